Source: an optimization exercise on an open RTL-to-GDS flow (aim: small area, a short achievable clock period and few clock cycles per item). Production flows keep margins and buffers that such runs may drop. Function was checked by simulation only, so behaviour that the tests miss may differ from the original. Order is by start time. A run may have started before the one above it ended, and the first run may already hold edits. Some runs may be left out. An edit can pass the tests and still lose a function that they never use. Power figures rest on the tool's default switching activity, not on a simulated workload.

==> flow/design.v <==
module servo_loop (
    input  wire         clk,
    input  wire         rst,
    input  wire         in_valid,
    output wire         in_ready,
    input  wire         fb_ok,        
    input  wire [31:0]  posa,         
    input  wire [31:0]  vel_fb,       
    input  wire [31:0]  qref,         
    input  wire [31:0]  vref,         
    input  wire [15:0]  tff,          
    input  wire         en,           
    input  wire [14:0]  safe_lim,     
    input  wire         pv2,          
    input  wire [3:0]   shp,
    input  wire [3:0]   shv,
    input  wire [15:0]  kp,
    input  wire [3:0]   kp_e,
    input  wire [15:0]  kv,
    input  wire [3:0]   kv_e,
    input  wire [15:0]  ki,
    input  wire [3:0]   ki_e,
    input  wire [14:0]  ilim,
    input  wire [14:0]  trq_lim,
    input  wire [1:0]   ff_mode,      
    input  wire [319:0] bq_coef,      
    output reg          out_valid,
    output reg  [15:0]  trq,
    output reg  [15:0]  tlim,
    output reg          sat,
    output reg          clamped
);
    function [15:0] sat16;
        input [39:0] v;           
        begin
            if ($signed(v) > 40'sd32767)
                sat16 = 16'h7FFF;
            else if ($signed(v) < -40'sd32768)
                sat16 = 16'h8000;
            else
                sat16 = v[15:0];
        end
    endfunction
    function is_sat16;
        input [39:0] v;
        begin
            is_sat16 = ($signed(v) > 40'sd32767) || ($signed(v) < -40'sd32768);
        end
    endfunction
    function [1:0] sgn16;         
        input [15:0] v;
        begin
            if (v == 16'd0)
                sgn16 = 2'b00;
            else if (v[15])
                sgn16 = 2'b11;
            else
                sgn16 = 2'b01;
        end
    endfunction
    localparam S_IDLE = 4'd0,
               S_PRE  = 4'd1,    
               S_KP   = 4'd2,    
               S_EV   = 4'd3,    
               S_KV   = 4'd4,    
               S_KI   = 4'd5,    
               S_SUM  = 4'd6,    
               S_BMAC = 4'd7,    
               S_BWB  = 4'd8,    
               S_OUT  = 4'd9;    
    reg  [3:0]  state;
    reg  [2:0]  tap;             
    reg  [1:0]  bq;              
    assign in_ready = (state == S_IDLE);
    reg         s_fb_ok;
    reg  [31:0] s_posa, s_vel, s_qref, s_vref;
    reg  [15:0] s_tff;
    reg         s_en;
    reg  [14:0] s_safe_lim;
    reg  [31:0] pos_last, vel_last;
    reg  [39:0] ext;             
    reg  [1:0]  miss;            
    reg  [31:0] ic;              
    reg         clamped_q;
    reg  [15:0] trq_last;
    reg  [15:0] bx1 [0:3];
    reg  [15:0] bx2 [0:3];
    reg  [15:0] by1 [0:3];
    reg  [15:0] by2 [0:3];
    reg  [15:0] ep, vfb, vff, vc, ev, tp, x;
    reg         hold, tff_only, sat_q;
    reg  [39:0] acc;
    wire [1:0]  miss_inc = (miss == 2'd3) ? 2'd3 : miss + 2'd1;
    wire [39:0] ext_inc  = ext + {{8{vel_last[31]}}, vel_last};
    wire [31:0] pos_ext  = pos_last + ext_inc[39:8];
    wire [31:0] pos_now  = s_fb_ok ? s_posa : pos_ext;
    wire [31:0] vel_now  = s_fb_ok ? s_vel  : vel_last;
    wire [31:0] perr     = s_qref - pos_now;
    wire [31:0] perr_sh  = $signed(perr) >>> shp;
    wire [31:0] vel_sh   = $signed(vel_now) >>> shv;
    wire [31:0] vref_sh  = $signed(s_vref) >>> shv;
    reg  [15:0] mul_a, mul_b;
    wire [31:0] prod = $signed(mul_a) * $signed(mul_b);
    reg  [79:0] bq_sel;
    reg  [15:0] coef;
    always @* begin
        case (bq)
            2'd0: bq_sel = bq_coef[79:0];
            2'd1: bq_sel = bq_coef[159:80];
            2'd2: bq_sel = bq_coef[239:160];
            default: bq_sel = bq_coef[319:240];
        endcase
        case (tap)
            3'd0: coef = bq_sel[15:0];      
            3'd1: coef = bq_sel[31:16];     
            3'd2: coef = bq_sel[47:32];     
            3'd3: coef = bq_sel[63:48];     
            default: coef = bq_sel[79:64];  
        endcase
    end
    always @* begin
        mul_a = 16'd0;
        mul_b = 16'd0;
        case (state)
            S_KP: begin mul_a = ep; mul_b = kp; end
            S_KV: begin mul_a = ev; mul_b = kv; end
            S_KI: begin mul_a = ev; mul_b = ki; end
            S_BMAC: begin
                mul_b = coef;
                case (tap)
                    3'd0: mul_a = x;
                    3'd1: mul_a = bx1[bq];
                    3'd2: mul_a = bx2[bq];
                    3'd3: mul_a = by1[bq];
                    default: mul_a = by2[bq];
                endcase
            end
            default: ;
        endcase
    end
    reg  [3:0]  gain_e;
    always @* begin
        case (state)
            S_KP: gain_e = kp_e;
            S_KV: gain_e = kv_e;
            default: gain_e = ki_e;
        endcase
    end
    wire [31:0] prod_sh = $signed(prod) >>> (4'd15 - gain_e);
    wire [39:0] vc_sum   = {{24{vff[15]}}, vff} + {{8{prod_sh[31]}}, prod_sh};
    wire [39:0] ev_diff  = {{24{vc[15]}}, vc} - {{24{vfb[15]}}, vfb};
    wire [32:0] ic_sum   = {ic[31], ic} + {prod_sh[31], prod_sh};
    wire [32:0] ic_lim   = {2'b00, ilim, 16'd0};
    wire [32:0] ic_clmp  = ($signed(ic_sum) > $signed(ic_lim))  ? ic_lim :
                           ($signed(ic_sum) < -$signed(ic_lim)) ? -ic_lim : ic_sum;
    wire        ic_upd   = !hold && !(clamped_q && (sgn16(ev) == sgn16(trq_last)));
    wire [15:0] ti       = ic[31:16];
    wire [15:0] tff_use  = ff_mode[1] ? s_tff : 16'd0;
    wire [39:0] x_sum    = {{24{tp[15]}}, tp} + {{24{ti[15]}}, ti} + {{24{tff_use[15]}}, tff_use};
    wire [39:0] prod40   = {{8{prod[31]}}, prod};
    wire [39:0] acc_next = (tap >= 3'd3) ? acc - prod40 : acc + prod40;
    wire [39:0] bq_sh    = $signed(acc) >>> 14;
    wire [15:0] bq_y     = sat16(bq_sh);
    wire [14:0] lim_eff  = (trq_lim < s_safe_lim) ? trq_lim : s_safe_lim;
    wire [15:0] lim_p    = {1'b0, lim_eff};
    wire [15:0] lim_n    = -lim_p;
    wire [15:0] x_fin    = tff_only ? s_tff : x;
    wire [15:0] trq_c    = ($signed(x_fin) > $signed(lim_p)) ? lim_p :
                           ($signed(x_fin) < $signed(lim_n)) ? lim_n : x_fin;
    integer i;
    always @(posedge clk) begin
        if (rst) begin
            state     <= S_IDLE;
            tap       <= 3'd0;
            bq        <= 2'd0;
            out_valid <= 1'b0;
            trq       <= 16'd0;
            tlim      <= 16'd0;
            sat       <= 1'b0;
            clamped   <= 1'b0;
            pos_last  <= 32'd0;
            vel_last  <= 32'd0;
            ext       <= 40'd0;
            miss      <= 2'd0;
            ic        <= 32'd0;
            clamped_q <= 1'b0;
            trq_last  <= 16'd0;
            for (i = 0; i < 4; i = i + 1) begin
                bx1[i] <= 16'd0;
                bx2[i] <= 16'd0;
                by1[i] <= 16'd0;
                by2[i] <= 16'd0;
            end
        end else begin
            out_valid <= 1'b0;
            case (state)
                S_IDLE: begin
                    if (in_valid) begin
                        s_fb_ok    <= fb_ok;
                        s_posa     <= posa;
                        s_vel      <= vel_fb;
                        s_qref     <= qref;
                        s_vref     <= vref;
                        s_tff      <= tff;
                        s_en       <= en;
                        s_safe_lim <= safe_lim;
                        state      <= S_PRE;
                    end
                end
                S_PRE: begin
                    if (s_fb_ok) begin
                        miss     <= 2'd0;
                        ext      <= 40'd0;
                        pos_last <= s_posa;
                        vel_last <= s_vel;
                        tff_only <= 1'b0;
                    end else begin
                        miss     <= miss_inc;
                        ext      <= ext_inc;
                        tff_only <= (miss_inc == 2'd3);
                    end
                    hold  <= !s_fb_ok;
                    ep    <= sat16({{8{perr_sh[31]}}, perr_sh});
                    vfb   <= sat16({{8{vel_sh[31]}}, vel_sh});
                    vff   <= ff_mode[0] ? sat16({{8{vref_sh[31]}}, vref_sh}) : 16'd0;
                    sat_q <= is_sat16({{8{perr_sh[31]}}, perr_sh}) ||
                             is_sat16({{8{vel_sh[31]}}, vel_sh}) ||
                             (ff_mode[0] && is_sat16({{8{vref_sh[31]}}, vref_sh}));
                    state <= S_KP;
                end
                S_KP: begin
                    vc    <= sat16(vc_sum);
                    sat_q <= sat_q | is_sat16(vc_sum);
                    state <= S_EV;
                end
                S_EV: begin
                    ev    <= sat16(ev_diff);
                    sat_q <= sat_q | is_sat16(ev_diff);
                    state <= S_KV;
                end
                S_KV: begin
                    tp    <= sat16({{8{prod_sh[31]}}, prod_sh});
                    sat_q <= sat_q | is_sat16({{8{prod_sh[31]}}, prod_sh});
                    state <= S_KI;
                end
                S_KI: begin
                    if (ic_upd)
                        ic <= ic_clmp[31:0];
                    state <= S_SUM;
                end
                S_SUM: begin
                    x     <= sat16(x_sum);
                    sat_q <= sat_q | is_sat16(x_sum);
                    acc   <= 40'd0;
                    tap   <= 3'd0;
                    bq    <= 2'd0;
                    state <= S_BMAC;
                end
                S_BMAC: begin
                    acc <= acc_next;
                    if (tap == 3'd4) begin
                        tap   <= 3'd0;
                        state <= S_BWB;
                    end else begin
                        tap <= tap + 3'd1;
                    end
                end
                S_BWB: begin
                    bx2[bq] <= bx1[bq];
                    bx1[bq] <= x;
                    by2[bq] <= by1[bq];
                    by1[bq] <= bq_y;
                    x       <= bq_y;
                    sat_q   <= sat_q | is_sat16(bq_sh);
                    acc     <= 40'd0;
                    if (!pv2 || bq == 2'd3) begin
                        state <= S_OUT;
                    end else begin
                        bq    <= bq + 2'd1;
                        state <= S_BMAC;
                    end
                end
                S_OUT: begin
                    out_valid <= 1'b1;
                    sat       <= sat_q;
                    if (s_en) begin
                        trq       <= trq_c;
                        tlim      <= lim_p;
                        clamped   <= (trq_c != x_fin);
                        clamped_q <= (trq_c != x_fin);
                        trq_last  <= trq_c;
                    end else begin
                        trq       <= 16'd0;
                        tlim      <= 16'd0;
                        clamped   <= 1'b0;
                        clamped_q <= 1'b0;
                        trq_last  <= 16'd0;
                        ic        <= 32'd0;
                        for (i = 0; i < 4; i = i + 1) begin
                            bx1[i] <= 16'd0;
                            bx2[i] <= 16'd0;
                            by1[i] <= 16'd0;
                            by2[i] <= 16'd0;
                        end
                    end
                    state <= S_IDLE;
                end
                default: state <= S_IDLE;
            endcase
        end
    end
endmodule
==> flow/run.sh <==
#!/bin/bash
# synth_recipe.tcl (not shown) runs the flow's synth.tcl, then flattens the netlist and writes it again
# the make line also repeats each setting of config.mk as NAME=value (left out here)
make -C /OpenROAD-flow-scripts/flow DESIGN_CONFIG=/design/flow/config.mk WORK_HOME=/design/flow/orfs CLKGATE_MAP_FILE= SYNTH_SCRIPT=/design/flow/synth_recipe.tcl finish
==> flow/config.mk <==
export PLATFORM = sky130hd
export DESIGN_NAME = servo_loop
export DESIGN_NICKNAME = servo_loop
export VERILOG_FILES = /design/flow/design.v
export SDC_FILE = /design/flow/constraint.sdc
export NUM_CORES = 4
export LEC_CHECK = 0
export CAP_MARGIN = 20
export CORE_MARGIN = 2
export CORE_UTILIZATION = 40
export PLACE_DENSITY = 0.6
export SLEW_MARGIN = 20
==> flow/constraint.sdc <==
create_clock -name core_clock -period 17.0 [get_ports {clk}]
set_input_delay 3.4000 -clock core_clock [delete_from_list [all_inputs] [get_ports {clk}]]
set_output_delay 3.4000 -clock core_clock [all_outputs]
set_load 0.01 [all_outputs]
==> impl_metrics.tcl, run 1 <==
set metrics [dict create \
    post_synth_and_or_nand_nor_area_fraction_pct 15.8 \
    skew_ns 0.0833 \
    crit_path_frequent_cell "buf_4" \
    netSwitchingPower_mw 2.66 \
    yosys-mux-area-fraction_pct 7.73 \
    synth-xor-area-share_pct 4.05 \
    die_x_um 405 \
    power_frac_comb_pct 43.9 \
    residual_drc 0 \
    wl_per_cell_um 24.6 \
    startpoint_type_of_the_worst_setup_path "input port" \
    layout_common_cells "nor2_1, nand2_1, clkdlybuf4s50_1, edfxtp_1, buf_4" \
    core_region_area_um2 160000 \
    maxSlewHeadroom_pct 19.1 \
    fin_cells 10082 \
    fin_crit_sh_pct 97.8 \
    ys_ff_latch 755 \
    total_routed_length_um 248000 \
    detail_route.vias_per_cell 5.74 \
    synthArstFlopShare_pct 0 \
    power.total_mw 7.29 \
    cts_tree "built" \
    crit_path_end_kind "flop" \
    worstMarginPinSlew_ns 1.20 \
    yosys.cell_types.count 109 \
    clk_latency_ns 0.73 \
    mappedNetlistNets 8180 \
    p_int_mw 4.63 \
    avgSynthCellArea_um2 9.33 \
    final-setup-viol-count 0 \
    slowest_stage "fa_1" \
    cts-buffers-inserted 86 \
    clk_pin_slew_worst_paths_ns 0.06 \
    drv_cap 0 \
    crit_arrival_ns 17.17 \
    tritoncts_num_sinks 755 \
    seq_power_share_pct 29.8 \
    place.detailed.instances 9875 \
    clk_pwr_share_pct 26.4 \
    synth_comb_area_leader "compound AO/OA/AOI/OAI gates" \
    route.vias.total 57883 \
    min-delay-path-class "reg2reg" \
    clock_tree.buffer_depth 3 \
    die-area_um2 164000 \
    grt-ovfl-total 0 \
    power_density_nw_per_um2 91.1 \
    number_of_global_route_vias_before_repair 56323 \
    initial_core_util_pct 40.2 \
    worst_path_largest_cell_delay_ns 0.58 \
    p_leak_nw 33.8 \
    ir_drop_mv 0.0908 \
    nNetsFinal 9095 \
    ctsRootBufferMaster "clkbuf_16" \
    timing_worst_setup_path_type "in2reg" \
    critical_path.top_delay_family "compound AO/OA/AOI/OAI gates" \
    grt_pass1_wl_um 364000 \
    synth_enable_flop_cells 572 \
    post-route-util_pct 50.0 \
    half_perimeter_wire_length_after_placement_um 190000 \
    htree_num_levels 3 \
    detailedRoute.firstPassIterationCount 10 \
    power.switching_fraction_pct 36.4 \
    grt_start_max_net_pins 116 \
    number_of_antenna_violations_at_the_first_check_in_global_routing 57 \
    warnings_synthesis 1 \
    detailedRoute.firstIterationViolations 5283 \
    die-height_um 405 \
    maxSlewViolCount 0 \
    post_synth_fa_ha_maj_area_fraction_pct 16.8 \
    report.final.hold_viol_count 0 \
    ioPinCount 621 \
    most_common_cell_after_layout_fill_and_taps_aside "nor2_1" \
    fp_rows 147 \
    synthToLayoutAreaGrowth_pct 24.3 \
    critPathRequiredTime_ns 17.55 \
    synth-compound-area-share_pct 17.9 \
    io_buffers 619 \
    cts_hold_buffers 0 \
    critical_path_peak_fanout 5 \
    synthesis.instances 6902 \
    synth_sequential_area_ratio_pct 32.4 \
    gp_routability_congestion 0.955 \
    globalRouteTotalUtil_pct 29.7 \
    share_of_cells_above_drive_strength_1_pct 14.5 \
    synth_ff_type "edfxtp_1" \
    antenna_violating_nets_post_route 0 \
    netlist_area_um2 64400 \
    outcome "complete, no violations" \
    worst-path-buf-inv 10 \
    max_freq_mhz 60.2 \
    timing.final.crit_period_ns 16.62 \
]
## per-stage QoR
stage | hold WS [ns] | setup TNS [ns] | setup WS, ns | cell area (um^2)
6_report | 0.461 | 0 | 0.379 | 80000
5_1_grt | 0.470 | -1.02 | -0.0898 | 80000
4_1_cts | 0.461 | 0 | 0.0316 | 79300
3_5_place_dp | 0.453 | -36.23 | -1.24 | 76400
3_3_place_gp | 0.446 | -36.28 | -1.24 | 76400
2_1_floorplan | 0.441 | 0 | 0.974 | 64400
## cell families after synthesis
group | after synthesis
and+or+nand+nor | 2204
AOI/OAI and AO/OA | 1713
buffers and inverters | 902
DFF | 755
adders and majority gates | 693
muxes | 336
xor gates and xnor gates | 298
other | 1
## routing by layer
metal / vias up / GRT usage, % / part of all wire, %
met1: 28027 / 34.5 / 38
met2: 2325 / 47.8 / 47
met4: 32 / 19.9 / 7.0
li1: 26955 / - / -
met3: 544 / 8.15 / 8.1
met5: - / 0 / 0.083
## power by group through the flow
stage / clock [mW] / sequential, mW / combinational [mW]
after floorplan: 0 / 2.19 / 1.98
after global placement: 0 / 2.21 / 3.07
after detailed placement: 0 / 2.21 / 3.10
after CTS: 1.95 / 2.17 / 3.12
after global routing: 2.02 / 2.18 / 3.49
final: 1.92 / 2.17 / 3.20
## area by class of cell
class / instances / area, um^2
clock inverters: 46 / 578
diodes: 33 / 82.6
clock buffers: 114 / 2320
fillers: 14892 / 80200
multi-input cells: 5245 / 40900
well taps: 2160 / 2700
inverters: 528 / 1980
repair buffers: 1201 / 10700
flip-flops and latches: 755 / 20800
## registers in the layout, summed over array words and instances, names as in the netlist, 40 cells and up, named ones only
signal  count
bx2        64
acc        40
by2        64
by1        64
ext        40
bx1        64
## final timing paths
| kind | to | depth (start not counted) | startpoint | slack, ns |
|---|---|---|---|---|
| max reg2reg | ic[24] | 58 | bq[0] | 1.99 |
| min reg2reg | tlim[8] | 2 | tlim[8] | 0.46 |
| min | tlim[8] | 2 | tlim[8] | 0.46 |
| max | ic[24] | 56 | bq_coef[15] | 0.38 |
## timing repair
item,4_1_cts,5_1_grt
pin swaps,2,48
endpoints found under the setup margin,32,32
resized for setup,6,146
endpoints found under the hold margin,0,0
cloned,0,1
setup buffers,0,12
## synthesized netlist by cell type (all sizes together), types with 119 or more instances
cell type / number / area, um^2
mux4: 121 / 2730
a22oi: 119 / 898
nor2: 780 / 2940
ha: 406 / 5080
nor3: 135 / 696
and3: 230 / 1440
inv: 524 / 1970
o21ai: 315 / 1610
dfxtp: 183 / 3660
edfxtp: 572 / 17200
a21oi: 488 / 2460
mux2i: 135 / 1350
a21o: 140 / 1050
xnor2: 198 / 1730
nand2: 620 / 2330
fa: 287 / 5750
clkbuf: 311 / 1170
## worst min-delay path, stage by stage, from the launching register on
cell and delay (ns):
dfxtp_1 0.31, nand2_1 0.05, a21oi_1 0.05
Testbench counts, summed over its fixed seeds: cycles 226,296, items 9,600.
--- run 2: outline of the changes from run 1 ---
flow/design.v: 312 -> 4863 lines; modules unchanged: 0
  servo_loop: edited, 312 -> 365 lines
  servo_mac_c: new, 784 lines, not shown
  servo_mac_p: new, 3029 lines, shown in part
  servo_mul16: new, 685 lines, not shown
==> module servo_loop as of run 2 <==
module servo_loop (
    input  wire         clk,
    input  wire         rst,
    input  wire         in_valid,
    output wire         in_ready,
    input  wire         fb_ok,
    input  wire [31:0]  posa,
    input  wire [31:0]  vel_fb,
    input  wire [31:0]  qref,
    input  wire [31:0]  vref,
    input  wire [15:0]  tff,
    input  wire         en,
    input  wire [14:0]  safe_lim,
    input  wire         pv2,
    input  wire [3:0]   shp,
    input  wire [3:0]   shv,
    input  wire [15:0]  kp,
    input  wire [3:0]   kp_e,
    input  wire [15:0]  kv,
    input  wire [3:0]   kv_e,
    input  wire [15:0]  ki,
    input  wire [3:0]   ki_e,
    input  wire [14:0]  ilim,
    input  wire [14:0]  trq_lim,
    input  wire [1:0]   ff_mode,
    input  wire [319:0] bq_coef,
    output reg          out_valid,
    output reg  [15:0]  trq,
    output reg  [15:0]  tlim,
    output reg          sat,
    output reg          clamped
);
    function [15:0] sat16;
        input [39:0] v;
        begin
            if ($signed(v) > 40'sd32767)
                sat16 = 16'h7FFF;
            else if ($signed(v) < -40'sd32768)
                sat16 = 16'h8000;
            else
                sat16 = v[15:0];
        end
    endfunction
    function is_sat16;
        input [39:0] v;
        begin
            is_sat16 = ($signed(v) > 40'sd32767) || ($signed(v) < -40'sd32768);
        end
    endfunction
    function [1:0] sgn16;         
        input [15:0] v;
        begin
            if (v == 16'd0)
                sgn16 = 2'b00;
            else if (v[15])
                sgn16 = 2'b11;
            else
                sgn16 = 2'b01;
        end
    endfunction
    reg  [1:0]  cool;            
    reg         v2, v3, v4, v5;  
    reg  [2:0]  inflight;
    reg         be_busy;         
    reg  [1:0]  be_b;
    reg         o_v;             
    assign in_ready = (cool == 2'd0);
    wire acc_s = in_valid && in_ready;
    wire fresh = acc_s && (inflight == 3'd0);
    reg  [31:0] pl, vl;          
    reg  [39:0] extn;            
    reg  [31:0] pos_pred;        
    reg  [1:0]  miss;            
    reg  [31:0] ic;
    reg         cl_q;            
    reg  [1:0]  tsgn_q;          
    reg  [15:0] bx1 [0:3];
    reg  [15:0] bx2 [0:3];
    reg  [15:0] by1 [0:3];
    reg  [15:0] by2 [0:3];
    reg  [33:0] pr  [0:3];       
    wire [1:0]  miss_inc = (miss == 2'd3) ? 2'd3 : miss + 2'd1;
    wire [31:0] pos_now  = fb_ok ? posa : pos_pred;
    wire [31:0] vel_now  = fb_ok ? vel_fb : vl;
    wire [31:0] perr     = qref - pos_now;
    wire [31:0] perr_sh  = $signed(perr) >>> shp;
    wire [31:0] vel_sh   = $signed(vel_now) >>> shv;
    wire [31:0] vref_sh  = $signed(vref) >>> shv;
    wire [14:0] lim_eff  = (trq_lim < safe_lim) ? trq_lim : safe_lim;
    reg  [15:0] f1_vfb, f1_vff, f1_tff;
    reg         f1_sat, f1_hold, f1_tffo, f1_en;
    reg  [14:0] f1_lim;
    reg  [15:0] m1_a;            
    reg  [15:0] m1_g;            
    reg  [3:0]  m1_s;            
    reg  [15:0] m2_g;            
    reg  [3:0]  m2_s;            
    wire [31:0] m1_p, m2_p;
    servo_mul16 u_m1 (.a0(m1_a), .b0(m1_g), .y(m1_p));
    servo_mul16 u_m2 (.a0(m1_a), .b0(m2_g), .y(m2_p));
    wire [31:0] m1_sh    = $signed(m1_p) >>> m1_s;
    wire [31:0] m2_sh    = $signed(m2_p) >>> m2_s;
    wire [39:0] vc_sum   = {{24{f1_vff[15]}}, f1_vff} + {{8{m1_sh[31]}}, m1_sh};
    wire        vc_hi    = $signed(vc_sum) > 40'sd32767;
    wire        vc_lo    = $signed(vc_sum) < -40'sd32768;
    wire [39:0] ev_raw   = ({{24{f1_vff[15]}}, f1_vff} - {{24{f1_vfb[15]}}, f1_vfb}) + {{8{m1_sh[31]}}, m1_sh};
    wire [39:0] ev_hi    = 40'sd32767 - {{24{f1_vfb[15]}}, f1_vfb};
    wire [39:0] ev_lo    = -40'sd32768 - {{24{f1_vfb[15]}}, f1_vfb};
    wire [15:0] ev       = vc_hi ? sat16(ev_hi) : vc_lo ? sat16(ev_lo) : sat16(ev_raw);
    wire        ev_sat   = vc_hi ? is_sat16(ev_hi) : vc_lo ? is_sat16(ev_lo) : is_sat16(ev_raw);
    reg  [15:0] f2_tff;
    reg         f2_sat, f2_hold, f2_tffo, f2_en;
    reg  [14:0] f2_lim;
    reg  [15:0] f3_tp, f3_tff;
    reg  [31:0] f3_di;
    reg  [1:0]  f3_sev;
    reg         f3_sat, f3_hold, f3_tffo, f3_en;
    reg  [14:0] f3_lim;
    reg  [14:0] ilim_r;
    reg         ffm1_r;
    wire [15:0] tff_use  = ffm1_r ? f3_tff : 16'd0;
    wire [32:0] ic_sum   = {ic[31], ic} + {f3_di[31], f3_di};
    wire [32:0] ic_lim   = {2'b00, ilim_r, 16'd0};
    wire [32:0] ic_clmp  = ($signed(ic_sum) > $signed(ic_lim))  ? ic_lim :
                           ($signed(ic_sum) < -$signed(ic_lim)) ? -ic_lim : ic_sum;
    wire [15:0] tia      = ic_clmp[31:16];
    wire [15:0] tib      = ic[31:16];
    wire [39:0] xa_sum   = {{24{f3_tp[15]}}, f3_tp} + {{24{tia[15]}}, tia} + {{24{tff_use[15]}}, tff_use};
    wire [39:0] xb_sum   = {{24{f3_tp[15]}}, f3_tp} + {{24{tib[15]}}, tib} + {{24{tff_use[15]}}, tff_use};
    reg  [15:0] f4_xa, f4_xb, f4_tff;
    reg  [31:0] f4_ica;
    reg         f4_sata, f4_satb, f4_sat, f4_hold, f4_tffo, f4_en, f4_tgt, f4_tlt;
    reg  [14:0] f4_lim;
    reg  [15:0] c_b0;            
    reg  [15:0] c_tff, c_y;
    reg         c_sat, c_tffo, c_en, c_tgt, c_tlt;
    reg         upd_r;           
    reg  [14:0] c_lim;
    wire        upd      = upd_r;
    wire        be_start = v5;
    wire [1:0]  cb       = be_start ? 2'd0 : be_b;
    wire [15:0] cx       = be_start ? (upd ? f4_xa : f4_xb) : c_y;
    wire [35:0] c_ra, c_rb;
    servo_mac_c u_mc (.a0(c_b0), .b0(cx), .c0(pr[cb]), .ra(c_ra), .rb(c_rb));
    wire [35:0] c_acc    = c_ra + c_rb;
    wire [21:0] c_sh     = c_acc[35:14];
    wire [15:0] c_yn     = sat16({{18{c_sh[21]}}, c_sh});
    wire        c_ysat   = is_sat16({{18{c_sh[21]}}, c_sh});
    wire        c_last   = be_start ? !pv2 : (be_b == 2'd3);
    wire        c_act    = be_start || be_busy;
    wire        y_tffo   = be_start ? f4_tffo : c_tffo;
    wire [15:0] y_tff    = be_start ? f4_tff  : c_tff;
    wire [14:0] y_lim    = be_start ? f4_lim  : c_lim;
    wire        y_en     = be_start ? f4_en   : c_en;
    wire        y_sat    = (be_start ? (f4_sat | (upd ? f4_sata : f4_satb)) : c_sat) | c_ysat;
    wire [15:0] x_fin    = y_tffo ? y_tff : c_yn;
    wire [15:0] y_limp   = {1'b0, y_lim};
    wire [35:0] k_gt     = -({21'd0, y_lim} + 36'd1) << 14;
    wire [35:0] k_lt     = {21'd0, y_lim} << 14;
    wire [35:0] gs_s     = c_ra ^ c_rb ^ k_gt;
    wire [35:0] gs_c     = ((c_ra & c_rb) | (c_ra & k_gt) | (c_rb & k_gt)) << 1;
    wire [35:0] ls_s     = c_ra ^ c_rb ^ k_lt;
    wire [35:0] ls_c     = ((c_ra & c_rb) | (c_ra & k_lt) | (c_rb & k_lt)) << 1;
    wire [35:0] g_t      = gs_s + gs_c;
    wire [35:0] l_t      = ls_s + ls_c;
    wire        pos_ovf  = !c_sh[21] && (c_sh[20:15] != 6'd0);
    wire        acc_gt   = !g_t[35] && !(pos_ovf && (y_lim == 15'h7FFF));
    wire        acc_lt   = l_t[35];
    wire        y_tgt    = be_start ? f4_tgt : c_tgt;
    wire        y_tlt    = be_start ? f4_tlt : c_tlt;
    wire        y_gt     = y_tffo ? y_tgt : acc_gt;
    wire        y_lt     = y_tffo ? y_tlt : acc_lt;
    wire        y_cl     = y_en && (y_gt || y_lt);
    wire [1:0]  y_tsgn   = (!y_en || y_lim == 15'd0) ? 2'b00 : y_gt ? 2'b01 : 2'b11;
    wire        cl_now   = (c_act && c_last) ? y_cl : cl_q;
    wire [1:0]  tsgn_now = (c_act && c_last) ? y_tsgn : tsgn_q;
    wire [1:0]  cb_next  = v4 ? 2'd0 : cb + 2'd1;
    reg  [15:0] o_x;
    reg  [14:0] o_lim;
    reg         o_gt, o_lt, o_en, o_sat;
    reg         p_req;           
    reg  [1:0]  p_b;
    reg  [3:0]  p_fresh;         
    reg  [63:0] p_coef;          
    wire        p_act    = p_req || (p_fresh != 4'd0);
    wire [1:0]  pb       = p_req ? p_b : p_fresh[0] ? 2'd0 :
                           p_fresh[1] ? 2'd1 : p_fresh[2] ? 2'd2 : 2'd3;
    wire [1:0]  pb_next  = c_act ? cb : fresh ? 2'd0 :
                           p_fresh[0] ? 2'd1 : p_fresh[1] ? 2'd2 : 2'd3;
    wire [33:0] p_new;
    servo_mac_p u_mp (.a0(p_coef[15:0]),  .b0(bx1[pb]),
                      .a1(p_coef[31:16]), .b1(bx2[pb]),
                      .a2(p_coef[47:32]), .b2(by1[pb]),
                      .a3(p_coef[63:48]), .b3(by2[pb]),
                      .y(p_new));
    integer i;
    always @(posedge clk) begin
        c_b0   <= bq_coef[cb_next*80 +: 16];
        p_coef <= bq_coef[pb_next*80 + 16 +: 64];
        m1_g   <= acc_s ? kp : kv;
        m1_s   <= acc_s ? (4'd15 - kp_e) : (4'd15 - kv_e);
        m2_g   <= ki;
        m2_s   <= 4'd15 - ki_e;
        ilim_r <= ilim;
        ffm1_r <= ff_mode[1];
        m1_a    <= acc_s ? sat16({{8{perr_sh[31]}}, perr_sh}) : ev;
        f1_tffo <= !fb_ok && (miss_inc == 2'd3);
        f1_hold <= !fb_ok;
        f1_vfb  <= sat16({{8{vel_sh[31]}}, vel_sh});
        f1_vff  <= ff_mode[0] ? sat16({{8{vref_sh[31]}}, vref_sh}) : 16'd0;
        f1_sat  <= is_sat16({{8{perr_sh[31]}}, perr_sh}) ||
                   is_sat16({{8{vel_sh[31]}}, vel_sh}) ||
                   (ff_mode[0] && is_sat16({{8{vref_sh[31]}}, vref_sh}));
        f1_tff  <= tff;
        f1_en   <= en;
        f1_lim  <= lim_eff;
        f2_sat  <= f1_sat | vc_hi | vc_lo | ev_sat;
        f2_hold <= f1_hold;
        f2_tffo <= f1_tffo;
        f2_tff  <= f1_tff;
        f2_en   <= f1_en;
        f2_lim  <= f1_lim;
        f3_tp   <= sat16({{8{m1_sh[31]}}, m1_sh});
        f3_di   <= m2_sh;
        f3_sev  <= sgn16(m1_a);
        f3_sat  <= f2_sat | is_sat16({{8{m1_sh[31]}}, m1_sh});
        f3_hold <= f2_hold;
        f3_tffo <= f2_tffo;
        f3_tff  <= f2_tff;
        f3_en   <= f2_en;
        f3_lim  <= f2_lim;
        f4_tgt  <= $signed(f3_tff) > $signed({1'b0, f3_lim});
        f4_tlt  <= $signed(f3_tff) < -$signed({1'b0, f3_lim});
        f4_xa   <= sat16(xa_sum);
        f4_xb   <= sat16(xb_sum);
        f4_sata <= is_sat16(xa_sum);
        f4_satb <= is_sat16(xb_sum);
        f4_ica  <= ic_clmp[31:0];
        f4_sat  <= f3_sat;
        f4_hold <= f3_hold;
        f4_tffo <= f3_tffo;
        f4_tff  <= f3_tff;
        f4_en   <= f3_en;
        f4_lim  <= f3_lim;
        upd_r   <= !f3_hold && !(cl_now && (f3_sev == tsgn_now));
        if (be_start) begin
            c_tff  <= f4_tff;
            c_tffo <= f4_tffo;
            c_en   <= f4_en;
            c_lim  <= f4_lim;
            c_tgt  <= f4_tgt;
            c_tlt  <= f4_tlt;
        end
        c_y   <= c_yn;
        c_sat <= y_sat;
        p_b   <= cb;
        o_x   <= x_fin;
        o_lim <= y_lim;
        o_gt  <= y_gt;
        o_lt  <= y_lt;
        o_en  <= y_en;
        o_sat <= y_sat;
        sat   <= o_sat;
        if (o_en) begin
            trq     <= o_gt ? {1'b0, o_lim} : o_lt ? -{1'b0, o_lim} : o_x;
            tlim    <= {1'b0, o_lim};
            clamped <= o_gt | o_lt;
        end else begin
            trq     <= 16'd0;
            tlim    <= 16'd0;
            clamped <= 1'b0;
        end
    end
    always @(posedge clk) begin
        if (rst) begin
            cool      <= 2'd0;
            v2        <= 1'b0;
            v3        <= 1'b0;
            v4        <= 1'b0;
            v5        <= 1'b0;
            inflight  <= 3'd0;
            be_busy   <= 1'b0;
            be_b      <= 2'd0;
            o_v       <= 1'b0;
            out_valid <= 1'b0;
            pl        <= 32'd0;
            vl        <= 32'd0;
            extn      <= 40'd0;
            pos_pred  <= 32'd0;
            miss      <= 2'd0;
            ic        <= 32'd0;
            cl_q      <= 1'b0;
            tsgn_q    <= 2'b00;
            p_req     <= 1'b0;
            p_fresh   <= 4'd0;
            for (i = 0; i < 4; i = i + 1) begin
                bx1[i] <= 16'd0;
                bx2[i] <= 16'd0;
                by1[i] <= 16'd0;
                by2[i] <= 16'd0;
                pr[i]  <= 34'd0;
            end
        end else begin
            v2 <= acc_s;
            v3 <= v2;
            v4 <= v3;
            v5 <= v4;
            inflight <= inflight + (acc_s ? 3'd1 : 3'd0) - (o_v ? 3'd1 : 3'd0);
            pos_pred <= pl + extn[39:8];
            if (acc_s) begin
                cool <= pv2 ? 2'd3 : 2'd1;
                if (fb_ok) begin
                    miss <= 2'd0;
                    pl   <= posa;
                    vl   <= vel_fb;
                    extn <= {{8{vel_fb[31]}}, vel_fb};
                end else begin
                    miss <= miss_inc;
                    extn <= extn + {{8{vl[31]}}, vl};
                end
            end else if (cool != 2'd0) begin
                cool <= cool - 2'd1;
            end
            p_req <= c_act;
            if (c_act) begin
                bx2[cb] <= bx1[cb];
                bx1[cb] <= cx;
                by2[cb] <= by1[cb];
                by1[cb] <= c_yn;
                if (be_start) begin
                    if (!f4_en)
                        ic <= 32'd0;
                    else if (upd)
                        ic <= f4_ica;
                end
                be_b    <= cb + 2'd1;
                be_busy <= !c_last;
            end
            o_v <= c_act && c_last;
            out_valid <= o_v;
            if (c_act && c_last) begin
                cl_q   <= y_cl;
                tsgn_q <= y_tsgn;
                if (!y_en) begin
                    for (i = 0; i < 4; i = i + 1) begin
                        bx1[i] <= 16'd0;
                        bx2[i] <= 16'd0;
                        by1[i] <= 16'd0;
                        by2[i] <= 16'd0;
                    end
                end
            end
            if (fresh)
                p_fresh <= 4'b0001;
            else
                p_fresh <= {p_fresh[2:0], 1'b0};
            if (p_act)
                pr[pb] <= p_new;
            if (c_act && c_last && !y_en) begin
                for (i = 0; i < 4; i = i + 1)
                    pr[i] <= 34'd0;
            end
        end
    end
endmodule
==> module servo_mac_p as of run 2, first 58 of 3029 lines <==
module servo_mac_p (
    input wire [15:0] a0,
    input wire [15:0] b0,
    input wire [15:0] a1,
    input wire [15:0] b1,
    input wire [15:0] a2,
    input wire [15:0] b2,
    input wire [15:0] a3,
    input wire [15:0] b3,
    output wire [33:0] y
);
    wire t1 = (a0[0] & b0[0]);
    wire t2 = (a1[0] & b1[0]);
    wire t3 = ~(a2[0] & b2[0]);
    wire t4 = ~(a3[0] & b3[0]);
    wire t5 = (a0[0] & b0[1]);
    wire t6 = (a0[1] & b0[0]);
    wire t7 = (a1[0] & b1[1]);
    wire t8 = (a1[1] & b1[0]);
    wire t9 = ~(a2[0] & b2[1]);
    wire t10 = ~(a2[1] & b2[0]);
    wire t11 = ~(a3[0] & b3[1]);
    wire t12 = ~(a3[1] & b3[0]);
    wire t13 = (a0[0] & b0[2]);
    wire t14 = (a0[1] & b0[1]);
    wire t15 = (a0[2] & b0[0]);
    wire t16 = (a1[0] & b1[2]);
    wire t17 = (a1[1] & b1[1]);
    wire t18 = (a1[2] & b1[0]);
    wire t19 = ~(a2[0] & b2[2]);
    wire t20 = ~(a2[1] & b2[1]);
    wire t21 = ~(a2[2] & b2[0]);
    wire t22 = ~(a3[0] & b3[2]);
    wire t23 = ~(a3[1] & b3[1]);
    wire t24 = ~(a3[2] & b3[0]);
    wire t25 = (a0[0] & b0[3]);
    wire t26 = (a0[1] & b0[2]);
    wire t27 = (a0[2] & b0[1]);
    wire t28 = (a0[3] & b0[0]);
    wire t29 = (a1[0] & b1[3]);
    wire t30 = (a1[1] & b1[2]);
    wire t31 = (a1[2] & b1[1]);
    wire t32 = (a1[3] & b1[0]);
    wire t33 = ~(a2[0] & b2[3]);
    wire t34 = ~(a2[1] & b2[2]);
    wire t35 = ~(a2[2] & b2[1]);
    wire t36 = ~(a2[3] & b2[0]);
    wire t37 = ~(a3[0] & b3[3]);
    wire t38 = ~(a3[1] & b3[2]);
    wire t39 = ~(a3[2] & b3[1]);
    wire t40 = ~(a3[3] & b3[0]);
    wire t41 = (a0[0] & b0[4]);
    wire t42 = (a0[1] & b0[3]);
    wire t43 = (a0[2] & b0[2]);
    wire t44 = (a0[3] & b0[1]);
    wire t45 = (a0[4] & b0[0]);
    wire t46 = (a1[0] & b1[4]);
    wire t47 = (a1[1] & b1[3]);
==> run 2 against run 1 <==
  * Still clean
  * Non-clock buffer count decreased by 390
  * Via count increased by 67%
  * Critical path type is now reg2reg
  * Clock skew increased by 0.0011 ns
==> impl_metrics.tcl, run 2 <==
set metrics [dict create \
    outcome "complete, no violations" \
    most_common_cell_after_layout_fill_and_taps_aside "inv_1" \
    maxSlewViolCount 0 \
    globalRouteTotalUtil_pct 25.3 \
    reg2reg_to "m1_a[4]" \
    timing.rr.start "m1_g[14]" \
    antenna_violating_nets_post_route 0 \
    worstMarginPinSlew_ns 1.26 \
    cts.repair_timing.setup_buffer_count 0 \
    number_of_global_route_vias_before_repair 96891 \
    io_buffers 619 \
    total_routed_length_um 399000 \
    synthArstFlopShare_pct 0 \
    final-setup-viol-count 0 \
    clock_tree.buffer_depth 4 \
    synthesis.instances 13355 \
    synth_largest_area_cell "fa_1" \
    gr-usage-met3_pct 4.60 \
    grt-ovfl-total 0 \
    die-height_um 558 \
    crit_path_end_kind "flop" \
    max_freq_mhz 78.0 \
    met2_routing_resource_usage_after_global_routing_pct 41.4 \
    setup.worst_path.start "m1_g[14]" \
    tritoncts_num_sinks 1131 \
    skew_ns 0.0843 \
    maxSlewHeadroom_pct 15.9 \
    gp_routability_congestion 0.942 \
    worst_r2r_path_depth 40 \
    synthMostInstantiatedCell "inv_1" \
    synthToLayoutAreaGrowth_pct 12.4 \
    cts_tree "built" \
    report.final.hold_viol_count 0 \
    hold-worst-slack_ns 0.325 \
    layout_common_cells "inv_1, fa_1, nand2_1, and2_1, nor2_1" \
    timing_worst_setup_path_type "reg2reg" \
    netlist_area_um2 123000 \
    multi_input_area_um2 86200 \
    timing.critical_path.to "m1_a[4]" \
    crit_path_frequent_cell "fa_1" \
    avgSynthCellArea_um2 9.20 \
    critPathRequiredTime_ns 17.69 \
    die_x_um 558 \
    globalRoute.busiestLayer "met2" \
    grt_start_max_net_pins 139 \
    route.vias.total 96699 \
    core_region_area_um2 306000 \
    ys_ff_latch 1131 \
    synth_sequential_area_ratio_pct 21.6 \
    share_of_cells_above_drive_strength_1_pct 6.19 \
    synth_enable_flop_cells 392 \
    wl_per_cell_um 22.3 \
    mappedNetlistNets 16214 \
    fin_crit_sh_pct 75.4 \
    detail_route.vias_per_cell 5.40 \
    synth_ff_type "dfxtp_1" \
    htree_num_levels 4 \
    nNetsFinal 16531 \
    setup-tns-final_ns 0 \
    grt_pass1_wl_um 602000 \
    resized_gates_after_cts 0 \
    residual_drc 0 \
    rsz0062_at_grt "false" \
    crit_arrival_ns 13.51 \
    largest_register_ff_count 136 \
    global_route.usage.met1_pct 33.6 \
    worst_path_largest_cell_delay_ns 0.71 \
    fp_rows 203 \
    cts-buffers-inserted 141 \
    detailedRoute.firstPassIterationCount 6 \
    die-area_um2 312000 \
    detailedRoute.firstIterationViolations 8089 \
    warnings_synthesis 1 \
    min-delay-path-class "reg2reg" \
    holdCritStartpoint "f1_tff[10]" \
    critical_path_peak_fanout 16 \
    half_perimeter_wire_length_after_placement_um 298000 \
    synthDominantCellAreaShare_pct 27.6 \
    final-seq-area_um2 26600 \
    max_flop_register "pr" \
    synth_top_cells_by_area "fa_1, dfxtp_1, edfxtp_1" \
    cts_hold_buffers 0 \
    num-fill-cells 29809 \
    slowest_stage "dfxtp_1" \
    clk_latency_ns 0.86 \
    ctsRootBufferMaster "clkbuf_16" \
    post_synth_most_frequent_cells "inv_1, fa_1, nand2_1" \
    yosys.cell_types.count 102 \
    startpoint_type_of_the_worst_setup_path "flop" \
    clk_pin_slew_worst_paths_ns 0.06 \
    initial_core_util_pct 40.2 \
    timing.final.crit_period_ns 12.82 \
    ioPinCount 621 \
    number_of_antenna_violations_at_the_first_check_in_global_routing 52 \
    r2r_slack_ns 4.18 \
    drv_cap 0 \
]
[run 2: critical path: cells and delay by family, from the launching register on]
family,cells,cell delay (ns)
AO/OA/AOI/OAI,14,3.76
multiplexers,2,0.86
flip-flops,1,0.71
buffers and inverters,5,0.39
adder cells (fa/ha/maj),9,4.20
AND/OR/NAND/NOR,10,2.80
[run 2: worst min-delay path by stage]
stage                       endpoint  slack [ns]  cells past startpoint
final                     f2_tff[10]        0.33                      0
after global routing         f4_tffo        0.33                      0
after CTS                  f2_tff[0]        0.33                      0
after detailed placement  f3_lim[13]        0.31                      0
after global placement    f3_lim[13]        0.31                      0
after floorplan                f2_en        0.31                      0
[run 2: through the flow]
stage	std cells	setup WS (ns)	cell area, um^2	utilization (%)
floorplan	13355	5.76	123000	-
global placement	17629	4.46	133000	43.6
detailed placement	17629	4.33	133000	43.6
CTS	17883	4.28	138000	45.2
global route	17886	3.42	138000	45.2
finish	17914	4.18	138000	45.2
[run 2: metal layers]
metal / part of all wire (%) / routed length [um] / vias up
met3: 8.0 / 31800 / 801
met4: 3.9 / 15600 / 18
met5: 0.031 / 123 / -
li1: - / - / 43960
met1: 41 / 165000 / 48169
met2: 47 / 187000 / 3751
[run 2: cell families after synthesis]
kind of cell / synth area share [%]
AO/OA/AOI/OAI: 10.7
XOR/XNOR: 2.04
adder cells (fa/ha/maj): 33.5
buffers and inverters: 8.38
flip-flops: 21.6
multiplexers: 6.63
other: 0.00305
AND/OR/NAND/NOR: 17.2
[run 2: area by class of cell]
| cell class | instances | area share, % |
|---|---|---|
| inverters | 2096 | 5.70 |
| well taps | 4100 | 3.71 |
| diodes | 31 | 0.0561 |
| repair buffers | 811 | 5.52 |
| clock inverters | 70 | 0.541 |
| flip-flops and latches | 1131 | 19.2 |
| multi-input cells | 9491 | 62.4 |
| clock buffers | 184 | 2.87 |
Testbench counts for the RTL of run 2, summed over its fixed seeds: cycles 29,931, items 9,600.
Power of run 2 is left out: the tool's default activity adds up to more than one toggle a clock period on the data nets, which glitch-free logic cannot reach.
==> run 3: changes to the inputs <==
--- a/flow/design.v
+++ b/flow/design.v
@@ -58,13 +58,14 @@
                 sgn16 = 2'b01;
         end
     endfunction
-    reg  [1:0]  cool;            
-    reg         v2, v3, v4, v5;  
+    integer i;
+    reg  [2:0]  since;           
+    reg         v2, v3, v4, v5, v6, v7;
     reg  [2:0]  inflight;
     reg         be_busy;         
     reg  [1:0]  be_b;
     reg         o_v;             
-    assign in_ready = (cool == 2'd0);
+    assign in_ready = (since == 3'd4) || (since == 3'd2 && !pv2);
     wire acc_s = in_valid && in_ready;
     wire fresh = acc_s && (inflight == 3'd0);
     reg  [31:0] pl, vl;          
@@ -79,10 +80,15 @@
     reg  [15:0] by1 [0:3];
     reg  [15:0] by2 [0:3];
     reg  [33:0] pr  [0:3];       
+    reg  [15:0] kv_r;
+    reg  [3:0]  kp_s, kv_s, ki_s;
+    reg  [14:0] ilim_r;
+    reg         ffm1_r;
     wire [1:0]  miss_inc = (miss == 2'd3) ? 2'd3 : miss + 2'd1;
-    wire [31:0] pos_now  = fb_ok ? posa : pos_pred;
+    wire [31:0] perr_a   = qref - posa;
+    wire [31:0] perr_b   = qref - pos_pred;
+    wire [31:0] perr     = fb_ok ? perr_a : perr_b;
     wire [31:0] vel_now  = fb_ok ? vel_fb : vl;
-    wire [31:0] perr     = qref - pos_now;
     wire [31:0] perr_sh  = $signed(perr) >>> shp;
     wire [31:0] vel_sh   = $signed(vel_now) >>> shv;
     wire [31:0] vref_sh  = $signed(vref) >>> shv;
@@ -92,54 +98,66 @@
     reg  [14:0] f1_lim;
     reg  [15:0] m1_a;            
     reg  [15:0] m1_g;            
-    reg  [3:0]  m1_s;            
-    reg  [15:0] m2_g;            
-    reg  [3:0]  m2_s;            
+    reg  [15:0] m2_a;            
     wire [31:0] m1_p, m2_p;
     servo_mul16 u_m1 (.a0(m1_a), .b0(m1_g), .y(m1_p));
-    servo_mul16 u_m2 (.a0(m1_a), .b0(m2_g), .y(m2_p));
-    wire [31:0] m1_sh    = $signed(m1_p) >>> m1_s;
-    wire [31:0] m2_sh    = $signed(m2_p) >>> m2_s;
-    wire [39:0] vc_sum   = {{24{f1_vff[15]}}, f1_vff} + {{8{m1_sh[31]}}, m1_sh};
+    servo_mul16 u_m2 (.a0(m2_a), .b0(kv_r), .y(m2_p));
+    reg  [31:0] s2_pk;
+    reg  [15:0] s2_vfb, s2_vff, s2_tff;
+    reg         s2_sat, s2_hold, s2_tffo, s2_en;
+    reg  [14:0] s2_lim;
+    wire [31:0] s3_sh    = $signed(s2_pk) >>> kp_s;
+    wire [39:0] vc_sum   = {{24{s2_vff[15]}}, s2_vff} + {{8{s3_sh[31]}}, s3_sh};
     wire        vc_hi    = $signed(vc_sum) > 40'sd32767;
     wire        vc_lo    = $signed(vc_sum) < -40'sd32768;
-    wire [39:0] ev_raw   = ({{24{f1_vff[15]}}, f1_vff} - {{24{f1_vfb[15]}}, f1_vfb}) + {{8{m1_sh[31]}}, m1_sh};
-    wire [39:0] ev_hi    = 40'sd32767 - {{24{f1_vfb[15]}}, f1_vfb};
-    wire [39:0] ev_lo    = -40'sd32768 - {{24{f1_vfb[15]}}, f1_vfb};
+    wire [39:0] ev_raw   = ({{24{s2_vff[15]}}, s2_vff} - {{24{s2_vfb[15]}}, s2_vfb}) + {{8{s3_sh[31]}}, s3_sh};
+    wire [39:0] ev_hi    = 40'sd32767 - {{24{s2_vfb[15]}}, s2_vfb};
+    wire [39:0] ev_lo    = -40'sd32768 - {{24{s2_vfb[15]}}, s2_vfb};
     wire [15:0] ev       = vc_hi ? sat16(ev_hi) : vc_lo ? sat16(ev_lo) : sat16(ev_raw);
     wire        ev_sat   = vc_hi ? is_sat16(ev_hi) : vc_lo ? is_sat16(ev_lo) : is_sat16(ev_raw);
-    reg  [15:0] f2_tff;
-    reg         f2_sat, f2_hold, f2_tffo, f2_en;
-    reg  [14:0] f2_lim;
-    reg  [15:0] f3_tp, f3_tff;
-    reg  [31:0] f3_di;
-    reg  [1:0]  f3_sev;
-    reg         f3_sat, f3_hold, f3_tffo, f3_en;
-    reg  [14:0] f3_lim;
-    reg  [14:0] ilim_r;
-    reg         ffm1_r;
-    wire [15:0] tff_use  = ffm1_r ? f3_tff : 16'd0;
-    wire [32:0] ic_sum   = {ic[31], ic} + {f3_di[31], f3_di};
+    reg  [15:0] s3_tff;
+    reg  [1:0]  s3_sev;
+    reg         s3_sat, s3_hold, s3_tffo, s3_en;
+    reg  [14:0] s3_lim;
+    reg  [31:0] s4_pv;
+    reg  [15:0] s4_tff;
+    reg  [1:0]  s4_sev;
+    reg         s4_sat, s4_hold, s4_tffo, s4_en;
+    reg  [14:0] s4_lim;
+    wire [31:0] s5_sh    = $signed(s4_pv) >>> kv_s;
+    reg  [31:0] s5_pi;
+    reg  [15:0] s5_tp, s5_tff;
+    reg  [1:0]  s5_sev;
+    reg         s5_sat, s5_hold, s5_tffo, s5_en;
+    reg  [14:0] s5_lim;
+    wire [31:0] s6_di    = s5_pi;
+    wire [15:0] tff_use  = ffm1_r ? s5_tff : 16'd0;
+    wire [32:0] ic_sum   = {ic[31], ic} + {s6_di[31], s6_di};
     wire [32:0] ic_lim   = {2'b00, ilim_r, 16'd0};
     wire [32:0] ic_clmp  = ($signed(ic_sum) > $signed(ic_lim))  ? ic_lim :
                            ($signed(ic_sum) < -$signed(ic_lim)) ? -ic_lim : ic_sum;
-    wire [15:0] tia      = ic_clmp[31:16];
+    wire        ic_hi    = $signed(ic_sum) > $signed(ic_lim);
+    wire        ic_lo    = $signed(ic_sum) < -$signed(ic_lim);
+    wire [17:0] tpf      = {{2{s5_tp[15]}}, s5_tp} + {{2{tff_use[15]}}, tff_use};
+    wire        c16      = ({1'b0, ic[15:0]} + {1'b0, s6_di[15:0]}) >> 16;
+    wire [39:0] xs_sum   = {{22{tpf[17]}}, tpf} + {{24{ic[31]}}, ic[31:16]} + {{24{s6_di[31]}}, s6_di[31:16]} + {39'd0, c16};
+    wire [39:0] xh_sum   = {{22{tpf[17]}}, tpf} + {25'd0, ilim_r};
+    wire [39:0] xl_sum   = {{22{tpf[17]}}, tpf} - {25'd0, ilim_r};
     wire [15:0] tib      = ic[31:16];
-    wire [39:0] xa_sum   = {{24{f3_tp[15]}}, f3_tp} + {{24{tia[15]}}, tia} + {{24{tff_use[15]}}, tff_use};
-    wire [39:0] xb_sum   = {{24{f3_tp[15]}}, f3_tp} + {{24{tib[15]}}, tib} + {{24{tff_use[15]}}, tff_use};
-    reg  [15:0] f4_xa, f4_xb, f4_tff;
-    reg  [31:0] f4_ica;
-    reg         f4_sata, f4_satb, f4_sat, f4_hold, f4_tffo, f4_en, f4_tgt, f4_tlt;
-    reg  [14:0] f4_lim;
+    wire [39:0] xa_sum   = ic_hi ? xh_sum : ic_lo ? xl_sum : xs_sum;
+    wire [39:0] xb_sum   = {{22{tpf[17]}}, tpf} + {{24{tib[15]}}, tib};
+    reg  [15:0] f6_xa, f6_xb, f6_tff;
+    reg  [31:0] f6_ica;
+    reg         f6_sata, f6_satb, f6_sat, f6_tffo, f6_en, f6_tgt, f6_tlt;
+    reg  [14:0] f6_lim;
+    reg         upd_r;           
     reg  [15:0] c_b0;            
     reg  [15:0] c_tff, c_y;
     reg         c_sat, c_tffo, c_en, c_tgt, c_tlt;
-    reg         upd_r;           
     reg  [14:0] c_lim;
-    wire        upd      = upd_r;
-    wire        be_start = v5;
+    wire        be_start = v7;
     wire [1:0]  cb       = be_start ? 2'd0 : be_b;
-    wire [15:0] cx       = be_start ? (upd ? f4_xa : f4_xb) : c_y;
+    wire [15:0] cx       = be_start ? (upd_r ? f6_xa : f6_xb) : c_y;
     wire [35:0] c_ra, c_rb;
     servo_mac_c u_mc (.a0(c_b0), .b0(cx), .c0(pr[cb]), .ra(c_ra), .rb(c_rb));
     wire [35:0] c_acc    = c_ra + c_rb;
@@ -148,13 +166,12 @@
     wire        c_ysat   = is_sat16({{18{c_sh[21]}}, c_sh});
     wire        c_last   = be_start ? !pv2 : (be_b == 2'd3);
     wire        c_act    = be_start || be_busy;
-    wire        y_tffo   = be_start ? f4_tffo : c_tffo;
-    wire [15:0] y_tff    = be_start ? f4_tff  : c_tff;
-    wire [14:0] y_lim    = be_start ? f4_lim  : c_lim;
-    wire        y_en     = be_start ? f4_en   : c_en;
-    wire        y_sat    = (be_start ? (f4_sat | (upd ? f4_sata : f4_satb)) : c_sat) | c_ysat;
+    wire        y_tffo   = be_start ? f6_tffo : c_tffo;
+    wire [15:0] y_tff    = be_start ? f6_tff  : c_tff;
+    wire [14:0] y_lim    = be_start ? f6_lim  : c_lim;
+    wire        y_en     = be_start ? f6_en   : c_en;
+    wire        y_sat    = (be_start ? (f6_sat | (upd_r ? f6_sata : f6_satb)) : c_sat) | c_ysat;
     wire [15:0] x_fin    = y_tffo ? y_tff : c_yn;
-    wire [15:0] y_limp   = {1'b0, y_lim};
     wire [35:0] k_gt     = -({21'd0, y_lim} + 36'd1) << 14;
     wire [35:0] k_lt     = {21'd0, y_lim} << 14;
     wire [35:0] gs_s     = c_ra ^ c_rb ^ k_gt;
@@ -166,15 +183,15 @@
     wire        pos_ovf  = !c_sh[21] && (c_sh[20:15] != 6'd0);
     wire        acc_gt   = !g_t[35] && !(pos_ovf && (y_lim == 15'h7FFF));
     wire        acc_lt   = l_t[35];
-    wire        y_tgt    = be_start ? f4_tgt : c_tgt;
-    wire        y_tlt    = be_start ? f4_tlt : c_tlt;
+    wire        y_tgt    = be_start ? f6_tgt : c_tgt;
+    wire        y_tlt    = be_start ? f6_tlt : c_tlt;
     wire        y_gt     = y_tffo ? y_tgt : acc_gt;
     wire        y_lt     = y_tffo ? y_tlt : acc_lt;
     wire        y_cl     = y_en && (y_gt || y_lt);
     wire [1:0]  y_tsgn   = (!y_en || y_lim == 15'd0) ? 2'b00 : y_gt ? 2'b01 : 2'b11;
     wire        cl_now   = (c_act && c_last) ? y_cl : cl_q;
     wire [1:0]  tsgn_now = (c_act && c_last) ? y_tsgn : tsgn_q;
-    wire [1:0]  cb_next  = v4 ? 2'd0 : cb + 2'd1;
+    wire [1:0]  cb_next  = v6 ? 2'd0 : cb + 2'd1;
     reg  [15:0] o_x;
     reg  [14:0] o_lim;
     reg         o_gt, o_lt, o_en, o_sat;
@@ -193,17 +210,17 @@
                       .a2(p_coef[47:32]), .b2(by1[pb]),
                       .a3(p_coef[63:48]), .b3(by2[pb]),
                       .y(p_new));
-    integer i;
     always @(posedge clk) begin
         c_b0   <= bq_coef[cb_next*80 +: 16];
         p_coef <= bq_coef[pb_next*80 + 16 +: 64];
-        m1_g   <= acc_s ? kp : kv;
-        m1_s   <= acc_s ? (4'd15 - kp_e) : (4'd15 - kv_e);
-        m2_g   <= ki;
-        m2_s   <= 4'd15 - ki_e;
+        kv_r   <= kv;
+        kp_s   <= 4'd15 - kp_e;
+        kv_s   <= 4'd15 - kv_e;
+        ki_s   <= 4'd15 - ki_e;
         ilim_r <= ilim;
         ffm1_r <= ff_mode[1];
-        m1_a    <= acc_s ? sat16({{8{perr_sh[31]}}, perr_sh}) : ev;
+        m1_a    <= acc_s ? sat16({{8{perr_sh[31]}}, perr_sh}) : m2_a;
+        m1_g    <= acc_s ? kp : ki;
         f1_tffo <= !fb_ok && (miss_inc == 2'd3);
         f1_hold <= !fb_ok;
         f1_vfb  <= sat16({{8{vel_sh[31]}}, vel_sh});
@@ -214,46 +231,64 @@
         f1_tff  <= tff;
         f1_en   <= en;
         f1_lim  <= lim_eff;
-        f2_sat  <= f1_sat | vc_hi | vc_lo | ev_sat;
-        f2_hold <= f1_hold;
-        f2_tffo <= f1_tffo;
-        f2_tff  <= f1_tff;
-        f2_en   <= f1_en;
-        f2_lim  <= f1_lim;
-        f3_tp   <= sat16({{8{m1_sh[31]}}, m1_sh});
-        f3_di   <= m2_sh;
-        f3_sev  <= sgn16(m1_a);
-        f3_sat  <= f2_sat | is_sat16({{8{m1_sh[31]}}, m1_sh});
-        f3_hold <= f2_hold;
-        f3_tffo <= f2_tffo;
-        f3_tff  <= f2_tff;
-        f3_en   <= f2_en;
-        f3_lim  <= f2_lim;
-        f4_tgt  <= $signed(f3_tff) > $signed({1'b0, f3_lim});
-        f4_tlt  <= $signed(f3_tff) < -$signed({1'b0, f3_lim});
-        f4_xa   <= sat16(xa_sum);
-        f4_xb   <= sat16(xb_sum);
-        f4_sata <= is_sat16(xa_sum);
-        f4_satb <= is_sat16(xb_sum);
-        f4_ica  <= ic_clmp[31:0];
-        f4_sat  <= f3_sat;
-        f4_hold <= f3_hold;
-        f4_tffo <= f3_tffo;
-        f4_tff  <= f3_tff;
-        f4_en   <= f3_en;
-        f4_lim  <= f3_lim;
-        upd_r   <= !f3_hold && !(cl_now && (f3_sev == tsgn_now));
+        s2_pk   <= m1_p;
+        s2_vfb  <= f1_vfb;
+        s2_vff  <= f1_vff;
+        s2_sat  <= f1_sat;
+        s2_hold <= f1_hold;
+        s2_tffo <= f1_tffo;
+        s2_tff  <= f1_tff;
+        s2_en   <= f1_en;
+        s2_lim  <= f1_lim;
+        m2_a    <= ev;
+        s3_sev  <= sgn16(ev);
+        s3_sat  <= s2_sat | vc_hi | vc_lo | ev_sat;
+        s3_hold <= s2_hold;
+        s3_tffo <= s2_tffo;
+        s3_tff  <= s2_tff;
+        s3_en   <= s2_en;
+        s3_lim  <= s2_lim;
+        s4_pv   <= m2_p;
+        s4_sev  <= s3_sev;
+        s4_sat  <= s3_sat;
+        s4_hold <= s3_hold;
+        s4_tffo <= s3_tffo;
+        s4_tff  <= s3_tff;
+        s4_en   <= s3_en;
+        s4_lim  <= s3_lim;
+        s5_pi   <= $signed(m1_p) >>> ki_s;
+        s5_tp   <= sat16({{8{s5_sh[31]}}, s5_sh});
+        s5_sat  <= s4_sat | is_sat16({{8{s5_sh[31]}}, s5_sh});
+        s5_sev  <= s4_sev;
+        s5_hold <= s4_hold;
+        s5_tffo <= s4_tffo;
+        s5_tff  <= s4_tff;
+        s5_en   <= s4_en;
+        s5_lim  <= s4_lim;
+        f6_tgt  <= $signed(s5_tff) > $signed({1'b0, s5_lim});
+        f6_tlt  <= $signed(s5_tff) < -$signed({1'b0, s5_lim});
+        f6_xa   <= sat16(xa_sum);
+        f6_xb   <= sat16(xb_sum);
+        f6_sata <= is_sat16(xa_sum);
+        f6_satb <= is_sat16(xb_sum);
+        f6_ica  <= ic_clmp[31:0];
+        f6_sat  <= s5_sat;
+        f6_tffo <= s5_tffo;
+        f6_tff  <= s5_tff;
+        f6_en   <= s5_en;
+        f6_lim  <= s5_lim;
+        upd_r   <= !s5_hold && !(cl_now && (s5_sev == tsgn_now));
         if (be_start) begin
-            c_tff  <= f4_tff;
-            c_tffo <= f4_tffo;
-            c_en   <= f4_en;
-            c_lim  <= f4_lim;
-            c_tgt  <= f4_tgt;
-            c_tlt  <= f4_tlt;
+            c_tff  <= f6_tff;
+            c_tffo <= f6_tffo;
+            c_en   <= f6_en;
+            c_lim  <= f6_lim;
+            c_tgt  <= f6_tgt;
+            c_tlt  <= f6_tlt;
         end
         c_y   <= c_yn;
         c_sat <= y_sat;
-        p_b   <= cb;
+        p_b    <= cb;
         o_x   <= x_fin;
         o_lim <= y_lim;
         o_gt  <= y_gt;
@@ -273,11 +308,13 @@
     end
     always @(posedge clk) begin
         if (rst) begin
-            cool      <= 2'd0;
+            since     <= 3'd4;
             v2        <= 1'b0;
             v3        <= 1'b0;
             v4        <= 1'b0;
             v5        <= 1'b0;
+            v6        <= 1'b0;
+            v7        <= 1'b0;
             inflight  <= 3'd0;
             be_busy   <= 1'b0;
             be_b      <= 2'd0;
@@ -291,8 +328,8 @@
             ic        <= 32'd0;
             cl_q      <= 1'b0;
             tsgn_q    <= 2'b00;
-            p_req     <= 1'b0;
             p_fresh   <= 4'd0;
+            p_req     <= 1'b0;
             for (i = 0; i < 4; i = i + 1) begin
                 bx1[i] <= 16'd0;
                 bx2[i] <= 16'd0;
@@ -305,10 +342,12 @@
             v3 <= v2;
             v4 <= v3;
             v5 <= v4;
+            v6 <= v5;
+            v7 <= v6;
             inflight <= inflight + (acc_s ? 3'd1 : 3'd0) - (o_v ? 3'd1 : 3'd0);
             pos_pred <= pl + extn[39:8];
             if (acc_s) begin
-                cool <= pv2 ? 2'd3 : 2'd1;
+                since <= 3'd1;
                 if (fb_ok) begin
                     miss <= 2'd0;
                     pl   <= posa;
@@ -318,20 +357,19 @@
                     miss <= miss_inc;
                     extn <= extn + {{8{vl[31]}}, vl};
                 end
-            end else if (cool != 2'd0) begin
-                cool <= cool - 2'd1;
+            end else if (since != 3'd4) begin
+                since <= since + 3'd1;
             end
-            p_req <= c_act;
             if (c_act) begin
                 bx2[cb] <= bx1[cb];
                 bx1[cb] <= cx;
                 by2[cb] <= by1[cb];
                 by1[cb] <= c_yn;
                 if (be_start) begin
-                    if (!f4_en)
+                    if (!f6_en)
                         ic <= 32'd0;
-                    else if (upd)
-                        ic <= f4_ica;
+                    else if (upd_r)
+                        ic <= f6_ica;
                 end
                 be_b    <= cb + 2'd1;
                 be_busy <= !c_last;
@@ -350,10 +388,8 @@
                     end
                 end
             end
-            if (fresh)
-                p_fresh <= 4'b0001;
-            else
-                p_fresh <= {p_fresh[2:0], 1'b0};
+            p_fresh <= fresh ? 4'b0001 : {p_fresh[2:0], 1'b0};
+            p_req   <= c_act;
             if (p_act)
                 pr[pb] <= p_new;
             if (c_act && c_last && !y_en) begin
--- a/flow/config.mk
+++ b/flow/config.mk
@@ -7,6 +7,6 @@
 export LEC_CHECK = 0
 export CAP_MARGIN = 20
 export CORE_MARGIN = 2
-export CORE_UTILIZATION = 40
-export PLACE_DENSITY = 0.6
+export CORE_UTILIZATION = 55
+export PLACE_DENSITY = 0.68
 export SLEW_MARGIN = 20
==> run 3 against run 2 <==
  * Still clean
  * Count of clock-buffer cells in the layout rose by 13
  * Register-to-register slack improved by 1.5 ns
  * Critical path depth fell by 9
  * Global-route usage rose by 8.9 points
  * Setup slack improved by 1.5 ns
  * Sequential cell count rose by 192
  * Routed wire length rose by 2.2%
  * Synthesized cell count rose by 3.4%
  * Die area fell by 24%
  * Sequential share of layout area rose by 2.1 points
  * Critical path type unchanged
==> impl_metrics.tcl, run 3 <==
set metrics [dict create \
    grt-ovfl-total 0 \
    synth_ff_type "dfxtp_1" \
    core_region_area_um2 233000 \
    globalRouteTotalUtil_pct 34.3 \
    netlist_area_um2 129000 \
    layout_common_cells "inv_1, fa_1, nand2_1, and2_1, nor2_1" \
    most_common_cell_after_layout_fill_and_taps_aside "inv_1" \
    timing_worst_setup_path_type "reg2reg" \
    critical_path_peak_fanout 43 \
    fp_rows 177 \
    yosys.cell_types.count 102 \
    final-setup-viol-count 0 \
    detailedRoute.firstIterationViolations 8202 \
    grt_pass1_wl_um 621000 \
    critical_path.top_delay_family "adder cells" \
    worstMarginPinSlew_ns 1.34 \
    synthesis.instances 13807 \
    initial_core_util_pct 55.3 \
    drv_cap 0 \
    setup-tns-final_ns 0 \
    route.vias.total 100617 \
    slowest_stage "mux4_2" \
    cts_hold_buffers 0 \
    number_of_antenna_violations_at_the_first_check_in_global_routing 31 \
    cts.repair_timing.setup_buffer_count 0 \
    avgSynthCellArea_um2 9.31 \
    detailedRoute.firstPassIterationCount 9 \
    ctsRootBufferMaster "clkbuf_16" \
    synthToLayoutAreaGrowth_pct 11.0 \
    max_freq_mhz 88.0 \
    die_x_um 487 \
    io_buffers 619 \
    htree_num_levels 4 \
    number_of_global_route_vias_before_repair 105763 \
    die-area_um2 238000 \
    critPathRequiredTime_ns 17.55 \
    detail_route.vias_per_cell 5.82 \
    tritoncts_num_sinks 1323 \
    crit_path_frequent_cell "fa_1" \
    startpoint_type_of_the_worst_setup_path "flop" \
    antenna_violating_nets_post_route 0 \
    share_of_cells_above_drive_strength_1_pct 6.29 \
    synth_largest_area_cell "fa_1" \
    clk_pin_slew_worst_paths_ns 0.07 \
    timing.final.crit_period_ns 11.36 \
    maxSlewHeadroom_pct 10.3 \
    synthArstFlopShare_pct 0 \
    ys_ff_latch 1323 \
    synthMostInstantiatedCell "inv_1" \
    cts_tree "built" \
    skew_ns 0.0668 \
    post_synth_most_frequent_cells "inv_1, fa_1, nand2_1" \
    mappedNetlistNets 16691 \
    ioPinCount 621 \
    total_routed_length_um 408000 \
    crit_arrival_ns 11.91 \
    grt_start_max_net_pins 82 \
    nNetsFinal 16996 \
    resized_gates_after_cts 0 \
    residual_drc 0 \
    rsz0062_at_grt "false" \
    clk_latency_ns 0.86 \
    clock_tree.buffer_depth 3 \
    max_flop_register "pr" \
    synth_sequential_area_ratio_pct 23.7 \
    maxSlewViolCount 0 \
    min-delay-path-class "reg2reg" \
    worst_path_largest_cell_delay_ns 0.86 \
    largest_register_ff_count 136 \
    die-height_um 487 \
    crit_path_end_kind "flop" \
    half_perimeter_wire_length_after_placement_um 312000 \
    wl_per_cell_um 23.6 \
    outcome "complete, no violations" \
    warnings_synthesis 1 \
    worst-path-buf-inv 6 \
    synth_enable_flop_cells 392 \
    gp_routability_congestion 0.992 \
    report.final.hold_viol_count 0 \
    fin_crit_sh_pct 66.8 \
    synthDominantCellAreaShare_pct 25.9 \
    synth_top_cells_by_area "fa_1, dfxtp_1, edfxtp_1" \
    cts-buffers-inserted 148 \
]
## run 3: cell count changes in the layout (fill, tap and decap cells not counted), sizes merged, moves of 34 or more
cell | previous run | this run
nand2 | 1392 | 1473
o21ai | 392 | 456
dfxtp | 739 | 931
ha | 580 | 634
mux4 | 186 | 228
a21o | 198 | 164
and2 | 1162 | 1212
buf | 199 | 150
inv | 2093 | 2205
## run 3: worst paths after layout
check / to / slack [ns] / cells past startpoint / startpoint
max: pr[1][32] / 5.64 / 31 / p_req
min: s5_lim[5] / 0.32 / 0 / s4_lim[5]
max reg2reg: pr[1][32] / 5.64 / 31 / p_req
min reg2reg: s5_lim[5] / 0.32 / 0 / s4_lim[5]
## run 3: logic make-up (layout without fill, tap and decap cells)
kind of cell	count (synthesis)	after routing	synth area share [%]
simple gates	4468	4468	16.9
buf+inv	2804	3232	8.23
fa+ha+maj	2299	2299	32.1
compound gates	1950	1950	9.56
flops	1323	1323	23.7
mux	625	625	7.25
xor+xnor	337	337	2.30
other cells	1	15	0.00292
## run 3: cell type report
| type | count | area (um^2) |
|---|---|---|
| diodes | 14 | 35.0 |
| clock buffers | 197 | 4170 |
| clock inverters | 76 | 962 |
| fillers | 19924 | 89900 |
| inverters | 2195 | 8240 |
| multi-input cells | 9680 | 87700 |
| flip-flops and latches | 1323 | 30400 |
| well taps | 3043 | 3810 |
| repair buffers | 764 | 7290 |
## run 3: metrics by stage
step           cells  hold WS, ns  util [%]  setup slack (ns)  area [um^2]
2_1_floorplan  13807        0.310         -              7.34       129000
3_3_place_gp   17002        0.310      59.1              5.70       137000
3_5_place_dp   17004        0.312      59.1              5.61       137000
4_1_cts        17277        0.319      61.3              5.60       143000
5_1_grt        17280        0.322      61.3              5.12       143000
6_report       17292        0.317      61.4              5.64       143000
## run 3: routing by layer
layer,vias to the layer above,global-route usage (%),routed length (um)
li1,45081,-,-
met1,49998,41.8,154000
met2,4423,57.3,195000
met3,1109,6.27,32200
met4,6,19.0,25800
met5,-,0.0816,44
## run 3: worst reg2reg max path, delay by kind of cell, from the launching register on
| kind | cells | cell delay [ns] |
|---|---|---|
| XOR/XNOR | 1 | 0.32 |
| adder cells (fa/ha/maj) | 10 | 4.81 |
| flip-flops | 1 | 0.48 |
| multiplexers | 1 | 0.93 |
| buffers and inverters | 6 | 1.52 |
| AND/OR/NAND/NOR | 5 | 0.72 |
| AO/OA/AOI/OAI | 8 | 2.33 |
Testbench counts for the RTL of run 3, summed over its fixed seeds: cycles 30,123, items 9,600.
Power of run 3 is left out for the same reason.
==> run 4: changes to the inputs <==
--- a/flow/design.v
+++ b/flow/design.v
@@ -87,10 +87,16 @@
     wire [1:0]  miss_inc = (miss == 2'd3) ? 2'd3 : miss + 2'd1;
     wire [31:0] perr_a   = qref - posa;
     wire [31:0] perr_b   = qref - pos_pred;
-    wire [31:0] perr     = fb_ok ? perr_a : perr_b;
-    wire [31:0] vel_now  = fb_ok ? vel_fb : vl;
-    wire [31:0] perr_sh  = $signed(perr) >>> shp;
-    wire [31:0] vel_sh   = $signed(vel_now) >>> shv;
+    wire [31:0] pa_sh    = $signed(perr_a) >>> shp;
+    wire [31:0] pb_sh    = $signed(perr_b) >>> shp;
+    wire [31:0] va_sh    = $signed(vel_fb) >>> shv;
+    wire [31:0] vb_sh    = $signed(vl) >>> shv;
+    wire [15:0] ep_a     = sat16({{8{pa_sh[31]}}, pa_sh});
+    wire [15:0] ep_b     = sat16({{8{pb_sh[31]}}, pb_sh});
+    wire [15:0] vfb_a    = sat16({{8{va_sh[31]}}, va_sh});
+    wire [15:0] vfb_b    = sat16({{8{vb_sh[31]}}, vb_sh});
+    wire        f1s_a    = is_sat16({{8{pa_sh[31]}}, pa_sh}) || is_sat16({{8{va_sh[31]}}, va_sh});
+    wire        f1s_b    = is_sat16({{8{pb_sh[31]}}, pb_sh}) || is_sat16({{8{vb_sh[31]}}, vb_sh});
     wire [31:0] vref_sh  = $signed(vref) >>> shv;
     wire [14:0] lim_eff  = (trq_lim < safe_lim) ? trq_lim : safe_lim;
     reg  [15:0] f1_vfb, f1_vff, f1_tff;
@@ -205,10 +211,12 @@
     wire [1:0]  pb_next  = c_act ? cb : fresh ? 2'd0 :
                            p_fresh[0] ? 2'd1 : p_fresh[1] ? 2'd2 : 2'd3;
     wire [33:0] p_new;
-    servo_mac_p u_mp (.a0(p_coef[15:0]),  .b0(bx1[pb]),
-                      .a1(p_coef[31:16]), .b1(bx2[pb]),
-                      .a2(p_coef[47:32]), .b2(by1[pb]),
-                      .a3(p_coef[63:48]), .b3(by2[pb]),
+    reg  [15:0] p_x1, p_x2, p_y1, p_y2;
+    reg         p_zero;          
+    servo_mac_p u_mp (.a0(p_coef[15:0]),  .b0(p_x1),
+                      .a1(p_coef[31:16]), .b1(p_x2),
+                      .a2(p_coef[47:32]), .b2(p_y1),
+                      .a3(p_coef[63:48]), .b3(p_y2),
                       .y(p_new));
     always @(posedge clk) begin
         c_b0   <= bq_coef[cb_next*80 +: 16];
@@ -219,14 +227,13 @@
         ki_s   <= 4'd15 - ki_e;
         ilim_r <= ilim;
         ffm1_r <= ff_mode[1];
-        m1_a    <= acc_s ? sat16({{8{perr_sh[31]}}, perr_sh}) : m2_a;
+        m1_a    <= !acc_s ? m2_a : fb_ok ? ep_a : ep_b;
         m1_g    <= acc_s ? kp : ki;
         f1_tffo <= !fb_ok && (miss_inc == 2'd3);
         f1_hold <= !fb_ok;
-        f1_vfb  <= sat16({{8{vel_sh[31]}}, vel_sh});
+        f1_vfb  <= fb_ok ? vfb_a : vfb_b;
         f1_vff  <= ff_mode[0] ? sat16({{8{vref_sh[31]}}, vref_sh}) : 16'd0;
-        f1_sat  <= is_sat16({{8{perr_sh[31]}}, perr_sh}) ||
-                   is_sat16({{8{vel_sh[31]}}, vel_sh}) ||
+        f1_sat  <= (fb_ok ? f1s_a : f1s_b) ||
                    (ff_mode[0] && is_sat16({{8{vref_sh[31]}}, vref_sh}));
         f1_tff  <= tff;
         f1_en   <= en;
@@ -289,6 +296,11 @@
         c_y   <= c_yn;
         c_sat <= y_sat;
         p_b    <= cb;
+        p_x1   <= c_act ? cx : bx1[pb_next];
+        p_x2   <= c_act ? bx1[pb_next] : bx2[pb_next];
+        p_y1   <= c_act ? c_yn : by1[pb_next];
+        p_y2   <= c_act ? by1[pb_next] : by2[pb_next];
+        p_zero <= c_act && !y_en;
         o_x   <= x_fin;
         o_lim <= y_lim;
         o_gt  <= y_gt;
@@ -391,7 +403,7 @@
             p_fresh <= fresh ? 4'b0001 : {p_fresh[2:0], 1'b0};
             p_req   <= c_act;
             if (p_act)
-                pr[pb] <= p_new;
+                pr[pb] <= p_zero ? 34'd0 : p_new;
             if (c_act && c_last && !y_en) begin
                 for (i = 0; i < 4; i = i + 1)
                     pr[i] <= 34'd0;
--- a/flow/config.mk
+++ b/flow/config.mk
@@ -5,8 +5,9 @@
 export SDC_FILE = /design/flow/constraint.sdc
 export NUM_CORES = 4
 export LEC_CHECK = 0
+export ABC_AREA = 1
 export CAP_MARGIN = 20
 export CORE_MARGIN = 2
-export CORE_UTILIZATION = 55
-export PLACE_DENSITY = 0.68
+export CORE_UTILIZATION = 60
+export PLACE_DENSITY = 0.7
 export SLEW_MARGIN = 20
==> run 4 against run 3 <==
  * Still clean on timing, DRC and antenna
  * Utilization is 4.6 points higher
  * Setup slack better by 2.2 ns
  * Non-clock buffer count is 53 higher
  * First-iteration DRC count is 67% higher
  * Count of clock-buffer cells in the layout is 6 higher
  * Final area is 8.5% higher
==> impl_metrics.tcl, run 4 <==
set metrics [dict create \
    ctsRootBufferMaster "clkbuf_16" \
    hold-worst-slack_ns 0.311 \
    tritoncts_num_sinks 1388 \
    final-setup-viol-count 0 \
    placedInstanceArea_um2 149000 \
    num-fill-cells 21203 \
    yosys.cell_types.count 75 \
    htree_num_levels 4 \
    detail_route.vias_per_cell 5.65 \
    number_of_antenna_violations_at_the_first_check_in_global_routing 78 \
    globalRouteTotalUtil_pct 42.3 \
    warnings_synthesis 1 \
    resized_gates_after_cts 0 \
    synth_sequential_area_ratio_pct 22.5 \
    avgSynthCellArea_um2 7.27 \
    number_of_global_route_vias_before_repair 124118 \
    critPathRequiredTime_ns 17.52 \
    gp_routability_congestion 1.05 \
    ys_ff_latch 1388 \
    rsz0062_at_grt "false" \
    synth_enable_flop_cells 392 \
    cts_tree "built" \
    synth_largest_area_cell "fa_1" \
    most_common_cell_after_layout_fill_and_taps_aside "nand2_1" \
    maxSlewViolCount 0 \
    mappedNetlistNets 22325 \
    die-height_um 489 \
    die_x_um 489 \
    maxSlewHeadroom_pct 8.85 \
    final_design_area_no_fill_um2 155000 \
    multi_input_area_um2 90300 \
    skew_ns 0.0620 \
    max_freq_mhz 109 \
    route.vias.total 128783 \
    synthToLayoutAreaGrowth_pct 9.71 \
    die-area_um2 239000 \
    netlist_area_um2 141000 \
    synth_top_cells_by_area "fa_1, dfxtp_1, nand2_1" \
    largest_register_ff_count 136 \
    clk_pin_slew_worst_paths_ns 0.06 \
    ioPinCount 621 \
    nNetsFinal 22368 \
    timing.rr.start "p_coef[46]" \
    residual_drc 0 \
    detailedRoute.firstIterationViolations 13717 \
    grt_pass1_wl_um 759000 \
    final-seq-area_um2 31700 \
    clock_tree.buffer_depth 3 \
    holdCritStartpoint "f1_vff[10]" \
    grt-ovfl-total 0 \
    layout_common_cells "nand2_1, inv_1, fa_1, nor2_1, o21ai_0" \
    synthArstFlopShare_pct 0 \
    outcome "complete, no violations" \
    critical_path_peak_fanout 16 \
    io_buffers 619 \
    cts_hold_buffers 0 \
    timing.final.crit_period_ns 9.14 \
    clk_latency_ns 0.86 \
    setup.worst_path.start "p_coef[46]" \
    synthesis.instances 19409 \
    cts.repair_timing.setup_buffer_count 0 \
    synth_ff_type "dfxtp_1" \
    startpoint_type_of_the_worst_setup_path "flop" \
    cts-buffers-inserted 155 \
    share_of_cells_above_drive_strength_1_pct 3.31 \
    worstMarginPinSlew_ns 1.35 \
    crit_path_end_kind "flop" \
    setup-tns-final_ns 0 \
    detailedRoute.firstPassIterationCount 16 \
    initial_core_util_pct 60.2 \
    drv_cap 0 \
    wl_per_cell_um 22.2 \
    crit_arrival_ns 9.66 \
    post_synth_most_frequent_cells "nand2_1, inv_1, fa_1" \
    min-delay-path-class "reg2reg" \
    synthDominantCellAreaShare_pct 23.6 \
    fp_rows 178 \
    half_perimeter_wire_length_after_placement_um 391000 \
    grt_start_max_net_pins 130 \
    max_flop_register "pr" \
    total_routed_length_um 507000 \
    core_region_area_um2 235000 \
    fin_crit_sh_pct 53.8 \
    report.final.hold_viol_count 0 \
    antenna_violating_nets_post_route 0 \
    timing_worst_setup_path_type "reg2reg" \
    synthMostInstantiatedCell "nand2_1" \
]
run 4: cells by family (layout without fill, tap and decap cells):
| kind of cell | after synthesis | in the layout | synth area share (%) |
|---|---|---|---|
| adders and majority gates | 2331 | 2331 | 29.5 |
| buffers and inverters | 5083 | 5249 | 13.6 |
| other | 1 | 75 | 0.00266 |
| muxes | 77 | 77 | 0.546 |
| xor gates and xnor gates | 270 | 270 | 1.68 |
| AOI/OAI and AO/OA | 2673 | 2673 | 10.5 |
| DFF | 1388 | 1388 | 22.5 |
| and+or+nand+nor | 7586 | 7586 | 21.6 |
run 4: final timing paths:
path | end | slack (ns) | depth (start not counted)
max | pr[0][26] | 7.86 | 27
min | s2_vff[10] | 0.31 | 0
max reg2reg | pr[0][26] | 7.86 | 27
min reg2reg | s2_vff[10] | 0.31 | 0
run 4: layout make-up:
cell class,count,area share [%]
Multi-Input combinational cell,12938,58.3
Sequential cell,1388,20.5
Inverter,4152,10.1
Timing Repair Buffer,817,4.96
Clock buffer,203,2.79
Tap cell,3150,2.55
Clock inverter,77,0.669
Antenna cell,74,0.120
run 4: metal layers:
layer  vias to the layer above  share of wire, %  global-route usage (%)
li1                      59384                 -                       -
met1                     60721                37                    52.1
met2                      7025                44                    65.1
met3                      1609                11                    11.9
met4                        44               7.7                    27.6
met5                         -              0.12                    2.01
run 4: per-stage QoR:
step / setup slack (ns) / util (%) / std cells
after detailed placement: 8.05 / 63.6 / 22444
after floorplan: 9.75 / - / 19409
after CTS: 8.04 / 65.9 / 22724
final: 7.86 / 66.0 / 22799
after global placement: 8.26 / 63.6 / 22444
after global routing: 7.47 / 66.0 / 22782
run 4: worst max-delay path, stage by stage (launching register included):
cell and delay, ns:
dfxtp_1 1.05, nand2_1 0.17, fa_1 0.55, inv_1 0.05, fa_1 0.50, inv_1 0.05
fa_1 0.43, fa_1 0.56, inv_1 0.06, fa_1 0.50, inv_1 0.06, fa_1 0.48
inv_1 0.05, fa_1 0.36, inv_1 0.08, fa_1 0.46, fa_1 0.49, ha_1 0.45
nand2_1 0.11, inv_1 0.05, a221oi_1 0.59, o21ai_1 0.24, nand3_1 0.12, nand2_1 0.08
a21oi_1 0.13, inv_1 0.06, o21ai_0 0.94, nor2_1 0.11
Testbench counts for the RTL of run 4, summed over its fixed seeds: cycles 30,123, items 9,600.
Power of run 4 is left out for the same reason.
==> run 5: changes to the inputs <==
--- a/flow/design.v
+++ b/flow/design.v
@@ -60,7 +60,7 @@
     endfunction
     integer i;
     reg  [2:0]  since;           
-    reg         v2, v3, v4, v5, v6, v7;
+    reg         v1, v2, v3, v4, v5, v6, v7;
     reg  [2:0]  inflight;
     reg         be_busy;         
     reg  [1:0]  be_b;
@@ -85,19 +85,17 @@
     reg  [14:0] ilim_r;
     reg         ffm1_r;
     wire [1:0]  miss_inc = (miss == 2'd3) ? 2'd3 : miss + 2'd1;
-    wire [31:0] perr_a   = qref - posa;
-    wire [31:0] perr_b   = qref - pos_pred;
-    wire [31:0] pa_sh    = $signed(perr_a) >>> shp;
-    wire [31:0] pb_sh    = $signed(perr_b) >>> shp;
-    wire [31:0] va_sh    = $signed(vel_fb) >>> shv;
-    wire [31:0] vb_sh    = $signed(vl) >>> shv;
-    wire [15:0] ep_a     = sat16({{8{pa_sh[31]}}, pa_sh});
-    wire [15:0] ep_b     = sat16({{8{pb_sh[31]}}, pb_sh});
-    wire [15:0] vfb_a    = sat16({{8{va_sh[31]}}, va_sh});
-    wire [15:0] vfb_b    = sat16({{8{vb_sh[31]}}, vb_sh});
-    wire        f1s_a    = is_sat16({{8{pa_sh[31]}}, pa_sh}) || is_sat16({{8{va_sh[31]}}, va_sh});
-    wire        f1s_b    = is_sat16({{8{pb_sh[31]}}, pb_sh}) || is_sat16({{8{vb_sh[31]}}, vb_sh});
-    wire [31:0] vref_sh  = $signed(vref) >>> shv;
+    reg         s_fb_ok, s_en;
+    reg  [31:0] s_posa, s_vel, s_qref, s_vref;
+    reg  [15:0] s_tff;
+    reg  [14:0] s_lim;
+    wire [31:0] perr_a   = s_qref - s_posa;
+    wire [31:0] perr_b   = s_qref - pos_pred;
+    wire [31:0] perr     = s_fb_ok ? perr_a : perr_b;
+    wire [31:0] vel_now  = s_fb_ok ? s_vel : vl;
+    wire [31:0] perr_sh  = $signed(perr) >>> shp;
+    wire [31:0] vel_sh   = $signed(vel_now) >>> shv;
+    wire [31:0] vref_sh  = $signed(s_vref) >>> shv;
     wire [14:0] lim_eff  = (trq_lim < safe_lim) ? trq_lim : safe_lim;
     reg  [15:0] f1_vfb, f1_vff, f1_tff;
     reg         f1_sat, f1_hold, f1_tffo, f1_en;
@@ -227,17 +225,26 @@
         ki_s   <= 4'd15 - ki_e;
         ilim_r <= ilim;
         ffm1_r <= ff_mode[1];
-        m1_a    <= !acc_s ? m2_a : fb_ok ? ep_a : ep_b;
-        m1_g    <= acc_s ? kp : ki;
-        f1_tffo <= !fb_ok && (miss_inc == 2'd3);
-        f1_hold <= !fb_ok;
-        f1_vfb  <= fb_ok ? vfb_a : vfb_b;
+        s_fb_ok <= fb_ok;
+        s_en    <= en;
+        s_posa  <= posa;
+        s_vel   <= vel_fb;
+        s_qref  <= qref;
+        s_vref  <= vref;
+        s_tff   <= tff;
+        s_lim   <= lim_eff;
+        m1_a    <= v1 ? sat16({{8{perr_sh[31]}}, perr_sh}) : m2_a;
+        m1_g    <= v1 ? kp : ki;
+        f1_tffo <= !s_fb_ok && (miss_inc == 2'd3);
+        f1_hold <= !s_fb_ok;
+        f1_vfb  <= sat16({{8{vel_sh[31]}}, vel_sh});
         f1_vff  <= ff_mode[0] ? sat16({{8{vref_sh[31]}}, vref_sh}) : 16'd0;
-        f1_sat  <= (fb_ok ? f1s_a : f1s_b) ||
+        f1_sat  <= is_sat16({{8{perr_sh[31]}}, perr_sh}) ||
+                   is_sat16({{8{vel_sh[31]}}, vel_sh}) ||
                    (ff_mode[0] && is_sat16({{8{vref_sh[31]}}, vref_sh}));
-        f1_tff  <= tff;
-        f1_en   <= en;
-        f1_lim  <= lim_eff;
+        f1_tff  <= s_tff;
+        f1_en   <= s_en;
+        f1_lim  <= s_lim;
         s2_pk   <= m1_p;
         s2_vfb  <= f1_vfb;
         s2_vff  <= f1_vff;
@@ -321,6 +328,7 @@
     always @(posedge clk) begin
         if (rst) begin
             since     <= 3'd4;
+            v1        <= 1'b0;
             v2        <= 1'b0;
             v3        <= 1'b0;
             v4        <= 1'b0;
@@ -350,7 +358,8 @@
                 pr[i]  <= 34'd0;
             end
         end else begin
-            v2 <= acc_s;
+            v1 <= acc_s;
+            v2 <= v1;
             v3 <= v2;
             v4 <= v3;
             v5 <= v4;
@@ -358,19 +367,20 @@
             v7 <= v6;
             inflight <= inflight + (acc_s ? 3'd1 : 3'd0) - (o_v ? 3'd1 : 3'd0);
             pos_pred <= pl + extn[39:8];
-            if (acc_s) begin
+            if (acc_s)
                 since <= 3'd1;
-                if (fb_ok) begin
+            else if (since != 3'd4)
+                since <= since + 3'd1;
+            if (v1) begin
+                if (s_fb_ok) begin
                     miss <= 2'd0;
-                    pl   <= posa;
-                    vl   <= vel_fb;
-                    extn <= {{8{vel_fb[31]}}, vel_fb};
+                    pl   <= s_posa;
+                    vl   <= s_vel;
+                    extn <= {{8{s_vel[31]}}, s_vel};
                 end else begin
                     miss <= miss_inc;
                     extn <= extn + {{8{vl[31]}}, vl};
                 end
-            end else if (since != 3'd4) begin
-                since <= since + 3'd1;
             end
             if (c_act) begin
                 bx2[cb] <= bx1[cb];
==> run 5 against run 4 <==
  * Global-route usage is 0.31 points lower
  * Die area is 0.87% lower
  * Clock skew is 0.010 ns higher
  * Critical path depth is 2 higher
  * Sequential cell count is 162 higher
  * Sequential share of layout area is 2.2 points higher
  * Cell count is 3.8% lower
==> impl_metrics.tcl, run 5 <==
set metrics [dict create \
    die-area_um2 237000 \
    r2r_slack_ns 8.07 \
    initial_core_util_pct 60.2 \
    synth_enable_flop_cells 392 \
    critical_path_peak_fanout 50 \
    clk_latency_ns 0.90 \
    die-height_um 487 \
    crit_path_frequent_cell "nand2_1" \
    slowest_stage "nand2_1" \
    max_freq_mhz 112 \
    final-setup-viol-count 0 \
    synthesis.instances 18628 \
    route.vias.total 123957 \
    outcome "complete, no violations" \
    largest_register_ff_count 136 \
    mappedNetlistNets 21512 \
    cts_tree "built" \
    clk_pin_slew_worst_paths_ns 0.07 \
    timing.final.crit_period_ns 8.93 \
    startpoint_type_of_the_worst_setup_path "flop" \
    antenna_violating_nets_post_route 0 \
    yosys.cell_types.count 75 \
    fp_rows 177 \
    netlist_area_um2 140000 \
    max_flop_register "pr" \
    layout_common_cells "nand2_1, inv_1, fa_1, nor2_1, dfxtp_1" \
    skew_ns 0.0723 \
    detailedRoute.firstPassIterationCount 7 \
    fin_crit_sh_pct 52.5 \
    maxSlewViolCount 0 \
    maxSlewHeadroom_pct 14.7 \
    detailedRoute.firstIterationViolations 12970 \
    detail_route.vias_per_cell 5.65 \
    number_of_antenna_violations_at_the_first_check_in_global_routing 71 \
    drv_cap 0 \
    synth_largest_area_cell "fa_1" \
    grt-ovfl-total 0 \
    total_routed_length_um 500000 \
    cts-buffers-inserted 168 \
    residual_drc 0 \
    half_perimeter_wire_length_after_placement_um 388000 \
    report.final.hold_viol_count 0 \
    nNetsFinal 21592 \
    post_synth_most_frequent_cells "nand2_1, inv_1, fa_1" \
    critPathRequiredTime_ns 17.56 \
    crit_path_end_kind "flop" \
    crit_arrival_ns 9.49 \
    number_of_global_route_vias_before_repair 119690 \
    avgSynthCellArea_um2 7.51 \
    htree_num_levels 4 \
    timing_worst_setup_path_type "reg2reg" \
    worst-path-buf-inv 5 \
    synth_sequential_area_ratio_pct 25.0 \
    core_region_area_um2 232000 \
    grt_start_max_net_pins 132 \
    tritoncts_num_sinks 1550 \
    warnings_synthesis 1 \
    worst_path_largest_cell_delay_ns 0.74 \
    globalRouteTotalUtil_pct 42.0 \
    hold-worst-slack_ns 0.310 \
    min-delay-path-class "reg2reg" \
    io_buffers 619 \
    synthToLayoutAreaGrowth_pct 10.1 \
    grt_pass1_wl_um 743000 \
    die_x_um 487 \
    cts.repair_timing.setup_buffer_count 0 \
    synthDominantCellAreaShare_pct 23.8 \
    synth_top_cells_by_area "fa_1, dfxtp_1, nand2_1" \
    synthMostInstantiatedCell "nand2_1" \
    share_of_cells_above_drive_strength_1_pct 3.27 \
    critical_path.top_delay_family "adder cells" \
    rsz0062_at_grt "false" \
    most_common_cell_after_layout_fill_and_taps_aside "nand2_1" \
    ioPinCount 621 \
    cts_hold_buffers 0 \
    gp_routability_congestion 1.08 \
    synth_ff_type "dfxtp_1" \
    clock_tree.buffer_depth 3 \
    worstMarginPinSlew_ns 1.27 \
    resized_gates_after_cts 0 \
    ctsRootBufferMaster "clkbuf_16" \
    synthArstFlopShare_pct 0 \
    wl_per_cell_um 22.8 \
    ys_ff_latch 1550 \
    setup-tns-final_ns 0 \
]
## run 5: cell types whose count changed after synthesis, moves of 19 or more
cell and change:
nor2_1 +64, nor4_1 +20, nand2_1 -343, inv_1 -210, o21ai_1 -19, clkbuf_1 -23
o21ai_0 -117, xor2_1 -36, a21oi_1 -32, ha_1 -31, nand3_1 -153, dfxtp_1 +162
## run 5: stage by stage
stage | std cells | cell area [um^2] | setup slack [ns] | utilization [%]
after floorplan | 18628 | 140000 | 9.65 | -
after detailed placement | 21574 | 148000 | 8.29 | 63.7
after global routing | 21917 | 154000 | 7.63 | 66.3
after global placement | 21572 | 148000 | 8.35 | 63.7
final | 21934 | 154000 | 8.07 | 66.3
after CTS | 21882 | 154000 | 8.24 | 66.2
## run 5: worst paths after layout
| path | end | cells after the start | from |
|---|---|---|---|
| hold reg to reg | s5_sev[0] | 0 | s4_sev[0] |
| hold / removal | s5_sev[0] | 0 | s4_sev[0] |
| setup / recovery | by1[2][7] | 29 | v7 |
| setup reg to reg | by1[2][7] | 29 | v7 |
## run 5: cells by family after synthesis
family / synth area share (%)
compound gates: 9.89
xor+xnor: 1.45
fa+ha+maj: 29.5
buf+inv: 13.0
flops: 25.0
mux: 0.673
other cells: 0.00268
simple gates: 20.5
## run 5: worst register-to-register path: cells and delay by family (launching register included)
kind                       cells  cell delay, ns
DFF                            1            0.56
and+or+nand+nor               14            2.89
AOI/OAI and AO/OA              3            0.54
buffers and inverters          5            1.45
adders and majority gates      7            3.17
## run 5: routing by layer
metal	vias up	global-route usage [%]	part of all wire (%)
met4	44	29.5	8.5
met3	1614	12.1	11
met5	-	0.572	0.090
met2	6682	64.6	44
met1	58600	50.9	36
li1	57017	-	-
## run 5: layout make-up
class                   instances  area [um^2]
clock buffers                 210         4570
flip-flops and latches       1550        35000
diodes                         45          113
well taps                    3043         3810
multi-input cells           12252        86800
clock inverters                98         1360
fillers                     20496        78100
repair buffers                795         7550
inverters                    3941        14800
Testbench counts for the RTL of run 5, summed over its fixed seeds: cycles 30,219, items 9,600.
Power of run 5 is left out for the same reason.
==> run 6: too many edits to list; what changed since run 5 <==
flow/design.v: 4921 -> 3128 lines; modules unchanged: 0
  servo_loop: edited, 423 -> 442 lines
  servo_mac_c: edited, 784 -> 502 lines, not shown
  servo_mac_p: edited, 3029 -> 1783 lines, shown in part
  servo_mul16: edited, 685 -> 401 lines
==> module servo_loop, changes in run 6 <==
@@ -58,6 +58,21 @@
                 sgn16 = 2'b01;
         end
     endfunction
+    function [23:0] booth_enc;
+        input [15:0] a;
+        integer k;
+        reg x2, x1, x0;
+        begin
+            for (k = 0; k < 8; k = k + 1) begin
+                x2 = a[2*k+1];
+                x1 = a[2*k];
+                x0 = (k == 0) ? 1'b0 : a[2*k-1];
+                booth_enc[3*k]   = x1 ^ x0;
+                booth_enc[3*k+1] = (x2 & !x1 & !x0) | (!x2 & x1 & x0);
+                booth_enc[3*k+2] = x2;
+            end
+        end
+    endfunction
     integer i;
     reg  [2:0]  since;           
     reg         v1, v2, v3, v4, v5, v6, v7;
@@ -80,7 +95,7 @@
     reg  [15:0] by1 [0:3];
     reg  [15:0] by2 [0:3];
     reg  [33:0] pr  [0:3];       
-    reg  [15:0] kv_r;
+    reg  [23:0] kv_r;            
     reg  [3:0]  kp_s, kv_s, ki_s;
     reg  [14:0] ilim_r;
     reg         ffm1_r;
@@ -101,11 +116,11 @@
     reg         f1_sat, f1_hold, f1_tffo, f1_en;
     reg  [14:0] f1_lim;
     reg  [15:0] m1_a;            
-    reg  [15:0] m1_g;            
+    reg  [23:0] m1_g;            
     reg  [15:0] m2_a;            
     wire [31:0] m1_p, m2_p;
-    servo_mul16 u_m1 (.a0(m1_a), .b0(m1_g), .y(m1_p));
-    servo_mul16 u_m2 (.a0(m2_a), .b0(kv_r), .y(m2_p));
+    servo_mul16 u_m1 (.e0(m1_g), .b0(m1_a), .y(m1_p));
+    servo_mul16 u_m2 (.e0(kv_r), .b0(m2_a), .y(m2_p));
     reg  [31:0] s2_pk;
     reg  [15:0] s2_vfb, s2_vff, s2_tff;
     reg         s2_sat, s2_hold, s2_tffo, s2_en;
@@ -155,7 +170,7 @@
     reg         f6_sata, f6_satb, f6_sat, f6_tffo, f6_en, f6_tgt, f6_tlt;
     reg  [14:0] f6_lim;
     reg         upd_r;           
-    reg  [15:0] c_b0;            
+    reg  [23:0] c_b0;            
     reg  [15:0] c_tff, c_y;
     reg         c_sat, c_tffo, c_en, c_tgt, c_tlt;
     reg  [14:0] c_lim;
@@ -163,7 +178,7 @@
     wire [1:0]  cb       = be_start ? 2'd0 : be_b;
     wire [15:0] cx       = be_start ? (upd_r ? f6_xa : f6_xb) : c_y;
     wire [35:0] c_ra, c_rb;
-    servo_mac_c u_mc (.a0(c_b0), .b0(cx), .c0(pr[cb]), .ra(c_ra), .rb(c_rb));
+    servo_mac_c u_mc (.e0(c_b0), .b0(cx), .c0(pr[cb]), .ra(c_ra), .rb(c_rb));
     wire [35:0] c_acc    = c_ra + c_rb;
     wire [21:0] c_sh     = c_acc[35:14];
     wire [15:0] c_yn     = sat16({{18{c_sh[21]}}, c_sh});
@@ -202,24 +217,26 @@
     reg         p_req;           
     reg  [1:0]  p_b;
     reg  [3:0]  p_fresh;         
-    reg  [63:0] p_coef;          
+    reg  [95:0] p_coef;          
+    reg         fresh_r;         
     wire        p_act    = p_req || (p_fresh != 4'd0);
     wire [1:0]  pb       = p_req ? p_b : p_fresh[0] ? 2'd0 :
                            p_fresh[1] ? 2'd1 : p_fresh[2] ? 2'd2 : 2'd3;
-    wire [1:0]  pb_next  = c_act ? cb : fresh ? 2'd0 :
+    wire [1:0]  pb_next  = c_act ? cb : fresh_r ? 2'd0 :
                            p_fresh[0] ? 2'd1 : p_fresh[1] ? 2'd2 : 2'd3;
     wire [33:0] p_new;
     reg  [15:0] p_x1, p_x2, p_y1, p_y2;
     reg         p_zero;          
-    servo_mac_p u_mp (.a0(p_coef[15:0]),  .b0(p_x1),
-                      .a1(p_coef[31:16]), .b1(p_x2),
-                      .a2(p_coef[47:32]), .b2(p_y1),
-                      .a3(p_coef[63:48]), .b3(p_y2),
+    servo_mac_p u_mp (.e0(p_coef[23:0]),  .b0(p_x1),
+                      .e1(p_coef[47:24]), .b1(p_x2),
+                      .e2(p_coef[71:48]), .b2(p_y1),
+                      .e3(p_coef[95:72]), .b3(p_y2),
                       .y(p_new));
     always @(posedge clk) begin
-        c_b0   <= bq_coef[cb_next*80 +: 16];
-        p_coef <= bq_coef[pb_next*80 + 16 +: 64];
-        kv_r   <= kv;
+        c_b0   <= booth_enc(bq_coef[cb_next*80 +: 16]);
+        p_coef <= {booth_enc(bq_coef[pb_next*80 + 64 +: 16]), booth_enc(bq_coef[pb_next*80 + 48 +: 16]),
+                   booth_enc(bq_coef[pb_next*80 + 32 +: 16]), booth_enc(bq_coef[pb_next*80 + 16 +: 16])};
+        kv_r   <= booth_enc(kv);
         kp_s   <= 4'd15 - kp_e;
         kv_s   <= 4'd15 - kv_e;
         ki_s   <= 4'd15 - ki_e;
@@ -234,7 +251,7 @@
         s_tff   <= tff;
         s_lim   <= lim_eff;
         m1_a    <= v1 ? sat16({{8{perr_sh[31]}}, perr_sh}) : m2_a;
-        m1_g    <= v1 ? kp : ki;
+        m1_g    <= booth_enc(v1 ? kp : ki);
         f1_tffo <= !s_fb_ok && (miss_inc == 2'd3);
         f1_hold <= !s_fb_ok;
         f1_vfb  <= sat16({{8{vel_sh[31]}}, vel_sh});
@@ -349,6 +366,7 @@
             cl_q      <= 1'b0;
             tsgn_q    <= 2'b00;
             p_fresh   <= 4'd0;
+            fresh_r   <= 1'b0;
             p_req     <= 1'b0;
             for (i = 0; i < 4; i = i + 1) begin
                 bx1[i] <= 16'd0;
@@ -410,7 +428,8 @@
                     end
                 end
             end
-            p_fresh <= fresh ? 4'b0001 : {p_fresh[2:0], 1'b0};
+            fresh_r <= fresh;
+            p_fresh <= fresh_r ? 4'b0001 : {p_fresh[2:0], 1'b0};
             p_req   <= c_act;
             if (p_act)
                 pr[pb] <= p_zero ? 34'd0 : p_new;
==> module servo_mac_p, changes in run 6, first 58 of 4804 lines <==
@@ -1,3029 +1,1783 @@
 module servo_mac_p (
-    input wire [15:0] a0,
+    input wire [23:0] e0,
     input wire [15:0] b0,
-    input wire [15:0] a1,
+    input wire [23:0] e1,
     input wire [15:0] b1,
-    input wire [15:0] a2,
+    input wire [23:0] e2,
     input wire [15:0] b2,
-    input wire [15:0] a3,
+    input wire [23:0] e3,
     input wire [15:0] b3,
     output wire [33:0] y
 );
-    wire t1 = (a0[0] & b0[0]);
-    wire t2 = (a1[0] & b1[0]);
-    wire t3 = ~(a2[0] & b2[0]);
-    wire t4 = ~(a3[0] & b3[0]);
-    wire t5 = (a0[0] & b0[1]);
-    wire t6 = (a0[1] & b0[0]);
-    wire t7 = (a1[0] & b1[1]);
-    wire t8 = (a1[1] & b1[0]);
-    wire t9 = ~(a2[0] & b2[1]);
-    wire t10 = ~(a2[1] & b2[0]);
-    wire t11 = ~(a3[0] & b3[1]);
-    wire t12 = ~(a3[1] & b3[0]);
-    wire t13 = (a0[0] & b0[2]);
-    wire t14 = (a0[1] & b0[1]);
-    wire t15 = (a0[2] & b0[0]);
-    wire t16 = (a1[0] & b1[2]);
-    wire t17 = (a1[1] & b1[1]);
-    wire t18 = (a1[2] & b1[0]);
-    wire t19 = ~(a2[0] & b2[2]);
-    wire t20 = ~(a2[1] & b2[1]);
-    wire t21 = ~(a2[2] & b2[0]);
-    wire t22 = ~(a3[0] & b3[2]);
-    wire t23 = ~(a3[1] & b3[1]);
-    wire t24 = ~(a3[2] & b3[0]);
-    wire t25 = (a0[0] & b0[3]);
-    wire t26 = (a0[1] & b0[2]);
-    wire t27 = (a0[2] & b0[1]);
-    wire t28 = (a0[3] & b0[0]);
-    wire t29 = (a1[0] & b1[3]);
-    wire t30 = (a1[1] & b1[2]);
-    wire t31 = (a1[2] & b1[1]);
-    wire t32 = (a1[3] & b1[0]);
-    wire t33 = ~(a2[0] & b2[3]);
-    wire t34 = ~(a2[1] & b2[2]);
-    wire t35 = ~(a2[2] & b2[1]);
-    wire t36 = ~(a2[3] & b2[0]);
-    wire t37 = ~(a3[0] & b3[3]);
-    wire t38 = ~(a3[1] & b3[2]);
-    wire t39 = ~(a3[2] & b3[1]);
-    wire t40 = ~(a3[3] & b3[0]);
-    wire t41 = (a0[0] & b0[4]);
-    wire t42 = (a0[1] & b0[3]);
==> module servo_mul16 as of run 6 <==
module servo_mul16 (
    input wire [23:0] e0,
    input wire [15:0] b0,
    output wire [31:0] y
);
    wire bo0_0 = e0[0];
    wire bt0_0 = e0[1];
    wire bn0_0 = e0[2];
    wire bo0_1 = e0[3];
    wire bt0_1 = e0[4];
    wire bn0_1 = e0[5];
    wire bo0_2 = e0[6];
    wire bt0_2 = e0[7];
    wire bn0_2 = e0[8];
    wire bo0_3 = e0[9];
    wire bt0_3 = e0[10];
    wire bn0_3 = e0[11];
    wire bo0_4 = e0[12];
    wire bt0_4 = e0[13];
    wire bn0_4 = e0[14];
    wire bo0_5 = e0[15];
    wire bt0_5 = e0[16];
    wire bn0_5 = e0[17];
    wire bo0_6 = e0[18];
    wire bt0_6 = e0[19];
    wire bn0_6 = e0[20];
    wire bo0_7 = e0[21];
    wire bt0_7 = e0[22];
    wire bn0_7 = e0[23];
    wire t1 = (((bo0_0 & b0[0]) | (bt0_0 & 1'b0)) ^ bn0_0);
    wire t2 = bn0_0;
    wire t3 = (((bo0_0 & b0[1]) | (bt0_0 & b0[0])) ^ bn0_0);
    wire t4 = (((bo0_0 & b0[2]) | (bt0_0 & b0[1])) ^ bn0_0);
    wire t5 = (((bo0_1 & b0[0]) | (bt0_1 & 1'b0)) ^ bn0_1);
    wire t6 = bn0_1;
    wire t7 = (((bo0_0 & b0[3]) | (bt0_0 & b0[2])) ^ bn0_0);
    wire t8 = (((bo0_1 & b0[1]) | (bt0_1 & b0[0])) ^ bn0_1);
    wire t9 = (((bo0_0 & b0[4]) | (bt0_0 & b0[3])) ^ bn0_0);
    wire t10 = (((bo0_1 & b0[2]) | (bt0_1 & b0[1])) ^ bn0_1);
    wire t11 = (((bo0_2 & b0[0]) | (bt0_2 & 1'b0)) ^ bn0_2);
    wire t12 = bn0_2;
    wire t13 = (((bo0_0 & b0[5]) | (bt0_0 & b0[4])) ^ bn0_0);
    wire t14 = (((bo0_1 & b0[3]) | (bt0_1 & b0[2])) ^ bn0_1);
    wire t15 = (((bo0_2 & b0[1]) | (bt0_2 & b0[0])) ^ bn0_2);
    wire t16 = (((bo0_0 & b0[6]) | (bt0_0 & b0[5])) ^ bn0_0);
    wire t17 = (((bo0_1 & b0[4]) | (bt0_1 & b0[3])) ^ bn0_1);
    wire t18 = (((bo0_2 & b0[2]) | (bt0_2 & b0[1])) ^ bn0_2);
    wire t19 = (((bo0_3 & b0[0]) | (bt0_3 & 1'b0)) ^ bn0_3);
    wire t20 = bn0_3;
    wire t21 = (((bo0_0 & b0[7]) | (bt0_0 & b0[6])) ^ bn0_0);
    wire t22 = (((bo0_1 & b0[5]) | (bt0_1 & b0[4])) ^ bn0_1);
    wire t23 = (((bo0_2 & b0[3]) | (bt0_2 & b0[2])) ^ bn0_2);
    wire t24 = (((bo0_3 & b0[1]) | (bt0_3 & b0[0])) ^ bn0_3);
    wire t25 = (((bo0_0 & b0[8]) | (bt0_0 & b0[7])) ^ bn0_0);
    wire t26 = (((bo0_1 & b0[6]) | (bt0_1 & b0[5])) ^ bn0_1);
    wire t27 = (((bo0_2 & b0[4]) | (bt0_2 & b0[3])) ^ bn0_2);
    wire t28 = (((bo0_3 & b0[2]) | (bt0_3 & b0[1])) ^ bn0_3);
    wire t29 = (((bo0_4 & b0[0]) | (bt0_4 & 1'b0)) ^ bn0_4);
    wire t30 = bn0_4;
    wire t31 = (((bo0_0 & b0[9]) | (bt0_0 & b0[8])) ^ bn0_0);
    wire t32 = (((bo0_1 & b0[7]) | (bt0_1 & b0[6])) ^ bn0_1);
    wire t33 = (((bo0_2 & b0[5]) | (bt0_2 & b0[4])) ^ bn0_2);
    wire t34 = (((bo0_3 & b0[3]) | (bt0_3 & b0[2])) ^ bn0_3);
    wire t35 = (((bo0_4 & b0[1]) | (bt0_4 & b0[0])) ^ bn0_4);
    wire t36 = (((bo0_0 & b0[10]) | (bt0_0 & b0[9])) ^ bn0_0);
    wire t37 = (((bo0_1 & b0[8]) | (bt0_1 & b0[7])) ^ bn0_1);
    wire t38 = (((bo0_2 & b0[6]) | (bt0_2 & b0[5])) ^ bn0_2);
    wire t39 = (((bo0_3 & b0[4]) | (bt0_3 & b0[3])) ^ bn0_3);
    wire t40 = (((bo0_4 & b0[2]) | (bt0_4 & b0[1])) ^ bn0_4);
    wire t41 = (((bo0_5 & b0[0]) | (bt0_5 & 1'b0)) ^ bn0_5);
    wire t42 = bn0_5;
    wire t43 = (((bo0_0 & b0[11]) | (bt0_0 & b0[10])) ^ bn0_0);
    wire t44 = (((bo0_1 & b0[9]) | (bt0_1 & b0[8])) ^ bn0_1);
    wire t45 = (((bo0_2 & b0[7]) | (bt0_2 & b0[6])) ^ bn0_2);
    wire t46 = (((bo0_3 & b0[5]) | (bt0_3 & b0[4])) ^ bn0_3);
    wire t47 = (((bo0_4 & b0[3]) | (bt0_4 & b0[2])) ^ bn0_4);
    wire t48 = (((bo0_5 & b0[1]) | (bt0_5 & b0[0])) ^ bn0_5);
    wire t49 = (((bo0_0 & b0[12]) | (bt0_0 & b0[11])) ^ bn0_0);
    wire t50 = (((bo0_1 & b0[10]) | (bt0_1 & b0[9])) ^ bn0_1);
    wire t51 = (((bo0_2 & b0[8]) | (bt0_2 & b0[7])) ^ bn0_2);
    wire t52 = (((bo0_3 & b0[6]) | (bt0_3 & b0[5])) ^ bn0_3);
    wire t53 = (((bo0_4 & b0[4]) | (bt0_4 & b0[3])) ^ bn0_4);
    wire t54 = (((bo0_5 & b0[2]) | (bt0_5 & b0[1])) ^ bn0_5);
    wire t55 = (((bo0_6 & b0[0]) | (bt0_6 & 1'b0)) ^ bn0_6);
    wire t56 = bn0_6;
    wire t57 = (((bo0_0 & b0[13]) | (bt0_0 & b0[12])) ^ bn0_0);
    wire t58 = (((bo0_1 & b0[11]) | (bt0_1 & b0[10])) ^ bn0_1);
    wire t59 = (((bo0_2 & b0[9]) | (bt0_2 & b0[8])) ^ bn0_2);
    wire t60 = (((bo0_3 & b0[7]) | (bt0_3 & b0[6])) ^ bn0_3);
    wire t61 = (((bo0_4 & b0[5]) | (bt0_4 & b0[4])) ^ bn0_4);
    wire t62 = (((bo0_5 & b0[3]) | (bt0_5 & b0[2])) ^ bn0_5);
    wire t63 = (((bo0_6 & b0[1]) | (bt0_6 & b0[0])) ^ bn0_6);
    wire t64 = (((bo0_0 & b0[14]) | (bt0_0 & b0[13])) ^ bn0_0);
    wire t65 = (((bo0_1 & b0[12]) | (bt0_1 & b0[11])) ^ bn0_1);
    wire t66 = (((bo0_2 & b0[10]) | (bt0_2 & b0[9])) ^ bn0_2);
    wire t67 = (((bo0_3 & b0[8]) | (bt0_3 & b0[7])) ^ bn0_3);
    wire t68 = (((bo0_4 & b0[6]) | (bt0_4 & b0[5])) ^ bn0_4);
    wire t69 = (((bo0_5 & b0[4]) | (bt0_5 & b0[3])) ^ bn0_5);
    wire t70 = (((bo0_6 & b0[2]) | (bt0_6 & b0[1])) ^ bn0_6);
    wire t71 = (((bo0_7 & b0[0]) | (bt0_7 & 1'b0)) ^ bn0_7);
    wire t72 = bn0_7;
    wire t73 = (((bo0_0 & b0[15]) | (bt0_0 & b0[14])) ^ bn0_0);
    wire t74 = (((bo0_1 & b0[13]) | (bt0_1 & b0[12])) ^ bn0_1);
    wire t75 = (((bo0_2 & b0[11]) | (bt0_2 & b0[10])) ^ bn0_2);
    wire t76 = (((bo0_3 & b0[9]) | (bt0_3 & b0[8])) ^ bn0_3);
    wire t77 = (((bo0_4 & b0[7]) | (bt0_4 & b0[6])) ^ bn0_4);
    wire t78 = (((bo0_5 & b0[5]) | (bt0_5 & b0[4])) ^ bn0_5);
    wire t79 = (((bo0_6 & b0[3]) | (bt0_6 & b0[2])) ^ bn0_6);
    wire t80 = (((bo0_7 & b0[1]) | (bt0_7 & b0[0])) ^ bn0_7);
    wire t81 = ~(((bo0_0 & b0[15]) | (bt0_0 & b0[15])) ^ bn0_0);
    wire t82 = (((bo0_1 & b0[14]) | (bt0_1 & b0[13])) ^ bn0_1);
    wire t83 = (((bo0_2 & b0[12]) | (bt0_2 & b0[11])) ^ bn0_2);
    wire t84 = (((bo0_3 & b0[10]) | (bt0_3 & b0[9])) ^ bn0_3);
    wire t85 = (((bo0_4 & b0[8]) | (bt0_4 & b0[7])) ^ bn0_4);
    wire t86 = (((bo0_5 & b0[6]) | (bt0_5 & b0[5])) ^ bn0_5);
    wire t87 = (((bo0_6 & b0[4]) | (bt0_6 & b0[3])) ^ bn0_6);
    wire t88 = (((bo0_7 & b0[2]) | (bt0_7 & b0[1])) ^ bn0_7);
    wire t89 = (((bo0_1 & b0[15]) | (bt0_1 & b0[14])) ^ bn0_1);
    wire t90 = (((bo0_2 & b0[13]) | (bt0_2 & b0[12])) ^ bn0_2);
    wire t91 = (((bo0_3 & b0[11]) | (bt0_3 & b0[10])) ^ bn0_3);
    wire t92 = (((bo0_4 & b0[9]) | (bt0_4 & b0[8])) ^ bn0_4);
    wire t93 = (((bo0_5 & b0[7]) | (bt0_5 & b0[6])) ^ bn0_5);
    wire t94 = (((bo0_6 & b0[5]) | (bt0_6 & b0[4])) ^ bn0_6);
    wire t95 = (((bo0_7 & b0[3]) | (bt0_7 & b0[2])) ^ bn0_7);
    wire t96 = ~(((bo0_1 & b0[15]) | (bt0_1 & b0[15])) ^ bn0_1);
    wire t97 = (((bo0_2 & b0[14]) | (bt0_2 & b0[13])) ^ bn0_2);
    wire t98 = (((bo0_3 & b0[12]) | (bt0_3 & b0[11])) ^ bn0_3);
    wire t99 = (((bo0_4 & b0[10]) | (bt0_4 & b0[9])) ^ bn0_4);
    wire t100 = (((bo0_5 & b0[8]) | (bt0_5 & b0[7])) ^ bn0_5);
    wire t101 = (((bo0_6 & b0[6]) | (bt0_6 & b0[5])) ^ bn0_6);
    wire t102 = (((bo0_7 & b0[4]) | (bt0_7 & b0[3])) ^ bn0_7);
    wire t103 = (((bo0_2 & b0[15]) | (bt0_2 & b0[14])) ^ bn0_2);
    wire t104 = (((bo0_3 & b0[13]) | (bt0_3 & b0[12])) ^ bn0_3);
    wire t105 = (((bo0_4 & b0[11]) | (bt0_4 & b0[10])) ^ bn0_4);
    wire t106 = (((bo0_5 & b0[9]) | (bt0_5 & b0[8])) ^ bn0_5);
    wire t107 = (((bo0_6 & b0[7]) | (bt0_6 & b0[6])) ^ bn0_6);
    wire t108 = (((bo0_7 & b0[5]) | (bt0_7 & b0[4])) ^ bn0_7);
    wire t109 = ~(((bo0_2 & b0[15]) | (bt0_2 & b0[15])) ^ bn0_2);
    wire t110 = (((bo0_3 & b0[14]) | (bt0_3 & b0[13])) ^ bn0_3);
    wire t111 = (((bo0_4 & b0[12]) | (bt0_4 & b0[11])) ^ bn0_4);
    wire t112 = (((bo0_5 & b0[10]) | (bt0_5 & b0[9])) ^ bn0_5);
    wire t113 = (((bo0_6 & b0[8]) | (bt0_6 & b0[7])) ^ bn0_6);
    wire t114 = (((bo0_7 & b0[6]) | (bt0_7 & b0[5])) ^ bn0_7);
    wire t115 = (((bo0_3 & b0[15]) | (bt0_3 & b0[14])) ^ bn0_3);
    wire t116 = (((bo0_4 & b0[13]) | (bt0_4 & b0[12])) ^ bn0_4);
    wire t117 = (((bo0_5 & b0[11]) | (bt0_5 & b0[10])) ^ bn0_5);
    wire t118 = (((bo0_6 & b0[9]) | (bt0_6 & b0[8])) ^ bn0_6);
    wire t119 = (((bo0_7 & b0[7]) | (bt0_7 & b0[6])) ^ bn0_7);
    wire t120 = ~(((bo0_3 & b0[15]) | (bt0_3 & b0[15])) ^ bn0_3);
    wire t121 = (((bo0_4 & b0[14]) | (bt0_4 & b0[13])) ^ bn0_4);
    wire t122 = (((bo0_5 & b0[12]) | (bt0_5 & b0[11])) ^ bn0_5);
    wire t123 = (((bo0_6 & b0[10]) | (bt0_6 & b0[9])) ^ bn0_6);
    wire t124 = (((bo0_7 & b0[8]) | (bt0_7 & b0[7])) ^ bn0_7);
    wire t125 = (((bo0_4 & b0[15]) | (bt0_4 & b0[14])) ^ bn0_4);
    wire t126 = (((bo0_5 & b0[13]) | (bt0_5 & b0[12])) ^ bn0_5);
    wire t127 = (((bo0_6 & b0[11]) | (bt0_6 & b0[10])) ^ bn0_6);
    wire t128 = (((bo0_7 & b0[9]) | (bt0_7 & b0[8])) ^ bn0_7);
    wire t129 = ~(((bo0_4 & b0[15]) | (bt0_4 & b0[15])) ^ bn0_4);
    wire t130 = (((bo0_5 & b0[14]) | (bt0_5 & b0[13])) ^ bn0_5);
    wire t131 = (((bo0_6 & b0[12]) | (bt0_6 & b0[11])) ^ bn0_6);
    wire t132 = (((bo0_7 & b0[10]) | (bt0_7 & b0[9])) ^ bn0_7);
    wire t133 = (((bo0_5 & b0[15]) | (bt0_5 & b0[14])) ^ bn0_5);
    wire t134 = (((bo0_6 & b0[13]) | (bt0_6 & b0[12])) ^ bn0_6);
    wire t135 = (((bo0_7 & b0[11]) | (bt0_7 & b0[10])) ^ bn0_7);
    wire t136 = ~(((bo0_5 & b0[15]) | (bt0_5 & b0[15])) ^ bn0_5);
    wire t137 = (((bo0_6 & b0[14]) | (bt0_6 & b0[13])) ^ bn0_6);
    wire t138 = (((bo0_7 & b0[12]) | (bt0_7 & b0[11])) ^ bn0_7);
    wire t139 = (((bo0_6 & b0[15]) | (bt0_6 & b0[14])) ^ bn0_6);
    wire t140 = (((bo0_7 & b0[13]) | (bt0_7 & b0[12])) ^ bn0_7);
    wire t141 = ~(((bo0_6 & b0[15]) | (bt0_6 & b0[15])) ^ bn0_6);
    wire t142 = (((bo0_7 & b0[14]) | (bt0_7 & b0[13])) ^ bn0_7);
    wire t143 = (((bo0_7 & b0[15]) | (bt0_7 & b0[14])) ^ bn0_7);
    wire t144 = ~(((bo0_7 & b0[15]) | (bt0_7 & b0[15])) ^ bn0_7);
    wire t145 = t36 ^ t37;
    wire t146 = t36 & t37;
    wire t147 = t43 ^ t44;
    wire t148 = t43 & t44;
    wire t149 = t49 ^ t50 ^ t51;
    wire t150 = (t49 & t50) | (t49 & t51) | (t50 & t51);
    wire t151 = t52 ^ t53;
    wire t152 = t52 & t53;
    wire t153 = t57 ^ t58 ^ t59;
    wire t154 = (t57 & t58) | (t57 & t59) | (t58 & t59);
    wire t155 = t60 ^ t61;
    wire t156 = t60 & t61;
    wire t157 = t64 ^ t65 ^ t66;
    wire t158 = (t64 & t65) | (t64 & t66) | (t65 & t66);
    wire t159 = t67 ^ t68 ^ t69;
    wire t160 = (t67 & t68) | (t67 & t69) | (t68 & t69);
    wire t161 = t70 ^ t71;
    wire t162 = t70 & t71;
    wire t163 = t73 ^ t74 ^ t75;
    wire t164 = (t73 & t74) | (t73 & t75) | (t74 & t75);
    wire t165 = t76 ^ t77 ^ t78;
    wire t166 = (t76 & t77) | (t76 & t78) | (t77 & t78);
    wire t167 = t79 ^ t80;
    wire t168 = t79 & t80;
    wire t169 = t81 ^ t82 ^ t83;
    wire t170 = (t81 & t82) | (t81 & t83) | (t82 & t83);
    wire t171 = t84 ^ t85 ^ t86;
    wire t172 = (t84 & t85) | (t84 & t86) | (t85 & t86);
    wire t173 = t87 ^ t88 ^ 1'b1;
    wire t174 = (t87 & t88) | (t87 & 1'b1) | (t88 & 1'b1);
    wire t175 = t89 ^ t90 ^ t91;
    wire t176 = (t89 & t90) | (t89 & t91) | (t90 & t91);
    wire t177 = t92 ^ t93 ^ t94;
    wire t178 = (t92 & t93) | (t92 & t94) | (t93 & t94);
    wire t179 = t95 ^ 1'b1;
    wire t180 = t95 & 1'b1;
    wire t181 = t96 ^ t97 ^ t98;
    wire t182 = (t96 & t97) | (t96 & t98) | (t97 & t98);
    wire t183 = t99 ^ t100 ^ t101;
    wire t184 = (t99 & t100) | (t99 & t101) | (t100 & t101);
    wire t185 = t103 ^ t104 ^ t105;
    wire t186 = (t103 & t104) | (t103 & t105) | (t104 & t105);
    wire t187 = t106 ^ t107;
    wire t188 = t106 & t107;
    wire t189 = t109 ^ t110 ^ t111;
    wire t190 = (t109 & t110) | (t109 & t111) | (t110 & t111);
    wire t191 = t115 ^ t116;
    wire t192 = t115 & t116;
    wire t193 = t16 ^ t17;
    wire t194 = t16 & t17;
    wire t195 = t21 ^ t22;
    wire t196 = t21 & t22;
    wire t197 = t25 ^ t26 ^ t27;
    wire t198 = (t25 & t26) | (t25 & t27) | (t26 & t27);
    wire t199 = t28 ^ t29;
    wire t200 = t28 & t29;
    wire t201 = t31 ^ t32 ^ t33;
    wire t202 = (t31 & t32) | (t31 & t33) | (t32 & t33);
    wire t203 = t34 ^ t35;
    wire t204 = t34 & t35;
    wire t205 = t38 ^ t39 ^ t40;
    wire t206 = (t38 & t39) | (t38 & t40) | (t39 & t40);
    wire t207 = t41 ^ t42 ^ t145;
    wire t208 = (t41 & t42) | (t41 & t145) | (t42 & t145);
    wire t209 = t45 ^ t46 ^ t47;
    wire t210 = (t45 & t46) | (t45 & t47) | (t46 & t47);
    wire t211 = t48 ^ t146 ^ t147;
    wire t212 = (t48 & t146) | (t48 & t147) | (t146 & t147);
    wire t213 = t54 ^ t55 ^ t56;
    wire t214 = (t54 & t55) | (t54 & t56) | (t55 & t56);
    wire t215 = t148 ^ t149 ^ t151;
    wire t216 = (t148 & t149) | (t148 & t151) | (t149 & t151);
    wire t217 = t62 ^ t63 ^ t150;
    wire t218 = (t62 & t63) | (t62 & t150) | (t63 & t150);
    wire t219 = t152 ^ t153 ^ t155;
    wire t220 = (t152 & t153) | (t152 & t155) | (t153 & t155);
    wire t221 = t72 ^ t154 ^ t156;
    wire t222 = (t72 & t154) | (t72 & t156) | (t154 & t156);
    wire t223 = t157 ^ t159 ^ t161;
    wire t224 = (t157 & t159) | (t157 & t161) | (t159 & t161);
    wire t225 = t158 ^ t160 ^ t162;
    wire t226 = (t158 & t160) | (t158 & t162) | (t160 & t162);
    wire t227 = t163 ^ t165 ^ t167;
    wire t228 = (t163 & t165) | (t163 & t167) | (t165 & t167);
    wire t229 = t164 ^ t166 ^ t168;
    wire t230 = (t164 & t166) | (t164 & t168) | (t166 & t168);
    wire t231 = t169 ^ t171 ^ t173;
    wire t232 = (t169 & t171) | (t169 & t173) | (t171 & t173);
    wire t233 = t170 ^ t172 ^ t174;
    wire t234 = (t170 & t172) | (t170 & t174) | (t172 & t174);
    wire t235 = t175 ^ t177 ^ t179;
    wire t236 = (t175 & t177) | (t175 & t179) | (t177 & t179);
    wire t237 = t102 ^ t176 ^ t178;
    wire t238 = (t102 & t176) | (t102 & t178) | (t176 & t178);
    wire t239 = t180 ^ t181 ^ t183;
    wire t240 = (t180 & t181) | (t180 & t183) | (t181 & t183);
    wire t241 = t108 ^ 1'b1 ^ t182;
    wire t242 = (t108 & 1'b1) | (t108 & t182) | (1'b1 & t182);
    wire t243 = t184 ^ t185 ^ t187;
    wire t244 = (t184 & t185) | (t184 & t187) | (t185 & t187);
    wire t245 = t112 ^ t113 ^ t114;
    wire t246 = (t112 & t113) | (t112 & t114) | (t113 & t114);
    wire t247 = t186 ^ t188 ^ t189;
    wire t248 = (t186 & t188) | (t186 & t189) | (t188 & t189);
    wire t249 = t117 ^ t118 ^ t119;
    wire t250 = (t117 & t118) | (t117 & t119) | (t118 & t119);
    wire t251 = 1'b1 ^ t190 ^ t191;
    wire t252 = (1'b1 & t190) | (1'b1 & t191) | (t190 & t191);
    wire t253 = t120 ^ t121 ^ t122;
    wire t254 = (t120 & t121) | (t120 & t122) | (t121 & t122);
    wire t255 = t123 ^ t124 ^ t192;
    wire t256 = (t123 & t124) | (t123 & t192) | (t124 & t192);
    wire t257 = t125 ^ t126 ^ t127;
    wire t258 = (t125 & t126) | (t125 & t127) | (t126 & t127);
    wire t259 = t128 ^ 1'b1;
    wire t260 = t128 & 1'b1;
    wire t261 = t129 ^ t130 ^ t131;
    wire t262 = (t129 & t130) | (t129 & t131) | (t130 & t131);
    wire t263 = t133 ^ t134;
    wire t264 = t133 & t134;
    wire t265 = t9 ^ t10;
    wire t266 = t9 & t10;
    wire t267 = t13 ^ t14;
    wire t268 = t13 & t14;
    wire t269 = t18 ^ t19 ^ t20;
    wire t270 = (t18 & t19) | (t18 & t20) | (t19 & t20);
    wire t271 = t23 ^ t24 ^ t194;
    wire t272 = (t23 & t24) | (t23 & t194) | (t24 & t194);
    wire t273 = t30 ^ t196 ^ t197;
    wire t274 = (t30 & t196) | (t30 & t197) | (t196 & t197);
    wire t275 = t198 ^ t200 ^ t201;
    wire t276 = (t198 & t200) | (t198 & t201) | (t200 & t201);
    wire t277 = t202 ^ t204 ^ t205;
    wire t278 = (t202 & t204) | (t202 & t205) | (t204 & t205);
    wire t279 = t206 ^ t208 ^ t209;
    wire t280 = (t206 & t208) | (t206 & t209) | (t208 & t209);
    wire t281 = t210 ^ t212 ^ t213;
    wire t282 = (t210 & t212) | (t210 & t213) | (t212 & t213);
    wire t283 = t214 ^ t216 ^ t217;
    wire t284 = (t214 & t216) | (t214 & t217) | (t216 & t217);
    wire t285 = t218 ^ t220 ^ t221;
    wire t286 = (t218 & t220) | (t218 & t221) | (t220 & t221);
    wire t287 = t222 ^ t224 ^ t225;
    wire t288 = (t222 & t224) | (t222 & t225) | (t224 & t225);
    wire t289 = t226 ^ t228 ^ t229;
    wire t290 = (t226 & t228) | (t226 & t229) | (t228 & t229);
    wire t291 = t230 ^ t232 ^ t233;
    wire t292 = (t230 & t232) | (t230 & t233) | (t232 & t233);
    wire t293 = t234 ^ t236 ^ t237;
    wire t294 = (t234 & t236) | (t234 & t237) | (t236 & t237);
    wire t295 = t238 ^ t240 ^ t241;
    wire t296 = (t238 & t240) | (t238 & t241) | (t240 & t241);
    wire t297 = t242 ^ t244 ^ t245;
    wire t298 = (t242 & t244) | (t242 & t245) | (t244 & t245);
    wire t299 = t246 ^ t248 ^ t249;
    wire t300 = (t246 & t248) | (t246 & t249) | (t248 & t249);
    wire t301 = t250 ^ t252 ^ t253;
    wire t302 = (t250 & t252) | (t250 & t253) | (t252 & t253);
    wire t303 = t254 ^ t256 ^ t257;
    wire t304 = (t254 & t256) | (t254 & t257) | (t256 & t257);
    wire t305 = t132 ^ t258 ^ t260;
    wire t306 = (t132 & t258) | (t132 & t260) | (t258 & t260);
    wire t307 = t135 ^ 1'b1 ^ t262;
    wire t308 = (t135 & 1'b1) | (t135 & t262) | (1'b1 & t262);
    wire t309 = t136 ^ t137 ^ t138;
    wire t310 = (t136 & t137) | (t136 & t138) | (t137 & t138);
    wire t311 = t139 ^ t140;
    wire t312 = t139 & t140;
    wire t313 = t4 ^ t5;
    wire t314 = t4 & t5;
    wire t315 = t7 ^ t8;
    wire t316 = t7 & t8;
    wire t317 = t11 ^ t12 ^ t265;
    wire t318 = (t11 & t12) | (t11 & t265) | (t12 & t265);
    wire t319 = t15 ^ t266 ^ t267;
    wire t320 = (t15 & t266) | (t15 & t267) | (t266 & t267);
    wire t321 = t193 ^ t268 ^ t269;
    wire t322 = (t193 & t268) | (t193 & t269) | (t268 & t269);
    wire t323 = t195 ^ t270 ^ t271;
    wire t324 = (t195 & t270) | (t195 & t271) | (t270 & t271);
    wire t325 = t199 ^ t272 ^ t273;
    wire t326 = (t199 & t272) | (t199 & t273) | (t272 & t273);
    wire t327 = t203 ^ t274 ^ t275;
    wire t328 = (t203 & t274) | (t203 & t275) | (t274 & t275);
    wire t329 = t207 ^ t276 ^ t277;
    wire t330 = (t207 & t276) | (t207 & t277) | (t276 & t277);
    wire t331 = t211 ^ t278 ^ t279;
    wire t332 = (t211 & t278) | (t211 & t279) | (t278 & t279);
    wire t333 = t215 ^ t280 ^ t281;
    wire t334 = (t215 & t280) | (t215 & t281) | (t280 & t281);
    wire t335 = t219 ^ t282 ^ t283;
    wire t336 = (t219 & t282) | (t219 & t283) | (t282 & t283);
    wire t337 = t223 ^ t284 ^ t285;
    wire t338 = (t223 & t284) | (t223 & t285) | (t284 & t285);
    wire t339 = t227 ^ t286 ^ t287;
    wire t340 = (t227 & t286) | (t227 & t287) | (t286 & t287);
    wire t341 = t231 ^ t288 ^ t289;
    wire t342 = (t231 & t288) | (t231 & t289) | (t288 & t289);
    wire t343 = t235 ^ t290 ^ t291;
    wire t344 = (t235 & t290) | (t235 & t291) | (t290 & t291);
    wire t345 = t239 ^ t292 ^ t293;
    wire t346 = (t239 & t292) | (t239 & t293) | (t292 & t293);
    wire t347 = t243 ^ t294 ^ t295;
    wire t348 = (t243 & t294) | (t243 & t295) | (t294 & t295);
    wire t349 = t247 ^ t296 ^ t297;
    wire t350 = (t247 & t296) | (t247 & t297) | (t296 & t297);
    wire t351 = t251 ^ t298 ^ t299;
    wire t352 = (t251 & t298) | (t251 & t299) | (t298 & t299);
    wire t353 = t255 ^ t300 ^ t301;
    wire t354 = (t255 & t300) | (t255 & t301) | (t300 & t301);
    wire t355 = t259 ^ t302 ^ t303;
    wire t356 = (t259 & t302) | (t259 & t303) | (t302 & t303);
    wire t357 = t261 ^ t304 ^ t305;
    wire t358 = (t261 & t304) | (t261 & t305) | (t304 & t305);
    wire t359 = t263 ^ t306 ^ t307;
    wire t360 = (t263 & t306) | (t263 & t307) | (t306 & t307);
    wire t361 = t264 ^ t308 ^ t309;
    wire t362 = (t264 & t308) | (t264 & t309) | (t308 & t309);
    wire t363 = 1'b1 ^ t310 ^ t311;
    wire t364 = (1'b1 & t310) | (1'b1 & t311) | (t310 & t311);
    wire t365 = t141 ^ t142 ^ t312;
    wire t366 = (t141 & t142) | (t141 & t312) | (t142 & t312);
    wire t367 = t143 ^ 1'b1;
    wire t368 = t143 & 1'b1;
    wire [31:0] ra = {1'b1, t144, t366, t364, t362, t360, t358, t356, t354, t352, t350, t348, t346, t344, t342, t340, t338, t336, t334, t332, t330, t328, t326, t324, t322, t320, t318, t316, t314, t6, t3, t1};
    wire [31:0] rb = {1'b0, t368, t367, t365, t363, t361, t359, t357, t355, t353, t351, t349, t347, t345, t343, t341, t339, t337, t335, t333, t331, t329, t327, t325, t323, t321, t319, t317, t315, t313, 1'b0, t2};
    assign y = ra + rb;
endmodule
==> run 6 against run 5 <==
  * Sequential share of layout area up 1.5 points
  * Non-clock buffer count down 2
  * Count of clock-buffer cells in the layout up 14
  * Global-route usage up 2.9 points
  * Setup slack better by 0.29 ns
  * Register-to-register slack better by 0.41 ns
  * Via count up 5.1%
  * Cell count down 1.9%
  * Worst hold slack about the same
  * Maximum frequency up 3.4%
  * Critical path type is now in2out
==> impl_metrics.tcl, run 6 <==
set metrics [dict create \
    die-height_um 479 \
    drt-met1-wl_um 194000 \
    wl_per_cell_um 24.5 \
    residual_drc 0 \
    synth_sequential_area_ratio_pct 26.6 \
    worstHoldEndpoint "s3_tffo" \
    total_routed_length_um 528000 \
    most_common_cell_after_layout_fill_and_taps_aside "nand2_1" \
    mappedNetlistNets 20393 \
    critical_path_peak_fanout 2 \
    synthToLayoutAreaGrowth_pct 10.2 \
    cts.repair_timing.setup_buffer_count 0 \
    outcome "complete, no violations" \
    detailedRoute.firstPassIterationCount 10 \
    fin_crit_sh_pct 50.8 \
    die-area_um2 230000 \
    worst_r2r_path_depth 28 \
    met3_wirelength_um 70700 \
    timing.final.crit_period_ns 8.64 \
    synthMostInstantiatedCell "nand2_1" \
    maxSlewViolCount 0 \
    synth_enable_flop_cells 392 \
    slowest_stage "clkdlybuf4s50_1" \
    setup-tns-final_ns 0 \
    synth_top_cells_by_area "dfxtp_1, fa_1, nand2_1" \
    holdPathStages 0 \
    detail_route.vias_per_cell 6.05 \
    r2r_slack_ns 8.48 \
    cts_tree "built" \
    post_synth_most_frequent_cells "nand2_1, inv_1, nor2_1" \
    core_region_area_um2 225000 \
    grt-ovfl-total 0 \
    reg2reg_to "by1[1][13]" \
    ioPinCount 621 \
    crit_arrival_ns 5.24 \
    netlist_area_um2 136000 \
    report.final.hold_viol_count 0 \
    synthesis.instances 18282 \
    topRoutingLayerUsed "met5" \
    number_of_global_route_vias_before_repair 122969 \
    timing.rr.start "upd_r" \
    ctsRootBufferMaster "clkbuf_16" \
    max_flop_register "pr" \
    route.vias.total 130281 \
    drv_cap 0 \
    detailedRoute.firstIterationViolations 18077 \
    synthDominantCellAreaShare_pct 17.9 \
    min-delay-path-class "reg2reg" \
    avgSynthCellArea_um2 7.42 \
    largest_register_ff_count 136 \
    worstMarginPinSlew_ns 1.35 \
    worst_path_largest_cell_delay_ns 0.65 \
    crit_path_end_kind "output port" \
    htree_num_levels 4 \
    nNetsFinal 20452 \
    largestRegisters "pr x136, p_coef x96" \
    critical_path.cell_chain "clkdlybuf4s50_1 -> nor2_1 -> nand2_1 -> nand2_1 -> clkdlybuf4s50_1" \
    yosys.cell_types.count 94 \
    tritoncts_num_sinks 1607 \
    clock_tree.buffer_depth 3 \
    io_buffers 619 \
    grt_start_max_net_pins 100 \
    synth_ff_type "dfxtp_1" \
    startpoint_type_of_the_worst_setup_path "input port" \
    die_x_um 479 \
    gp_routability_congestion 1.08 \
    critPathRequiredTime_ns 13.60 \
    final-setup-viol-count 0 \
    clk_pin_slew_worst_paths_ns 0.07 \
    layout_common_cells "nand2_1, inv_1, nor2_1, o21ai_0, dfxtp_1" \
    ys_ff_latch 1607 \
    number_of_antenna_violations_at_the_first_check_in_global_routing 77 \
    wl_met2_um 220000 \
    half_perimeter_wire_length_after_placement_um 405000 \
    num-fill-cells 19831 \
    synth_largest_area_cell "dfxtp_1" \
    synthArstFlopShare_pct 0 \
    timing_worst_setup_path_type "in2out" \
    cts_hold_buffers 0 \
    rsz0062_at_grt "false" \
    antenna_violating_nets_post_route 0 \
    cts-buffers-inserted 169 \
    warnings_synthesis 1 \
    initial_core_util_pct 60.3 \
    skew_ns 0.0754 \
    resized_gates_after_cts 0 \
    grt_pass1_wl_um 777000 \
    maxSlewHeadroom_pct 9.99 \
    max_freq_mhz 116 \
    holdCritStartpoint "s2_tffo" \
    share_of_cells_above_drive_strength_1_pct 4.12 \
    fp_rows 174 \
    clk_latency_ns 0.93 \
    globalRouteTotalUtil_pct 45.0 \
]
==> run 6: changes by cell type in the layout (fill, tap and decap cells not counted), moves of 182 or more <==
cell,previous run,this run
fa_1,1665,863
inv_1,3897,2710
nand2_1,4478,3604
nand3_1,722,904
o22ai_1,186,954
xor2_1,158,1144
==> run 6: final cells by class <==
type / instances / area (um^2) / area share, %
timing repair buffer: 793 / 7480 / 5.00
clock buffer: 224 / 4750 / 3.18
inverter: 2813 / 10600 / 7.07
antenna: 46 / 115 / 0.0770
clock inverter: 90 / 1220 / 0.818
sequential: 1607 / 36100 / 24.2
tap: 2992 / 3740 / 2.50
multi-input combinational: 12957 / 85500 / 57.2
==> run 6: worst max-delay path by stage <==
stage | start | end | slack, ns | cells after the start
6_report | pv2 | in_ready | 8.36 | 5
5_1_grt | upd_r | by1[1][13] | 8.11 | 31
4_1_cts | pv2 | in_ready | 8.45 | 5
3_5_place_dp | pv2 | in_ready | 8.45 | 5
3_3_place_gp | pv2 | in_ready | 8.44 | 5
2_1_floorplan | p_coef[29] | pr[1][33] | 9.94 | 26
==> run 6: layer usage <==
metal | up-vias | track usage, %
met3 | 1796 | 14.3
li1 | 59657 | -
met4 | 46 | 30.1
met1 | 60687 | 56.7
met5 | - | 0
met2 | 8095 | 65.9
==> run 6: cell families after synthesis <==
logic type	after synthesis	share of synthesized area [%]
mux	130	0.968
other cells	1	0.00277
buf+inv	3718	10.5
flops	1607	26.6
simple gates	6316	19.1
xor+xnor	1225	7.94
compound gates	3759	16.1
fa+ha+maj	1526	18.9
==> run 6: metrics by stage <==
step	hold WS (ns)	util, %	cell area, um^2	setup WS, ns	std cells
finish	0.310	66.5	149000	8.36	21522
global route	0.314	66.5	149000	8.11	21497
CTS	0.312	66.5	149000	8.45	21473
detailed placement	0.312	63.8	143000	8.45	21159
global placement	0.310	63.8	143000	8.44	21159
floorplan	0.310	-	136000	9.94	18282
==> run 6: worst max-delay path, delay by kind of cell <==
| kind | cells | cell delay, ns |
|---|---|---|
| buffers and inverters | 2 | 1.26 |
| and+or+nand+nor | 3 | 0.58 |
Testbench counts for the RTL of run 6, summed over its fixed seeds: cycles 30,219, items 9,600.
Power of run 6 is left out for the same reason.
==> run 7: changes to the inputs <==
--- a/flow/config.mk
+++ b/flow/config.mk
@@ -8,6 +8,6 @@
 export ABC_AREA = 1
 export CAP_MARGIN = 20
 export CORE_MARGIN = 2
-export CORE_UTILIZATION = 60
-export PLACE_DENSITY = 0.7
+export CORE_UTILIZATION = 50
+export PLACE_DENSITY = 0.62
 export SLEW_MARGIN = 20
==> run 7 against run 6 <==
  * Still clean on timing, DRC and antenna
  * Cell count up 2.6%
  * Critical path depth up 11
  * Clock skew up 0.040 ns
  * Sequential cell count unchanged
  * Register-to-register slack better by 0.23 ns
  * First-iteration DRC count down 23%
  * Maximum frequency up 4.2%
  * Via count down 2.5%
==> impl_metrics.tcl, run 7 <==
set metrics [dict create \
    outcome "complete, no violations" \
    clock_tree.buffer_depth 4 \
    crit_path_end_kind "flop" \
    largestRegisters "pr x136, p_coef x96" \
    resized_gates_after_cts 0 \
    synth_enable_flop_cells 392 \
    tritoncts_num_sinks 1607 \
    layout_common_cells "nand2_1, inv_1, nor2_1, o21ai_0, dfxtp_1" \
    reg2reg_to "p_coef[46]" \
    nNetsFinal 20440 \
    cts.repair_timing.setup_buffer_count 0 \
    timing.rr.start "v7" \
    critical_path.top_delay_family "buffers and inverters" \
    critical_path.cell_chain "buf_4 -> nor2_4 -> buf_4 -> nand3_1 -> o21ai_4 -> buf_4 -> buf_4 -> ha_1 -> buf_4 -> inv_1 -> buf_4 -> nor2_1 -> inv_1 -> o21ai_0 -> nor2_1 -> a211oi_1" \
    core_region_area_um2 270000 \
    ctsRootBufferMaster "clkbuf_16" \
    setup-tns-final_ns 0 \
    share_of_cells_above_drive_strength_1_pct 4.05 \
    number_of_antenna_violations_at_the_first_check_in_global_routing 64 \
    total_routed_length_um 530000 \
    crit_arrival_ns 8.98 \
    io_buffers 619 \
    post_synth_most_frequent_cells "nand2_1, inv_1, nor2_1" \
    htree_num_levels 4 \
    ys_ff_latch 1607 \
    timing_worst_setup_path_type "reg2reg" \
    skew_ns 0.115 \
    worst_r2r_path_depth 16 \
    holdCritStartpoint "s2_tffo" \
    largest_register_ff_count 136 \
    detail_route.vias_per_cell 5.75 \
    gp_routability_congestion 1.04 \
    half_perimeter_wire_length_after_placement_um 414000 \
    slowest_stage "nor2_1" \
    yosys.cell_types.count 94 \
    warnings_synthesis 1 \
    grt-ovfl-total 0 \
    startpoint_type_of_the_worst_setup_path "flop" \
    worst_path_largest_cell_delay_ns 0.85 \
    synth_ff_type "dfxtp_1" \
    max_flop_register "pr" \
    synthArstFlopShare_pct 0 \
    worst-path-buf-inv 8 \
    avgSynthCellArea_um2 7.42 \
    timing.final.crit_period_ns 8.29 \
    holdPathStages 0 \
    timing.critical_path.depth 16 \
    antenna_violating_nets_post_route 0 \
    r2r_slack_ns 8.71 \
    drv_cap 0 \
    report.final.hold_viol_count 0 \
    cts-buffers-inserted 177 \
    synth_top_cells_by_area "dfxtp_1, fa_1, nand2_1" \
    ioPinCount 621 \
    clk_pin_slew_worst_paths_ns 0.06 \
    fin_crit_sh_pct 48.7 \
    max_freq_mhz 121 \
    grt_start_max_net_pins 191 \
    synthMostInstantiatedCell "nand2_1" \
    post-route-util_pct 55.5 \
    crit_path_frequent_cell "buf_4" \
    mappedNetlistNets 20393 \
    detailedRoute.firstPassIterationCount 8 \
    initial_core_util_pct 50.2 \
    globalRouteTotalUtil_pct 37.4 \
    synthesis.instances 18282 \
    cts_tree "built" \
    fp_rows 191 \
    route.vias.total 127029 \
    netlist_area_um2 136000 \
    clk_latency_ns 0.88 \
    worstHoldEndpoint "s3_tffo" \
    synth_largest_area_cell "dfxtp_1" \
    die-height_um 525 \
    final-setup-viol-count 0 \
    maxSlewHeadroom_pct 12.7 \
    critical_path_peak_fanout 70 \
    grt_pass1_wl_um 780000 \
    synthDominantCellAreaShare_pct 17.9 \
    min-delay-path-class "reg2reg" \
    most_common_cell_after_layout_fill_and_taps_aside "nand2_1" \
    synthToLayoutAreaGrowth_pct 10.7 \
    cts_hold_buffers 0 \
    worstMarginPinSlew_ns 1.29 \
    die_x_um 525 \
    die-area_um2 275000 \
    detailedRoute.firstIterationViolations 13968 \
    critPathRequiredTime_ns 17.70 \
    wl_per_cell_um 24.0 \
    residual_drc 0 \
    rsz0062_at_grt "false" \
    maxSlewViolCount 0 \
    synth_sequential_area_ratio_pct 26.6 \
    number_of_global_route_vias_before_repair 121020 \
]
[run 7: cell counts after synthesis]
No cell type changed its count.
[run 7: how the worst max path moves through the flow]
stage	start	to	slack, ns
after floorplan	p_coef[29]	pr[1][33]	9.94
after detailed placement	upd_r	by1[1][2]	8.83
final	v7	p_coef[46]	8.71
after global placement	pv2	in_ready	8.84
after global routing	upd_r	by1[3][4]	8.00
after CTS	upd_r	by1[0][2]	8.77
[run 7: cells by family after synthesis]
family,synth area share [%]
multiplexers,0.968
XOR/XNOR,7.94
AO/OA/AOI/OAI,16.1
AND/OR/NAND/NOR,19.1
other,0.00277
flip-flops,26.6
buffers and inverters,10.5
adder cells (fa/ha/maj),18.9
[run 7: area by class of cell]
cell class / instances / area (um^2)
sequential: 1607 / 36100
multi-input combinational: 12957 / 85500
tap: 3570 / 4470
timing repair buffer: 773 / 7370
clock inverter: 79 / 850
antenna: 39 / 97.6
clock buffer: 243 / 5170
inverter: 2813 / 10600
fill: 26348 / 120000
[run 7: through the flow]
stage	area [um^2]	setup slack [ns]	hold WS [ns]	std cells
global placement	144000	8.84	0.310	21718
global route	150000	8.00	0.317	22061
floorplan	136000	9.94	0.310	18282
CTS	150000	8.77	0.314	22041
detailed placement	144000	8.83	0.312	21719
finish	150000	8.71	0.316	22081
[run 7: layer usage]
layer / vias to the layer above / wire length (um) / global-route usage [%]
met4: 48 / 36400 / 22.2
met1: 59760 / 210000 / 47.8
li1: 59691 / - / -
met2: 6171 / 228000 / 57.2
met5: - / 310 / 0
met3: 1359 / 54300 / 9.36
Power of run 7 is left out for the same reason.
==> run 8: changes to the inputs <==
--- a/flow/config.mk
+++ b/flow/config.mk
@@ -8,6 +8,6 @@
 export ABC_AREA = 1
 export CAP_MARGIN = 20
 export CORE_MARGIN = 2
-export CORE_UTILIZATION = 50
-export PLACE_DENSITY = 0.62
+export CORE_UTILIZATION = 45
+export PLACE_DENSITY = 0.58
 export SLEW_MARGIN = 20
==> run 8 against run 7 <==
  * Worst hold slack is essentially flat
  * Non-clock buffer count up 26
  * Final area up 0.64%
  * Die area grew 11%
  * Critical path type unchanged
  * Register-to-register slack got worse by 0.51 ns
  * Setup slack worse by 0.51 ns
  * Maximum frequency down 5.7%
  * First-iteration DRC count fell by 1.1%
  * Routed wire length grew 1.6%
  * Clock skew increased by 0.021 ns
==> impl_metrics.tcl, run 8 <==
set metrics [dict create \
    outcome "complete, no violations" \
    timing_worst_setup_path_type "reg2reg" \
    post-route-util_pct 50.4 \
    tritoncts_num_sinks 1607 \
    synth_ff_type "dfxtp_1" \
    worstMarginPinSlew_ns 1.22 \
    synth_enable_flop_cells 392 \
    cts_tree "built" \
    largestRegisters "pr x136, p_coef x96" \
    crit_arrival_ns 9.38 \
    timing.critical_path.to "by1[3][1]" \
    crit_path_frequent_cell "inv_1" \
    detailedRoute.firstIterationViolations 13814 \
    synth_top_cells_by_area "dfxtp_1, fa_1, nand2_1" \
    drv_cap 0 \
    max_freq_mhz 114 \
    route.vias.total 126961 \
    final-seq-area_um2 36100 \
    mappedNetlistNets 20393 \
    gp_routability_congestion 1.01 \
    fp_rows 201 \
    wl_per_cell_um 23.9 \
    synthMostInstantiatedCell "nand2_1" \
    htree_num_levels 4 \
    maxSlewHeadroom_pct 17.9 \
    setup-tns-final_ns 0 \
    worst_r2r_path_depth 32 \
    share_of_cells_above_drive_strength_1_pct 4.24 \
    resized_gates_after_cts 0 \
    num-fill-cells 30200 \
    antenna_violating_nets_post_route 0 \
    final-setup-viol-count 0 \
    die_x_um 553 \
    detail_route.vias_per_cell 5.64 \
    ctsRootBufferMaster "clkbuf_16" \
    die-area_um2 306000 \
    yosys.cell_types.count 94 \
    ys_ff_latch 1607 \
    synth_largest_area_cell "dfxtp_1" \
    clk_latency_ns 0.92 \
    die-height_um 553 \
    grt-ovfl-total 0 \
    clock_tree.buffer_depth 4 \
    synthArstFlopShare_pct 0 \
    critical_path_peak_fanout 22 \
    reg2reg_to "by1[3][1]" \
    timing.final.crit_period_ns 8.79 \
    timing.rr.start "upd_r" \
    largest_register_ff_count 136 \
    synthDominantCellAreaShare_pct 17.9 \
    layout_common_cells "nand2_1, inv_1, nor2_1, o21ai_0, dfxtp_1" \
    post_synth_most_frequent_cells "nand2_1, inv_1, nor2_1" \
    half_perimeter_wire_length_after_placement_um 424000 \
    fin_cells 22530 \
    max_flop_register "pr" \
    r2r_slack_ns 8.21 \
    critPathRequiredTime_ns 17.59 \
    cts_hold_buffers 0 \
    avgSynthCellArea_um2 7.42 \
    number_of_global_route_vias_before_repair 120316 \
    nNetsFinal 20474 \
    multi_input_area_um2 85500 \
    worst_path_largest_cell_delay_ns 0.91 \
    netlist_area_um2 136000 \
    crit_path_end_kind "flop" \
    cts-buffers-inserted 185 \
    warnings_synthesis 1 \
    initial_core_util_pct 45.2 \
    skew_ns 0.136 \
    maxSlewViolCount 0 \
    clk_pin_slew_worst_paths_ns 0.07 \
    ioPinCount 621 \
    grt_pass1_wl_um 790000 \
    core_region_area_um2 300000 \
    report.final.hold_viol_count 0 \
    globalRouteTotalUtil_pct 34.2 \
    residual_drc 0 \
    fin_crit_sh_pct 51.7 \
    synthToLayoutAreaGrowth_pct 11.4 \
    min-delay-path-class "reg2reg" \
    io_buffers 619 \
    hold-worst-slack_ns 0.316 \
    synthesis.instances 18282 \
    number_of_antenna_violations_at_the_first_check_in_global_routing 58 \
    total_routed_length_um 538000 \
    synth_sequential_area_ratio_pct 26.6 \
    startpoint_type_of_the_worst_setup_path "flop" \
    detailedRoute.firstPassIterationCount 7 \
    rsz0062_at_grt "false" \
    place.detailed.instances 22133 \
    grt_start_max_net_pins 198 \
    cts.repair_timing.setup_buffer_count 0 \
    setup.worst_path.start "upd_r" \
    slowest_stage "nand2_1" \
    most_common_cell_after_layout_fill_and_taps_aside "nand2_1" \
]
run 8: cell counts after synthesis:
Identical to the previous run, type by type.
run 8: metrics by stage:
step,setup slack [ns],cell area (um^2)
2_1_floorplan,9.94,136000
3_3_place_gp,8.44,145000
3_5_place_dp,8.44,145000
4_1_cts,8.42,151000
5_1_grt,7.69,151000
6_report,8.21,151000
run 8: worst min path at each step:
stage,start,end,cells past startpoint
final,f1_tff[4],s2_tff[4],0
after global placement,s3_tff[1],s4_tff[1],0
after floorplan,s_en,f1_en,0
after detailed placement,f1_lim[3],s2_lim[3],0
after global routing,s_tff[12],f1_tff[12],0
after CTS,f1_tff[4],s2_tff[4],0
run 8: cells by family (layout without fill, tap and decap cells):
logic type	after synthesis	after routing	share of synthesized area [%]
AO/OA/AOI/OAI	3759	3759	16.1
adder cells (fa/ha/maj)	1526	1526	18.9
other	1	55	0.00277
multiplexers	130	130	0.968
flip-flops	1607	1607	26.6
AND/OR/NAND/NOR	6316	6316	19.1
XOR/XNOR	1225	1225	7.94
buffers and inverters	3718	3954	10.5
run 8: critical path, delay by kind of cell, from the launching register on:
kind            cells  cell delay [ns]
simple gates       13             2.88
flops               1             0.76
buf+inv             9             1.58
xor+xnor            1             0.18
fa+ha+maj           6             2.71
compound gates      3             0.36
run 8: routing by layer:
layer,GRT usage (%),up-vias,routed length [um]
li1,-,59716,-
met1,45.4,60489,224000
met2,52.7,5660,234000
met3,6.84,1070,48600
met4,17.8,26,31700
met5,0,-,168
run 8: final cells by class:
| class | count | area share [%] |
|---|---|---|
| Timing Repair Buffer | 799 | 5.03 |
| Multi-Input combinational cell | 12957 | 56.6 |
| Clock inverter | 96 | 0.679 |
| Antenna cell | 54 | 0.0895 |
| Inverter | 2813 | 7.00 |
| Clock buffer | 246 | 3.42 |
| Tap cell | 3958 | 3.28 |
| Sequential cell | 1607 | 23.9 |
Power of run 8 is left out for the same reason.

[re-timing with driven ports]
How much do the figures lean on ideal ports? The routed layouts below were timed once more, with nothing changed but the port constraints. Step 1 assumes that a clkbuf_16 drives the clock port and a buf_2 every other input. Step 2 adds t to the input delays and takes it off the output delays; t is the mean of the earliest and latest rising clock arrival at the registers after step 1. Input paths then give back, and output paths get back, about the clock's delay inside the block. Slacks: ideal ports / drivers / drivers and shift; pairs: ideal ports / drivers.
run	t (ns)	slack for setup (ns)	worst setup path after step 2
run 1	0.766	0.379 / 0.427 / -0.339	input to register
run 2	0.908	4.180 / 4.180 / 4.180	register to register
run 3	0.923	5.639 / 5.639 / 5.639	register to register
run 4	0.922	7.858 / 7.858 / 7.858	register to register
run 5	0.952	8.072 / 8.072 / 8.072	register to register
run 6	0.976	8.364 / 8.287 / 8.287	input to output
run 7	0.938	8.714 / 8.714 / 8.714	register to register
run 8	0.964	8.208 / 8.208 / 8.208	register to register
With both steps, setup timing fails in run 1, where it was met with ideal ports. For run 1, which loses most, drivers alone change the setup slack by +0.048 ns; drivers and shift together by -0.718 ns.
